Source: an optimization exercise on an open RTL-to-GDS flow (aim: small area, a short achievable clock period and few clock cycles per item). Production flows keep margins and buffers that such runs may drop.
Where RTL was checked, it was by simulation tests only, not by an equivalence proof against the original.
Runs are listed by start time; runs that overlapped did not see each other's results, and the first one shown may already differ from the original design.
Not every run is shown, and edits may drop behaviour that the tests do not exercise.
For runs 4, 7, 8 and 17, only the layout was checked, not whether the RTL still works.

$ cat design/flow/config.mk
export PLATFORM = sky130hd
export DESIGN_NAME = fpu
export DESIGN_NICKNAME = fpu
export VERILOG_FILES = /design/flow/design.v
export SDC_FILE = /design/flow/constraint.sdc
export NUM_CORES = 8
export LEC_CHECK = 0
export ABC_CLOCK_PERIOD_IN_PS = 20000
export CAP_MARGIN = 20
export CORE_MARGIN = 2
export CORE_UTILIZATION = 40
export SETUP_SLACK_MARGIN = 0.5
export SLEW_MARGIN = 20
$ cat design/flow/constraint.sdc
create_clock -name core_clock -period 30.0 [get_ports {clk}]
set_input_delay 6.0000 -clock core_clock [delete_from_list [all_inputs] [get_ports {clk}]]
set_output_delay 6.0000 -clock core_clock [all_outputs]
set_load 0.01 [all_outputs]
$ cat design/flow/design.v
module fpu (
    input  wire        clk,
    input  wire        rst,
    input  wire        in_valid,
    output wire        in_ready,
    input  wire [2:0]  in_op,
    input  wire [1:0]  in_rm,
    input  wire [63:0] in_a,
    input  wire [63:0] in_b,
    output reg         out_valid,
    output reg         out_dispatch,
    output reg  [7:0]  out_tag,
    output reg  [63:0] out_data
);
    localparam [2:0] OP_ADD = 3'd0, OP_SUB = 3'd1, OP_MUL = 3'd2, OP_NEG = 3'd3,
                     OP_LT = 3'd4, OP_LE = 3'd5, OP_EQ = 3'd6, OP_CMP = 3'd7;
    localparam [1:0] RNE = 2'd0, RTZ = 2'd1, RUP = 2'd2, RDN = 2'd3;
    localparam [63:0] DEFAULT_NAN = 64'h7FF8_0000_0000_0000;
    localparam [63:0] QNAN_BIT    = 64'h0008_0000_0000_0000;
    reg        busy;
    reg [2:0]  op;
    reg [1:0]  rm;
    reg [63:0] a, b;
    assign in_ready = !busy;
    wire        sa = a[63];
    wire        sb_raw = b[63];
    wire        sb = (op == OP_SUB) ? ~sb_raw : sb_raw;
    wire [10:0] ea_f = a[62:52];
    wire [10:0] eb_f = b[62:52];
    wire        a_nan = (ea_f == 11'h7FF) && (a[51:0] != 52'd0);
    wire        b_nan = (eb_f == 11'h7FF) && (b[51:0] != 52'd0);
    wire        a_inf = (ea_f == 11'h7FF) && (a[51:0] == 52'd0);
    wire        b_inf = (eb_f == 11'h7FF) && (b[51:0] == 52'd0);
    wire        a_zero = (a[62:0] == 63'd0);
    wire        b_zero = (b[62:0] == 63'd0);
    wire [52:0] ma = {(ea_f != 11'd0), a[51:0]};
    wire [52:0] mb = {(eb_f != 11'd0), b[51:0]};
    wire [10:0] ea = (ea_f == 11'd0) ? 11'd1 : ea_f;
    wire [10:0] eb = (eb_f == 11'd0) ? 11'd1 : eb_f;
    function [63:0] round_pack(input s, input [1:0] mode, input [107:0] sig,
                               input integer exp, input integer g,
                               input sticky_in);
        integer i, p, be, sh;
        reg [107:0] n, rest;
        reg         rbit, st, up;
        reg [64:0]  total;
        begin
            p = -1;
            for (i = 0; i < 108; i = i + 1)
                if (sig[i]) p = i;
            if (p < 0) begin
                round_pack = {s, 63'd0};
            end else begin
                be = p + exp - g - 52;
                if (be >= 1)
                    sh = p - 52;
                else
                    sh = p - 52 + 1 - be;
                if (sh <= 0) begin
                    n = sig << (-sh);
                    rbit = 1'b0;
                    st = sticky_in;
                end else if (sh > 107) begin
                    n = 108'd0;
                    rbit = 1'b0;
                    st = 1'b1;
                end else begin
                    n = sig >> sh;
                    rbit = sig[sh - 1];
                    rest = sig << (109 - sh);
                    st = sticky_in || (rest != 108'd0);
                end
                case (mode)
                    RNE: up = rbit && (st || n[0]);
                    RTZ: up = 1'b0;
                    RUP: up = (rbit || st) && !s;
                    default: up = (rbit || st) && s;
                endcase
                total = {1'b0, n[63:0]} + {64'd0, up};
                if (be >= 1)
                    total = total + ({54'd0, be[10:0]} - 65'd1 << 52);
                if (be >= 2047 || total[64:52] >= 13'h7FF) begin
                    if (mode == RNE || (mode == RUP && !s) || (mode == RDN && s))
                        round_pack = {s, 11'h7FF, 52'd0};
                    else
                        round_pack = {s, 11'h7FE, {52{1'b1}}};
                end else begin
                    round_pack = {s, total[62:0]};
                end
            end
        end
    endfunction
    wire        a_big = {ea, ma} >= {eb, mb};
    wire [52:0] m_hi = a_big ? ma : mb;
    wire [52:0] m_lo = a_big ? mb : ma;
    wire [10:0] e_hi = a_big ? ea : eb;
    wire [10:0] e_lo = a_big ? eb : ea;
    wire        s_hi = a_big ? sa : sb;
    wire [10:0] ediff = e_hi - e_lo;
    wire [55:0] lo_ext = {m_lo, 3'b000};
    wire [55:0] lo_sh  = (ediff > 11'd55) ? 56'd0 : (lo_ext >> ediff);
    wire        lo_st  = (ediff > 11'd55) ? (m_lo != 53'd0)
                                          : ((lo_ext & ~({56{1'b1}} << ediff)) != 56'd0);
    wire [55:0] lo_al  = {lo_sh[55:1], lo_sh[0] | lo_st};
    wire [56:0] add_sig = (sa == sb) ? ({1'b0, m_hi, 3'b000} + {1'b0, lo_al})
                                     : ({1'b0, m_hi, 3'b000} - {1'b0, lo_al});
    wire [63:0] add_rounded = round_pack(s_hi, rm, {51'd0, add_sig},
                                         {21'd0, e_hi}, 3, 1'b0);
    reg  [63:0] add_res;
    always @(*) begin
        if (a_inf && b_inf)
            add_res = (sa == sb) ? {sa, a[62:0]} : DEFAULT_NAN;
        else if (a_inf)
            add_res = a;
        else if (b_inf)
            add_res = {sb, b[62:0]};
        else if (add_sig == 57'd0)
            add_res = (sa == sb) ? {sa, 63'd0} : {(rm == RDN), 63'd0};
        else
            add_res = add_rounded;
    end
    wire        sm = sa ^ sb_raw;
    wire [105:0] mul_sig = ma * mb;
    wire [63:0] mul_rounded = round_pack(sm, rm, {2'b00, mul_sig},
                                         $signed({21'd0, ea}) + $signed({21'd0, eb}) - 1075,
                                         0, 1'b0);
    reg  [63:0] mul_res;
    always @(*) begin
        if (a_inf || b_inf)
            mul_res = (a_zero || b_zero) ? DEFAULT_NAN : {sm, 11'h7FF, 52'd0};
        else
            mul_res = mul_rounded;
    end
    wire both_zero = a_zero && b_zero;
    wire mag_lt = a[62:0] < b[62:0];
    wire mag_eq = a[62:0] == b[62:0];
    wire c_eq = both_zero || (a == b);
    wire c_lt = !both_zero && (
                  (sa && !sb_raw) ||
                  (!sa && !sb_raw && mag_lt) ||
                  (sa && sb_raw && !mag_lt && !mag_eq));
    wire unordered = a_nan || b_nan;
    always @(posedge clk) begin
        if (rst) begin
            busy         <= 1'b0;
            out_valid    <= 1'b0;
            out_dispatch <= 1'b0;
            out_tag      <= 8'd0;
            out_data     <= 64'd0;
        end else begin
            out_valid <= 1'b0;
            if (!busy) begin
                if (in_valid) begin
                    op   <= in_op;
                    rm   <= in_rm;
                    a    <= in_a;
                    b    <= in_b;
                    busy <= 1'b1;
                end
            end else begin
                busy         <= 1'b0;
                out_valid    <= 1'b1;
                out_dispatch <= 1'b0;
                case (op)
                OP_ADD, OP_SUB, OP_MUL: begin
                    out_tag <= 8'h01;
                    if (a_nan)
                        out_data <= a | QNAN_BIT;
                    else if (b_nan)
                        out_data <= b | QNAN_BIT;
                    else if (op == OP_MUL)
                        out_data <= mul_res;
                    else
                        out_data <= add_res;
                end
                OP_NEG: begin
                    out_tag  <= 8'h01;
                    out_data <= {~a[63], a[62:0]};
                end
                OP_LT, OP_LE, OP_EQ: begin
                    out_tag <= 8'h03;
                    if (unordered)
                        out_data <= 64'd2;
                    else if (op == OP_LT)
                        out_data <= c_lt ? 64'd1 : 64'd2;
                    else if (op == OP_LE)
                        out_data <= (c_lt || c_eq) ? 64'd1 : 64'd2;
                    else
                        out_data <= c_eq ? 64'd1 : 64'd2;
                end
                default: begin
                    if (unordered) begin
                        out_dispatch <= 1'b1;
                        out_tag      <= 8'h00;
                        out_data     <= 64'd0;
                    end else begin
                        out_tag  <= 8'h00;
                        out_data <= c_lt ? 64'hFFFF_FFFF_FFFF_FFFF :
                                    (c_eq ? 64'd0 : 64'd1);
                    end
                end
                endcase
            end
        end
    end
endmodule
$ cat design/flow/run.sh
#!/bin/bash
# synth_recipe.tcl (not shown) runs the flow's synth.tcl, then flattens the netlist and writes it again
# the make line also repeats each setting of config.mk as NAME=value (left out here)
make -C /OpenROAD-flow-scripts/flow DESIGN_CONFIG=/design/flow/config.mk WORK_HOME=/design/flow/orfs CLKGATE_MAP_FILE= SYNTH_SCRIPT=/design/flow/synth_recipe.tcl finish
==> impl_metrics.json, run 1 <==
{
  "run_status": "no timing/DRC/antenna violations",
  "drc": 0,
  "synth_top_cells_by_area": "sky130_fd_sc_hd__fa_1 (32%), sky130_fd_sc_hd__ha_1 (7.2%), sky130_fd_sc_hd__inv_1 (6.7%), sky130_fd_sc_hd__nand2_1 (6.3%), sky130_fd_sc_hd__and2_1 (4.4%)",
  "synth.top_cells.by_count": "sky130_fd_sc_hd__inv_1 (2906), sky130_fd_sc_hd__nand2_1 (2764), sky130_fd_sc_hd__fa_1 (2612)",
  "io-pin-count": 211,
  "rsz0062_at_grt": "no",
  "clock_tree.root_cell": "sky130_fd_sc_hd__clkbuf_16",
  "simple_gate_area_share_of_the_yosys_netlist_pct": 21.15,
  "startpoint_type": "flip-flop",
  "final_max_slew_viol_count": 0,
  "grt_overflow": 0,
  "final_nets": 25350,
  "clk_pin_slew_worst_paths_ns": 0.07,
  "yosys.area_share.adder_pct": 39.19,
  "finalHoldWorstSlack_ns": 0.4740,
  "ys_async_sr_fraction_pct": 0,
  "detailed_place_hpwl_mm": 810.9,
  "cts_inserted_buffers": 30,
  "post_drt_via_cell_ratio": 6.460,
  "cpPeakStageDelay_ns": 0.81,
  "grt_first_pass_wirelength_mm": 1387,
  "final_antenna_net_count": 0,
  "multi_input_area_sq_um": 143000,
  "r2r_start": "b[61]",
  "worst_path_most_repeated_cell": "sky130_fd_sc_hd__a21o_1",
  "number_of_enable_flip_flop_cells_after_synthesis": 133,
  "clk_latency_worst_skew_pair_ns": 0.80,
  "startpoint": "b[61]",
  "ff_latch_area_sq_um": 5375,
  "cp-endpoint": "out_data[15]",
  "synth.largest_area_cell": "sky130_fd_sc_hd__fa_1",
  "tritoncts_num_sinks": 202,
  "ctsHoldBuffers": 0,
  "core.rowCount": 234,
  "sequential_cell_area_fraction_in_the_yosys_report_pct": 3.285,
  "tritoncts": "done",
  "timing.slew.headroom_pct": 9.648,
  "ys.warnings.count": 1,
  "number_of_port_buffers": 204,
  "synth_compound_area_share_pct": 19.10,
  "worstMarginPinSlew_ns": 1.341,
  "worst_clock_skew_ns": 0.04421,
  "grt_antenna_before_repair": 115,
  "worst-setup-path-type": "flip-flop to flip-flop",
  "drtPass1Iterations": 11,
  "synthXorXnorAreaFrac_pct": 2.449,
  "floorplan.initialDensity_pct": 40.24,
  "fillCellCount": 41290,
  "cp_slowest_cell": "sky130_fd_sc_hd__or4_1",
  "cts-htree-levels": 1,
  "synth-seq-cells": 202,
  "design.core.area_sq_um": 406700,
  "worstPathArrival_ns": 29.27,
  "dominant_combinational_cell_family_by_area_after_synthesis": "adder cells",
  "setup_violations": 0,
  "worstHoldPathType": "flip-flop to flip-flop",
  "final_min_period_over_clock_period_pct": 95.25,
  "critPathCaptureType": "flip-flop",
  "share_of_cells_above_drive_strength_1_pct": 11.32,
  "maximum_number_of_pins_on_one_net_before_global_route_repair": 122,
  "max_cap_viol_count": 0,
  "global_route_total_usage_across_every_layer_pct": 47.66,
  "cts_buffer_depth": 3,
  "via_count_of_the_first_global_routing_pass": 171000,
  "die_h_microns": 643.6,
  "critical_path.max_fanout": 50,
  "wirelength_mm": 1005,
  "ys.flop_type": "sky130_fd_sc_hd__edfxtp_1",
  "globalplace.congestion": 1.127,
  "fp.dieArea_sq_um": 414300,
  "timing.final.hold_violations": 0,
  "detailedRoute.firstIterationViolations": 23190,
  "endpoint_of_the_worst_slack_reg_to_reg_timing_path": "out_data[15]",
  "synthToLayoutAreaGrowth_pct": 12.62,
  "post_syn_area_per_cell_sq_um": 7.711,
  "fmax_mhz": 34.99,
  "r2r.worst_path.cells": 112,
  "setup.reg_to_reg.worst_slack_ns": 1.42,
  "vias": 175700,
  "top_cell_type_s_share_of_synthesized_area_pct": 31.95,
  "die_w_microns": 643.6,
  "yosys.cell_count.top_type": "sky130_fd_sc_hd__inv_1",
  "required_ns": 30.69,
  "synth.area.mux_share_pct": 4.425,
  "min_period_ns": 28.58,
  "ys_types": 128,
  "synth_cells": 21220,
  "routed_wire_length_per_instance_microns": 36.96,
  "syn-cell-area_sq_um": 163600
}
==> through the flow <==
| stage | setup slack [ns] | TNS (ns) | utilization (%) | std cells | area, sq um |
|---|---|---|---|---|---|
| after CTS | 0.5017 | 0 | 44.78 | 27020 | 182100 |
| after detailed placement | -1.849 | -93.17 | 44.36 | 26920 | 180400 |
| after global routing | 0.3909 | 0 | 45.28 | 27130 | 184100 |
| after global placement | -2.205 | -115.94 | 44.34 | 26920 | 180300 |
| final | 1.424 | 0 | 45.32 | 27200 | 184300 |
| after floorplan | 2.478 | 0 | - | 21230 | 163700 |
==> worst min path at each step <==
| stage | from | endpoint | slack (ns) | cells past startpoint |
|---|---|---|---|---|
| 3_3_place_gp | out_tag[1] | out_tag[1] | 0.46 | 2 |
| 2_1_floorplan | out_dispatch | out_dispatch | 0.48 | 2 |
| 6_report | out_tag[1] | out_tag[1] | 0.47 | 2 |
| 5_1_grt | out_tag[1] | out_tag[1] | 0.50 | 2 |
| 4_1_cts | out_tag[1] | out_tag[1] | 0.47 | 2 |
| 3_5_place_dp | out_tag[1] | out_tag[1] | 0.46 | 2 |
==> state kept, by name, indices dropped and copies added, names as in the netlist <==
signal        count
out_valid         1
out_dispatch      1
a                64
out_tag           2
out_data         64
b                64
rm                2
op                3
busy              1
==> worst max-delay path: cells and delay by family (launching register included) <==
| family | cells | cell delay, ns |
|---|---|---|
| simple gates | 37 | 10.16 |
| compound gates | 45 | 11.29 |
| flops | 1 | 0.50 |
| fa+ha+maj | 9 | 2.67 |
| mux | 2 | 0.37 |
| buf+inv | 17 | 2.78 |
| xor+xnor | 2 | 0.52 |
==> kinds of logic after synthesis <==
kind of cell | after synthesis
flip-flops | 202
buffers and inverters | 4466
AND/OR/NAND/NOR | 7267
other | 1
adder cells (fa/ha/maj) | 3558
XOR/XNOR | 455
multiplexers | 607
AO/OA/AOI/OAI | 4666
==> area by class of cell <==
type / instances / area share [%]
antenna: 98 / 0.1331
clock buffer: 36 / 0.4304
multi-input combinational: 16560 / 77.61
inverter: 2924 / 5.972
sequential: 202 / 2.917
clock inverter: 20 / 0.1059
tap: 5428 / 3.685
timing repair buffer: 1934 / 9.145
==> placed cells by master, fill, tap and decap left out, types with 196 or more instances in the layout <==
| master | synthesis | final |
|---|---|---|
| sky130_fd_sc_hd__a21oi_1 | 1077 | 1061 |
| sky130_fd_sc_hd__nand2_1 | 2764 | 2757 |
| sky130_fd_sc_hd__o21ai_0 | 914 | 884 |
| sky130_fd_sc_hd__mux2i_1 | 413 | 408 |
| sky130_fd_sc_hd__o211ai_1 | 278 | 278 |
| sky130_fd_sc_hd__a211oi_1 | 214 | 208 |
| sky130_fd_sc_hd__fa_1 | 2612 | 2610 |
| sky130_fd_sc_hd__and2_1 | 1161 | 1159 |
| sky130_fd_sc_hd__nand4_1 | 196 | 196 |
| sky130_fd_sc_hd__xnor2_1 | 307 | 281 |
| sky130_fd_sc_hd__nand3_1 | 452 | 445 |
| sky130_fd_sc_hd__clkdlybuf4s50_1 | 0 | 204 |
| sky130_fd_sc_hd__a21o_1 | 244 | 244 |
| sky130_fd_sc_hd__nor3_1 | 445 | 429 |
| sky130_fd_sc_hd__ha_1 | 946 | 932 |
| sky130_fd_sc_hd__buf_4 | 23 | 1567 |
| sky130_fd_sc_hd__nor2_1 | 1361 | 1332 |
| sky130_fd_sc_hd__inv_1 | 2906 | 2894 |
==> per-layer routing <==
layer	GRT usage [%]	share of wire, %	vias up
li1	-	-	72130
met1	59.82	38	88560
met2	66.12	40	12000
met3	17.95	13	2957
met4	35.38	9.3	77
met5	0.4625	0.091	-
==> timing repair <==
action                                  CTS  global route
gates resized for setup                  40           156
setup buffers                            46            61
endpoints found under the setup margin   63            63
pin swaps                                 2            11
Testbench counts, summed over its fixed seeds: cycles 16,008, ops 8,000.
Power of run 1 is left out: the tool's default activity adds up to more than one toggle a clock period on the data nets, which glitch-free logic cannot reach.
==> run 2: too many edits to list; what changed since run 1 <==
design/flow/design.v: 206 -> 2995 lines; modules unchanged: 0
  fpu: edited, 206 -> 366 lines
  fpu_mtree: new, 2629 lines, shown in part
==> module fpu as of run 2 <==
module fpu (
    input  wire        clk,
    input  wire        rst,
    input  wire        in_valid,
    output wire        in_ready,
    input  wire [2:0]  in_op,
    input  wire [1:0]  in_rm,
    input  wire [63:0] in_a,
    input  wire [63:0] in_b,
    output reg         out_valid,
    output reg         out_dispatch,
    output reg  [7:0]  out_tag,
    output reg  [63:0] out_data
);
    localparam [2:0] OP_ADD = 3'd0, OP_SUB = 3'd1, OP_MUL = 3'd2, OP_NEG = 3'd3,
                     OP_LT = 3'd4, OP_LE = 3'd5, OP_EQ = 3'd6, OP_CMP = 3'd7;
    localparam [1:0] RNE = 2'd0, RTZ = 2'd1, RUP = 2'd2, RDN = 2'd3;
    reg        rdy;
    reg        s0_v;
    reg [2:0]  s0_op;
    reg [1:0]  s0_rm;
    reg [63:0] s0_a, s0_b;
    reg        s0_ah, s0_bh;      
    reg [6:0]  s0_k;              
    reg        s0_rare;
    reg        rare;              
    assign in_ready = rdy;
    wire        sa = s0_a[63];
    wire        sb_raw = s0_b[63];
    wire        is_sub = (s0_op == OP_SUB);
    wire        is_mul = (s0_op == OP_MUL);
    wire        is_add = (s0_op == OP_ADD) || is_sub;
    wire        sb = is_sub ? ~sb_raw : sb_raw;
    wire [10:0] ea_f = s0_a[62:52];
    wire [10:0] eb_f = s0_b[62:52];
    wire        a_fz = (s0_a[51:0] == 52'd0);
    wire        b_fz = (s0_b[51:0] == 52'd0);
    wire        a_e1 = (ea_f == 11'h7FF);
    wire        b_e1 = (eb_f == 11'h7FF);
    wire        a_e0 = (ea_f == 11'd0);
    wire        b_e0 = (eb_f == 11'd0);
    wire        a_nan = a_e1 && !a_fz;
    wire        b_nan = b_e1 && !b_fz;
    wire        a_inf = a_e1 && a_fz;
    wire        b_inf = b_e1 && b_fz;
    wire        a_zero = a_e0 && a_fz && !s0_ah;
    wire        b_zero = b_e0 && b_fz && !s0_bh;
    wire [52:0] ma = {!a_e0 || s0_ah, s0_a[51:0]};
    wire [52:0] mb = {!b_e0 || s0_bh, s0_b[51:0]};
    wire [10:0] ea = a_e0 ? 11'd1 : ea_f;
    wire [10:0] eb = b_e0 ? 11'd1 : eb_f;
    wire        mag_lt = s0_a[62:0] < s0_b[62:0];
    wire        mag_eq = s0_a[62:0] == s0_b[62:0];
    wire        both_zero = a_zero && b_zero;
    wire        c_eq = both_zero || (mag_eq && (sa == sb_raw));
    wire        c_lt = !both_zero && (
                         (sa && !sb_raw) ||
                         (!sa && !sb_raw && mag_lt) ||
                         (sa && sb_raw && !mag_lt && !mag_eq));
    wire        unordered = a_nan || b_nan;
    reg         pt;
    reg  [63:0] pv;
    reg  [1:0]  tag;
    reg         disp;
    wire        sm = sa ^ sb_raw;
    always @(*) begin
        pt = 1'b1;
        pv = 64'd0;
        tag = 2'd1;
        disp = 1'b0;
        case (s0_op)
        OP_ADD, OP_SUB, OP_MUL: begin
            if (a_nan)
                pv = s0_a | 64'h0008_0000_0000_0000;
            else if (b_nan)
                pv = s0_b | 64'h0008_0000_0000_0000;
            else if (is_mul) begin
                if (a_inf || b_inf)
                    pv = (a_zero || b_zero) ? 64'h7FF8_0000_0000_0000
                                            : {sm, 11'h7FF, 52'd0};
                else if (a_zero || b_zero)
                    pv = {sm, 63'd0};
                else
                    pt = 1'b0;
            end else begin
                if (a_inf && b_inf)
                    pv = (sa == sb) ? {sa, 11'h7FF, 52'd0} : 64'h7FF8_0000_0000_0000;
                else if (a_inf)
                    pv = s0_a;
                else if (b_inf)
                    pv = {sb, s0_b[62:0]};
                else
                    pt = 1'b0;
            end
        end
        OP_NEG: pv = {~sa, s0_a[62:0]};
        OP_LT, OP_LE, OP_EQ: begin
            tag = 2'd3;
            if (unordered)
                pv = 64'd2;
            else if (s0_op == OP_LT)
                pv = c_lt ? 64'd1 : 64'd2;
            else if (s0_op == OP_LE)
                pv = (c_lt || c_eq) ? 64'd1 : 64'd2;
            else
                pv = c_eq ? 64'd1 : 64'd2;
        end
        default: begin
            tag = 2'd0;
            if (unordered)
                disp = 1'b1;
            else
                pv = c_lt ? 64'hFFFF_FFFF_FFFF_FFFF : (c_eq ? 64'd0 : 64'd1);
        end
        endcase
    end
    wire        swap = is_add && mag_lt;
    wire [52:0] hi_m = swap ? mb : ma;
    wire [52:0] lo_m = swap ? ma : mb;
    wire [10:0] e_hi = swap ? eb : ea;
    wire [10:0] d_ab = ea - eb;
    wire [10:0] d_ba = eb - ea;
    wire [5:0]  sh_ab = (d_ab[10:6] != 5'd0) ? 6'd63 : d_ab[5:0];
    wire [5:0]  sh_ba = (d_ba[10:6] != 5'd0) ? 6'd63 : d_ba[5:0];
    wire [5:0]  ash = swap ? sh_ba : sh_ab;
    wire        s_hi = swap ? sb : sa;
    wire        esub = sa ^ sb;
    wire [12:0] e_mul = {2'b00, ea} + {2'b00, eb} - 13'd1023 - {6'd0, s0_k};
    wire        a_nrm = a_e0 && !a_fz && !s0_ah;
    wire        b_nrm = b_e0 && !b_fz && !s0_bh;
    wire        s0_norm = s0_v && is_mul && !pt && (a_nrm || b_nrm);
    reg        s1_v;
    reg        s1_mul;            
    reg        s1_pt;
    reg        s1_rare;
    reg [52:0] s1_hi, s1_lo;
    reg [12:0] s1_e;
    reg [5:0]  s1_sh;
    reg        s1_sub;
    reg        s1_s, s1_zs;
    reg [1:0]  s1_rm;
    reg [1:0]  s1_tag;
    reg        s1_disp;
    reg [54:0] acc0, acc1;        
    reg        acc_c, acc_st;     
    reg        p2;                
    reg [52:0] mxr;               
    reg [26:0] myr;               
    wire [81:0] mr0, mr1;
    fpu_mtree u_mtree (.x(mxr), .yy(myr), .a0(acc0), .a1(acc1), .cin(acc_c),
                       .p2(p2), .r0(mr0), .r1(mr1));
    wire [27:0] p1_lo = {1'b0, mr0[26:0]} + {1'b0, mr1[26:0]};
    wire [26:0] p1_z;
    genvar gi;
    generate
        for (gi = 0; gi < 27; gi = gi + 1) begin : g_p1z
            if (gi == 0) begin : g0
                assign p1_z[gi] = mr0[0] ^ mr1[0];
            end else begin : gn
                assign p1_z[gi] = (mr0[gi] ^ mr1[gi]) ^ (mr0[gi-1] | mr1[gi-1]);
            end
        end
    endgenerate
    wire s0_mulop = s0_v && is_mul;
    wire s0_mv = s0_v && !(s0_mulop && p2) && !s0_norm;
    wire mv_mul = s0_mv && is_mul;
    wire s0_ld = !s0_v || s0_mv;
    wire acc = in_valid && rdy;
    wire rare_in = (in_op == OP_MUL) && ((in_a[62:61] == 2'b00) || (in_b[62:61] == 2'b00));
    reg        s3_v;
    reg        s3_pt;
    reg        s3_rare;
    reg [56:0] s3_sum;
    reg [5:0]  s3_lz;
    reg        s3_st, s3_zero;
    reg [12:0] s3_e;
    reg        s3_s, s3_zs;
    reg [1:0]  s3_rm;
    reg [1:0]  s3_tag;
    reg        s3_disp;
    wire       s3_iter = s3_v && s3_e[12];
    wire       s3_out = s3_v && !s3_iter;
    wire rare_nx = rare ? !(s3_out && s3_rare) : (acc && rare_in);
    always @(posedge clk) begin
        if (rst) begin
            rdy  <= 1'b1;
            s0_v <= 1'b0;
            rare <= 1'b0;
        end else begin
            rare <= rare_nx;
            rdy  <= !rare_nx && !(acc && in_op == OP_MUL && mv_mul);
            s0_v <= rdy ? in_valid : (s0_v && !s0_mv);
        end
        if (s0_ld) begin
            s0_op   <= in_op;
            s0_rm   <= in_rm;
            s0_a    <= in_a;
            s0_b    <= in_b;
            s0_ah   <= 1'b0;
            s0_bh   <= 1'b0;
            s0_k    <= 7'd0;
            s0_rare <= rare_in;
        end else if (s0_norm) begin
            if (a_nrm)
                {s0_ah, s0_a[51:0]} <= {s0_a[51:0], 1'b0};
            if (b_nrm)
                {s0_bh, s0_b[51:0]} <= {s0_b[51:0], 1'b0};
            s0_k <= s0_k + {6'd0, a_nrm} + {6'd0, b_nrm};
        end
        if (mv_mul) begin
            mxr <= ma;
            myr <= {1'b0, mb[52:27]};
        end else if (s0_ld) begin
            mxr <= {in_a[62:52] != 11'd0, in_a[51:0]};
            myr <= in_b[26:0];
        end else if (s0_norm) begin
            mxr <= a_nrm ? {s0_a[51:0], 1'b0} : ma;
            myr <= b_nrm ? {s0_b[25:0], 1'b0} : s0_b[26:0];
        end else begin
            mxr <= ma;
            myr <= s0_b[26:0];
        end
    end
    always @(posedge clk) begin
        if (rst)
            s1_v <= 1'b0;
        else
            s1_v <= s0_mv;
        s1_mul   <= is_mul && !pt;
        s1_pt    <= pt;
        s1_rare  <= s0_rare;
        s1_hi    <= pt ? {1'b0, pv[51:0]} : hi_m;
        s1_lo    <= pt ? 53'd0 : lo_m;
        s1_e     <= pt ? {2'b00, pv[62:52]} : (is_mul ? e_mul : {2'b00, e_hi});
        s1_sh    <= (pt || is_mul) ? 6'd0 : ash;
        s1_sub   <= !pt && is_add && esub;
        s1_s     <= pt ? pv[63] : (is_mul ? sm : s_hi);
        s1_zs    <= esub ? (s0_rm == RDN) : sa;
        s1_rm    <= s0_rm;
        s1_tag   <= tag;
        s1_disp  <= disp;
        p2       <= mv_mul;
        acc0     <= mv_mul ? mr0[81:27] : 55'd0;
        acc1     <= mv_mul ? mr1[81:27] : 55'd0;
        acc_c    <= mv_mul && p1_lo[27];
        acc_st   <= (p1_z != 27'd0);
    end
    wire [55:0] lo_ext = {s1_lo, 3'b000};
    wire [55:0] lo_sh  = lo_ext >> s1_sh;
    wire [55:0] lo_msk = ~({56{1'b1}} << s1_sh);
    wire        lo_st  = (lo_ext & lo_msk) != 56'd0;
    wire [56:0] lo_al  = {1'b0, lo_sh[55:1], lo_sh[0] | lo_st};
    wire [79:0] ax = {1'b0, 1'b0, s1_hi, 3'b000, {22{s1_sub}}};
    wire [79:0] ay = {1'b0, s1_sub ? ~lo_al : lo_al, 21'd0, s1_sub};
    reg        s2_v;
    reg        s2_pt;
    reg        s2_rare;
    reg [79:0] s2_x, s2_y;
    reg        s2_stm;
    reg [12:0] s2_e;
    reg        s2_s, s2_zs;
    reg [1:0]  s2_rm;
    reg [1:0]  s2_tag;
    reg        s2_disp;
    always @(posedge clk) begin
        if (rst)
            s2_v <= 1'b0;
        else
            s2_v <= s1_v;
        s2_pt   <= s1_pt;
        s2_rare <= s1_rare;
        s2_x    <= s1_mul ? mr0[79:0] : ax;
        s2_y    <= s1_mul ? mr1[79:0] : ay;
        s2_stm  <= s1_mul && acc_st;
        s2_e    <= s1_e;
        s2_s    <= s1_s;
        s2_zs   <= s1_zs;
        s2_rm   <= s1_rm;
        s2_tag  <= s1_tag;
        s2_disp <= s1_disp;
    end
    wire [79:0] csum = s2_x + s2_y;
    wire [56:0] sum = csum[78:22];
    wire        c_st = (csum[21:0] != 22'd0) || s2_stm;
    wire [56:0] lim = (s2_e[12:6] == 7'd0) ? ({1'b1, 56'd0} >> s2_e[5:0]) : 57'd0;
    wire [56:0] lz_in = sum | lim;
    reg  [5:0]  lz;
    integer     li;
    always @(*) begin
        lz = 6'd57;
        for (li = 0; li < 57; li = li + 1)
            if (lz_in[li]) lz = 56 - li;
    end
    always @(posedge clk) begin
        if (rst)
            s3_v <= 1'b0;
        else if (!s3_iter)
            s3_v <= s2_v;
        if (s3_iter) begin
            if (s3_e[12:6] != 7'h7F) begin
                s3_sum <= 57'd0;
                s3_st  <= s3_st || (s3_sum != 57'd0);
                s3_e   <= 13'd0;
            end else begin
                s3_sum <= {1'b0, s3_sum[56:1]};
                s3_st  <= s3_st || s3_sum[0];
                s3_e   <= s3_e + 13'd1;
            end
        end else begin
            s3_pt   <= s2_pt;
            s3_rare <= s2_rare;
            s3_sum  <= sum;
            s3_lz   <= s2_e[12] ? 6'd0 : lz;
            s3_st   <= c_st;
            s3_zero <= (sum == 57'd0) && !c_st;
            s3_e    <= s2_e;
            s3_s    <= s2_s;
            s3_zs   <= s2_zs;
            s3_rm   <= s2_rm;
            s3_tag  <= s2_tag;
            s3_disp <= s2_disp;
        end
    end
    wire [56:0] nrm = s3_sum << s3_lz;
    wire        rb  = nrm[3];
    wire        stk = (nrm[2:0] != 3'd0) || s3_st;
    reg         up;
    always @(*) begin
        case (s3_rm)
            RNE: up = rb && (stk || nrm[4]);
            RTZ: up = 1'b0;
            RUP: up = (rb || stk) && !s3_s;
            default: up = (rb || stk) && s3_s;
        endcase
    end
    wire [51:0] frc = nrm[55:4] + {51'd0, up};
    wire        cup = up && (nrm[55:4] == {52{1'b1}});
    wire [12:0] s3_f = s3_e - {7'd0, s3_lz};
    wire [12:0] f0 = s3_f + {12'd0, nrm[56]};
    wire [12:0] f1 = s3_f + {12'd0, nrm[56]} + 13'd1;
    wire        ovf0 = !f0[12] && (f0[11:0] >= 12'h7FF);
    wire        ovf1 = !f1[12] && (f1[11:0] >= 12'h7FF);
    wire [12:0] fld = cup ? f1 : f0;
    wire        ovf = cup ? ovf1 : ovf0;
    wire        ovf_inf = (s3_rm == RNE) || (s3_rm == RUP && !s3_s) || (s3_rm == RDN && s3_s);
    reg  [63:0] res;
    always @(*) begin
        if (s3_pt)
            res = {s3_s, s3_e[10:0], s3_sum[54:3]};
        else if (s3_zero)
            res = {s3_zs, 63'd0};
        else if (ovf)
            res = ovf_inf ? {s3_s, 11'h7FF, 52'd0} : {s3_s, 11'h7FE, {52{1'b1}}};
        else
            res = {s3_s, fld[10:0], frc};
    end
    always @(posedge clk) begin
        if (rst)
            out_valid <= 1'b0;
        else
            out_valid <= s3_out;
        out_dispatch <= s3_disp;
        out_tag      <= {6'd0, s3_tag};
        out_data     <= res;
    end
endmodule
==> module fpu_mtree as of run 2, first 36 of 2629 lines <==
module fpu_mtree (
    input  wire [52:0] x,
    input  wire [26:0] yy,
    input  wire [54:0] a0,
    input  wire [54:0] a1,
    input  wire        cin,
    input  wire        p2,
    output wire [81:0] r0,
    output wire [81:0] r1
);
    wire s1_0 = yy[0] ^ 1'b0;
    wire s2_0 = (yy[1] & ~yy[0] & ~1'b0) | (~yy[1] & yy[0] & 1'b0);
    wire ng_0 = yy[1] & ~(yy[0] & 1'b0);
    wire [53:0] pp_0;
    assign pp_0[0] = ((s1_0 & x[0]) | (s2_0 & 1'b0)) ^ ng_0;
    assign pp_0[1] = ((s1_0 & x[1]) | (s2_0 & x[0])) ^ ng_0;
    assign pp_0[2] = ((s1_0 & x[2]) | (s2_0 & x[1])) ^ ng_0;
    assign pp_0[3] = ((s1_0 & x[3]) | (s2_0 & x[2])) ^ ng_0;
    assign pp_0[4] = ((s1_0 & x[4]) | (s2_0 & x[3])) ^ ng_0;
    assign pp_0[5] = ((s1_0 & x[5]) | (s2_0 & x[4])) ^ ng_0;
    assign pp_0[6] = ((s1_0 & x[6]) | (s2_0 & x[5])) ^ ng_0;
    assign pp_0[7] = ((s1_0 & x[7]) | (s2_0 & x[6])) ^ ng_0;
    assign pp_0[8] = ((s1_0 & x[8]) | (s2_0 & x[7])) ^ ng_0;
    assign pp_0[9] = ((s1_0 & x[9]) | (s2_0 & x[8])) ^ ng_0;
    assign pp_0[10] = ((s1_0 & x[10]) | (s2_0 & x[9])) ^ ng_0;
    assign pp_0[11] = ((s1_0 & x[11]) | (s2_0 & x[10])) ^ ng_0;
    assign pp_0[12] = ((s1_0 & x[12]) | (s2_0 & x[11])) ^ ng_0;
    assign pp_0[13] = ((s1_0 & x[13]) | (s2_0 & x[12])) ^ ng_0;
    assign pp_0[14] = ((s1_0 & x[14]) | (s2_0 & x[13])) ^ ng_0;
    assign pp_0[15] = ((s1_0 & x[15]) | (s2_0 & x[14])) ^ ng_0;
    assign pp_0[16] = ((s1_0 & x[16]) | (s2_0 & x[15])) ^ ng_0;
    assign pp_0[17] = ((s1_0 & x[17]) | (s2_0 & x[16])) ^ ng_0;
    assign pp_0[18] = ((s1_0 & x[18]) | (s2_0 & x[17])) ^ ng_0;
    assign pp_0[19] = ((s1_0 & x[19]) | (s2_0 & x[18])) ^ ng_0;
    assign pp_0[20] = ((s1_0 & x[20]) | (s2_0 & x[19])) ^ ng_0;
    assign pp_0[21] = ((s1_0 & x[21]) | (s2_0 & x[20])) ^ ng_0;
==> impl_metrics.json, run 2 <==
{
  "tritoncts_num_sinks": 811,
  "globalplace.congestion": 0.9813,
  "simple_gate_area_share_of_the_yosys_netlist_pct": 12.28,
  "cts_buffer_depth": 3,
  "ys.flop_type": "sky130_fd_sc_hd__dfxtp_1",
  "design.core.area_sq_um": 207100,
  "critical_path.cell_chain": "clkdlybuf4s50_1",
  "cp_slowest_cell": "sky130_fd_sc_hd__clkdlybuf4s50_1",
  "required_ns": 24.00,
  "detailedRoute.firstIterationViolations": 10580,
  "drtPass1Iterations": 9,
  "core.rowCount": 167,
  "maximum_number_of_pins_on_one_net_before_global_route_repair": 122,
  "vias": 74590,
  "synth.largest_area_cell": "sky130_fd_sc_hd__fa_1",
  "fp.dieArea_sq_um": 211900,
  "share_of_cells_above_drive_strength_1_pct": 8.003,
  "global_route_total_usage_across_every_layer_pct": 32.99,
  "hp-start": "s1_e[2]",
  "synth-seq-cells": 811,
  "routed_wire_length_per_instance_microns": 29.83,
  "worst_clock_skew_ns": 0.06363,
  "critPathTopFamily": "buffers and inverters",
  "drc": 0,
  "worst-path-stages": 1,
  "synth_top_cells_by_area": "sky130_fd_sc_hd__fa_1 (19%), sky130_fd_sc_hd__dfxtp_1 (16%), sky130_fd_sc_hd__a22oi_1 (6.5%), sky130_fd_sc_hd__xnor2_1 (6.4%), sky130_fd_sc_hd__edfxtp_1 (5.4%)",
  "critical_path.max_fanout": 4,
  "largest_registers": "s2_x: 79 flops, s2_y: 79 flops",
  "synth.top_cells.by_count": "sky130_fd_sc_hd__inv_1 (929), sky130_fd_sc_hd__nand2_1 (856), sky130_fd_sc_hd__fa_1 (771)",
  "synthXorXnorAreaFrac_pct": 9.368,
  "fmax_mhz": 130.0,
  "max_cap_viol_count": 0,
  "worstHoldPathType": "flip-flop to flip-flop",
  "final_nets": 10340,
  "grt_first_pass_wirelength_mm": 515.4,
  "min_path_cells": 0,
  "ys_async_sr_fraction_pct": 0,
  "post_syn_area_per_cell_sq_um": 8.888,
  "sequential_cell_area_fraction_in_the_yosys_report_pct": 21.29,
  "yosys.cell_count.top_type": "sky130_fd_sc_hd__inv_1",
  "critPathCaptureType": "output pin",
  "dominant_combinational_cell_family_by_area_after_synthesis": "adder cells",
  "io-pin-count": 211,
  "worstMarginPinSlew_ns": 1.199,
  "run_status": "no timing/DRC/antenna violations",
  "floorplan.initialDensity_pct": 40.23,
  "startpoint_type": "flip-flop",
  "grt_antenna_before_repair": 29,
  "grt_overflow": 0,
  "critical_path.n_buffers_inverters": 1,
  "cts_inserted_buffers": 95,
  "timing.final.hold_violations": 0,
  "worst-setup-path-type": "flip-flop to output pin",
  "timing.hold.worst_endpoint": "s2_e[2]",
  "post_drt_via_cell_ratio": 6.226,
  "clock_tree.root_cell": "sky130_fd_sc_hd__clkbuf_16",
  "die_h_microns": 460.3,
  "cts_resized": 0,
  "ys.warnings.count": 1,
  "setup_violations": 0,
  "r2r_start": "myr[1]",
  "r2r.worst_path.cells": 27,
  "final_antenna_net_count": 0,
  "ctsHoldBuffers": 0,
  "endpoint_of_the_worst_slack_reg_to_reg_timing_path": "acc_c",
  "min_period_ns": 7.690,
  "mostFrequentLayoutCells": "sky130_fd_sc_hd__inv_1 (924), sky130_fd_sc_hd__nand2_1 (854), sky130_fd_sc_hd__fa_1 (771)",
  "number_of_port_buffers": 204,
  "synth.area.mux_share_pct": 7.471,
  "worstPathArrival_ns": 1.69,
  "top_cell_type_s_share_of_synthesized_area_pct": 18.53,
  "synth_compound_area_share_pct": 17.84,
  "cts-htree-levels": 3,
  "tritoncts": "done",
  "fillCellCount": 20160,
  "wirelength_mm": 357.4,
  "setup.reg_to_reg.worst_slack_ns": 22.56,
  "synthToLayoutAreaGrowth_pct": 8.945,
  "final_max_slew_viol_count": 0,
  "detailed_place_hpwl_mm": 258.9,
  "timing.slew.headroom_pct": 18.93,
  "clk_pin_slew_worst_paths_ns": 0.06,
  "number_of_enable_flip_flop_cells_after_synthesis": 150,
  "clk_latency_worst_skew_pair_ns": 0.77,
  "final_common_cell": "sky130_fd_sc_hd__inv_1",
  "final_min_period_over_clock_period_pct": 25.63,
  "ys_types": 119,
  "via_count_of_the_first_global_routing_pass": 73610,
  "setup_tns_final_ns": 0,
  "syn-cell-area_sq_um": 83300,
  "synth_cells": 9372,
  "cpPeakStageDelay_ns": 0.57,
  "die_w_microns": 460.3,
  "yosys.area_share.adder_pct": 23.61,
  "cts.repair_timing.setup_buffer_count": 0,
  "rsz0062_at_grt": "no"
}
[run 2: cell type report]
class	count	area (sq um)	share of cell area, %
antenna	21	52.55	0.05791
clock buffer	118	2555	2.815
clock inverter	59	653.1	0.7197
inverter	947	3561	3.924
multi-input combinational	6834	59110	65.13
sequential	811	17760	19.57
tap	2788	3488	3.844
timing repair buffer	403	3573	3.938
[run 2: how the worst max path moves through the flow]
stage	startpoint	endpoint
2_1_floorplan	in_op[0]	rdy
3_3_place_gp	in_op[1]	rdy
3_5_place_dp	in_op[1]	rdy
4_1_cts	rdy	in_ready
5_1_grt	s3_lz[0]	out_data[58]
6_report	rdy	in_ready
[run 2: metrics by stage]
stage	std cells	setup slack, ns	util, %	hold slack [ns]	area (sq um)
after global placement	11780	22.38	42.23	0.3124	87440
after global routing	11970	22.05	43.81	0.3302	90720
after floorplan	9377	23.19	-	0.3096	83320
final	11980	22.31	43.83	0.3256	90750
after CTS	11960	22.27	43.78	0.3262	90650
after detailed placement	11780	22.34	42.23	0.3121	87440
[run 2: cell families (layout without fill, tap and decap cells)]
family,after synthesis,in the layout
AOI/OAI and AO/OA,2183,2183
and+or+nand+nor,2178,2178
buffers and inverters,1732,1527
adders and majority gates,1109,1109
xor gates and xnor gates,891,891
DFF,811,811
muxes,467,467
other,1,27
[run 2: per-layer routing]
| metal | GRT usage [%] | vias up | part of all wire (%) |
|---|---|---|---|
| li1 | - | 31530 | - |
| met1 | 44.18 | 36740 | 40 |
| met2 | 48.37 | 5125 | 42 |
| met3 | 8.021 | 1178 | 11 |
| met4 | 18.88 | 18 | 6.8 |
| met5 | 0 | - | 0.031 |
Testbench counts for the RTL of run 2, summed over its fixed seeds: cycles 8,752, ops 8,000.
Power of run 2 is left out for the same reason.
==> run 3, diff against run 2 <==
--- a/design/flow/design.v
+++ b/design/flow/design.v
@@ -127,4 +127,16 @@
     wire        esub = sa ^ sb;
     wire [12:0] e_mul = {2'b00, ea} + {2'b00, eb} - 13'd1023 - {6'd0, s0_k};
+    reg  [5:0]  tza, tzb;
+    integer     ti;
+    always @(*) begin
+        tza = 6'd53;
+        tzb = 6'd53;
+        for (ti = 52; ti >= 0; ti = ti - 1) begin
+            if (ma[ti]) tza = ti;
+            if (mb[ti]) tzb = ti;
+        end
+    end
+    wire [6:0]  tzs = {1'b0, tza} + {1'b0, tzb};
+    wire        mst = (tzs < 7'd49);
     wire        a_nrm = a_e0 && !a_fz && !s0_ah;
     wire        b_nrm = b_e0 && !b_fz && !s0_bh;
@@ -143,5 +155,6 @@
     reg        s1_disp;
     reg [54:0] acc0, acc1;        
-    reg        acc_c, acc_st;     
+    reg        acc_c;             
+    reg        s1_stm;            
     reg        p2;                
     reg [52:0] mxr;               
@@ -151,15 +164,5 @@
                        .p2(p2), .r0(mr0), .r1(mr1));
     wire [27:0] p1_lo = {1'b0, mr0[26:0]} + {1'b0, mr1[26:0]};
-    wire [26:0] p1_z;
     genvar gi;
-    generate
-        for (gi = 0; gi < 27; gi = gi + 1) begin : g_p1z
-            if (gi == 0) begin : g0
-                assign p1_z[gi] = mr0[0] ^ mr1[0];
-            end else begin : gn
-                assign p1_z[gi] = (mr0[gi] ^ mr1[gi]) ^ (mr0[gi-1] | mr1[gi-1]);
-            end
-        end
-    endgenerate
     wire s0_mulop = s0_v && is_mul;
     wire s0_mv = s0_v && !(s0_mulop && p2) && !s0_norm;
@@ -174,5 +177,5 @@
     reg [5:0]  s3_lz;
     reg        s3_st, s3_zero;
-    reg [12:0] s3_e;
+    reg [12:0] s3_e;              
     reg        s3_s, s3_zs;
     reg [1:0]  s3_rm;
@@ -244,5 +247,5 @@
         acc1     <= mv_mul ? mr1[81:27] : 55'd0;
         acc_c    <= mv_mul && p1_lo[27];
-        acc_st   <= (p1_z != 27'd0);
+        s1_stm   <= mst;
     end
     wire [55:0] lo_ext = {s1_lo, 3'b000};
@@ -251,10 +254,12 @@
     wire        lo_st  = (lo_ext & lo_msk) != 56'd0;
     wire [56:0] lo_al  = {1'b0, lo_sh[55:1], lo_sh[0] | lo_st};
-    wire [79:0] ax = {1'b0, 1'b0, s1_hi, 3'b000, {22{s1_sub}}};
-    wire [79:0] ay = {1'b0, s1_sub ? ~lo_al : lo_al, 21'd0, s1_sub};
+    wire [56:0] ax = {1'b0, s1_hi, 3'b000};
+    wire [56:0] ay = s1_sub ? ~lo_al : lo_al;
+    wire [22:0] t_lo = {1'b0, mr0[21:0]} + {1'b0, mr1[21:0]};
     reg        s2_v;
     reg        s2_pt;
     reg        s2_rare;
-    reg [79:0] s2_x, s2_y;
+    reg [56:0] s2_x, s2_y;
+    reg        s2_ci;
     reg        s2_stm;
     reg [12:0] s2_e;
@@ -270,7 +275,8 @@
         s2_pt   <= s1_pt;
         s2_rare <= s1_rare;
-        s2_x    <= s1_mul ? mr0[79:0] : ax;
-        s2_y    <= s1_mul ? mr1[79:0] : ay;
-        s2_stm  <= s1_mul && acc_st;
+        s2_x    <= s1_mul ? mr0[78:22] : ax;
+        s2_y    <= s1_mul ? mr1[78:22] : ay;
+        s2_ci   <= s1_mul ? t_lo[22] : s1_sub;
+        s2_stm  <= s1_mul && s1_stm;
         s2_e    <= s1_e;
         s2_s    <= s1_s;
@@ -280,7 +286,6 @@
         s2_disp <= s1_disp;
     end
-    wire [79:0] csum = s2_x + s2_y;
-    wire [56:0] sum = csum[78:22];
-    wire        c_st = (csum[21:0] != 22'd0) || s2_stm;
+    wire [56:0] sum = s2_x + s2_y + {56'd0, s2_ci};
+    wire        c_st = s2_stm;
     wire [56:0] lim = (s2_e[12:6] == 7'd0) ? ({1'b1, 56'd0} >> s2_e[5:0]) : 57'd0;
     wire [56:0] lz_in = sum | lim;
@@ -292,4 +297,5 @@
             if (lz_in[li]) lz = 56 - li;
     end
+    wire [5:0]  lzc = (s2_e[12] || s2_pt) ? 6'd0 : lz;
     always @(posedge clk) begin
         if (rst)
@@ -310,9 +316,9 @@
             s3_pt   <= s2_pt;
             s3_rare <= s2_rare;
-            s3_sum  <= sum;
-            s3_lz   <= s2_e[12] ? 6'd0 : lz;
+            s3_sum  <= sum << {lzc[5:3], 3'b000};
+            s3_lz   <= lzc;
             s3_st   <= c_st;
             s3_zero <= (sum == 57'd0) && !c_st;
-            s3_e    <= s2_e;
+            s3_e    <= s2_e - {7'd0, lzc};
             s3_s    <= s2_s;
             s3_zs   <= s2_zs;
@@ -322,5 +328,5 @@
         end
     end
-    wire [56:0] nrm = s3_sum << s3_lz;
+    wire [56:0] nrm = s3_sum << s3_lz[2:0];
     wire        rb  = nrm[3];
     wire        stk = (nrm[2:0] != 3'd0) || s3_st;
@@ -334,13 +340,11 @@
         endcase
     end
-    wire [51:0] frc = nrm[55:4] + {51'd0, up};
-    wire        cup = up && (nrm[55:4] == {52{1'b1}});
-    wire [12:0] s3_f = s3_e - {7'd0, s3_lz};
-    wire [12:0] f0 = s3_f + {12'd0, nrm[56]};
-    wire [12:0] f1 = s3_f + {12'd0, nrm[56]} + 13'd1;
-    wire        ovf0 = !f0[12] && (f0[11:0] >= 12'h7FF);
-    wire        ovf1 = !f1[12] && (f1[11:0] >= 12'h7FF);
-    wire [12:0] fld = cup ? f1 : f0;
-    wire        ovf = cup ? ovf1 : ovf0;
+    wire [52:0] frc = {1'b0, nrm[55:4]} + {52'd0, up};
+    wire        cup = frc[52];
+    wire [10:0] fe0 = s3_e[10:0];
+    wire [10:0] fe1 = s3_e[10:0] + 11'd1;
+    wire [10:0] fe2 = s3_e[10:0] + 11'd2;
+    wire [10:0] fld = (nrm[56] && cup) ? fe2 : ((nrm[56] || cup) ? fe1 : fe0);
+    wire        ovf = !s3_e[12] && (s3_e[11:0] >= 12'd2046);
     wire        ovf_inf = (s3_rm == RNE) || (s3_rm == RUP && !s3_s) || (s3_rm == RDN && s3_s);
     reg  [63:0] res;
@@ -353,5 +357,5 @@
             res = ovf_inf ? {s3_s, 11'h7FF, 52'd0} : {s3_s, 11'h7FE, {52{1'b1}}};
         else
-            res = {s3_s, fld[10:0], frc};
+            res = {s3_s, fld, frc[51:0]};
     end
     always @(posedge clk) begin
==> impl_metrics.json, run 3 <==
{
  "timing.slew.headroom_pct": 12.93,
  "critical_path.n_buffers_inverters": 1,
  "synth-seq-cells": 765,
  "fmax_mhz": 130.1,
  "largest_registers": "out_data: 64 flops, s0_a: 64 flops, s0_b: 64 flops",
  "worstPathArrival_ns": 1.68,
  "ys_async_sr_fraction_pct": 0,
  "required_ns": 24.00,
  "ys.flop_type": "sky130_fd_sc_hd__dfxtp_1",
  "synth_top_cells_by_area": "sky130_fd_sc_hd__fa_1 (19%), sky130_fd_sc_hd__dfxtp_1 (15%), sky130_fd_sc_hd__a22oi_1 (6.2%), sky130_fd_sc_hd__xnor2_1 (5.6%), sky130_fd_sc_hd__edfxtp_1 (5.5%)",
  "synth.top_cells.by_count": "sky130_fd_sc_hd__nand2_1 (1052), sky130_fd_sc_hd__inv_1 (890), sky130_fd_sc_hd__fa_1 (772)",
  "dp_worst_setup_slack_ns": 22.42,
  "grt_first_pass_wirelength_mm": 504.8,
  "fp.dieArea_sq_um": 203800,
  "drtPass1Iterations": 11,
  "detailed_place_hpwl_mm": 251.1,
  "post_syn_area_per_cell_sq_um": 8.602,
  "ctsHoldBuffers": 0,
  "routed_wire_length_per_instance_microns": 29.80,
  "run_status": "no timing/DRC/antenna violations",
  "clock_tree.root_cell": "sky130_fd_sc_hd__clkbuf_16",
  "critical_path.max_fanout": 4,
  "sequential_cell_area_fraction_in_the_yosys_report_pct": 20.96,
  "die_w_microns": 451.4,
  "share_of_cells_above_drive_strength_1_pct": 8.068,
  "final.setup.worst_slack_ns": 22.32,
  "maximum_number_of_pins_on_one_net_before_global_route_repair": 139,
  "critPathTopFamily": "buffers and inverters",
  "grt_overflow": 0,
  "core.rowCount": 164,
  "drc": 0,
  "top_cell_type_s_share_of_synthesized_area_pct": 19.30,
  "worstMarginPinSlew_ns": 1.292,
  "timing.final.hold_violations": 0,
  "synthToLayoutAreaGrowth_pct": 9.405,
  "wirelength_mm": 350.4,
  "worstHoldPathType": "flip-flop to flip-flop",
  "rsz0062_at_grt": "no",
  "ys.warnings.count": 1,
  "globalplace.congestion": 1.006,
  "final_antenna_net_count": 0,
  "floorplan.initialDensity_pct": 40.19,
  "vias": 73540,
  "final_min_period_over_clock_period_pct": 25.62,
  "cts_buffer_depth": 3,
  "tritoncts": "done",
  "max_cap_viol_count": 0,
  "final_common_cell": "sky130_fd_sc_hd__nand2_1",
  "startpoint_type": "flip-flop",
  "post_drt_via_cell_ratio": 6.255,
  "synth_cells": 9308,
  "cts_inserted_buffers": 94,
  "worst_clock_skew_ns": 0.07127,
  "clk_latency_worst_skew_pair_ns": 0.79,
  "cts-htree-levels": 3,
  "die_h_microns": 451.4,
  "setup_violations": 0,
  "mostFrequentLayoutCells": "sky130_fd_sc_hd__nand2_1 (1050), sky130_fd_sc_hd__inv_1 (888), sky130_fd_sc_hd__fa_1 (772)",
  "critPathCaptureType": "output pin",
  "min_period_ns": 7.685,
  "synth.largest_area_cell": "sky130_fd_sc_hd__fa_1",
  "detailedRoute.firstIterationViolations": 9551,
  "cp_slowest_cell": "sky130_fd_sc_hd__clkdlybuf4s50_1",
  "setup_tns_final_ns": 0,
  "cpPeakStageDelay_ns": 0.56,
  "final_max_slew_viol_count": 0,
  "critical_path.cell_chain": "clkdlybuf4s50_1",
  "number_of_enable_flip_flop_cells_after_synthesis": 147,
  "global_route_total_usage_across_every_layer_pct": 33.47,
  "number_of_port_buffers": 204,
  "via_count_of_the_first_global_routing_pass": 72910,
  "syn-cell-area_sq_um": 80070,
  "ys_types": 120,
  "yosys.cell_count.top_type": "sky130_fd_sc_hd__nand2_1",
  "design.core.area_sq_um": 199200,
  "worst-setup-path-type": "flip-flop to output pin",
  "grt_antenna_before_repair": 33,
  "final_nets": 10180,
  "cts_resized": 0,
  "io-pin-count": 211,
  "cts.repair_timing.setup_buffer_count": 0,
  "setup.reg_to_reg.worst_slack_ns": 22.48,
  "finalHoldWorstSlack_ns": 0.3244,
  "tritoncts_num_sinks": 765,
  "clk_pin_slew_worst_paths_ns": 0.06
}
## run 3: layer usage
metal	up-vias	global-route usage [%]	wire length, microns
met3	1300	9.526	41280
met2	5102	49.22	146900
met4	24	21.36	26740
li1	31040	-	-
met5	-	0	241
met1	36070	43.05	135200
## run 3: final timing paths
kind / start / to / cells past startpoint
worst max-delay path: rdy / in_ready / 1
worst min-delay path: s1_rm[0] / s2_rm[0] / 0
worst max register to register: s0_a[24] / s0_a[17] / 18
worst min register to register: s1_rm[0] / s2_rm[0] / 0
## run 3: logic make-up (layout without fill, tap and decap cells)
group,count (synthesis),in the layout,share of synthesized area [%]
fa+ha+maj,1053,1053,23.68
simple gates,2289,2289,13.05
compound gates,2200,2200,18.44
flops,765,765,20.96
mux,355,355,5.654
other cells,1,35,0.004683
xor+xnor,890,890,9.735
buf+inv,1755,1515,8.474
## run 3: area by class of cell
cell class	instances	area [sq um]
fillers	19460	111600
multi-input cells	6793	56890
flip-flops and latches	765	16820
repair buffers	431	3771
inverters	908	3417
well taps	2656	3323
clock buffers	134	2715
clock inverters	42	586.8
diodes	29	72.57
## run 3: per-stage QoR
| stage | cells | area (sq um) | utilization (%) |
|---|---|---|---|
| 6_report | 11760 | 87600 | 43.97 |
| 5_1_grt | 11740 | 87550 | 43.94 |
| 4_1_cts | 11730 | 87520 | 43.93 |
| 3_5_place_dp | 11550 | 84220 | 42.27 |
| 3_3_place_gp | 11550 | 84200 | 42.26 |
| 2_1_floorplan | 9313 | 80090 | - |
Testbench counts for the RTL of run 3, summed over its fixed seeds: cycles 8,752, ops 8,000.
Power of run 3 is left out for the same reason.
==> run 4: too many edits to list; what changed since run 3 <==
design/flow/design.v: 2999 -> 3116 lines; modules unchanged: 0
  fpu: edited, 370 -> 373 lines
  fpu_mtree: edited, 2629 -> 2643 lines, shown in part
  fpu_cout27: new, 55 lines
  fpu_cout22: new, 45 lines
==> module fpu, changes in run 4 <==
@@ -163,5 +163,6 @@
     fpu_mtree u_mtree (.x(mxr), .yy(myr), .a0(acc0), .a1(acc1), .cin(acc_c),
                        .p2(p2), .r0(mr0), .r1(mr1));
-    wire [27:0] p1_lo = {1'b0, mr0[26:0]} + {1'b0, mr1[26:0]};
+    wire        p1_c;
+    fpu_cout27 u_c27 (.a(mr0[26:0]), .b(mr1[26:0]), .c(p1_c));
     genvar gi;
     wire s0_mulop = s0_v && is_mul;
@@ -177,5 +178,5 @@
     reg [5:0]  s3_lz;
     reg        s3_st, s3_zero;
-    reg [12:0] s3_e;              
+    reg [12:0] s3_e;
     reg        s3_s, s3_zs;
     reg [1:0]  s3_rm;
@@ -246,5 +247,5 @@
         acc0     <= mv_mul ? mr0[81:27] : 55'd0;
         acc1     <= mv_mul ? mr1[81:27] : 55'd0;
-        acc_c    <= mv_mul && p1_lo[27];
+        acc_c    <= mv_mul && p1_c;
         s1_stm   <= mst;
     end
@@ -256,5 +257,6 @@
     wire [56:0] ax = {1'b0, s1_hi, 3'b000};
     wire [56:0] ay = s1_sub ? ~lo_al : lo_al;
-    wire [22:0] t_lo = {1'b0, mr0[21:0]} + {1'b0, mr1[21:0]};
+    wire        t_c;
+    fpu_cout22 u_c22 (.a(mr0[21:0]), .b(mr1[21:0]), .c(t_c));
     reg        s2_v;
     reg        s2_pt;
@@ -277,5 +279,5 @@
         s2_x    <= s1_mul ? mr0[78:22] : ax;
         s2_y    <= s1_mul ? mr1[78:22] : ay;
-        s2_ci   <= s1_mul ? t_lo[22] : s1_sub;
+        s2_ci   <= s1_mul ? t_c : s1_sub;
         s2_stm  <= s1_mul && s1_stm;
         s2_e    <= s1_e;
@@ -320,5 +322,5 @@
             s3_st   <= c_st;
             s3_zero <= (sum == 57'd0) && !c_st;
-            s3_e    <= s2_e - {7'd0, lzc};
+            s3_e    <= s2_e;
             s3_s    <= s2_s;
             s3_zs   <= s2_zs;
@@ -342,9 +344,10 @@
     wire [52:0] frc = {1'b0, nrm[55:4]} + {52'd0, up};
     wire        cup = frc[52];
-    wire [10:0] fe0 = s3_e[10:0];
-    wire [10:0] fe1 = s3_e[10:0] + 11'd1;
-    wire [10:0] fe2 = s3_e[10:0] + 11'd2;
+    wire [12:0] e0  = s3_e - {7'd0, s3_lz};
+    wire [10:0] fe0 = e0[10:0];
+    wire [10:0] fe1 = e0[10:0] + 11'd1;
+    wire [10:0] fe2 = e0[10:0] + 11'd2;
     wire [10:0] fld = (nrm[56] && cup) ? fe2 : ((nrm[56] || cup) ? fe1 : fe0);
-    wire        ovf = !s3_e[12] && (s3_e[11:0] >= 12'd2046);
+    wire        ovf = !e0[12] && (e0[11:0] >= 12'd2046);
     wire        ovf_inf = (s3_rm == RNE) || (s3_rm == RUP && !s3_s) || (s3_rm == RDN && s3_s);
     reg  [63:0] res;
==> module fpu_mtree, changes in run 4, first 30 of 1597 lines <==
@@ -12,826 +12,840 @@
     wire s2_0 = (yy[1] & ~yy[0] & ~1'b0) | (~yy[1] & yy[0] & 1'b0);
     wire ng_0 = yy[1] & ~(yy[0] & 1'b0);
+    wire [53:0] xn_0 = {1'b0, x} ^ {54{ng_0}};
     wire [53:0] pp_0;
-    assign pp_0[0] = ((s1_0 & x[0]) | (s2_0 & 1'b0)) ^ ng_0;
-    assign pp_0[1] = ((s1_0 & x[1]) | (s2_0 & x[0])) ^ ng_0;
-    assign pp_0[2] = ((s1_0 & x[2]) | (s2_0 & x[1])) ^ ng_0;
-    assign pp_0[3] = ((s1_0 & x[3]) | (s2_0 & x[2])) ^ ng_0;
-    assign pp_0[4] = ((s1_0 & x[4]) | (s2_0 & x[3])) ^ ng_0;
-    assign pp_0[5] = ((s1_0 & x[5]) | (s2_0 & x[4])) ^ ng_0;
-    assign pp_0[6] = ((s1_0 & x[6]) | (s2_0 & x[5])) ^ ng_0;
-    assign pp_0[7] = ((s1_0 & x[7]) | (s2_0 & x[6])) ^ ng_0;
-    assign pp_0[8] = ((s1_0 & x[8]) | (s2_0 & x[7])) ^ ng_0;
-    assign pp_0[9] = ((s1_0 & x[9]) | (s2_0 & x[8])) ^ ng_0;
-    assign pp_0[10] = ((s1_0 & x[10]) | (s2_0 & x[9])) ^ ng_0;
-    assign pp_0[11] = ((s1_0 & x[11]) | (s2_0 & x[10])) ^ ng_0;
-    assign pp_0[12] = ((s1_0 & x[12]) | (s2_0 & x[11])) ^ ng_0;
-    assign pp_0[13] = ((s1_0 & x[13]) | (s2_0 & x[12])) ^ ng_0;
-    assign pp_0[14] = ((s1_0 & x[14]) | (s2_0 & x[13])) ^ ng_0;
-    assign pp_0[15] = ((s1_0 & x[15]) | (s2_0 & x[14])) ^ ng_0;
-    assign pp_0[16] = ((s1_0 & x[16]) | (s2_0 & x[15])) ^ ng_0;
-    assign pp_0[17] = ((s1_0 & x[17]) | (s2_0 & x[16])) ^ ng_0;
-    assign pp_0[18] = ((s1_0 & x[18]) | (s2_0 & x[17])) ^ ng_0;
-    assign pp_0[19] = ((s1_0 & x[19]) | (s2_0 & x[18])) ^ ng_0;
-    assign pp_0[20] = ((s1_0 & x[20]) | (s2_0 & x[19])) ^ ng_0;
-    assign pp_0[21] = ((s1_0 & x[21]) | (s2_0 & x[20])) ^ ng_0;
-    assign pp_0[22] = ((s1_0 & x[22]) | (s2_0 & x[21])) ^ ng_0;
-    assign pp_0[23] = ((s1_0 & x[23]) | (s2_0 & x[22])) ^ ng_0;
-    assign pp_0[24] = ((s1_0 & x[24]) | (s2_0 & x[23])) ^ ng_0;
==> module fpu_cout27 as of run 4 <==
module fpu_cout27 (input wire [26:0] a, input wire [26:0] b, output wire c);
    wire g0_0 = (a[1] & b[1]) | ((a[1] | b[1]) & (a[0] & b[0]));
    wire p0_0 = (a[1] | b[1]) & (a[0] | b[0]);
    wire g0_1 = (a[3] & b[3]) | ((a[3] | b[3]) & (a[2] & b[2]));
    wire p0_1 = (a[3] | b[3]) & (a[2] | b[2]);
    wire g0_2 = (a[5] & b[5]) | ((a[5] | b[5]) & (a[4] & b[4]));
    wire p0_2 = (a[5] | b[5]) & (a[4] | b[4]);
    wire g0_3 = (a[7] & b[7]) | ((a[7] | b[7]) & (a[6] & b[6]));
    wire p0_3 = (a[7] | b[7]) & (a[6] | b[6]);
    wire g0_4 = (a[9] & b[9]) | ((a[9] | b[9]) & (a[8] & b[8]));
    wire p0_4 = (a[9] | b[9]) & (a[8] | b[8]);
    wire g0_5 = (a[11] & b[11]) | ((a[11] | b[11]) & (a[10] & b[10]));
    wire p0_5 = (a[11] | b[11]) & (a[10] | b[10]);
    wire g0_6 = (a[13] & b[13]) | ((a[13] | b[13]) & (a[12] & b[12]));
    wire p0_6 = (a[13] | b[13]) & (a[12] | b[12]);
    wire g0_7 = (a[15] & b[15]) | ((a[15] | b[15]) & (a[14] & b[14]));
    wire p0_7 = (a[15] | b[15]) & (a[14] | b[14]);
    wire g0_8 = (a[17] & b[17]) | ((a[17] | b[17]) & (a[16] & b[16]));
    wire p0_8 = (a[17] | b[17]) & (a[16] | b[16]);
    wire g0_9 = (a[19] & b[19]) | ((a[19] | b[19]) & (a[18] & b[18]));
    wire p0_9 = (a[19] | b[19]) & (a[18] | b[18]);
    wire g0_10 = (a[21] & b[21]) | ((a[21] | b[21]) & (a[20] & b[20]));
    wire p0_10 = (a[21] | b[21]) & (a[20] | b[20]);
    wire g0_11 = (a[23] & b[23]) | ((a[23] | b[23]) & (a[22] & b[22]));
    wire p0_11 = (a[23] | b[23]) & (a[22] | b[22]);
    wire g0_12 = (a[25] & b[25]) | ((a[25] | b[25]) & (a[24] & b[24]));
    wire p0_12 = (a[25] | b[25]) & (a[24] | b[24]);
    wire g1_0 = g0_1 | (p0_1 & g0_0);
    wire p1_0 = p0_1 & p0_0;
    wire g1_1 = g0_3 | (p0_3 & g0_2);
    wire p1_1 = p0_3 & p0_2;
    wire g1_2 = g0_5 | (p0_5 & g0_4);
    wire p1_2 = p0_5 & p0_4;
    wire g1_3 = g0_7 | (p0_7 & g0_6);
    wire p1_3 = p0_7 & p0_6;
    wire g1_4 = g0_9 | (p0_9 & g0_8);
    wire p1_4 = p0_9 & p0_8;
    wire g1_5 = g0_11 | (p0_11 & g0_10);
    wire p1_5 = p0_11 & p0_10;
    wire g1_6 = (a[26] & b[26]) | ((a[26] | b[26]) & g0_12);
    wire p1_6 = (a[26] | b[26]) & p0_12;
    wire g2_0 = g1_1 | (p1_1 & g1_0);
    wire p2_0 = p1_1 & p1_0;
    wire g2_1 = g1_3 | (p1_3 & g1_2);
    wire p2_1 = p1_3 & p1_2;
    wire g2_2 = g1_5 | (p1_5 & g1_4);
    wire p2_2 = p1_5 & p1_4;
    wire g3_0 = g2_1 | (p2_1 & g2_0);
    wire p3_0 = p2_1 & p2_0;
    wire g3_1 = g1_6 | (p1_6 & g2_2);
    wire p3_1 = p1_6 & p2_2;
    wire g4_0 = g3_1 | (p3_1 & g3_0);
    wire p4_0 = p3_1 & p3_0;
    assign c = g4_0;
endmodule
==> module fpu_cout22 as of run 4 <==
module fpu_cout22 (input wire [21:0] a, input wire [21:0] b, output wire c);
    wire g0_0 = (a[1] & b[1]) | ((a[1] | b[1]) & (a[0] & b[0]));
    wire p0_0 = (a[1] | b[1]) & (a[0] | b[0]);
    wire g0_1 = (a[3] & b[3]) | ((a[3] | b[3]) & (a[2] & b[2]));
    wire p0_1 = (a[3] | b[3]) & (a[2] | b[2]);
    wire g0_2 = (a[5] & b[5]) | ((a[5] | b[5]) & (a[4] & b[4]));
    wire p0_2 = (a[5] | b[5]) & (a[4] | b[4]);
    wire g0_3 = (a[7] & b[7]) | ((a[7] | b[7]) & (a[6] & b[6]));
    wire p0_3 = (a[7] | b[7]) & (a[6] | b[6]);
    wire g0_4 = (a[9] & b[9]) | ((a[9] | b[9]) & (a[8] & b[8]));
    wire p0_4 = (a[9] | b[9]) & (a[8] | b[8]);
    wire g0_5 = (a[11] & b[11]) | ((a[11] | b[11]) & (a[10] & b[10]));
    wire p0_5 = (a[11] | b[11]) & (a[10] | b[10]);
    wire g0_6 = (a[13] & b[13]) | ((a[13] | b[13]) & (a[12] & b[12]));
    wire p0_6 = (a[13] | b[13]) & (a[12] | b[12]);
    wire g0_7 = (a[15] & b[15]) | ((a[15] | b[15]) & (a[14] & b[14]));
    wire p0_7 = (a[15] | b[15]) & (a[14] | b[14]);
    wire g0_8 = (a[17] & b[17]) | ((a[17] | b[17]) & (a[16] & b[16]));
    wire p0_8 = (a[17] | b[17]) & (a[16] | b[16]);
    wire g0_9 = (a[19] & b[19]) | ((a[19] | b[19]) & (a[18] & b[18]));
    wire p0_9 = (a[19] | b[19]) & (a[18] | b[18]);
    wire g0_10 = (a[21] & b[21]) | ((a[21] | b[21]) & (a[20] & b[20]));
    wire p0_10 = (a[21] | b[21]) & (a[20] | b[20]);
    wire g1_0 = g0_1 | (p0_1 & g0_0);
    wire p1_0 = p0_1 & p0_0;
    wire g1_1 = g0_3 | (p0_3 & g0_2);
    wire p1_1 = p0_3 & p0_2;
    wire g1_2 = g0_5 | (p0_5 & g0_4);
    wire p1_2 = p0_5 & p0_4;
    wire g1_3 = g0_7 | (p0_7 & g0_6);
    wire p1_3 = p0_7 & p0_6;
    wire g1_4 = g0_9 | (p0_9 & g0_8);
    wire p1_4 = p0_9 & p0_8;
    wire g2_0 = g1_1 | (p1_1 & g1_0);
    wire p2_0 = p1_1 & p1_0;
    wire g2_1 = g1_3 | (p1_3 & g1_2);
    wire p2_1 = p1_3 & p1_2;
    wire g2_2 = g0_10 | (p0_10 & g1_4);
    wire p2_2 = p0_10 & p1_4;
    wire g3_0 = g2_1 | (p2_1 & g2_0);
    wire p3_0 = p2_1 & p2_0;
    wire g4_0 = g2_2 | (p2_2 & g3_0);
    wire p4_0 = p2_2 & p3_0;
    assign c = g4_0;
endmodule
removed: design/flow/run.sh
==> design/flow/flow/run.sh (new file) <==
#!/bin/bash
# Standard layout, with the port buffers made of a plain buffer cell instead
# of the delay cell buffer_ports picks by default.
set -e
cp standard.sh standard_sh.txt
cat config.mk > config_mk.txt
export BUFFER_PORTS_ARGS="-buffer_cell sky130_fd_sc_hd__buf_2"
bash standard.sh > standard.log 2>&1
==> design/flow/standard.sh (new file) <==
#!/bin/bash
# synth_recipe.tcl (not shown) runs the flow's synth.tcl, then flattens the netlist and writes it again
# the make line also repeats each setting of config.mk as NAME=value (left out here)
make -C /OpenROAD-flow-scripts/flow DESIGN_CONFIG=/design/flow/config.mk WORK_HOME=/design/flow/orfs CLKGATE_MAP_FILE= SYNTH_SCRIPT=/design/flow/synth_recipe.tcl "${@:-finish}"
--- a/design/flow/config.mk
+++ b/design/flow/config.mk
@@ -6,4 +6,5 @@
 export NUM_CORES = 8
 export LEC_CHECK = 0
+export ABC_AREA = 1
 export ABC_CLOCK_PERIOD_IN_PS = 20000
 export CAP_MARGIN = 20
==> impl_metrics.json, run 4 <==
{
  "run_status": "no timing/DRC/antenna violations",
  "detailedRoute.firstIterationViolations": 9230,
  "worstHoldPathType": "flip-flop to flip-flop",
  "sequential_cell_area_fraction_in_the_yosys_report_pct": 21.52,
  "endpoint_of_the_worst_slack_reg_to_reg_timing_path": "s0_b[12]",
  "ys.warnings.count": 1,
  "hp-start": "s1_rm[0]",
  "synth_cells": 10210,
  "finalHoldWorstSlack_ns": 0.3269,
  "fp.dieArea_sq_um": 199600,
  "post_syn_area_per_cell_sq_um": 7.686,
  "mostFrequentLayoutCells": "sky130_fd_sc_hd__inv_1 (1887), sky130_fd_sc_hd__nand2_1 (1337), sky130_fd_sc_hd__o21ai_0 (802)",
  "setup.reg_to_reg.worst_slack_ns": 21.80,
  "finish.utilization_pct": 43.38,
  "ctsHoldBuffers": 0,
  "top_cell_type_s_share_of_synthesized_area_pct": 19.70,
  "global_route_total_usage_across_every_layer_pct": 34.69,
  "critPathCaptureType": "flip-flop",
  "cp_slowest_cell": "sky130_fd_sc_hd__nor4_1",
  "tritoncts_num_sinks": 768,
  "routed_wire_length_per_instance_microns": 27.83,
  "worstMarginPinSlew_ns": 1.282,
  "number_of_enable_flip_flop_cells_after_synthesis": 150,
  "design.core.area_sq_um": 195000,
  "vias": 74830,
  "startpoint_type": "flip-flop",
  "ys_types": 92,
  "worst-setup-path-type": "flip-flop to flip-flop",
  "min_period_ns": 8.197,
  "r2r.worst_path.cells": 24,
  "synth.top_cells.by_count": "sky130_fd_sc_hd__inv_1 (1891), sky130_fd_sc_hd__nand2_1 (1346), sky130_fd_sc_hd__o21ai_0 (802)",
  "share_of_cells_above_drive_strength_1_pct": 6.725,
  "grt_overflow": 0,
  "synth_top_cells_by_area": "sky130_fd_sc_hd__fa_1 (20%), sky130_fd_sc_hd__dfxtp_1 (16%), sky130_fd_sc_hd__inv_1 (9.0%), sky130_fd_sc_hd__xor2_1 (7.9%), sky130_fd_sc_hd__nand2_1 (6.4%)",
  "worstPathArrival_ns": 8.58,
  "clk_latency_worst_skew_pair_ns": 0.74,
  "synth.largest_area_cell": "sky130_fd_sc_hd__fa_1",
  "via_count_of_the_first_global_routing_pass": 72630,
  "max_cap_viol_count": 0,
  "worst_clock_skew_ns": 0.04866,
  "number_of_port_buffers": 204,
  "timing.hold.worst_endpoint": "s2_rm[0]",
  "die_h_microns": 446.8,
  "final_max_slew_viol_count": 0,
  "grt_antenna_before_repair": 17,
  "fmax_mhz": 122.0,
  "tritoncts": "done",
  "min_path_cells": 0,
  "clock_tree.root_cell": "sky130_fd_sc_hd__clkbuf_16",
  "synthToLayoutAreaGrowth_pct": 7.853,
  "final_min_period_over_clock_period_pct": 27.32,
  "timing.final.hold_violations": 0,
  "timing.slew.headroom_pct": 13.77,
  "yosys.cell_count.top_type": "sky130_fd_sc_hd__inv_1",
  "cpPeakStageDelay_ns": 0.76,
  "cts_inserted_buffers": 87,
  "cts.repair_timing.setup_buffer_count": 0,
  "drtPass1Iterations": 14,
  "final_common_cell": "sky130_fd_sc_hd__inv_1",
  "worst_path_most_repeated_cell": "sky130_fd_sc_hd__nor2_1",
  "ys_async_sr_fraction_pct": 0,
  "grt_first_pass_wirelength_mm": 505.4,
  "globalplace.congestion": 1.059,
  "ys.flop_type": "sky130_fd_sc_hd__dfxtp_1",
  "final_antenna_net_count": 0,
  "cts_resized": 0,
  "die_w_microns": 446.8,
  "critical_path.max_fanout": 208,
  "io-pin-count": 211,
  "setup_tns_final_ns": 0,
  "synth-seq-cells": 768,
  "critical_path.cell_chain": "nor2_1, nand3_1, nor2_1, nand2_1, nor4_1, inv_1, buf_4, nor2_1, inv_1, o21ai_0, inv_1, nor2_1, nor3_1, nand2_2, buf_4, inv_2, buf_4, o211ai_1, o211ai_1, nand2_4, buf_12, nor2_1, inv_2, buf_4",
  "syn-cell-area_sq_um": 78440,
  "r2r_start": "s0_a[47]",
  "maximum_number_of_pins_on_one_net_before_global_route_repair": 209,
  "required_ns": 30.39,
  "final_nets": 11180,
  "post_drt_via_cell_ratio": 5.878,
  "detailed_place_hpwl_mm": 277.4,
  "cts_buffer_depth": 3,
  "cts-htree-levels": 3,
  "core.rowCount": 162,
  "clk_pin_slew_worst_paths_ns": 0.06,
  "wirelength_mm": 354.2,
  "rsz0062_at_grt": "no",
  "largest_registers": "out_data: 64 flops, s0_a: 64 flops, s0_b: 64 flops",
  "setup_violations": 0,
  "drc": 0,
  "floorplan.initialDensity_pct": 40.22
}
==> run 4: layout make-up <==
cell class                      count  area, sq um
Fill cell                       20080       110400
Multi-Input combinational cell   6890        51980
Sequential cell                   768        16880
Inverter                         1949         7345
Tap cell                         2624         3283
Clock buffer                      117         2496
Timing Repair Buffer              327         1957
Clock inverter                     46        626.9
Antenna cell                        8        20.02
==> run 4: worst max-delay path: cells and delay by family (launching register included) <==
| family | cells | cell delay [ns] |
|---|---|---|
| buffers and inverters | 10 | 3.22 |
| and+or+nand+nor | 11 | 2.97 |
| AOI/OAI and AO/OA | 3 | 0.85 |
| DFF | 1 | 0.49 |
==> run 4: worst max-delay path by stage <==
stage / from / endpoint / slack (ns) / depth (start not counted)
after floorplan: in_op[0] / rdy / 23.20 / 7
after global placement: s0_a[46] / s0_b[13] / 22.11 / 24
after detailed placement: s0_a[47] / s0_b[12] / 22.09 / 24
after CTS: s0_a[47] / s0_b[12] / 22.07 / 24
after global routing: s0_a[44] / s0_b[12] / 21.29 / 24
final: s0_a[47] / s0_b[12] / 21.80 / 24
==> run 4: layer usage <==
metal	global-route usage (%)	share of wire (%)
met4	23.17	8.2
met3	8.726	11
met1	44.58	39
met2	51.37	42
met5	0	0.019
==> run 4: logic make-up (layout without fill, tap and decap cells) <==
kind of cell / Yosys count / in the layout / share of synthesized area [%]
and+or+nand+nor: 2583 / 2583 / 13.98
buffers and inverters: 2552 / 2439 / 12.52
AOI/OAI and AO/OA: 2431 / 2431 / 18.67
adders and majority gates: 1024 / 1024 / 23.72
xor gates and xnor gates: 780 / 780 / 8.748
DFF: 768 / 768 / 21.52
muxes: 66 / 66 / 0.8423
other: 1 / 14 / 0.004781
==> run 4: metrics by stage <==
step,instances,setup slack [ns],instance area (sq um)
floorplan,10210,23.20,78450
global placement,12560,22.11,81450
detailed placement,12560,22.09,81450
CTS,12720,22.07,84570
global route,12720,21.29,84570
finish,12730,21.80,84590
Power of run 4 is left out for the same reason.
==> run 5, diff against run 4 <==
--- a/design/flow/design.v
+++ b/design/flow/design.v
@@ -142,4 +142,5 @@
     wire        b_nrm = b_e0 && !b_fz && !s0_bh;
     wire        s0_norm = s0_v && is_mul && !pt && (a_nrm || b_nrm);
+    reg         rn_q, rd_q;
     reg        s1_v;
     reg        s1_mul;            
@@ -167,5 +168,5 @@
     genvar gi;
     wire s0_mulop = s0_v && is_mul;
-    wire s0_mv = s0_v && !(s0_mulop && p2) && !s0_norm;
+    wire s0_mv = s0_v && !(s0_mulop && p2) && !(s0_rare && !rd_q);
     wire mv_mul = s0_mv && is_mul;
     wire s0_ld = !s0_v || s0_mv;
@@ -205,5 +206,5 @@
             s0_k    <= 7'd0;
             s0_rare <= rare_in;
-        end else if (s0_norm) begin
+        end else if (rn_q) begin
             if (a_nrm)
                 {s0_ah, s0_a[51:0]} <= {s0_a[51:0], 1'b0};
@@ -212,4 +213,11 @@
             s0_k <= s0_k + {6'd0, a_nrm} + {6'd0, b_nrm};
         end
+        if (s0_ld) begin
+            rn_q <= 1'b0;
+            rd_q <= 1'b0;
+        end else begin
+            rn_q <= s0_norm;
+            rd_q <= !s0_norm;
+        end
         if (mv_mul) begin
             mxr <= ma;
@@ -218,10 +226,7 @@
             mxr <= {in_a[62:52] != 11'd0, in_a[51:0]};
             myr <= in_b[26:0];
-        end else if (s0_norm) begin
-            mxr <= a_nrm ? {s0_a[51:0], 1'b0} : ma;
-            myr <= b_nrm ? {s0_b[25:0], 1'b0} : s0_b[26:0];
         end else begin
-            mxr <= ma;
-            myr <= s0_b[26:0];
+            mxr <= (rn_q && a_nrm) ? {s0_a[51:0], 1'b0} : ma;
+            myr <= (rn_q && b_nrm) ? {s0_b[25:0], 1'b0} : s0_b[26:0];
         end
     end
==> impl_metrics.json, run 5 <==
{
  "design.core.area_sq_um": 194600,
  "finish.utilization_pct": 43.44,
  "die_h_microns": 446.1,
  "placed_area_sq_um": 81330,
  "cts.repair_timing.setup_buffer_count": 0,
  "setup_tns_final_ns": 0,
  "synth.top_cells.by_count": "sky130_fd_sc_hd__inv_1 (1882), sky130_fd_sc_hd__nand2_1 (1296), sky130_fd_sc_hd__o21ai_0 (846)",
  "number_of_enable_flip_flop_cells_after_synthesis": 150,
  "sequential_cell_area_fraction_in_the_yosys_report_pct": 21.64,
  "io-pin-count": 211,
  "detailedRoute.firstIterationViolations": 9286,
  "ctsHoldBuffers": 0,
  "mostFrequentLayoutCells": "sky130_fd_sc_hd__inv_1 (1879), sky130_fd_sc_hd__nand2_1 (1286), sky130_fd_sc_hd__o21ai_0 (846)",
  "dp_worst_setup_slack_ns": 22.57,
  "timing.slew.headroom_pct": 19.36,
  "routed_wire_length_per_instance_microns": 27.85,
  "setup_violations": 0,
  "post_drt_via_cell_ratio": 5.875,
  "fp.dieArea_sq_um": 199000,
  "clk_latency_worst_skew_pair_ns": 0.75,
  "critPathCaptureType": "output pin",
  "cts_buffer_depth": 3,
  "synth_top_cells_by_area": "sky130_fd_sc_hd__fa_1 (20%), sky130_fd_sc_hd__dfxtp_1 (16%), sky130_fd_sc_hd__inv_1 (9.0%), sky130_fd_sc_hd__xor2_1 (8.1%), sky130_fd_sc_hd__o22ai_1 (6.3%)",
  "critical_path.n_buffers_inverters": 1,
  "global_route_total_usage_across_every_layer_pct": 34.65,
  "yosys.cell_count.top_type": "sky130_fd_sc_hd__inv_1",
  "tritoncts": "done",
  "number_of_port_buffers": 204,
  "synth_cells": 10200,
  "post_syn_area_per_cell_sq_um": 7.668,
  "vias": 74400,
  "globalplace.congestion": 1.052,
  "final_max_slew_viol_count": 0,
  "top_cell_type_s_share_of_synthesized_area_pct": 19.77,
  "tritoncts_num_sinks": 770,
  "share_of_cells_above_drive_strength_1_pct": 6.981,
  "grt_overflow": 0,
  "clk_pin_slew_worst_paths_ns": 0.06,
  "cts-htree-levels": 3,
  "detailed_place_hpwl_mm": 281.3,
  "ys.flop_type": "sky130_fd_sc_hd__dfxtp_1",
  "grt_first_pass_wirelength_mm": 503.7,
  "fmax_mhz": 135.7,
  "setup.reg_to_reg.worst_slack_ns": 22.63,
  "worstHoldPathType": "flip-flop to flip-flop",
  "final.setup.worst_slack_ns": 22.63,
  "multi_input_area_sq_um": 51860,
  "largest_registers": "out_data: 64 flops, s0_a: 64 flops, s0_b: 64 flops",
  "timing.final.hold_violations": 0,
  "rsz0062_at_grt": "no",
  "hp-start": "s1_disp",
  "cts_resized": 0,
  "die_w_microns": 446.1,
  "final_cell_area_sq_um": 84520,
  "fillCellCount": 19770,
  "cpPeakStageDelay_ns": 0.43,
  "floorplan.initialDensity_pct": 40.18,
  "worstMarginPinSlew_ns": 1.208,
  "min_path_cells": 0,
  "wirelength_mm": 352.7,
  "critical_path.cell_chain": "buf_2",
  "min_period_ns": 7.369,
  "final_min_period_over_clock_period_pct": 24.56,
  "ys.warnings.count": 1,
  "synth-seq-cells": 770,
  "endpoint_of_the_worst_slack_reg_to_reg_timing_path": "s2_y[20]",
  "r2r_start": "myr[1]",
  "timing.hold.worst_endpoint": "s2_disp",
  "ff_latch_area_sq_um": 16920,
  "critPathTopFamily": "flip-flops",
  "maximum_number_of_pins_on_one_net_before_global_route_repair": 113,
  "r2r.worst_path.cells": 16,
  "final_nets": 11200,
  "core.rowCount": 162,
  "worst_clock_skew_ns": 0.05804,
  "via_count_of_the_first_global_routing_pass": 71900,
  "drtPass1Iterations": 9,
  "grt_antenna_before_repair": 23,
  "synth.largest_area_cell": "sky130_fd_sc_hd__fa_1",
  "cp_slowest_cell": "sky130_fd_sc_hd__dfxtp_1",
  "cts_inserted_buffers": 92,
  "clock_tree.root_cell": "sky130_fd_sc_hd__clkbuf_16",
  "worst-setup-path-type": "flip-flop to output pin",
  "drc": 0,
  "max_cap_viol_count": 0,
  "required_ns": 24.00,
  "critical_path.max_fanout": 1,
  "final_antenna_net_count": 0,
  "synthToLayoutAreaGrowth_pct": 8.114,
  "ys_async_sr_fraction_pct": 0,
  "syn-cell-area_sq_um": 78180,
  "final_common_cell": "sky130_fd_sc_hd__inv_1",
  "startpoint_type": "flip-flop",
  "ys_types": 84,
  "run_status": "no timing/DRC/antenna violations",
  "worstPathArrival_ns": 1.37
}
[run 5: worst register-to-register path: cells and delay by family (launching register included)]
family | cells | cell delay, ns
buf+inv | 5 | 2.13
simple gates | 1 | 0.72
compound gates | 3 | 0.76
flops | 1 | 0.49
fa+ha+maj | 7 | 3.05
[run 5: cells by family (layout without fill, tap and decap cells)]
kind of cell | after synthesis | count (layout) | synth area share (%)
other | 1 | 16 | 0.004797
DFF | 770 | 770 | 21.64
muxes | 78 | 78 | 0.9987
adders and majority gates | 1024 | 1024 | 23.80
and+or+nand+nor | 2557 | 2557 | 14.01
xor gates and xnor gates | 789 | 789 | 8.849
buffers and inverters | 2542 | 2454 | 12.38
AOI/OAI and AO/OA | 2435 | 2435 | 18.33
[run 5: worst max path at each step]
stage,startpoint,endpoint,slack [ns],depth (start not counted)
global placement,in_a[61],rdy,22.49,8
finish,out_data[52],out_data[52],22.63,1
detailed placement,in_a[61],rdy,22.57,8
CTS,out_data[52],out_data[52],22.59,1
floorplan,in_a[61],rdy,23.16,7
global route,myr[1],acc_c,22.51,19
[run 5: layout make-up]
class	instances	share of cell area [%]
Multi-Input combinational cell	6889	61.35
Inverter	1938	8.617
Antenna cell	10	0.02961
Clock inverter	50	0.6499
Clock buffer	122	3.098
Tap cell	2542	3.763
Sequential cell	770	20.02
Timing Repair Buffer	344	2.466
[run 5: metrics by stage]
stage,cells,hold slack [ns]
2_1_floorplan,10200,0.3096
3_3_place_gp,12480,0.3122
3_5_place_dp,12480,0.3128
4_1_cts,12660,0.3208
5_1_grt,12660,0.3247
6_report,12670,0.3108
[run 5: per-layer routing]
layer,vias up,track usage [%],routed length [microns]
met2,4311,52.25,151000
li1,32900,-,-
met1,36300,44.25,137600
met3,878,8.595,37280
met4,16,22.06,26760
met5,-,0,99
Testbench counts for the RTL of run 5, summed over its fixed seeds: cycles 8,752, ops 8,000.
Power of run 5 is left out for the same reason.
==> run 6, diff against run 5 <==
--- a/design/flow/config.mk
+++ b/design/flow/config.mk
@@ -10,5 +10,6 @@
 export CAP_MARGIN = 20
 export CORE_MARGIN = 2
-export CORE_UTILIZATION = 40
+export CORE_UTILIZATION = 55
+export CTS_BUF_LIST = sky130_fd_sc_hd__clkbuf_8
 export SETUP_SLACK_MARGIN = 0.5
 export SLEW_MARGIN = 20
==> impl_metrics.json, run 6 <==
{
  "run_status": "no timing/DRC/antenna violations",
  "grt_first_pass_wirelength_mm": 484.2,
  "critical_path.n_buffers_inverters": 1,
  "critical_path.max_fanout": 3,
  "synthToLayoutAreaGrowth_pct": 6.893,
  "cts-htree-levels": 4,
  "io-pin-count": 211,
  "grt_antenna_before_repair": 15,
  "synth_cells": 10200,
  "synth-seq-cells": 770,
  "timing.final.hold_violations": 0,
  "synthXorXnorAreaFrac_pct": 8.849,
  "setup.reg_to_reg.worst_slack_ns": 23.03,
  "final.setup.worst_slack_ns": 22.56,
  "cpPeakStageDelay_ns": 0.35,
  "rsz0062_at_grt": "no",
  "startpoint_type": "flip-flop",
  "detailedRoute.firstIterationViolations": 11680,
  "worst_clock_skew_ns": 0.05541,
  "wirelength_mm": 335.1,
  "critPathTopFamily": "flip-flops",
  "min_path_cells": 0,
  "clk_pin_slew_worst_paths_ns": 0.06,
  "ys.warnings.count": 1,
  "worstPathArrival_ns": 1.44,
  "timing.hold.worst_endpoint": "s2_e[4]",
  "largest_registers": "out_data: 64 flops, s0_a: 64 flops, s0_b: 64 flops",
  "globalplace.congestion": 1.047,
  "cts_buffer_depth": 3,
  "required_ns": 24.00,
  "worstMarginPinSlew_ns": 1.150,
  "ys_async_sr_fraction_pct": 0,
  "fmax_mhz": 134.4,
  "hp-start": "s1_e[4]",
  "max_cap_viol_count": 0,
  "ys_types": 84,
  "post_syn_area_per_cell_sq_um": 7.668,
  "min_period_ns": 7.438,
  "ff_latch_area_sq_um": 16920,
  "global_route_total_usage_across_every_layer_pct": 45.22,
  "worstHoldPathType": "flip-flop to flip-flop",
  "critical_path.cell_chain": "buf_2",
  "die_w_microns": 381.0,
  "synth.largest_area_cell": "sky130_fd_sc_hd__fa_1",
  "critPathCaptureType": "output pin",
  "maximum_number_of_pins_on_one_net_before_global_route_repair": 154,
  "final_common_cell": "sky130_fd_sc_hd__inv_1",
  "dp_worst_setup_slack_ns": 22.57,
  "clk_latency_worst_skew_pair_ns": 0.96,
  "die_h_microns": 381.0,
  "worst-setup-path-type": "flip-flop to output pin",
  "synth_top_cells_by_area": "sky130_fd_sc_hd__fa_1 (20%), sky130_fd_sc_hd__dfxtp_1 (16%), sky130_fd_sc_hd__inv_1 (9.0%), sky130_fd_sc_hd__xor2_1 (8.1%), sky130_fd_sc_hd__o22ai_1 (6.3%)",
  "tritoncts": "done",
  "mostFrequentLayoutCells": "sky130_fd_sc_hd__inv_1 (1916), sky130_fd_sc_hd__nand2_1 (1287), sky130_fd_sc_hd__o21ai_0 (846)",
  "fp.dieArea_sq_um": 145200,
  "routed_wire_length_per_instance_microns": 27.74,
  "ys.flop_type": "sky130_fd_sc_hd__dfxtp_1",
  "drc": 0,
  "cts_inserted_buffers": 141,
  "cts_resized": 0,
  "drtPass1Iterations": 7,
  "number_of_enable_flip_flop_cells_after_synthesis": 150,
  "cts.repair_timing.setup_buffer_count": 0,
  "share_of_cells_above_drive_strength_1_pct": 7.268,
  "cp_slowest_cell": "sky130_fd_sc_hd__dfxtp_1",
  "number_of_port_buffers": 204,
  "core.rowCount": 138,
  "synth.area.mux_share_pct": 0.9987,
  "r2r.worst_path.cells": 64,
  "setup_tns_final_ns": 0,
  "r2r_start": "s0_a[53]",
  "yosys.area_share.adder_pct": 23.80,
  "synth.top_cells.by_count": "sky130_fd_sc_hd__inv_1 (1882), sky130_fd_sc_hd__nand2_1 (1296), sky130_fd_sc_hd__o21ai_0 (846)",
  "setup_violations": 0,
  "tritoncts_num_sinks": 770,
  "clock_tree.root_cell": "sky130_fd_sc_hd__clkbuf_8",
  "via_count_of_the_first_global_routing_pass": 72220,
  "design.core.area_sq_um": 141200,
  "sequential_cell_area_fraction_in_the_yosys_report_pct": 21.64,
  "final_antenna_net_count": 0,
  "endpoint_of_the_worst_slack_reg_to_reg_timing_path": "s1_stm",
  "dominant_combinational_cell_family_by_area_after_synthesis": "adder cells",
  "syn-cell-area_sq_um": 78180,
  "simple_gate_area_share_of_the_yosys_netlist_pct": 14.01,
  "detailed_place_hpwl_mm": 262.2,
  "worst-path-stages": 1,
  "timing.slew.headroom_pct": 23.25,
  "grt_overflow": 0,
  "floorplan.initialDensity_pct": 55.35,
  "top_cell_type_s_share_of_synthesized_area_pct": 19.77,
  "final_max_slew_viol_count": 0,
  "final_min_period_over_clock_period_pct": 24.79,
  "post_drt_via_cell_ratio": 6.259,
  "synth_compound_area_share_pct": 18.33,
  "ctsHoldBuffers": 0,
  "finish.utilization_pct": 59.17,
  "final_nets": 11220,
  "yosys.cell_count.top_type": "sky130_fd_sc_hd__inv_1",
  "multi_input_area_sq_um": 51850,
  "vias": 75600,
  "fillCellCount": 13200
}
-- run 6: cell counts after synthesis --
Identical to the previous run, type by type.
-- run 6: kinds of logic (layout without fill, tap and decap cells) --
family | after synthesis | after routing
simple gates | 2557 | 2557
xor+xnor | 789 | 789
compound gates | 2435 | 2435
other cells | 1 | 15
fa+ha+maj | 1024 | 1024
mux | 78 | 78
flops | 770 | 770
buf+inv | 2542 | 2522
-- run 6: how the worst max path moves through the flow --
stage,slack [ns],start,end
floorplan,23.16,in_a[61],rdy
finish,22.56,rdy,in_ready
detailed placement,22.57,in_a[61],rdy
global placement,22.50,in_a[61],rdy
CTS,22.50,rdy,in_ready
global route,22.29,s0_a[54],s1_stm
-- run 6: area by class of cell --
| cell class | instances | area share [%] |
|---|---|---|
| flip-flops and latches | 770 | 20.25 |
| multi-input cells | 6889 | 62.04 |
| diodes | 9 | 0.02695 |
| clock inverters | 88 | 0.9462 |
| inverters | 1938 | 8.715 |
| clock buffers | 173 | 2.849 |
| repair buffers | 323 | 2.339 |
| well taps | 1890 | 2.830 |
-- run 6: metal layers --
layer	GRT usage, %	part of all wire, %	vias to the layer above
met2	64.56	41	5479
met1	58.56	38	36010
met4	28.03	7.6	12
met5	0.2315	0.024	-
li1	-	-	32970
met3	15.58	14	1129
-- run 6: per-stage QoR --
step | cell area [sq um] | instances | hold WS (ns)
2_1_floorplan | 78200 | 10200 | 0.3096
3_3_place_gp | 80320 | 11810 | 0.3104
3_5_place_dp | 80320 | 11810 | 0.3121
4_1_cts | 83490 | 12070 | 0.3216
5_1_grt | 83550 | 12070 | 0.3277
6_report | 83570 | 12080 | 0.3181
Power of run 6 is left out for the same reason.
==> run 7: too many edits to list; what changed since run 6 <==
design/flow/design.v: 3121 -> 3139 lines; modules unchanged: 0
  fpu: edited, 378 -> 393 lines
  fpu_mtree: edited, 2643 -> 2646 lines, shown in part
  fpu_cout27: edited, 55 -> 55 lines
  fpu_cout22: edited, 45 -> 45 lines
==> module fpu, changes in run 7 <==
@@ -160,10 +160,25 @@
     reg        p2;                
     reg [52:0] mxr;               
-    reg [26:0] myr;               
+    reg [13:0] mb1, mb2, mbn;     
+    function [41:0] booth(input [26:0] y);
+        integer d;
+        reg b2, b1, b0;
+        begin
+            for (d = 0; d < 14; d = d + 1) begin
+                b2 = (2 * d + 1 < 27) ? y[2 * d + 1] : 1'b0;
+                b1 = y[2 * d];
+                b0 = (d > 0) ? y[2 * d - 1] : 1'b0;
+                booth[d]      = b1 ^ b0;
+                booth[14 + d] = (b2 & ~b1 & ~b0) | (~b2 & b1 & b0);
+                booth[28 + d] = b2 & ~(b1 & b0);
+            end
+        end
+    endfunction
     wire [81:0] mr0, mr1;
-    fpu_mtree u_mtree (.x(mxr), .yy(myr), .a0(acc0), .a1(acc1), .cin(acc_c),
-                       .p2(p2), .r0(mr0), .r1(mr1));
+    fpu_mtree u_mtree (.x(mxr), .bs1(mb1), .bs2(mb2), .bng(mbn),
+                       .na0(acc0), .na1(acc1), .ncin(acc_c),
+                       .p2(p2), .n0(mr0), .n1(mr1));
     wire        p1_c;
-    fpu_cout27 u_c27 (.a(mr0[26:0]), .b(mr1[26:0]), .c(p1_c));
+    fpu_cout27 u_c27 (.na(mr0[26:0]), .nb(mr1[26:0]), .c(p1_c));
     genvar gi;
     wire s0_mulop = s0_v && is_mul;
@@ -171,4 +186,7 @@
     wire mv_mul = s0_mv && is_mul;
     wire s0_ld = !s0_v || s0_mv;
+    wire [26:0] my_nx = mv_mul ? {1'b0, mb[52:27]} :
+                        s0_ld ? in_b[26:0] :
+                        (rn_q && b_nrm) ? {s0_b[25:0], 1'b0} : s0_b[26:0];
     wire acc = in_valid && rdy;
     wire rare_in = (in_op == OP_MUL) && ((in_a[62:61] == 2'b00) || (in_b[62:61] == 2'b00));
@@ -220,14 +238,11 @@
             rd_q <= !s0_norm;
         end
-        if (mv_mul) begin
+        if (mv_mul)
             mxr <= ma;
-            myr <= {1'b0, mb[52:27]};
-        end else if (s0_ld) begin
+        else if (s0_ld)
             mxr <= {in_a[62:52] != 11'd0, in_a[51:0]};
-            myr <= in_b[26:0];
-        end else begin
+        else
             mxr <= (rn_q && a_nrm) ? {s0_a[51:0], 1'b0} : ma;
-            myr <= (rn_q && b_nrm) ? {s0_b[25:0], 1'b0} : s0_b[26:0];
-        end
+        {mbn, mb2, mb1} <= booth(my_nx);
     end
     always @(posedge clk) begin
@@ -250,7 +265,7 @@
         s1_disp  <= disp;
         p2       <= mv_mul;
-        acc0     <= mv_mul ? mr0[81:27] : 55'd0;
-        acc1     <= mv_mul ? mr1[81:27] : 55'd0;
-        acc_c    <= mv_mul && p1_c;
+        acc0     <= mv_mul ? mr0[81:27] : {55{1'b1}};
+        acc1     <= mv_mul ? mr1[81:27] : {55{1'b1}};
+        acc_c    <= !(mv_mul && p1_c);
         s1_stm   <= mst;
     end
@@ -263,9 +278,9 @@
     wire [56:0] ay = s1_sub ? ~lo_al : lo_al;
     wire        t_c;
-    fpu_cout22 u_c22 (.a(mr0[21:0]), .b(mr1[21:0]), .c(t_c));
+    fpu_cout22 u_c22 (.na(mr0[21:0]), .nb(mr1[21:0]), .c(t_c));
     reg        s2_v;
     reg        s2_pt;
     reg        s2_rare;
-    reg [56:0] s2_x, s2_y;
+    reg [56:0] s2_x, s2_y;        
     reg        s2_ci;
     reg        s2_stm;
@@ -282,6 +297,6 @@
         s2_pt   <= s1_pt;
         s2_rare <= s1_rare;
-        s2_x    <= s1_mul ? mr0[78:22] : ax;
-        s2_y    <= s1_mul ? mr1[78:22] : ay;
+        s2_x    <= s1_mul ? mr0[78:22] : ~ax;
+        s2_y    <= s1_mul ? mr1[78:22] : ~ay;
         s2_ci   <= s1_mul ? t_c : s1_sub;
         s2_stm  <= s1_mul && s1_stm;
@@ -293,5 +308,5 @@
         s2_disp <= s1_disp;
     end
-    wire [56:0] sum = s2_x + s2_y + {56'd0, s2_ci};
+    wire [56:0] sum = ~s2_x + ~s2_y + {56'd0, s2_ci};
     wire        c_st = s2_stm;
     wire [56:0] lim = (s2_e[12:6] == 7'd0) ? ({1'b1, 56'd0} >> s2_e[5:0]) : 57'd0;
==> module fpu_mtree, changes in run 7, first 44 of 5271 lines <==
@@ -1,2643 +1,2646 @@
 module fpu_mtree (
     input  wire [52:0] x,
-    input  wire [26:0] yy,
-    input  wire [54:0] a0,
-    input  wire [54:0] a1,
-    input  wire        cin,
+    input  wire [13:0] bs1,    
+    input  wire [13:0] bs2,    
+    input  wire [13:0] bng,    
+    input  wire [54:0] na0,
+    input  wire [54:0] na1,
+    input  wire        ncin,
     input  wire        p2,
-    output wire [81:0] r0,
-    output wire [81:0] r1
+    output wire [81:0] n0,
+    output wire [81:0] n1
 );
-    wire s1_0 = yy[0] ^ 1'b0;
-    wire s2_0 = (yy[1] & ~yy[0] & ~1'b0) | (~yy[1] & yy[0] & 1'b0);
-    wire ng_0 = yy[1] & ~(yy[0] & 1'b0);
+    wire s1_0 = bs1[0];
+    wire s2_0 = bs2[0];
+    wire ng_0 = bng[0];
+    wire nn_0 = ~ng_0;
     wire [53:0] xn_0 = {1'b0, x} ^ {54{ng_0}};
-    wire [53:0] pp_0;
-    assign pp_0[0] = (s1_0 & xn_0[0]) | (s2_0 & ng_0);
-    assign pp_0[1] = (s1_0 & xn_0[1]) | (s2_0 & xn_0[0]);
-    assign pp_0[2] = (s1_0 & xn_0[2]) | (s2_0 & xn_0[1]);
-    assign pp_0[3] = (s1_0 & xn_0[3]) | (s2_0 & xn_0[2]);
-    assign pp_0[4] = (s1_0 & xn_0[4]) | (s2_0 & xn_0[3]);
-    assign pp_0[5] = (s1_0 & xn_0[5]) | (s2_0 & xn_0[4]);
-    assign pp_0[6] = (s1_0 & xn_0[6]) | (s2_0 & xn_0[5]);
-    assign pp_0[7] = (s1_0 & xn_0[7]) | (s2_0 & xn_0[6]);
-    assign pp_0[8] = (s1_0 & xn_0[8]) | (s2_0 & xn_0[7]);
-    assign pp_0[9] = (s1_0 & xn_0[9]) | (s2_0 & xn_0[8]);
-    assign pp_0[10] = (s1_0 & xn_0[10]) | (s2_0 & xn_0[9]);
-    assign pp_0[11] = (s1_0 & xn_0[11]) | (s2_0 & xn_0[10]);
-    assign pp_0[12] = (s1_0 & xn_0[12]) | (s2_0 & xn_0[11]);
-    assign pp_0[13] = (s1_0 & xn_0[13]) | (s2_0 & xn_0[12]);
-    assign pp_0[14] = (s1_0 & xn_0[14]) | (s2_0 & xn_0[13]);
-    assign pp_0[15] = (s1_0 & xn_0[15]) | (s2_0 & xn_0[14]);
==> module fpu_cout27 as of run 7 <==
module fpu_cout27 (input wire [26:0] na, input wire [26:0] nb, output wire c);
    wire g0_0 = (~(na[1] | nb[1])) | ((~(na[1] & nb[1])) & (~(na[0] | nb[0])));
    wire p0_0 = (~(na[1] & nb[1])) & (~(na[0] & nb[0]));
    wire g0_1 = (~(na[3] | nb[3])) | ((~(na[3] & nb[3])) & (~(na[2] | nb[2])));
    wire p0_1 = (~(na[3] & nb[3])) & (~(na[2] & nb[2]));
    wire g0_2 = (~(na[5] | nb[5])) | ((~(na[5] & nb[5])) & (~(na[4] | nb[4])));
    wire p0_2 = (~(na[5] & nb[5])) & (~(na[4] & nb[4]));
    wire g0_3 = (~(na[7] | nb[7])) | ((~(na[7] & nb[7])) & (~(na[6] | nb[6])));
    wire p0_3 = (~(na[7] & nb[7])) & (~(na[6] & nb[6]));
    wire g0_4 = (~(na[9] | nb[9])) | ((~(na[9] & nb[9])) & (~(na[8] | nb[8])));
    wire p0_4 = (~(na[9] & nb[9])) & (~(na[8] & nb[8]));
    wire g0_5 = (~(na[11] | nb[11])) | ((~(na[11] & nb[11])) & (~(na[10] | nb[10])));
    wire p0_5 = (~(na[11] & nb[11])) & (~(na[10] & nb[10]));
    wire g0_6 = (~(na[13] | nb[13])) | ((~(na[13] & nb[13])) & (~(na[12] | nb[12])));
    wire p0_6 = (~(na[13] & nb[13])) & (~(na[12] & nb[12]));
    wire g0_7 = (~(na[15] | nb[15])) | ((~(na[15] & nb[15])) & (~(na[14] | nb[14])));
    wire p0_7 = (~(na[15] & nb[15])) & (~(na[14] & nb[14]));
    wire g0_8 = (~(na[17] | nb[17])) | ((~(na[17] & nb[17])) & (~(na[16] | nb[16])));
    wire p0_8 = (~(na[17] & nb[17])) & (~(na[16] & nb[16]));
    wire g0_9 = (~(na[19] | nb[19])) | ((~(na[19] & nb[19])) & (~(na[18] | nb[18])));
    wire p0_9 = (~(na[19] & nb[19])) & (~(na[18] & nb[18]));
    wire g0_10 = (~(na[21] | nb[21])) | ((~(na[21] & nb[21])) & (~(na[20] | nb[20])));
    wire p0_10 = (~(na[21] & nb[21])) & (~(na[20] & nb[20]));
    wire g0_11 = (~(na[23] | nb[23])) | ((~(na[23] & nb[23])) & (~(na[22] | nb[22])));
    wire p0_11 = (~(na[23] & nb[23])) & (~(na[22] & nb[22]));
    wire g0_12 = (~(na[25] | nb[25])) | ((~(na[25] & nb[25])) & (~(na[24] | nb[24])));
    wire p0_12 = (~(na[25] & nb[25])) & (~(na[24] & nb[24]));
    wire g1_0 = (g0_1) | ((p0_1) & (g0_0));
    wire p1_0 = (p0_1) & (p0_0);
    wire g1_1 = (g0_3) | ((p0_3) & (g0_2));
    wire p1_1 = (p0_3) & (p0_2);
    wire g1_2 = (g0_5) | ((p0_5) & (g0_4));
    wire p1_2 = (p0_5) & (p0_4);
    wire g1_3 = (g0_7) | ((p0_7) & (g0_6));
    wire p1_3 = (p0_7) & (p0_6);
    wire g1_4 = (g0_9) | ((p0_9) & (g0_8));
    wire p1_4 = (p0_9) & (p0_8);
    wire g1_5 = (g0_11) | ((p0_11) & (g0_10));
    wire p1_5 = (p0_11) & (p0_10);
    wire g1_6 = (~(na[26] | nb[26])) | ((~(na[26] & nb[26])) & (g0_12));
    wire p1_6 = (~(na[26] & nb[26])) & (p0_12);
    wire g2_0 = (g1_1) | ((p1_1) & (g1_0));
    wire p2_0 = (p1_1) & (p1_0);
    wire g2_1 = (g1_3) | ((p1_3) & (g1_2));
    wire p2_1 = (p1_3) & (p1_2);
    wire g2_2 = (g1_5) | ((p1_5) & (g1_4));
    wire p2_2 = (p1_5) & (p1_4);
    wire g3_0 = (g2_1) | ((p2_1) & (g2_0));
    wire p3_0 = (p2_1) & (p2_0);
    wire g3_1 = (g1_6) | ((p1_6) & (g2_2));
    wire p3_1 = (p1_6) & (p2_2);
    wire g4_0 = (g3_1) | ((p3_1) & (g3_0));
    wire p4_0 = (p3_1) & (p3_0);
    assign c = g4_0;
endmodule
==> module fpu_cout22 as of run 7 <==
module fpu_cout22 (input wire [21:0] na, input wire [21:0] nb, output wire c);
    wire g0_0 = (~(na[1] | nb[1])) | ((~(na[1] & nb[1])) & (~(na[0] | nb[0])));
    wire p0_0 = (~(na[1] & nb[1])) & (~(na[0] & nb[0]));
    wire g0_1 = (~(na[3] | nb[3])) | ((~(na[3] & nb[3])) & (~(na[2] | nb[2])));
    wire p0_1 = (~(na[3] & nb[3])) & (~(na[2] & nb[2]));
    wire g0_2 = (~(na[5] | nb[5])) | ((~(na[5] & nb[5])) & (~(na[4] | nb[4])));
    wire p0_2 = (~(na[5] & nb[5])) & (~(na[4] & nb[4]));
    wire g0_3 = (~(na[7] | nb[7])) | ((~(na[7] & nb[7])) & (~(na[6] | nb[6])));
    wire p0_3 = (~(na[7] & nb[7])) & (~(na[6] & nb[6]));
    wire g0_4 = (~(na[9] | nb[9])) | ((~(na[9] & nb[9])) & (~(na[8] | nb[8])));
    wire p0_4 = (~(na[9] & nb[9])) & (~(na[8] & nb[8]));
    wire g0_5 = (~(na[11] | nb[11])) | ((~(na[11] & nb[11])) & (~(na[10] | nb[10])));
    wire p0_5 = (~(na[11] & nb[11])) & (~(na[10] & nb[10]));
    wire g0_6 = (~(na[13] | nb[13])) | ((~(na[13] & nb[13])) & (~(na[12] | nb[12])));
    wire p0_6 = (~(na[13] & nb[13])) & (~(na[12] & nb[12]));
    wire g0_7 = (~(na[15] | nb[15])) | ((~(na[15] & nb[15])) & (~(na[14] | nb[14])));
    wire p0_7 = (~(na[15] & nb[15])) & (~(na[14] & nb[14]));
    wire g0_8 = (~(na[17] | nb[17])) | ((~(na[17] & nb[17])) & (~(na[16] | nb[16])));
    wire p0_8 = (~(na[17] & nb[17])) & (~(na[16] & nb[16]));
    wire g0_9 = (~(na[19] | nb[19])) | ((~(na[19] & nb[19])) & (~(na[18] | nb[18])));
    wire p0_9 = (~(na[19] & nb[19])) & (~(na[18] & nb[18]));
    wire g0_10 = (~(na[21] | nb[21])) | ((~(na[21] & nb[21])) & (~(na[20] | nb[20])));
    wire p0_10 = (~(na[21] & nb[21])) & (~(na[20] & nb[20]));
    wire g1_0 = (g0_1) | ((p0_1) & (g0_0));
    wire p1_0 = (p0_1) & (p0_0);
    wire g1_1 = (g0_3) | ((p0_3) & (g0_2));
    wire p1_1 = (p0_3) & (p0_2);
    wire g1_2 = (g0_5) | ((p0_5) & (g0_4));
    wire p1_2 = (p0_5) & (p0_4);
    wire g1_3 = (g0_7) | ((p0_7) & (g0_6));
    wire p1_3 = (p0_7) & (p0_6);
    wire g1_4 = (g0_9) | ((p0_9) & (g0_8));
    wire p1_4 = (p0_9) & (p0_8);
    wire g2_0 = (g1_1) | ((p1_1) & (g1_0));
    wire p2_0 = (p1_1) & (p1_0);
    wire g2_1 = (g1_3) | ((p1_3) & (g1_2));
    wire p2_1 = (p1_3) & (p1_2);
    wire g2_2 = (g0_10) | ((p0_10) & (g1_4));
    wire p2_2 = (p0_10) & (p1_4);
    wire g3_0 = (g2_1) | ((p2_1) & (g2_0));
    wire p3_0 = (p2_1) & (p2_0);
    wire g4_0 = (g2_2) | ((p2_2) & (g3_0));
    wire p4_0 = (p2_2) & (p3_0);
    assign c = g4_0;
endmodule
--- a/design/flow/config.mk
+++ b/design/flow/config.mk
@@ -10,6 +10,5 @@
 export CAP_MARGIN = 20
 export CORE_MARGIN = 2
-export CORE_UTILIZATION = 55
-export CTS_BUF_LIST = sky130_fd_sc_hd__clkbuf_8
+export CORE_UTILIZATION = 40
 export SETUP_SLACK_MARGIN = 0.5
-export SLEW_MARGIN = 20
+export SLEW_MARGIN = 60
==> impl_metrics.json, run 7 <==
{
  "run_status": "no timing/DRC/antenna violations",
  "worstHoldPathType": "flip-flop to flip-flop",
  "detailedRoute.firstIterationViolations": 9082,
  "die_w_microns": 442.8,
  "final_antenna_net_count": 0,
  "number_of_enable_flip_flop_cells_after_synthesis": 150,
  "cp_slowest_cell": "sky130_fd_sc_hd__dfxtp_1",
  "globalplace.congestion": 1.011,
  "worst_clock_skew_ns": 0.06328,
  "ys_types": 83,
  "final_max_slew_viol_count": 0,
  "startpoint": "rdy",
  "cts_inserted_buffers": 92,
  "synth.top_cells.by_count": "sky130_fd_sc_hd__inv_1 (1491), sky130_fd_sc_hd__nand2_1 (1309), sky130_fd_sc_hd__o22ai_1 (831)",
  "r2r_start": "s0_a[56]",
  "synthToLayoutAreaGrowth_pct": 10.06,
  "worst-path-stages": 1,
  "core.rowCount": 161,
  "global_route_total_usage_across_every_layer_pct": 35.28,
  "post_syn_area_per_cell_sq_um": 7.917,
  "grt_first_pass_wirelength_mm": 505.7,
  "clock_tree.root_cell": "sky130_fd_sc_hd__clkbuf_16",
  "drtPass1Iterations": 7,
  "detailed_place_hpwl_mm": 283.0,
  "wirelength_mm": 355.6,
  "sequential_cell_area_fraction_in_the_yosys_report_pct": 22.36,
  "cts.repair_timing.setup_buffer_count": 0,
  "clk_pin_slew_worst_paths_ns": 0.06,
  "worst-setup-path-type": "flip-flop to output pin",
  "syn-cell-area_sq_um": 77010,
  "worstMarginPinSlew_ns": 0.6523,
  "ys.flop_type": "sky130_fd_sc_hd__dfxtp_1",
  "post_drt_via_cell_ratio": 5.984,
  "io-pin-count": 211,
  "setup.reg_to_reg.worst_slack_ns": 23.25,
  "ctsHoldBuffers": 0,
  "cp-endpoint": "in_ready",
  "critical_path.n_buffers_inverters": 1,
  "share_of_cells_above_drive_strength_1_pct": 8.982,
  "ys_async_sr_fraction_pct": 0,
  "fmax_mhz": 136.6,
  "cts-htree-levels": 3,
  "yosys.cell_count.top_type": "sky130_fd_sc_hd__inv_1",
  "synth-seq-cells": 785,
  "top_cell_type_s_share_of_synthesized_area_pct": 20.07,
  "critical_path.max_fanout": 4,
  "number_of_port_buffers": 204,
  "critPathCaptureType": "output pin",
  "cts_buffer_depth": 3,
  "endpoint_of_the_worst_slack_reg_to_reg_timing_path": "s1_stm",
  "vias": 72930,
  "cpPeakStageDelay_ns": 0.40,
  "final_min_period_over_clock_period_pct": 24.41,
  "tritoncts": "done",
  "grt_antenna_before_repair": 31,
  "drc": 0,
  "largest_registers": "out_data: 64 flops, s0_a: 64 flops, s0_b: 64 flops",
  "startpoint_type": "flip-flop",
  "r2r.worst_path.cells": 59,
  "grt_overflow": 0,
  "min_period_ns": 7.322,
  "timing.final.hold_violations": 0,
  "worstPathArrival_ns": 1.32,
  "max_cap_viol_count": 0,
  "design.core.area_sq_um": 192000,
  "synth_top_cells_by_area": "sky130_fd_sc_hd__fa_1 (20%), sky130_fd_sc_hd__dfxtp_1 (17%), sky130_fd_sc_hd__xnor2_1 (7.9%), sky130_fd_sc_hd__inv_1 (7.3%), sky130_fd_sc_hd__o22ai_1 (6.8%)",
  "ys.warnings.count": 1,
  "via_count_of_the_first_global_routing_pass": 71410,
  "fp.dieArea_sq_um": 196100,
  "critPathTopFamily": "flip-flops",
  "tritoncts_num_sinks": 785,
  "setup_tns_final_ns": 0,
  "maximum_number_of_pins_on_one_net_before_global_route_repair": 113,
  "cts_resized": 0,
  "setup_violations": 0,
  "clk_latency_worst_skew_pair_ns": 0.78,
  "hp-start": "s1_pt",
  "synth_cells": 9727,
  "final_common_cell": "sky130_fd_sc_hd__inv_1",
  "required_ns": 24.00,
  "die_h_microns": 442.8,
  "rsz0062_at_grt": "no",
  "fillCellCount": 19220,
  "timing.slew.headroom_pct": 55.27,
  "routed_wire_length_per_instance_microns": 29.18,
  "final_nets": 10740,
  "mostFrequentLayoutCells": "sky130_fd_sc_hd__inv_1 (1476), sky130_fd_sc_hd__nand2_1 (1306), sky130_fd_sc_hd__o22ai_1 (830)",
  "synth.largest_area_cell": "sky130_fd_sc_hd__fa_1",
  "critical_path.cell_chain": "buf_2",
  "floorplan.initialDensity_pct": 40.12
}
[run 7: cell types whose count changed after synthesis, moves of 23 or more]
cell                       change
sky130_fd_sc_hd__a21oi_1      +28
sky130_fd_sc_hd__a31oi_1      -23
sky130_fd_sc_hd__buf_2        -27
sky130_fd_sc_hd__clkbuf_1     +43
sky130_fd_sc_hd__inv_1       -391
sky130_fd_sc_hd__mux2i_1      +51
sky130_fd_sc_hd__nand3_1     -165
sky130_fd_sc_hd__o21ai_0     -184
sky130_fd_sc_hd__o221ai_1     +33
sky130_fd_sc_hd__o22ai_1      +44
sky130_fd_sc_hd__o32a_1       +51
sky130_fd_sc_hd__xnor2_1     +637
sky130_fd_sc_hd__xor2_1      -640
[run 7: cells by family after synthesis]
logic type / count (synthesis) / synth area share, %
flops: 785 / 22.36
xor+xnor: 785 / 8.928
simple gates: 2417 / 13.12
mux: 129 / 1.677
compound gates: 2388 / 18.83
buf+inv: 2198 / 10.92
other cells: 1 / 0.004869
fa+ha+maj: 1024 / 24.16
[run 7: worst min-delay path by stage]
| stage | to | slack [ns] | cells past startpoint |
|---|---|---|---|
| 2_1_floorplan | s2_disp | 0.31 | 0 |
| 3_3_place_gp | s2_pt | 0.31 | 0 |
| 3_5_place_dp | s2_e[8] | 0.31 | 0 |
| 4_1_cts | s2_pt | 0.33 | 0 |
| 5_1_grt | s2_e[7] | 0.33 | 0 |
| 6_report | s2_pt | 0.33 | 0 |
[run 7: layout make-up]
cell class | count | area [sq um] | share of cell area [%]
sequential | 785 | 17330 | 20.44
antenna | 9 | 22.52 | 0.02657
clock buffer | 124 | 2699 | 3.184
tap | 2526 | 3161 | 3.729
timing repair buffer | 404 | 3035 | 3.581
multi-input combinational | 6749 | 51950 | 61.29
inverter | 1544 | 5839 | 6.889
clock inverter | 47 | 721.9 | 0.8517
[run 7: metal layers]
layer  vias up  GRT usage (%)  routed length [microns]
li1      31990              -                        -
met1     35680          45.53                   140800
met2      4255          53.54                   152800
met3       972          8.356                    35590
met4        30          21.25                    25960
met5         -              0                      469
[run 7: metrics by stage]
stage	area, sq um	setup slack (ns)	hold slack [ns]	std cells	util, %
2_1_floorplan	77030	23.07	0.3096	9732	-
3_3_place_gp	79930	22.60	0.3100	11970	41.64
3_5_place_dp	81010	22.60	0.3121	12000	42.20
4_1_cts	84430	22.66	0.3257	12170	43.98
5_1_grt	84750	22.64	0.3332	12180	44.14
6_report	84760	22.68	0.3250	12190	44.15
Power of run 7 is left out for the same reason.
==> run 8, diff against run 7 <==
--- a/design/flow/design.v
+++ b/design/flow/design.v
@@ -59,61 +59,36 @@
                          (sa && sb_raw && !mag_lt && !mag_eq));
     wire        unordered = a_nan || b_nan;
-    reg         pt;
-    reg  [63:0] pv;
-    reg  [1:0]  tag;
-    reg         disp;
+    wire        arith = is_add || is_mul;
+    wire        is_neg = (s0_op == OP_NEG);
+    wire        is_cmp = (s0_op == OP_CMP);
+    wire        is_rel = s0_op[2] && !is_cmp;             
     wire        sm = sa ^ sb_raw;
-    always @(*) begin
-        pt = 1'b1;
-        pv = 64'd0;
-        tag = 2'd1;
-        disp = 1'b0;
-        case (s0_op)
-        OP_ADD, OP_SUB, OP_MUL: begin
-            if (a_nan)
-                pv = s0_a | 64'h0008_0000_0000_0000;
-            else if (b_nan)
-                pv = s0_b | 64'h0008_0000_0000_0000;
-            else if (is_mul) begin
-                if (a_inf || b_inf)
-                    pv = (a_zero || b_zero) ? 64'h7FF8_0000_0000_0000
-                                            : {sm, 11'h7FF, 52'd0};
-                else if (a_zero || b_zero)
-                    pv = {sm, 63'd0};
-                else
-                    pt = 1'b0;
-            end else begin
-                if (a_inf && b_inf)
-                    pv = (sa == sb) ? {sa, 11'h7FF, 52'd0} : 64'h7FF8_0000_0000_0000;
-                else if (a_inf)
-                    pv = s0_a;
-                else if (b_inf)
-                    pv = {sb, s0_b[62:0]};
-                else
-                    pt = 1'b0;
-            end
-        end
-        OP_NEG: pv = {~sa, s0_a[62:0]};
-        OP_LT, OP_LE, OP_EQ: begin
-            tag = 2'd3;
-            if (unordered)
-                pv = 64'd2;
-            else if (s0_op == OP_LT)
-                pv = c_lt ? 64'd1 : 64'd2;
-            else if (s0_op == OP_LE)
-                pv = (c_lt || c_eq) ? 64'd1 : 64'd2;
-            else
-                pv = c_eq ? 64'd1 : 64'd2;
-        end
-        default: begin
-            tag = 2'd0;
-            if (unordered)
-                disp = 1'b1;
-            else
-                pv = c_lt ? 64'hFFFF_FFFF_FFFF_FFFF : (c_eq ? 64'd0 : 64'd1);
-        end
-        endcase
-    end
-    wire        swap = is_add && mag_lt;
+    wire        a_any0 = a_zero || b_zero;
+    wire        m_inf = is_mul && (a_inf || b_inf);
+    wire        m_zero = is_mul && !a_inf && !b_inf && a_any0;
+    wire        s_inf = is_add && (a_inf || b_inf);
+    wire        s_dn = is_add && a_inf && b_inf && (sa != sb);
+    wire        nan_in = arith && (a_nan || b_nan);
+    wire        dnan = !nan_in && ((m_inf && a_any0) || s_dn);
+    wire        pinf = !nan_in && !dnan && (m_inf || s_inf);
+    wire        fa_sel = (arith && a_nan) || is_neg;      
+    wire        fb_sel = arith && !a_nan && b_nan;        
+    wire        pt = !arith || nan_in || m_inf || m_zero || s_inf;
+    wire        rel_t = (s0_op == OP_LT) ? c_lt : (s0_op == OP_LE) ? (c_lt || c_eq) : c_eq;
+    wire        c_one = (is_rel && !unordered && rel_t) ||
+                        (is_cmp && !unordered && !c_lt && !c_eq);
+    wire        c_two = is_rel && (unordered || !rel_t);
+    wire        c_m1 = is_cmp && !unordered && c_lt;
+    wire [51:0] pv_or = {nan_in || dnan, 49'd0, c_two, c_one} | {52{c_m1}};
+    wire [10:0] pv_e = fa_sel ? ea_f : fb_sel ? eb_f :
+                       ((nan_in || dnan || pinf || c_m1) ? 11'h7FF : 11'd0);
+    wire        pv_s = fa_sel ? (sa ^ is_neg) : fb_sel ? sb_raw :
+                       dnan ? 1'b0 :
+                       (m_inf || m_zero) ? sm :
+                       (is_add && a_inf) ? sa :
+                       (is_add && b_inf) ? sb : c_m1;
+    wire [1:0]  tag = is_cmp ? 2'd0 : is_rel ? 2'd3 : 2'd1;
+    wire        disp = is_cmp && unordered;
+    wire        swap = pt ? fb_sel : (is_add && mag_lt);
     wire [52:0] hi_m = swap ? mb : ma;
     wire [52:0] lo_m = swap ? ma : mb;
@@ -139,4 +114,6 @@
     wire [6:0]  tzs = {1'b0, tza} + {1'b0, tzb};
     wire        mst = (tzs < 7'd49);
+    wire [5:0]  lo_tz = swap ? tza : tzb;
+    wire        ast = (lo_tz != 6'd53) && ({1'b0, lo_tz} + 7'd3 < {1'b0, ash});
     wire        a_nrm = a_e0 && !a_fz && !s0_ah;
     wire        b_nrm = b_e0 && !b_fz && !s0_bh;
@@ -150,4 +127,5 @@
     reg [12:0] s1_e;
     reg [5:0]  s1_sh;
+    reg        s1_ast;            
     reg        s1_sub;
     reg        s1_s, s1_zs;
@@ -254,10 +232,12 @@
         s1_pt    <= pt;
         s1_rare  <= s0_rare;
-        s1_hi    <= pt ? {1'b0, pv[51:0]} : hi_m;
-        s1_lo    <= pt ? 53'd0 : lo_m;
-        s1_e     <= pt ? {2'b00, pv[62:52]} : (is_mul ? e_mul : {2'b00, e_hi});
-        s1_sh    <= (pt || is_mul) ? 6'd0 : ash;
+        s1_hi    <= {!pt && hi_m[52],
+                     (hi_m[51:0] & {52{!pt || fa_sel || fb_sel}}) | (pt ? pv_or : 52'd0)};
+        s1_lo    <= lo_m;
+        s1_e     <= pt ? {2'b00, pv_e} : (is_mul ? e_mul : {2'b00, e_hi});
+        s1_sh    <= pt ? 6'd63 : ash;
+        s1_ast   <= !pt && ast;
         s1_sub   <= !pt && is_add && esub;
-        s1_s     <= pt ? pv[63] : (is_mul ? sm : s_hi);
+        s1_s     <= pt ? pv_s : (is_mul ? sm : s_hi);
         s1_zs    <= esub ? (s0_rm == RDN) : sa;
         s1_rm    <= s0_rm;
@@ -272,7 +252,5 @@
     wire [55:0] lo_ext = {s1_lo, 3'b000};
     wire [55:0] lo_sh  = lo_ext >> s1_sh;
-    wire [55:0] lo_msk = ~({56{1'b1}} << s1_sh);
-    wire        lo_st  = (lo_ext & lo_msk) != 56'd0;
-    wire [56:0] lo_al  = {1'b0, lo_sh[55:1], lo_sh[0] | lo_st};
+    wire [56:0] lo_al  = {1'b0, lo_sh[55:1], lo_sh[0] | s1_ast};
     wire [56:0] ax = {1'b0, s1_hi, 3'b000};
     wire [56:0] ay = s1_sub ? ~lo_al : lo_al;
--- a/design/flow/config.mk
+++ b/design/flow/config.mk
@@ -10,5 +10,5 @@
 export CAP_MARGIN = 20
 export CORE_MARGIN = 2
-export CORE_UTILIZATION = 40
+export CORE_UTILIZATION = 55
 export SETUP_SLACK_MARGIN = 0.5
-export SLEW_MARGIN = 60
+export SLEW_MARGIN = 20
==> impl_metrics.json, run 8 <==
{
  "top_cell_type_s_share_of_synthesized_area_pct": 20.28,
  "fmax_mhz": 138.4,
  "grt_antenna_before_repair": 5,
  "tritoncts_num_sinks": 786,
  "clk_latency_worst_skew_pair_ns": 0.74,
  "cts_inserted_buffers": 91,
  "synth_compound_area_share_pct": 17.00,
  "worstMarginPinSlew_ns": 1.150,
  "cts_buffer_depth": 3,
  "via_count_of_the_first_global_routing_pass": 67460,
  "required_ns": 24.00,
  "share_of_cells_above_drive_strength_1_pct": 7.633,
  "number_of_enable_flip_flop_cells_after_synthesis": 150,
  "simple_gate_area_share_of_the_yosys_netlist_pct": 14.11,
  "worst-setup-path-type": "flip-flop to output pin",
  "drc": 0,
  "critical_path.cell_chain": "buf_2",
  "number_of_port_buffers": 204,
  "final_max_slew_viol_count": 0,
  "sequential_cell_area_fraction_in_the_yosys_report_pct": 22.59,
  "floorplan.initialDensity_pct": 55.43,
  "cp_slowest_cell": "sky130_fd_sc_hd__dfxtp_1",
  "detailedRoute.firstIterationViolations": 9539,
  "worst_clock_skew_ns": 0.04992,
  "drtPass1Iterations": 9,
  "syn-cell-area_sq_um": 76300,
  "ys_types": 91,
  "maximum_number_of_pins_on_one_net_before_global_route_repair": 121,
  "cts.repair_timing.setup_buffer_count": 0,
  "post_drt_via_cell_ratio": 6.252,
  "final_min_period_over_clock_period_pct": 24.08,
  "worstHoldPathType": "flip-flop to flip-flop",
  "synth.largest_area_cell": "sky130_fd_sc_hd__fa_1",
  "timing.final.hold_violations": 0,
  "timing.slew.headroom_pct": 23.25,
  "synth_top_cells_by_area": "sky130_fd_sc_hd__fa_1 (20%), sky130_fd_sc_hd__dfxtp_1 (17%), sky130_fd_sc_hd__xnor2_1 (8.1%), sky130_fd_sc_hd__inv_1 (7.5%), sky130_fd_sc_hd__nand2_1 (6.9%)",
  "synth_cells": 9628,
  "ys.flop_type": "sky130_fd_sc_hd__dfxtp_1",
  "yosys.area_share.adder_pct": 24.50,
  "wirelength_mm": 309.1,
  "detailed_place_hpwl_mm": 244.2,
  "die_w_microns": 376.5,
  "cpPeakStageDelay_ns": 0.35,
  "ctsHoldBuffers": 0,
  "die_h_microns": 376.5,
  "clock_tree.root_cell": "sky130_fd_sc_hd__clkbuf_16",
  "worstPathArrival_ns": 1.22,
  "synth-seq-cells": 786,
  "synthXorXnorAreaFrac_pct": 9.134,
  "setup_tns_final_ns": 0,
  "synthToLayoutAreaGrowth_pct": 6.878,
  "max_cap_viol_count": 0,
  "synth.area.mux_share_pct": 1.496,
  "final_antenna_net_count": 0,
  "final_common_cell": "sky130_fd_sc_hd__inv_1",
  "final.setup.worst_slack_ns": 22.78,
  "cts_resized": 0,
  "fp.dieArea_sq_um": 141700,
  "design.core.area_sq_um": 137700,
  "vias": 70900,
  "dp_worst_setup_slack_ns": 22.51,
  "critical_path.max_fanout": 3,
  "rsz0062_at_grt": "no",
  "global_route_total_usage_across_every_layer_pct": 42.80,
  "run_status": "no timing/DRC/antenna violations",
  "ys.warnings.count": 1,
  "ff_latch_area_sq_um": 17320,
  "dominant_combinational_cell_family_by_area_after_synthesis": "adder cells",
  "final_nets": 10630,
  "grt_overflow": 0,
  "cts-htree-levels": 3,
  "critPathCaptureType": "output pin",
  "routed_wire_length_per_instance_microns": 27.26,
  "multi_input_area_sq_um": 50580,
  "startpoint_type": "flip-flop",
  "ys_async_sr_fraction_pct": 0,
  "tritoncts": "done",
  "min_period_ns": 7.224,
  "setup_violations": 0,
  "io-pin-count": 211,
  "yosys.cell_count.top_type": "sky130_fd_sc_hd__inv_1",
  "critPathTopFamily": "flip-flops",
  "mostFrequentLayoutCells": "sky130_fd_sc_hd__inv_1 (1518), sky130_fd_sc_hd__nand2_1 (1405), sky130_fd_sc_hd__o22ai_1 (812)",
  "clk_pin_slew_worst_paths_ns": 0.07,
  "largest_registers": "out_data: 64 flops, s0_a: 64 flops, s0_b: 64 flops",
  "grt_first_pass_wirelength_mm": 447.0,
  "core.rowCount": 136,
  "fillCellCount": 12810,
  "synth.top_cells.by_count": "sky130_fd_sc_hd__inv_1 (1519), sky130_fd_sc_hd__nand2_1 (1408), sky130_fd_sc_hd__o22ai_1 (812)",
  "globalplace.congestion": 1.057,
  "post_syn_area_per_cell_sq_um": 7.925,
  "critical_path.n_buffers_inverters": 1
}
## run 8: cell count changes after synthesis, moves of 12 or more
cell                        change
sky130_fd_sc_hd__a21oi_1      -105
sky130_fd_sc_hd__a21oi_2       -12
sky130_fd_sc_hd__a32oi_1       -37
sky130_fd_sc_hd__buf_1         -13
sky130_fd_sc_hd__inv_1         +28
sky130_fd_sc_hd__mux2i_1       -15
sky130_fd_sc_hd__nand2_1       +99
sky130_fd_sc_hd__nand3_1       +47
sky130_fd_sc_hd__nand4_1       -15
sky130_fd_sc_hd__o2111ai_1     -14
sky130_fd_sc_hd__o21ai_0       -30
sky130_fd_sc_hd__o22ai_1       -19
## run 8: cells by family after synthesis
family	Yosys count
xor+xnor	794
other cells	1
simple gates	2562
fa+ha+maj	1030
mux	114
buf+inv	2196
flops	786
compound gates	2145
## run 8: per-stage QoR
step,hold WS (ns),instance area [sq um],utilization [%],instances
CTS,0.3240,81520,59.22,11330
detailed placement,0.3128,78290,56.87,11160
global placement,0.3116,78270,56.85,11160
global route,0.3283,81530,59.22,11330
finish,0.3234,81550,59.24,11340
floorplan,0.3096,76320,-,9633
## run 8: worst paths after layout
| kind | slack, ns | to | cells after the start | from |
|---|---|---|---|---|
| worst max-delay path | 22.78 | in_ready | 1 | rdy |
| worst min-delay path | 0.32 | s2_rm[1] | 0 | s1_rm[1] |
| worst max register to register | 23.13 | out_data[50] | 36 | s3_lz[1] |
| worst min register to register | 0.32 | s2_rm[1] | 0 | s1_rm[1] |
## run 8: cell type report
type	instances	area share, %
Antenna cell	8	0.02455
Clock buffer	114	3.150
Clock inverter	58	0.8117
Inverter	1561	7.204
Multi-Input combinational cell	6651	62.03
Sequential cell	786	21.24
Tap cell	1794	2.753
Timing Repair Buffer	368	2.791
## run 8: routing by layer
metal,vias up,global-route usage [%],share of wire [%]
li1,31250,-,-
met1,33900,57.84,40
met2,4861,61.03,41
met3,882,13.27,13
met4,2,23.03,6.5
met5,-,0.4117,0.025
Power of run 8 is left out for the same reason.
==> run 9, diff against run 8 <==
--- a/design/flow/design.v
+++ b/design/flow/design.v
@@ -16,5 +16,6 @@
                      OP_LT = 3'd4, OP_LE = 3'd5, OP_EQ = 3'd6, OP_CMP = 3'd7;
     localparam [1:0] RNE = 2'd0, RTZ = 2'd1, RUP = 2'd2, RDN = 2'd3;
-    reg        rdy;
+    reg        rdy;               
+    reg        stl;               
     reg        s0_v;
     reg [2:0]  s0_op;
@@ -112,8 +113,5 @@
         end
     end
-    wire [6:0]  tzs = {1'b0, tza} + {1'b0, tzb};
-    wire        mst = (tzs < 7'd49);
-    wire [5:0]  lo_tz = swap ? tza : tzb;
-    wire        ast = (lo_tz != 6'd53) && ({1'b0, lo_tz} + 7'd3 < {1'b0, ash});
+    wire [5:0]  tz1 = pt ? 6'd53 : (swap ? tza : (is_mul ? tza : tzb));
     wire        a_nrm = a_e0 && !a_fz && !s0_ah;
     wire        b_nrm = b_e0 && !b_fz && !s0_bh;
@@ -124,8 +122,7 @@
     reg        s1_pt;
     reg        s1_rare;
-    reg [52:0] s1_hi, s1_lo;
     reg [12:0] s1_e;
     reg [5:0]  s1_sh;
-    reg        s1_ast;            
+    reg [5:0]  s1_tz1, s1_tz2;    
     reg        s1_sub;
     reg        s1_s, s1_zs;
@@ -133,7 +130,8 @@
     reg [1:0]  s1_tag;
     reg        s1_disp;
-    reg [54:0] acc0, acc1;        
+    reg [54:0] acc0, acc1;
+    wire [52:0] s1_hi = acc0[52:0];
+    wire [52:0] s1_lo = acc1[52:0];
     reg        acc_c;             
-    reg        s1_stm;            
     reg        p2;                
     reg [52:0] mxr;               
@@ -155,5 +153,5 @@
     wire [81:0] mr0, mr1;
     fpu_mtree u_mtree (.x(mxr), .bs1(mb1), .bs2(mb2), .bng(mbn),
-                       .na0(acc0), .na1(acc1), .ncin(acc_c),
+                       .na0(acc0 | {55{!p2}}), .na1(acc1 | {55{!p2}}), .ncin(acc_c),
                        .p2(p2), .n0(mr0), .n1(mr1));
     wire        p1_c;
@@ -167,5 +165,6 @@
                         s0_ld ? in_b[26:0] :
                         (rn_q && b_nrm) ? {s0_b[25:0], 1'b0} : s0_b[26:0];
-    wire acc = in_valid && rdy;
+    wire rdy_i = !rare && !stl;   
+    wire acc = in_valid && rdy_i;
     wire rare_in = (in_op == OP_MUL) && ((in_a[62:61] == 2'b00) || (in_b[62:61] == 2'b00));
     reg        s3_v;
@@ -186,10 +185,12 @@
         if (rst) begin
             rdy  <= 1'b1;
+            stl  <= 1'b0;
             s0_v <= 1'b0;
             rare <= 1'b0;
         end else begin
             rare <= rare_nx;
+            stl  <= acc && in_op == OP_MUL && mv_mul;
             rdy  <= !rare_nx && !(acc && in_op == OP_MUL && mv_mul);
-            s0_v <= rdy ? in_valid : (s0_v && !s0_mv);
+            s0_v <= rdy_i ? in_valid : (s0_v && !s0_mv);
         end
         if (s0_ld) begin
@@ -232,10 +233,8 @@
         s1_pt    <= pt;
         s1_rare  <= s0_rare;
-        s1_hi    <= {!pt && hi_m[52],
-                     (hi_m[51:0] & {52{!pt || fa_sel || fb_sel}}) | (pt ? pv_or : 52'd0)};
-        s1_lo    <= lo_m;
         s1_e     <= pt ? {2'b00, pv_e} : (is_mul ? e_mul : {2'b00, e_hi});
         s1_sh    <= pt ? 6'd63 : ash;
-        s1_ast   <= !pt && ast;
+        s1_tz1   <= tz1;
+        s1_tz2   <= tzb;
         s1_sub   <= !pt && is_add && esub;
         s1_s     <= pt ? pv_s : (is_mul ? sm : s_hi);
@@ -245,12 +244,15 @@
         s1_disp  <= disp;
         p2       <= mv_mul;
-        acc0     <= mv_mul ? mr0[81:27] : {55{1'b1}};
-        acc1     <= mv_mul ? mr1[81:27] : {55{1'b1}};
+        acc0     <= (mv_mul && !pt) ? mr0[81:27] :
+                    {2'b00, !pt && hi_m[52],
+                     (hi_m[51:0] & {52{!pt || fa_sel || fb_sel}}) | (pt ? pv_or : 52'd0)};
+        acc1     <= (mv_mul && !pt) ? mr1[81:27] : {2'b00, lo_m};
         acc_c    <= !(mv_mul && p1_c);
-        s1_stm   <= mst;
     end
     wire [55:0] lo_ext = {s1_lo, 3'b000};
     wire [55:0] lo_sh  = lo_ext >> s1_sh;
+    wire        s1_ast = (s1_tz1 != 6'd53) && ({1'b0, s1_tz1} + 7'd3 < {1'b0, s1_sh});
     wire [56:0] lo_al  = {1'b0, lo_sh[55:1], lo_sh[0] | s1_ast};
+    wire        s1_stm = ({1'b0, s1_tz1} + {1'b0, s1_tz2}) < 7'd49;
     wire [56:0] ax = {1'b0, s1_hi, 3'b000};
     wire [56:0] ay = s1_sub ? ~lo_al : lo_al;
@@ -286,5 +288,6 @@
         s2_disp <= s1_disp;
     end
-    wire [56:0] sum = ~s2_x + ~s2_y + {56'd0, s2_ci};
+    wire [56:0] sum_n = s2_x + s2_y + {56'd0, !s2_ci};
+    wire [56:0] sum = ~sum_n;
     wire        c_st = s2_stm;
     wire [56:0] lim = (s2_e[12:6] == 7'd0) ? ({1'b1, 56'd0} >> s2_e[5:0]) : 57'd0;
--- a/design/flow/config.mk
+++ b/design/flow/config.mk
@@ -12,3 +12,3 @@
 export CORE_UTILIZATION = 55
 export SETUP_SLACK_MARGIN = 0.5
-export SLEW_MARGIN = 20
+export SLEW_MARGIN = 60
==> impl_metrics.json, run 9 <==
{
  "final_antenna_net_count": 0,
  "endpoint_of_the_worst_slack_reg_to_reg_timing_path": "s3_sum[17]",
  "final_cell_area_sq_um": 80340,
  "ys.warnings.count": 1,
  "synthToLayoutAreaGrowth_pct": 7.724,
  "worstMarginPinSlew_ns": 0.6915,
  "number_of_port_buffers": 204,
  "synth.top_cells.by_count": "sky130_fd_sc_hd__inv_1 (1358), sky130_fd_sc_hd__nand2_1 (1323), sky130_fd_sc_hd__o22ai_1 (817)",
  "cts_inserted_buffers": 76,
  "worstPathArrival_ns": 1.21,
  "final_common_cell": "sky130_fd_sc_hd__inv_1",
  "critPathTopFamily": "flip-flops",
  "cts_resized": 0,
  "startpoint_type": "flip-flop",
  "timing.hold.worst_endpoint": "s2_rm[0]",
  "multi_input_area_sq_um": 51760,
  "cts-htree-levels": 3,
  "final_min_period_over_clock_period_pct": 24.05,
  "largest_registers": "out_data: 64 flops, s0_a: 64 flops, s0_b: 64 flops",
  "r2r_start": "s2_x[0]",
  "timing.slew.headroom_pct": 53.70,
  "clock_tree.root_cell": "sky130_fd_sc_hd__clkbuf_16",
  "share_of_cells_above_drive_strength_1_pct": 8.733,
  "tritoncts": "done",
  "post_syn_area_per_cell_sq_um": 7.848,
  "design.core.area_sq_um": 135000,
  "cts.repair_timing.setup_buffer_count": 0,
  "clk_latency_worst_skew_pair_ns": 0.73,
  "run_status": "no timing/DRC/antenna violations",
  "routed_wire_length_per_instance_microns": 28.60,
  "ctsHoldBuffers": 0,
  "die_w_microns": 372.2,
  "timing.final.hold_violations": 0,
  "final_nets": 10490,
  "ys_types": 86,
  "floorplan.initialDensity_pct": 55.26,
  "number_of_enable_flip_flop_cells_after_synthesis": 150,
  "yosys.cell_count.top_type": "sky130_fd_sc_hd__inv_1",
  "setup_tns_final_ns": 0,
  "global_route_total_usage_across_every_layer_pct": 45.27,
  "synth_top_cells_by_area": "sky130_fd_sc_hd__fa_1 (20%), sky130_fd_sc_hd__dfxtp_1 (15%), sky130_fd_sc_hd__xnor2_1 (8.4%), sky130_fd_sc_hd__o22ai_1 (6.9%), sky130_fd_sc_hd__inv_1 (6.8%)",
  "rsz0062_at_grt": "no",
  "synth-seq-cells": 691,
  "ys.flop_type": "sky130_fd_sc_hd__dfxtp_1",
  "r2r.worst_path.cells": 38,
  "fmax_mhz": 138.6,
  "clk_pin_slew_worst_paths_ns": 0.06,
  "critical_path.n_buffers_inverters": 1,
  "tritoncts_num_sinks": 691,
  "wirelength_mm": 319.2,
  "critical_path.max_fanout": 1,
  "synth.largest_area_cell": "sky130_fd_sc_hd__fa_1",
  "worst_clock_skew_ns": 0.05004,
  "grt_overflow": 0,
  "post_drt_via_cell_ratio": 6.462,
  "maximum_number_of_pins_on_one_net_before_global_route_repair": 112,
  "setup_violations": 0,
  "grt_antenna_before_repair": 19,
  "setup.reg_to_reg.worst_slack_ns": 23.04,
  "ff_latch_area_sq_um": 15440,
  "detailed_place_hpwl_mm": 253.0,
  "hp-start": "s1_rm[0]",
  "die_h_microns": 372.2,
  "cts_buffer_depth": 3,
  "required_ns": 24.00,
  "critPathCaptureType": "output pin",
  "core.rowCount": 135,
  "globalplace.congestion": 1.099,
  "fillCellCount": 12510,
  "critical_path.cell_chain": "buf_2",
  "grt_first_pass_wirelength_mm": 458.6,
  "synth_cells": 9502,
  "sequential_cell_area_fraction_in_the_yosys_report_pct": 20.56,
  "top_cell_type_s_share_of_synthesized_area_pct": 20.40,
  "syn-cell-area_sq_um": 74580,
  "worstHoldPathType": "flip-flop to flip-flop",
  "vias": 72140,
  "cpPeakStageDelay_ns": 0.36,
  "mostFrequentLayoutCells": "sky130_fd_sc_hd__inv_1 (1345), sky130_fd_sc_hd__nand2_1 (1319), sky130_fd_sc_hd__o22ai_1 (817)",
  "final_max_slew_viol_count": 0,
  "io-pin-count": 211,
  "drtPass1Iterations": 8,
  "min_period_ns": 7.214,
  "cp_slowest_cell": "sky130_fd_sc_hd__dfxtp_1",
  "ys_async_sr_fraction_pct": 0,
  "drc": 0,
  "placed_area_sq_um": 77280,
  "min_path_cells": 0,
  "fp.dieArea_sq_um": 138600,
  "max_cap_viol_count": 0,
  "detailedRoute.firstIterationViolations": 10430,
  "via_count_of_the_first_global_routing_pass": 68270,
  "worst-setup-path-type": "flip-flop to output pin"
}
## run 9: changes by cell type in the layout (fill, tap and decap cells not counted), moves of 48 or more
| cell | delta |
|---|---|
| sky130_fd_sc_hd__a2bb2oi_1 | +49 |
| sky130_fd_sc_hd__inv_1 | -173 |
| sky130_fd_sc_hd__nor2_1 | +68 |
| sky130_fd_sc_hd__buf_4 | -55 |
| sky130_fd_sc_hd__dfxtp_1 | -94 |
| sky130_fd_sc_hd__o21ai_0 | -48 |
| sky130_fd_sc_hd__nand2_1 | -86 |
| sky130_fd_sc_hd__o32ai_1 | +51 |
| sky130_fd_sc_hd__o32a_1 | -51 |
## run 9: how the worst max path moves through the flow
stage / end / slack [ns] / start / depth (start not counted)
3_5_place_dp: mb1[7] / 22.71 / in_b[13] / 6
5_1_grt: s3_sum[32] / 22.52 / s2_x[0] / 39
6_report: out_data[28] / 22.79 / out_data[28] / 1
4_1_cts: out_data[28] / 22.73 / out_data[28] / 1
2_1_floorplan: mb1[11] / 23.05 / in_b[21] / 5
3_3_place_gp: mb1[7] / 22.70 / in_b[13] / 6
## run 9: final cells by class
type | count | area share (%)
inverter | 1407 | 6.622
clock inverter | 34 | 0.6168
tap | 1781 | 2.774
antenna | 5 | 0.01557
multi-input combinational | 6754 | 64.43
clock buffer | 105 | 2.758
timing repair buffer | 387 | 3.560
sequential | 691 | 19.22
## run 9: cell families after synthesis
family,count (synthesis),share of synthesized area (%)
flops,691,20.56
other cells,1,0.005028
compound gates,2239,18.27
simple gates,2570,14.64
mux,110,1.476
buf+inv,2062,10.68
xor+xnor,796,9.389
fa+ha+maj,1033,24.98
## run 9: routing by layer
layer,track usage (%),share of wire [%],up-vias
met3,16.15,14,1010
met5,0.4196,0.042,-
li1,-,-,31180
met1,60.54,39,34600
met2,63.24,40,5332
met4,25.09,6.8,18
## run 9: stage by stage
step	utilization (%)	instances	hold slack, ns	setup WS, ns
detailed placement	57.26	11010	0.3121	22.71
global placement	56.59	10980	0.3128	22.70
floorplan	-	9507	0.3096	23.05
global route	59.52	11160	0.3312	22.52
CTS	59.27	11140	0.3276	22.73
finish	59.53	11160	0.3269	22.79
Testbench counts for the RTL of run 9, summed over its fixed seeds: cycles 8,752, ops 8,000.
Power of run 9 is left out for the same reason.
==> run 10, diff against run 9 <==
--- a/design/flow/config.mk
+++ b/design/flow/config.mk
@@ -12,3 +12,3 @@
 export CORE_UTILIZATION = 55
 export SETUP_SLACK_MARGIN = 0.5
-export SLEW_MARGIN = 60
+export SLEW_MARGIN = 20
==> impl_metrics.json, run 10 <==
{
  "run_status": "no timing/DRC/antenna violations",
  "tritoncts": "done",
  "die_w_microns": 372.2,
  "rsz0062_at_grt": "no",
  "sequential_cell_area_fraction_in_the_yosys_report_pct": 20.56,
  "synth_cells": 9502,
  "maximum_number_of_pins_on_one_net_before_global_route_repair": 227,
  "startpoint_type": "flip-flop",
  "via_count_of_the_first_global_routing_pass": 68310,
  "critPathCaptureType": "output pin",
  "cts.repair_timing.setup_buffer_count": 0,
  "cts-htree-levels": 3,
  "vias": 72000,
  "final_nets": 10450,
  "ys.warnings.count": 1,
  "synth-seq-cells": 691,
  "worst_clock_skew_ns": 0.06327,
  "worstPathArrival_ns": 1.18,
  "die_h_microns": 372.2,
  "final_antenna_net_count": 0,
  "clk_latency_worst_skew_pair_ns": 0.73,
  "largest_registers": "out_data: 64 flops, s0_a: 64 flops, s0_b: 64 flops",
  "floorplan.initialDensity_pct": 55.26,
  "drc": 0,
  "synthToLayoutAreaGrowth_pct": 6.097,
  "grt_overflow": 0,
  "post_drt_via_cell_ratio": 6.471,
  "grt_first_pass_wirelength_mm": 460.3,
  "final_max_slew_viol_count": 0,
  "post_syn_area_per_cell_sq_um": 7.848,
  "critical_path.n_buffers_inverters": 1,
  "setup_violations": 0,
  "routed_wire_length_per_instance_microns": 28.78,
  "grt_antenna_before_repair": 19,
  "worstHoldPathType": "flip-flop to flip-flop",
  "final_min_period_over_clock_period_pct": 23.94,
  "critPathTopFamily": "flip-flops",
  "number_of_port_buffers": 204,
  "share_of_cells_above_drive_strength_1_pct": 7.472,
  "global_route_total_usage_across_every_layer_pct": 45.50,
  "synth_top_cells_by_area": "sky130_fd_sc_hd__fa_1 (20%), sky130_fd_sc_hd__dfxtp_1 (15%), sky130_fd_sc_hd__xnor2_1 (8.4%), sky130_fd_sc_hd__o22ai_1 (6.9%), sky130_fd_sc_hd__inv_1 (6.8%)",
  "min_period_ns": 7.182,
  "cpPeakStageDelay_ns": 0.34,
  "timing.final.hold_violations": 0,
  "timing.slew.headroom_pct": 22.37,
  "tritoncts_num_sinks": 691,
  "globalplace.congestion": 1.099,
  "detailed_place_hpwl_mm": 251.1,
  "ys.flop_type": "sky130_fd_sc_hd__dfxtp_1",
  "core.rowCount": 135,
  "ys_async_sr_fraction_pct": 0,
  "number_of_enable_flip_flop_cells_after_synthesis": 150,
  "final_common_cell": "sky130_fd_sc_hd__inv_1",
  "yosys.cell_count.top_type": "sky130_fd_sc_hd__inv_1",
  "required_ns": 24.00,
  "ys_types": 86,
  "ctsHoldBuffers": 0,
  "cts_resized": 0,
  "design.core.area_sq_um": 135000,
  "setup_tns_final_ns": 0,
  "synth.largest_area_cell": "sky130_fd_sc_hd__fa_1",
  "cp_slowest_cell": "sky130_fd_sc_hd__dfxtp_1",
  "clk_pin_slew_worst_paths_ns": 0.07,
  "fmax_mhz": 139.2,
  "synth.top_cells.by_count": "sky130_fd_sc_hd__inv_1 (1358), sky130_fd_sc_hd__nand2_1 (1323), sky130_fd_sc_hd__o22ai_1 (817)",
  "worst-setup-path-type": "flip-flop to output pin",
  "clock_tree.root_cell": "sky130_fd_sc_hd__clkbuf_16",
  "worstMarginPinSlew_ns": 1.152,
  "cts_buffer_depth": 3,
  "io-pin-count": 211,
  "wirelength_mm": 320.2,
  "mostFrequentLayoutCells": "sky130_fd_sc_hd__inv_1 (1356), sky130_fd_sc_hd__nand2_1 (1320), sky130_fd_sc_hd__o22ai_1 (817)",
  "detailedRoute.firstIterationViolations": 9903,
  "syn-cell-area_sq_um": 74580,
  "critical_path.max_fanout": 1,
  "top_cell_type_s_share_of_synthesized_area_pct": 20.40,
  "drtPass1Iterations": 7,
  "fp.dieArea_sq_um": 138600,
  "critical_path.cell_chain": "buf_2",
  "cts_inserted_buffers": 77,
  "max_cap_viol_count": 0
}
run 10: cell counts after synthesis:
Identical to the previous run, type by type.
run 10: area by class of cell:
type	count	area, sq um
multi-input combinational	6754	51350
fill	12580	55840
tap	1781	2228
clock inverter	36	456.7
clock buffer	106	2230
antenna	3	7.507
timing repair buffer	348	2138
sequential	691	15410
inverter	1407	5295
run 10: worst paths after layout:
path | start | to | slack [ns] | cells past startpoint
max | out_data[28] | out_data[28] | 22.82 | 1
min | s1_e[12] | s2_e[12] | 0.32 | 0
max reg2reg | s0_b[30] | acc0[23] | 22.99 | 19
min reg2reg | s1_e[12] | s2_e[12] | 0.32 | 0
run 10: cells by family (layout without fill, tap and decap cells):
logic type	Yosys count	after routing	share of synthesized area, %
buffers and inverters	2062	1897	10.68
other	1	9	0.005028
adder cells (fa/ha/maj)	1033	1033	24.98
multiplexers	110	110	1.476
AO/OA/AOI/OAI	2239	2239	18.27
AND/OR/NAND/NOR	2570	2570	14.64
XOR/XNOR	796	796	9.389
flip-flops	691	691	20.56
run 10: layer usage:
metal  vias up  part of all wire, %  GRT usage (%)
met5         -                0.067         0.2448
met4        26                  6.9          25.36
met3      1067                   14          16.14
met2      5387                   40          63.34
met1     34410                   39          61.04
li1      31110                    -              -
run 10: stage by stage:
stage / util [%] / worst slack, ns / hold slack (ns) / cells / area [sq um]
global placement: 56.59 / 22.70 / 0.3128 / 10980 / 76380
floorplan: - / 23.05 / 0.3096 / 9507 / 74590
finish: 58.63 / 22.82 / 0.3207 / 11130 / 79120
CTS: 58.60 / 22.77 / 0.3262 / 11120 / 79090
global route: 58.62 / 22.55 / 0.3315 / 11120 / 79110
detailed placement: 56.61 / 22.66 / 0.3121 / 10980 / 76400
Power of run 10 is left out for the same reason.
==> run 11, diff against run 10 <==
--- a/design/flow/design.v
+++ b/design/flow/design.v
@@ -288,5 +288,6 @@
         s2_disp <= s1_disp;
     end
-    wire [56:0] sum_n = s2_x + s2_y + {56'd0, !s2_ci};
+    wire [56:0] sum_n;
+    fpu_add57 u_add (.a(s2_x), .b(s2_y), .ci(!s2_ci), .s(sum_n));
     wire [56:0] sum = ~sum_n;
     wire        c_st = s2_stm;
@@ -3119,2 +3120,444 @@
     assign c = g4_0;
 endmodule
+module fpu_add57 (input wire [56:0] a, input wire [56:0] b, input wire ci, output wire [56:0] s);
+    wire g0_0 = a[0] & b[0];
+    wire p0_0 = a[0] ^ b[0];
+    wire g0_1 = a[1] & b[1];
+    wire p0_1 = a[1] ^ b[1];
+    wire g0_2 = a[2] & b[2];
+    wire p0_2 = a[2] ^ b[2];
+    wire g0_3 = a[3] & b[3];
+    wire p0_3 = a[3] ^ b[3];
+    wire g0_4 = a[4] & b[4];
+    wire p0_4 = a[4] ^ b[4];
+    wire g0_5 = a[5] & b[5];
+    wire p0_5 = a[5] ^ b[5];
+    wire g0_6 = a[6] & b[6];
+    wire p0_6 = a[6] ^ b[6];
+    wire g0_7 = a[7] & b[7];
+    wire p0_7 = a[7] ^ b[7];
+    wire g0_8 = a[8] & b[8];
+    wire p0_8 = a[8] ^ b[8];
+    wire g0_9 = a[9] & b[9];
+    wire p0_9 = a[9] ^ b[9];
+    wire g0_10 = a[10] & b[10];
+    wire p0_10 = a[10] ^ b[10];
+    wire g0_11 = a[11] & b[11];
+    wire p0_11 = a[11] ^ b[11];
+    wire g0_12 = a[12] & b[12];
+    wire p0_12 = a[12] ^ b[12];
+    wire g0_13 = a[13] & b[13];
+    wire p0_13 = a[13] ^ b[13];
+    wire g0_14 = a[14] & b[14];
+    wire p0_14 = a[14] ^ b[14];
+    wire g0_15 = a[15] & b[15];
+    wire p0_15 = a[15] ^ b[15];
+    wire g0_16 = a[16] & b[16];
+    wire p0_16 = a[16] ^ b[16];
+    wire g0_17 = a[17] & b[17];
+    wire p0_17 = a[17] ^ b[17];
+    wire g0_18 = a[18] & b[18];
+    wire p0_18 = a[18] ^ b[18];
+    wire g0_19 = a[19] & b[19];
+    wire p0_19 = a[19] ^ b[19];
+    wire g0_20 = a[20] & b[20];
+    wire p0_20 = a[20] ^ b[20];
+    wire g0_21 = a[21] & b[21];
+    wire p0_21 = a[21] ^ b[21];
+    wire g0_22 = a[22] & b[22];
+    wire p0_22 = a[22] ^ b[22];
+    wire g0_23 = a[23] & b[23];
+    wire p0_23 = a[23] ^ b[23];
+    wire g0_24 = a[24] & b[24];
+    wire p0_24 = a[24] ^ b[24];
+    wire g0_25 = a[25] & b[25];
+    wire p0_25 = a[25] ^ b[25];
+    wire g0_26 = a[26] & b[26];
+    wire p0_26 = a[26] ^ b[26];
+    wire g0_27 = a[27] & b[27];
+    wire p0_27 = a[27] ^ b[27];
+    wire g0_28 = a[28] & b[28];
+    wire p0_28 = a[28] ^ b[28];
+    wire g0_29 = a[29] & b[29];
+    wire p0_29 = a[29] ^ b[29];
+    wire g0_30 = a[30] & b[30];
+    wire p0_30 = a[30] ^ b[30];
+    wire g0_31 = a[31] & b[31];
+    wire p0_31 = a[31] ^ b[31];
+    wire g0_32 = a[32] & b[32];
+    wire p0_32 = a[32] ^ b[32];
+    wire g0_33 = a[33] & b[33];
+    wire p0_33 = a[33] ^ b[33];
+    wire g0_34 = a[34] & b[34];
+    wire p0_34 = a[34] ^ b[34];
+    wire g0_35 = a[35] & b[35];
+    wire p0_35 = a[35] ^ b[35];
+    wire g0_36 = a[36] & b[36];
+    wire p0_36 = a[36] ^ b[36];
+    wire g0_37 = a[37] & b[37];
+    wire p0_37 = a[37] ^ b[37];
+    wire g0_38 = a[38] & b[38];
+    wire p0_38 = a[38] ^ b[38];
+    wire g0_39 = a[39] & b[39];
+    wire p0_39 = a[39] ^ b[39];
+    wire g0_40 = a[40] & b[40];
+    wire p0_40 = a[40] ^ b[40];
+    wire g0_41 = a[41] & b[41];
+    wire p0_41 = a[41] ^ b[41];
+    wire g0_42 = a[42] & b[42];
+    wire p0_42 = a[42] ^ b[42];
+    wire g0_43 = a[43] & b[43];
+    wire p0_43 = a[43] ^ b[43];
+    wire g0_44 = a[44] & b[44];
+    wire p0_44 = a[44] ^ b[44];
+    wire g0_45 = a[45] & b[45];
+    wire p0_45 = a[45] ^ b[45];
+    wire g0_46 = a[46] & b[46];
+    wire p0_46 = a[46] ^ b[46];
+    wire g0_47 = a[47] & b[47];
+    wire p0_47 = a[47] ^ b[47];
+    wire g0_48 = a[48] & b[48];
+    wire p0_48 = a[48] ^ b[48];
+    wire g0_49 = a[49] & b[49];
+    wire p0_49 = a[49] ^ b[49];
+    wire g0_50 = a[50] & b[50];
+    wire p0_50 = a[50] ^ b[50];
+    wire g0_51 = a[51] & b[51];
+    wire p0_51 = a[51] ^ b[51];
+    wire g0_52 = a[52] & b[52];
+    wire p0_52 = a[52] ^ b[52];
+    wire g0_53 = a[53] & b[53];
+    wire p0_53 = a[53] ^ b[53];
+    wire g0_54 = a[54] & b[54];
+    wire p0_54 = a[54] ^ b[54];
+    wire g0_55 = a[55] & b[55];
+    wire p0_55 = a[55] ^ b[55];
+    wire g0_56 = a[56] & b[56];
+    wire p0_56 = a[56] ^ b[56];
+    wire G0_1 = g0_0 | (p0_0 & ci);
+    wire G0_3 = g0_2 | (p0_2 & g0_1);
+    wire P0_3 = p0_2 & p0_1;
+    wire G0_5 = g0_4 | (p0_4 & g0_3);
+    wire P0_5 = p0_4 & p0_3;
+    wire G0_7 = g0_6 | (p0_6 & g0_5);
+    wire P0_7 = p0_6 & p0_5;
+    wire G0_9 = g0_8 | (p0_8 & g0_7);
+    wire P0_9 = p0_8 & p0_7;
+    wire G0_11 = g0_10 | (p0_10 & g0_9);
+    wire P0_11 = p0_10 & p0_9;
+    wire G0_13 = g0_12 | (p0_12 & g0_11);
+    wire P0_13 = p0_12 & p0_11;
+    wire G0_15 = g0_14 | (p0_14 & g0_13);
+    wire P0_15 = p0_14 & p0_13;
+    wire G0_17 = g0_16 | (p0_16 & g0_15);
+    wire P0_17 = p0_16 & p0_15;
+    wire G0_19 = g0_18 | (p0_18 & g0_17);
+    wire P0_19 = p0_18 & p0_17;
+    wire G0_21 = g0_20 | (p0_20 & g0_19);
+    wire P0_21 = p0_20 & p0_19;
+    wire G0_23 = g0_22 | (p0_22 & g0_21);
+    wire P0_23 = p0_22 & p0_21;
+    wire G0_25 = g0_24 | (p0_24 & g0_23);
+    wire P0_25 = p0_24 & p0_23;
+    wire G0_27 = g0_26 | (p0_26 & g0_25);
+    wire P0_27 = p0_26 & p0_25;
+    wire G0_29 = g0_28 | (p0_28 & g0_27);
+    wire P0_29 = p0_28 & p0_27;
+    wire G0_31 = g0_30 | (p0_30 & g0_29);
+    wire P0_31 = p0_30 & p0_29;
+    wire G0_33 = g0_32 | (p0_32 & g0_31);
+    wire P0_33 = p0_32 & p0_31;
+    wire G0_35 = g0_34 | (p0_34 & g0_33);
+    wire P0_35 = p0_34 & p0_33;
+    wire G0_37 = g0_36 | (p0_36 & g0_35);
+    wire P0_37 = p0_36 & p0_35;
+    wire G0_39 = g0_38 | (p0_38 & g0_37);
+    wire P0_39 = p0_38 & p0_37;
+    wire G0_41 = g0_40 | (p0_40 & g0_39);
+    wire P0_41 = p0_40 & p0_39;
+    wire G0_43 = g0_42 | (p0_42 & g0_41);
+    wire P0_43 = p0_42 & p0_41;
+    wire G0_45 = g0_44 | (p0_44 & g0_43);
+    wire P0_45 = p0_44 & p0_43;
+    wire G0_47 = g0_46 | (p0_46 & g0_45);
+    wire P0_47 = p0_46 & p0_45;
+    wire G0_49 = g0_48 | (p0_48 & g0_47);
+    wire P0_49 = p0_48 & p0_47;
+    wire G0_51 = g0_50 | (p0_50 & g0_49);
+    wire P0_51 = p0_50 & p0_49;
+    wire G0_53 = g0_52 | (p0_52 & g0_51);
+    wire P0_53 = p0_52 & p0_51;
+    wire G0_55 = g0_54 | (p0_54 & g0_53);
+    wire P0_55 = p0_54 & p0_53;
+    wire G0_57 = g0_56 | (p0_56 & g0_55);
+    wire P0_57 = p0_56 & p0_55;
+    wire G1_2 = g0_1 | (p0_1 & G0_1);
+    wire G1_3 = G0_3 | (P0_3 & G0_1);
+    wire G1_6 = g0_5 | (p0_5 & G0_5);
+    wire P1_6 = p0_5 & P0_5;
+    wire G1_7 = G0_7 | (P0_7 & G0_5);
+    wire P1_7 = P0_7 & P0_5;
+    wire G1_10 = g0_9 | (p0_9 & G0_9);
+    wire P1_10 = p0_9 & P0_9;
+    wire G1_11 = G0_11 | (P0_11 & G0_9);
+    wire P1_11 = P0_11 & P0_9;
+    wire G1_14 = g0_13 | (p0_13 & G0_13);
+    wire P1_14 = p0_13 & P0_13;
+    wire G1_15 = G0_15 | (P0_15 & G0_13);
+    wire P1_15 = P0_15 & P0_13;
+    wire G1_18 = g0_17 | (p0_17 & G0_17);
+    wire P1_18 = p0_17 & P0_17;
+    wire G1_19 = G0_19 | (P0_19 & G0_17);
+    wire P1_19 = P0_19 & P0_17;
+    wire G1_22 = g0_21 | (p0_21 & G0_21);
+    wire P1_22 = p0_21 & P0_21;
+    wire G1_23 = G0_23 | (P0_23 & G0_21);
+    wire P1_23 = P0_23 & P0_21;
+    wire G1_26 = g0_25 | (p0_25 & G0_25);
+    wire P1_26 = p0_25 & P0_25;
+    wire G1_27 = G0_27 | (P0_27 & G0_25);
+    wire P1_27 = P0_27 & P0_25;
+    wire G1_30 = g0_29 | (p0_29 & G0_29);
+    wire P1_30 = p0_29 & P0_29;
+    wire G1_31 = G0_31 | (P0_31 & G0_29);
+    wire P1_31 = P0_31 & P0_29;
+    wire G1_34 = g0_33 | (p0_33 & G0_33);
+    wire P1_34 = p0_33 & P0_33;
+    wire G1_35 = G0_35 | (P0_35 & G0_33);
+    wire P1_35 = P0_35 & P0_33;
+    wire G1_38 = g0_37 | (p0_37 & G0_37);
+    wire P1_38 = p0_37 & P0_37;
+    wire G1_39 = G0_39 | (P0_39 & G0_37);
+    wire P1_39 = P0_39 & P0_37;
+    wire G1_42 = g0_41 | (p0_41 & G0_41);
+    wire P1_42 = p0_41 & P0_41;
+    wire G1_43 = G0_43 | (P0_43 & G0_41);
+    wire P1_43 = P0_43 & P0_41;
+    wire G1_46 = g0_45 | (p0_45 & G0_45);
+    wire P1_46 = p0_45 & P0_45;
+    wire G1_47 = G0_47 | (P0_47 & G0_45);
+    wire P1_47 = P0_47 & P0_45;
+    wire G1_50 = g0_49 | (p0_49 & G0_49);
+    wire P1_50 = p0_49 & P0_49;
+    wire G1_51 = G0_51 | (P0_51 & G0_49);
+    wire P1_51 = P0_51 & P0_49;
+    wire G1_54 = g0_53 | (p0_53 & G0_53);
+    wire P1_54 = p0_53 & P0_53;
+    wire G1_55 = G0_55 | (P0_55 & G0_53);
+    wire P1_55 = P0_55 & P0_53;
+    wire G2_4 = g0_3 | (p0_3 & G1_3);
+    wire G2_5 = G0_5 | (P0_5 & G1_3);
+    wire G2_6 = G1_6 | (P1_6 & G1_3);
+    wire G2_7 = G1_7 | (P1_7 & G1_3);
+    wire G2_12 = g0_11 | (p0_11 & G1_11);
+    wire P2_12 = p0_11 & P1_11;
+    wire G2_13 = G0_13 | (P0_13 & G1_11);
+    wire P2_13 = P0_13 & P1_11;
+    wire G2_14 = G1_14 | (P1_14 & G1_11);
+    wire P2_14 = P1_14 & P1_11;
+    wire G2_15 = G1_15 | (P1_15 & G1_11);
+    wire P2_15 = P1_15 & P1_11;
+    wire G2_20 = g0_19 | (p0_19 & G1_19);
+    wire P2_20 = p0_19 & P1_19;
+    wire G2_21 = G0_21 | (P0_21 & G1_19);
+    wire P2_21 = P0_21 & P1_19;
+    wire G2_22 = G1_22 | (P1_22 & G1_19);
+    wire P2_22 = P1_22 & P1_19;
+    wire G2_23 = G1_23 | (P1_23 & G1_19);
+    wire P2_23 = P1_23 & P1_19;
+    wire G2_28 = g0_27 | (p0_27 & G1_27);
+    wire P2_28 = p0_27 & P1_27;
+    wire G2_29 = G0_29 | (P0_29 & G1_27);
+    wire P2_29 = P0_29 & P1_27;
+    wire G2_30 = G1_30 | (P1_30 & G1_27);
+    wire P2_30 = P1_30 & P1_27;
+    wire G2_31 = G1_31 | (P1_31 & G1_27);
+    wire P2_31 = P1_31 & P1_27;
+    wire G2_36 = g0_35 | (p0_35 & G1_35);
+    wire P2_36 = p0_35 & P1_35;
+    wire G2_37 = G0_37 | (P0_37 & G1_35);
+    wire P2_37 = P0_37 & P1_35;
+    wire G2_38 = G1_38 | (P1_38 & G1_35);
+    wire P2_38 = P1_38 & P1_35;
+    wire G2_39 = G1_39 | (P1_39 & G1_35);
+    wire P2_39 = P1_39 & P1_35;
+    wire G2_44 = g0_43 | (p0_43 & G1_43);
+    wire P2_44 = p0_43 & P1_43;
+    wire G2_45 = G0_45 | (P0_45 & G1_43);
+    wire P2_45 = P0_45 & P1_43;
+    wire G2_46 = G1_46 | (P1_46 & G1_43);
+    wire P2_46 = P1_46 & P1_43;
+    wire G2_47 = G1_47 | (P1_47 & G1_43);
+    wire P2_47 = P1_47 & P1_43;
+    wire G2_52 = g0_51 | (p0_51 & G1_51);
+    wire P2_52 = p0_51 & P1_51;
+    wire G2_53 = G0_53 | (P0_53 & G1_51);
+    wire P2_53 = P0_53 & P1_51;
+    wire G2_54 = G1_54 | (P1_54 & G1_51);
+    wire P2_54 = P1_54 & P1_51;
+    wire G2_55 = G1_55 | (P1_55 & G1_51);
+    wire P2_55 = P1_55 & P1_51;
+    wire G3_8 = g0_7 | (p0_7 & G2_7);
+    wire G3_9 = G0_9 | (P0_9 & G2_7);
+    wire G3_10 = G1_10 | (P1_10 & G2_7);
+    wire G3_11 = G1_11 | (P1_11 & G2_7);
+    wire G3_12 = G2_12 | (P2_12 & G2_7);
+    wire G3_13 = G2_13 | (P2_13 & G2_7);
+    wire G3_14 = G2_14 | (P2_14 & G2_7);
+    wire G3_15 = G2_15 | (P2_15 & G2_7);
+    wire G3_24 = g0_23 | (p0_23 & G2_23);
+    wire P3_24 = p0_23 & P2_23;
+    wire G3_25 = G0_25 | (P0_25 & G2_23);
+    wire P3_25 = P0_25 & P2_23;
+    wire G3_26 = G1_26 | (P1_26 & G2_23);
+    wire P3_26 = P1_26 & P2_23;
+    wire G3_27 = G1_27 | (P1_27 & G2_23);
+    wire P3_27 = P1_27 & P2_23;
+    wire G3_28 = G2_28 | (P2_28 & G2_23);
+    wire P3_28 = P2_28 & P2_23;
+    wire G3_29 = G2_29 | (P2_29 & G2_23);
+    wire P3_29 = P2_29 & P2_23;
+    wire G3_30 = G2_30 | (P2_30 & G2_23);
+    wire P3_30 = P2_30 & P2_23;
+    wire G3_31 = G2_31 | (P2_31 & G2_23);
+    wire P3_31 = P2_31 & P2_23;
+    wire G3_40 = g0_39 | (p0_39 & G2_39);
+    wire P3_40 = p0_39 & P2_39;
+    wire G3_41 = G0_41 | (P0_41 & G2_39);
+    wire P3_41 = P0_41 & P2_39;
+    wire G3_42 = G1_42 | (P1_42 & G2_39);
+    wire P3_42 = P1_42 & P2_39;
+    wire G3_43 = G1_43 | (P1_43 & G2_39);
+    wire P3_43 = P1_43 & P2_39;
+    wire G3_44 = G2_44 | (P2_44 & G2_39);
+    wire P3_44 = P2_44 & P2_39;
+    wire G3_45 = G2_45 | (P2_45 & G2_39);
+    wire P3_45 = P2_45 & P2_39;
+    wire G3_46 = G2_46 | (P2_46 & G2_39);
+    wire P3_46 = P2_46 & P2_39;
+    wire G3_47 = G2_47 | (P2_47 & G2_39);
+    wire P3_47 = P2_47 & P2_39;
+    wire G3_56 = g0_55 | (p0_55 & G2_55);
+    wire P3_56 = p0_55 & P2_55;
+    wire G3_57 = G0_57 | (P0_57 & G2_55);
+    wire P3_57 = P0_57 & P2_55;
+    wire G4_16 = g0_15 | (p0_15 & G3_15);
+    wire G4_17 = G0_17 | (P0_17 & G3_15);
+    wire G4_18 = G1_18 | (P1_18 & G3_15);
+    wire G4_19 = G1_19 | (P1_19 & G3_15);
+    wire G4_20 = G2_20 | (P2_20 & G3_15);
+    wire G4_21 = G2_21 | (P2_21 & G3_15);
+    wire G4_22 = G2_22 | (P2_22 & G3_15);
+    wire G4_23 = G2_23 | (P2_23 & G3_15);
+    wire G4_24 = G3_24 | (P3_24 & G3_15);
+    wire G4_25 = G3_25 | (P3_25 & G3_15);
+    wire G4_26 = G3_26 | (P3_26 & G3_15);
+    wire G4_27 = G3_27 | (P3_27 & G3_15);
+    wire G4_28 = G3_28 | (P3_28 & G3_15);
+    wire G4_29 = G3_29 | (P3_29 & G3_15);
+    wire G4_30 = G3_30 | (P3_30 & G3_15);
+    wire G4_31 = G3_31 | (P3_31 & G3_15);
+    wire G4_48 = g0_47 | (p0_47 & G3_47);
+    wire P4_48 = p0_47 & P3_47;
+    wire G4_49 = G0_49 | (P0_49 & G3_47);
+    wire P4_49 = P0_49 & P3_47;
+    wire G4_50 = G1_50 | (P1_50 & G3_47);
+    wire P4_50 = P1_50 & P3_47;
+    wire G4_51 = G1_51 | (P1_51 & G3_47);
+    wire P4_51 = P1_51 & P3_47;
+    wire G4_52 = G2_52 | (P2_52 & G3_47);
+    wire P4_52 = P2_52 & P3_47;
+    wire G4_53 = G2_53 | (P2_53 & G3_47);
+    wire P4_53 = P2_53 & P3_47;
+    wire G4_54 = G2_54 | (P2_54 & G3_47);
+    wire P4_54 = P2_54 & P3_47;
+    wire G4_55 = G2_55 | (P2_55 & G3_47);
+    wire P4_55 = P2_55 & P3_47;
+    wire G4_56 = G3_56 | (P3_56 & G3_47);
+    wire P4_56 = P3_56 & P3_47;
+    wire G4_57 = G3_57 | (P3_57 & G3_47);
+    wire P4_57 = P3_57 & P3_47;
+    wire G5_32 = g0_31 | (p0_31 & G4_31);
+    wire G5_33 = G0_33 | (P0_33 & G4_31);
+    wire G5_34 = G1_34 | (P1_34 & G4_31);
+    wire G5_35 = G1_35 | (P1_35 & G4_31);
+    wire G5_36 = G2_36 | (P2_36 & G4_31);
+    wire G5_37 = G2_37 | (P2_37 & G4_31);
+    wire G5_38 = G2_38 | (P2_38 & G4_31);
+    wire G5_39 = G2_39 | (P2_39 & G4_31);
+    wire G5_40 = G3_40 | (P3_40 & G4_31);
+    wire G5_41 = G3_41 | (P3_41 & G4_31);
+    wire G5_42 = G3_42 | (P3_42 & G4_31);
+    wire G5_43 = G3_43 | (P3_43 & G4_31);
+    wire G5_44 = G3_44 | (P3_44 & G4_31);
+    wire G5_45 = G3_45 | (P3_45 & G4_31);
+    wire G5_46 = G3_46 | (P3_46 & G4_31);
+    wire G5_47 = G3_47 | (P3_47 & G4_31);
+    wire G5_48 = G4_48 | (P4_48 & G4_31);
+    wire G5_49 = G4_49 | (P4_49 & G4_31);
+    wire G5_50 = G4_50 | (P4_50 & G4_31);
+    wire G5_51 = G4_51 | (P4_51 & G4_31);
+    wire G5_52 = G4_52 | (P4_52 & G4_31);
+    wire G5_53 = G4_53 | (P4_53 & G4_31);
+    wire G5_54 = G4_54 | (P4_54 & G4_31);
+    wire G5_55 = G4_55 | (P4_55 & G4_31);
+    wire G5_56 = G4_56 | (P4_56 & G4_31);
+    wire G5_57 = G4_57 | (P4_57 & G4_31);
+    assign s[0] = p0_0 ^ ci;
+    assign s[1] = p0_1 ^ G0_1;
+    assign s[2] = p0_2 ^ G1_2;
+    assign s[3] = p0_3 ^ G1_3;
+    assign s[4] = p0_4 ^ G2_4;
+    assign s[5] = p0_5 ^ G2_5;
+    assign s[6] = p0_6 ^ G2_6;
+    assign s[7] = p0_7 ^ G2_7;
+    assign s[8] = p0_8 ^ G3_8;
+    assign s[9] = p0_9 ^ G3_9;
+    assign s[10] = p0_10 ^ G3_10;
+    assign s[11] = p0_11 ^ G3_11;
+    assign s[12] = p0_12 ^ G3_12;
+    assign s[13] = p0_13 ^ G3_13;
+    assign s[14] = p0_14 ^ G3_14;
+    assign s[15] = p0_15 ^ G3_15;
+    assign s[16] = p0_16 ^ G4_16;
+    assign s[17] = p0_17 ^ G4_17;
+    assign s[18] = p0_18 ^ G4_18;
+    assign s[19] = p0_19 ^ G4_19;
+    assign s[20] = p0_20 ^ G4_20;
+    assign s[21] = p0_21 ^ G4_21;
+    assign s[22] = p0_22 ^ G4_22;
+    assign s[23] = p0_23 ^ G4_23;
+    assign s[24] = p0_24 ^ G4_24;
+    assign s[25] = p0_25 ^ G4_25;
+    assign s[26] = p0_26 ^ G4_26;
+    assign s[27] = p0_27 ^ G4_27;
+    assign s[28] = p0_28 ^ G4_28;
+    assign s[29] = p0_29 ^ G4_29;
+    assign s[30] = p0_30 ^ G4_30;
+    assign s[31] = p0_31 ^ G4_31;
+    assign s[32] = p0_32 ^ G5_32;
+    assign s[33] = p0_33 ^ G5_33;
+    assign s[34] = p0_34 ^ G5_34;
+    assign s[35] = p0_35 ^ G5_35;
+    assign s[36] = p0_36 ^ G5_36;
+    assign s[37] = p0_37 ^ G5_37;
+    assign s[38] = p0_38 ^ G5_38;
+    assign s[39] = p0_39 ^ G5_39;
+    assign s[40] = p0_40 ^ G5_40;
+    assign s[41] = p0_41 ^ G5_41;
+    assign s[42] = p0_42 ^ G5_42;
+    assign s[43] = p0_43 ^ G5_43;
+    assign s[44] = p0_44 ^ G5_44;
+    assign s[45] = p0_45 ^ G5_45;
+    assign s[46] = p0_46 ^ G5_46;
+    assign s[47] = p0_47 ^ G5_47;
+    assign s[48] = p0_48 ^ G5_48;
+    assign s[49] = p0_49 ^ G5_49;
+    assign s[50] = p0_50 ^ G5_50;
+    assign s[51] = p0_51 ^ G5_51;
+    assign s[52] = p0_52 ^ G5_52;
+    assign s[53] = p0_53 ^ G5_53;
+    assign s[54] = p0_54 ^ G5_54;
+    assign s[55] = p0_55 ^ G5_55;
+    assign s[56] = p0_56 ^ G5_56;
+endmodule
==> impl_metrics.json, run 11 <==
{
  "die_h_microns": 370.5,
  "min_period_ns": 7.141,
  "cts_buffer_depth": 3,
  "required_ns": 24.00,
  "global_route_total_usage_across_every_layer_pct": 46.27,
  "post_syn_area_per_cell_sq_um": 7.791,
  "ys.flop_type": "sky130_fd_sc_hd__dfxtp_1",
  "startpoint_type": "flip-flop",
  "die_w_microns": 370.5,
  "ys_types": 76,
  "routed_wire_length_per_instance_microns": 29.12,
  "final_max_slew_viol_count": 0,
  "final_nets": 10450,
  "number_of_enable_flip_flop_cells_after_synthesis": 150,
  "cp_slowest_cell": "sky130_fd_sc_hd__dfxtp_1",
  "cts.repair_timing.setup_buffer_count": 0,
  "detailedRoute.firstIterationViolations": 10280,
  "clock_tree.root_cell": "sky130_fd_sc_hd__clkbuf_16",
  "number_of_port_buffers": 204,
  "run_status": "no timing/DRC/antenna violations",
  "floorplan.initialDensity_pct": 55.34,
  "synth.top_cells.by_count": "sky130_fd_sc_hd__inv_1 (1365), sky130_fd_sc_hd__nand2_1 (1266), sky130_fd_sc_hd__o22ai_1 (915)",
  "critical_path.cell_chain": "buf_2",
  "sequential_cell_area_fraction_in_the_yosys_report_pct": 20.76,
  "synthToLayoutAreaGrowth_pct": 6.278,
  "io-pin-count": 211,
  "maximum_number_of_pins_on_one_net_before_global_route_repair": 127,
  "r2r_start": "s2_x[0]",
  "cts_inserted_buffers": 74,
  "clk_latency_worst_skew_pair_ns": 0.70,
  "timing.slew.headroom_pct": 15.32,
  "drc": 0,
  "worstMarginPinSlew_ns": 1.257,
  "worst-setup-path-type": "flip-flop to output pin",
  "final_cell_area_sq_um": 78500,
  "final_common_cell": "sky130_fd_sc_hd__inv_1",
  "post_drt_via_cell_ratio": 6.515,
  "worstHoldPathType": "flip-flop to flip-flop",
  "vias": 72440,
  "cts-htree-levels": 3,
  "dp_worst_setup_slack_ns": 22.68,
  "setup_tns_final_ns": 0,
  "final_antenna_net_count": 0,
  "setup_violations": 0,
  "tritoncts": "done",
  "final.setup.worst_slack_ns": 22.86,
  "via_count_of_the_first_global_routing_pass": 69040,
  "cp-endpoint": "out_data[63]",
  "critical_path.n_buffers_inverters": 1,
  "endpoint_of_the_worst_slack_reg_to_reg_timing_path": "s3_zero",
  "worst_clock_skew_ns": 0.03154,
  "fp.dieArea_sq_um": 137200,
  "timing.final.hold_violations": 0,
  "rsz0062_at_grt": "no",
  "synth_top_cells_by_area": "sky130_fd_sc_hd__fa_1 (21%), sky130_fd_sc_hd__dfxtp_1 (15%), sky130_fd_sc_hd__xnor2_1 (8.4%), sky130_fd_sc_hd__o22ai_1 (7.8%), sky130_fd_sc_hd__inv_1 (6.9%)",
  "syn-cell-area_sq_um": 73860,
  "grt_antenna_before_repair": 33,
  "fmax_mhz": 140.0,
  "worst-path-stages": 1,
  "detailed_place_hpwl_mm": 259.8,
  "design.core.area_sq_um": 133500,
  "top_cell_type_s_share_of_synthesized_area_pct": 20.71,
  "cpPeakStageDelay_ns": 0.32,
  "ys.warnings.count": 1,
  "mostFrequentLayoutCells": "sky130_fd_sc_hd__inv_1 (1362), sky130_fd_sc_hd__nand2_1 (1263), sky130_fd_sc_hd__o22ai_1 (915)",
  "grt_overflow": 0,
  "synth.largest_area_cell": "sky130_fd_sc_hd__fa_1",
  "largest_registers": "out_data: 64 flops, s0_a: 64 flops, s0_b: 64 flops",
  "drtPass1Iterations": 7,
  "worstPathArrival_ns": 1.14,
  "critical_path.max_fanout": 1,
  "tritoncts_num_sinks": 691,
  "synth_cells": 9480,
  "placed_area_sq_um": 75870,
  "startpoint": "out_data[63]",
  "r2r.worst_path.cells": 44,
  "final_min_period_over_clock_period_pct": 23.80,
  "ctsHoldBuffers": 0,
  "critPathCaptureType": "output pin",
  "yosys.cell_count.top_type": "sky130_fd_sc_hd__inv_1",
  "core.rowCount": 134,
  "grt_first_pass_wirelength_mm": 465.7,
  "clk_pin_slew_worst_paths_ns": 0.06,
  "setup.reg_to_reg.worst_slack_ns": 23.02,
  "cts_resized": 0,
  "wirelength_mm": 323.8,
  "max_cap_viol_count": 0,
  "critPathTopFamily": "flip-flops",
  "share_of_cells_above_drive_strength_1_pct": 6.896,
  "ys_async_sr_fraction_pct": 0,
  "synth-seq-cells": 691,
  "globalplace.congestion": 1.103
}
==> run 11: changes by cell type after synthesis, moves of 13 or more <==
cell,previous run,this run
sky130_fd_sc_hd__a22oi_1,34,90
sky130_fd_sc_hd__a2bb2oi_1,49,0
sky130_fd_sc_hd__buf_1,118,102
sky130_fd_sc_hd__clkbuf_1,490,505
sky130_fd_sc_hd__nand2_1,1323,1266
sky130_fd_sc_hd__nand3_1,325,375
sky130_fd_sc_hd__nor2_1,637,678
sky130_fd_sc_hd__o211ai_1,77,35
sky130_fd_sc_hd__o21ai_0,599,626
sky130_fd_sc_hd__o21ai_2,20,2
sky130_fd_sc_hd__o22ai_1,817,915
sky130_fd_sc_hd__o32ai_1,53,1
sky130_fd_sc_hd__xor2_1,73,60
==> run 11: how the worst min path moves through the flow <==
| stage | start | endpoint | slack (ns) | depth (start not counted) |
|---|---|---|---|---|
| 4_1_cts | s1_e[5] | s2_e[5] | 0.33 | 0 |
| 2_1_floorplan | s1_disp | s2_disp | 0.31 | 0 |
| 5_1_grt | s1_pt | s2_pt | 0.33 | 0 |
| 3_3_place_gp | s1_rare | s2_rare | 0.31 | 0 |
| 3_5_place_dp | s1_e[12] | s2_e[12] | 0.31 | 0 |
| 6_report | s1_pt | s2_pt | 0.33 | 0 |
==> run 11: logic make-up (layout without fill, tap and decap cells) <==
group	count (synthesis)	count (layout)	synth area share, %
xor gates and xnor gates	770	770	9.141
adders and majority gates	1037	1037	25.33
and+or+nand+nor	2574	2574	14.65
DFF	691	691	20.76
muxes	109	109	1.477
buffers and inverters	2065	1919	10.70
AOI/OAI and AO/OA	2233	2233	17.93
other	1	18	0.005077
==> run 11: through the flow <==
stage / instances / hold WS (ns) / utilization, %
3_5_place_dp: 10970 / 0.3121 / 56.85
6_report: 11120 / 0.3264 / 58.82
4_1_cts: 11100 / 0.3266 / 58.78
3_3_place_gp: 10970 / 0.3107 / 56.83
2_1_floorplan: 9485 / 0.3096 / -
5_1_grt: 11110 / 0.3342 / 58.80
==> run 11: layout make-up <==
| type | instances | area, sq um |
|---|---|---|
| fill | 12440 | 54960 |
| multi-input combinational | 6729 | 50700 |
| sequential | 691 | 15400 |
| inverter | 1413 | 5315 |
| timing repair buffer | 369 | 2261 |
| tap | 1768 | 2212 |
| clock buffer | 103 | 2160 |
| clock inverter | 34 | 419.2 |
| antenna | 12 | 30.03 |
==> run 11: routing by layer <==
metal	GRT usage, %	wire length (microns)	vias to the layer above
met5	0	314	-
met4	26.71	22860	42
met3	15.19	43900	1238
met2	66.36	133800	5376
met1	60.96	123000	34750
li1	-	-	31030
Testbench counts for the RTL of run 11, summed over its fixed seeds: cycles 8,752, ops 8,000.
Power of run 11 is left out for the same reason.
==> run 12, diff against run 11 <==
--- a/design/flow/config.mk
+++ b/design/flow/config.mk
@@ -11,4 +11,6 @@
 export CORE_MARGIN = 2
 export CORE_UTILIZATION = 55
+export CTS_CLUSTER_DIAMETER = 80
+export CTS_CLUSTER_SIZE = 22
 export SETUP_SLACK_MARGIN = 0.5
 export SLEW_MARGIN = 20
==> impl_metrics.json, run 12 <==
{
  "ys_async_sr_fraction_pct": 0,
  "placed_area_sq_um": 75870,
  "detailedRoute.firstIterationViolations": 9940,
  "core.rowCount": 134,
  "cts-htree-levels": 2,
  "clk_pin_slew_worst_paths_ns": 0.09,
  "critical_path.max_fanout": 1,
  "min_path_cells": 0,
  "ys.warnings.count": 1,
  "startpoint_type": "flip-flop",
  "finish.utilization_pct": 58.01,
  "setup_violations": 0,
  "ys.flop_type": "sky130_fd_sc_hd__dfxtp_1",
  "fmax_mhz": 139.7,
  "hp-start": "s1_e[12]",
  "die_h_microns": 370.5,
  "clock_tree.root_cell": "sky130_fd_sc_hd__clkbuf_16",
  "required_ns": 24.00,
  "critical_path.cell_chain": "buf_2",
  "cts_inserted_buffers": 44,
  "final_common_cell": "sky130_fd_sc_hd__inv_1",
  "cp_slowest_cell": "sky130_fd_sc_hd__dfxtp_1",
  "critPathTopFamily": "flip-flops",
  "floorplan.initialDensity_pct": 55.34,
  "critical_path.n_buffers_inverters": 1,
  "ys_types": 76,
  "drtPass1Iterations": 8,
  "design.core.area_sq_um": 133500,
  "post_drt_via_cell_ratio": 6.495,
  "r2r_start": "s2_x[0]",
  "tritoncts_num_sinks": 691,
  "syn-cell-area_sq_um": 73860,
  "setup.reg_to_reg.worst_slack_ns": 22.94,
  "global_route_total_usage_across_every_layer_pct": 45.95,
  "number_of_port_buffers": 204,
  "synth_top_cells_by_area": "sky130_fd_sc_hd__fa_1 (21%), sky130_fd_sc_hd__dfxtp_1 (15%), sky130_fd_sc_hd__xnor2_1 (8.4%), sky130_fd_sc_hd__o22ai_1 (7.8%), sky130_fd_sc_hd__inv_1 (6.9%)",
  "max_cap_viol_count": 0,
  "ctsHoldBuffers": 0,
  "cpPeakStageDelay_ns": 0.33,
  "mostFrequentLayoutCells": "sky130_fd_sc_hd__inv_1 (1362), sky130_fd_sc_hd__nand2_1 (1263), sky130_fd_sc_hd__o22ai_1 (915)",
  "synth.largest_area_cell": "sky130_fd_sc_hd__fa_1",
  "clk_latency_worst_skew_pair_ns": 0.71,
  "run_status": "no timing/DRC/antenna violations",
  "min_period_ns": 7.161,
  "synth-seq-cells": 691,
  "synth_cells": 9480,
  "timing.final.hold_violations": 0,
  "final_cell_area_sq_um": 77420,
  "synthToLayoutAreaGrowth_pct": 4.825,
  "timing.hold.worst_endpoint": "s2_e[12]",
  "critPathCaptureType": "output pin",
  "setup_tns_final_ns": 0,
  "cts_resized": 0,
  "detailed_place_hpwl_mm": 259.8,
  "via_count_of_the_first_global_routing_pass": 68660,
  "worstPathArrival_ns": 1.16,
  "sequential_cell_area_fraction_in_the_yosys_report_pct": 20.76,
  "routed_wire_length_per_instance_microns": 29.19,
  "grt_overflow": 0,
  "drc": 0,
  "cts_buffer_depth": 3,
  "number_of_enable_flip_flop_cells_after_synthesis": 150,
  "globalplace.congestion": 1.103,
  "worst-setup-path-type": "flip-flop to output pin",
  "post_syn_area_per_cell_sq_um": 7.791,
  "share_of_cells_above_drive_strength_1_pct": 6.336,
  "largest_registers": "out_data: 64 flops, s0_a: 64 flops, s0_b: 64 flops",
  "cts.repair_timing.setup_buffer_count": 0,
  "endpoint_of_the_worst_slack_reg_to_reg_timing_path": "s3_zero",
  "worst_clock_skew_ns": 0.07838,
  "rsz0062_at_grt": "no",
  "synth.top_cells.by_count": "sky130_fd_sc_hd__inv_1 (1365), sky130_fd_sc_hd__nand2_1 (1266), sky130_fd_sc_hd__o22ai_1 (915)",
  "vias": 71820,
  "io-pin-count": 211,
  "yosys.cell_count.top_type": "sky130_fd_sc_hd__inv_1",
  "worstMarginPinSlew_ns": 1.257,
  "maximum_number_of_pins_on_one_net_before_global_route_repair": 127,
  "grt_antenna_before_repair": 30,
  "final_max_slew_viol_count": 0,
  "die_w_microns": 370.5,
  "wirelength_mm": 322.8,
  "fp.dieArea_sq_um": 137200,
  "tritoncts": "done",
  "top_cell_type_s_share_of_synthesized_area_pct": 20.71,
  "r2r.worst_path.cells": 44,
  "final_nets": 10420,
  "grt_first_pass_wirelength_mm": 463.3,
  "final_min_period_over_clock_period_pct": 23.87,
  "fillCellCount": 12570,
  "worstHoldPathType": "flip-flop to flip-flop",
  "final_antenna_net_count": 0,
  "timing.slew.headroom_pct": 15.30
}
run 12: metrics by stage:
step / hold slack, ns / worst slack, ns / cells
CTS: 0.3294 / 22.81 / 11050
global route: 0.3384 / 22.25 / 11050
global placement: 0.3107 / 22.74 / 10970
detailed placement: 0.3121 / 22.68 / 10970
floorplan: 0.3096 / 23.07 / 9485
finish: 0.3315 / 22.84 / 11060
run 12: final cells by class:
class / instances / area [sq um] / area share, %
diodes: 10 / 25.02 / 0.03232
clock buffers: 59 / 1179 / 1.522
clock inverters: 20 / 336.6 / 0.4347
inverters: 1413 / 5315 / 6.865
multi-input cells: 6729 / 50700 / 65.49
flip-flops and latches: 691 / 15400 / 19.89
well taps: 1768 / 2212 / 2.857
repair buffers: 368 / 2256 / 2.914
run 12: per-layer routing:
metal / global-route usage, % / vias up / share of wire (%)
met1: 60.35 / 34450 / 38
met2: 66.22 / 5179 / 41
met4: 26.59 / 36 / 7.1
met5: 0 / - / 0.072
li1: - / 30970 / -
met3: 14.92 / 1184 / 14
run 12: worst max-delay path by stage:
stage                             from           end  slack (ns)  cells past startpoint
after floorplan               in_b[23]       mb1[12]       23.07                      5
after global placement        in_b[17]        mb1[9]       22.74                      6
after detailed placement      in_a[53]       mxr[52]       22.68                      5
after CTS                 out_data[61]  out_data[61]       22.81                      1
after global routing           s2_x[0]       s3_zero       22.25                     44
final                     out_data[61]  out_data[61]       22.84                      1
run 12: cell families (layout without fill, tap and decap cells):
| family | Yosys count | count (layout) | synth area share [%] |
|---|---|---|---|
| AO/OA/AOI/OAI | 2233 | 2233 | 17.93 |
| XOR/XNOR | 770 | 770 | 9.141 |
| buffers and inverters | 2065 | 1860 | 10.70 |
| other | 1 | 16 | 0.005077 |
| multiplexers | 109 | 109 | 1.477 |
| adder cells (fa/ha/maj) | 1037 | 1037 | 25.33 |
| AND/OR/NAND/NOR | 2574 | 2574 | 14.65 |
| flip-flops | 691 | 691 | 20.76 |
Power of run 12 is left out for the same reason.
==> run 13, diff against run 12 <==
--- a/design/flow/config.mk
+++ b/design/flow/config.mk
@@ -11,6 +11,6 @@
 export CORE_MARGIN = 2
 export CORE_UTILIZATION = 55
-export CTS_CLUSTER_DIAMETER = 80
-export CTS_CLUSTER_SIZE = 22
+export CTS_CLUSTER_DIAMETER = 60
+export CTS_CLUSTER_SIZE = 18
 export SETUP_SLACK_MARGIN = 0.5
 export SLEW_MARGIN = 20
==> impl_metrics.json, run 13 <==
{
  "cts-htree-levels": 3,
  "required_ns": 24.00,
  "max_cap_viol_count": 0,
  "synth.largest_area_cell": "sky130_fd_sc_hd__fa_1",
  "cp_slowest_cell": "sky130_fd_sc_hd__dfxtp_1",
  "worst-setup-path-type": "flip-flop to output pin",
  "grt_first_pass_wirelength_mm": 464.5,
  "timing.slew.headroom_pct": 9.078,
  "cts_resized": 0,
  "io-pin-count": 211,
  "cpPeakStageDelay_ns": 0.32,
  "detailedRoute.firstIterationViolations": 10350,
  "yosys.cell_count.top_type": "sky130_fd_sc_hd__inv_1",
  "startpoint_type": "flip-flop",
  "largest_registers": "out_data: 64 flops, s0_a: 64 flops, s0_b: 64 flops",
  "fillCellCount": 12490,
  "timing.final.hold_violations": 0,
  "synth.top_cells.by_count": "sky130_fd_sc_hd__inv_1 (1365), sky130_fd_sc_hd__nand2_1 (1266), sky130_fd_sc_hd__o22ai_1 (915)",
  "setup_tns_final_ns": 0,
  "final_nets": 10440,
  "critPathCaptureType": "output pin",
  "share_of_cells_above_drive_strength_1_pct": 6.783,
  "synth_cells": 9480,
  "syn-cell-area_sq_um": 73860,
  "worstHoldPathType": "flip-flop to flip-flop",
  "post_syn_area_per_cell_sq_um": 7.791,
  "critical_path.max_fanout": 1,
  "worst_clock_skew_ns": 0.05155,
  "detailed_place_hpwl_mm": 259.8,
  "floorplan.initialDensity_pct": 55.34,
  "grt_antenna_before_repair": 35,
  "clock_tree.root_cell": "sky130_fd_sc_hd__clkbuf_16",
  "ctsHoldBuffers": 0,
  "core.rowCount": 134,
  "ys.flop_type": "sky130_fd_sc_hd__dfxtp_1",
  "drtPass1Iterations": 10,
  "final_min_period_over_clock_period_pct": 23.87,
  "top_cell_type_s_share_of_synthesized_area_pct": 20.71,
  "via_count_of_the_first_global_routing_pass": 68830,
  "run_status": "no timing/DRC/antenna violations",
  "ys_async_sr_fraction_pct": 0,
  "clk_pin_slew_worst_paths_ns": 0.07,
  "fp.dieArea_sq_um": 137200,
  "globalplace.congestion": 1.103,
  "wirelength_mm": 323.7,
  "maximum_number_of_pins_on_one_net_before_global_route_repair": 127,
  "finish.utilization_pct": 58.59,
  "synth-seq-cells": 691,
  "tritoncts": "done",
  "fmax_mhz": 139.6,
  "synth_top_cells_by_area": "sky130_fd_sc_hd__fa_1 (21%), sky130_fd_sc_hd__dfxtp_1 (15%), sky130_fd_sc_hd__xnor2_1 (8.4%), sky130_fd_sc_hd__o22ai_1 (7.8%), sky130_fd_sc_hd__inv_1 (6.9%)",
  "drc": 0,
  "min_period_ns": 7.162,
  "setup_violations": 0,
  "number_of_port_buffers": 204,
  "ys.warnings.count": 1,
  "final_antenna_net_count": 0,
  "post_drt_via_cell_ratio": 6.523,
  "die_h_microns": 370.5,
  "number_of_enable_flip_flop_cells_after_synthesis": 150,
  "global_route_total_usage_across_every_layer_pct": 46.15,
  "clk_latency_worst_skew_pair_ns": 0.71,
  "routed_wire_length_per_instance_microns": 29.17,
  "grt_overflow": 0,
  "mostFrequentLayoutCells": "sky130_fd_sc_hd__inv_1 (1362), sky130_fd_sc_hd__nand2_1 (1263), sky130_fd_sc_hd__o22ai_1 (915)",
  "worstPathArrival_ns": 1.16,
  "synthToLayoutAreaGrowth_pct": 5.870,
  "cts_inserted_buffers": 66,
  "cts_buffer_depth": 3,
  "tritoncts_num_sinks": 691,
  "rsz0062_at_grt": "no",
  "final_max_slew_viol_count": 0,
  "final_common_cell": "sky130_fd_sc_hd__inv_1",
  "cts.repair_timing.setup_buffer_count": 0,
  "vias": 72390,
  "critPathTopFamily": "flip-flops",
  "critical_path.n_buffers_inverters": 1,
  "critical_path.cell_chain": "buf_2",
  "ys_types": 76,
  "sequential_cell_area_fraction_in_the_yosys_report_pct": 20.76,
  "die_w_microns": 370.5,
  "design.core.area_sq_um": 133500,
  "worstMarginPinSlew_ns": 1.350
}
[run 13: cell families (layout without fill, tap and decap cells)]
logic type	count (synthesis)	count (layout)	share of synthesized area (%)
AO/OA/AOI/OAI	2233	2233	17.93
XOR/XNOR	770	770	9.141
adder cells (fa/ha/maj)	1037	1037	25.33
buffers and inverters	2065	1897	10.70
flip-flops	691	691	20.76
multiplexers	109	109	1.477
other	1	19	0.005077
AND/OR/NAND/NOR	2574	2574	14.65
[run 13: cell type report]
class                           count  area, sq um  share of cell area, %
Inverter                         1413         5315                  6.797
Sequential cell                   691        15400                  19.69
Clock buffer                       75         1717                  2.195
Multi-Input combinational cell   6729        50700                  64.84
Timing Repair Buffer              368         2253                  2.882
Clock inverter                     41        565.5                 0.7232
Antenna cell                       13        32.53                0.04160
Tap cell                         1768         2212                  2.829
[run 13: path summary, 6_finish.rpt]
| kind | slack, ns | end | start | cells past startpoint |
|---|---|---|---|---|
| max | 22.84 | out_data[61] | out_data[61] | 1 |
| min reg2reg | 0.33 | s2_e[12] | s1_e[12] | 0 |
| min | 0.33 | s2_e[12] | s1_e[12] | 0 |
| max reg2reg | 23.03 | s3_zero | s2_x[0] | 44 |
[run 13: through the flow]
stage	cells	hold WS [ns]	worst slack (ns)	area, sq um
CTS	11080	0.3302	22.81	78150
finish	11100	0.3257	22.84	78200
global route	11090	0.3389	22.25	78160
floorplan	9485	0.3096	23.07	73880
global placement	10970	0.3107	22.74	75850
detailed placement	10970	0.3121	22.68	75870
[run 13: routing by layer]
layer | share of wire (%) | vias up | global-route usage, % | wire length [microns]
met5 | 0.086 | - | 0 | 279
met4 | 7.2 | 40 | 26.49 | 23280
met3 | 13 | 1274 | 14.81 | 43030
met2 | 41 | 5365 | 66.48 | 133500
met1 | 38 | 34690 | 60.85 | 123700
li1 | - | 31030 | - | -
Power of run 13 is left out for the same reason.
==> run 14, diff against run 13 <==
--- a/design/flow/config.mk
+++ b/design/flow/config.mk
@@ -10,7 +10,7 @@
 export CAP_MARGIN = 20
 export CORE_MARGIN = 2
-export CORE_UTILIZATION = 55
-export CTS_CLUSTER_DIAMETER = 60
-export CTS_CLUSTER_SIZE = 18
+export CORE_UTILIZATION = 65
+export CTS_CLUSTER_DIAMETER = 80
+export CTS_CLUSTER_SIZE = 22
 export SETUP_SLACK_MARGIN = 0.5
 export SLEW_MARGIN = 20
==> impl_metrics.json, run 14 <==
{
  "final_min_period_over_clock_period_pct": 23.83,
  "ys.flop_type": "sky130_fd_sc_hd__dfxtp_1",
  "timing.slew.headroom_pct": 16.57,
  "critPathCaptureType": "output pin",
  "r2r_start": "s2_x[0]",
  "ys_async_sr_fraction_pct": 0,
  "final_nets": 10400,
  "required_ns": 24.00,
  "yosys.cell_count.top_type": "sky130_fd_sc_hd__inv_1",
  "design.core.area_sq_um": 112700,
  "final_antenna_net_count": 0,
  "drc": 0,
  "grt_overflow": 0,
  "routed_wire_length_per_instance_microns": 29.32,
  "grt_antenna_before_repair": 31,
  "cts.repair_timing.setup_buffer_count": 0,
  "synth_cells": 9480,
  "detailedRoute.firstIterationViolations": 12900,
  "worst-setup-path-type": "flip-flop to output pin",
  "startpoint_type": "flip-flop",
  "post_syn_area_per_cell_sq_um": 7.791,
  "detailed_place_hpwl_mm": 248.0,
  "number_of_port_buffers": 204,
  "clk_latency_worst_skew_pair_ns": 0.67,
  "setup_violations": 0,
  "fp.dieArea_sq_um": 116300,
  "tritoncts": "done",
  "r2r.worst_path.cells": 38,
  "floorplan.initialDensity_pct": 65.56,
  "cts_inserted_buffers": 43,
  "cts_buffer_depth": 3,
  "endpoint_of_the_worst_slack_reg_to_reg_timing_path": "s3_sum[0]",
  "setup_tns_final_ns": 0,
  "globalplace.congestion": 1.146,
  "cpPeakStageDelay_ns": 0.34,
  "syn-cell-area_sq_um": 73860,
  "die_w_microns": 341.1,
  "clk_pin_slew_worst_paths_ns": 0.09,
  "hp-start": "s1_s",
  "via_count_of_the_first_global_routing_pass": 71130,
  "placed_area_sq_um": 75370,
  "largest_registers": "out_data: 64 flops, s0_a: 64 flops, s0_b: 64 flops",
  "io-pin-count": 211,
  "core.rowCount": 123,
  "synth.largest_area_cell": "sky130_fd_sc_hd__fa_1",
  "rsz0062_at_grt": "no",
  "wirelength_mm": 315.7,
  "final_common_cell": "sky130_fd_sc_hd__inv_1",
  "run_status": "no timing/DRC/antenna violations",
  "ctsHoldBuffers": 0,
  "critical_path.max_fanout": 1,
  "timing.hold.worst_endpoint": "s2_s",
  "cts_resized": 0,
  "synth.top_cells.by_count": "sky130_fd_sc_hd__inv_1 (1365), sky130_fd_sc_hd__nand2_1 (1266), sky130_fd_sc_hd__o22ai_1 (915)",
  "cts-htree-levels": 2,
  "final_cell_area_sq_um": 76890,
  "tritoncts_num_sinks": 691,
  "finish.utilization_pct": 68.25,
  "mostFrequentLayoutCells": "sky130_fd_sc_hd__inv_1 (1362), sky130_fd_sc_hd__nand2_1 (1263), sky130_fd_sc_hd__o22ai_1 (915)",
  "worstPathArrival_ns": 1.15,
  "critPathTopFamily": "flip-flops",
  "share_of_cells_above_drive_strength_1_pct": 6.147,
  "synth-seq-cells": 691,
  "number_of_enable_flip_flop_cells_after_synthesis": 150,
  "die_h_microns": 341.1,
  "global_route_total_usage_across_every_layer_pct": 53.16,
  "setup.reg_to_reg.worst_slack_ns": 23.00,
  "min_period_ns": 7.149,
  "top_cell_type_s_share_of_synthesized_area_pct": 20.71,
  "critical_path.cell_chain": "buf_2",
  "sequential_cell_area_fraction_in_the_yosys_report_pct": 20.76,
  "cp_slowest_cell": "sky130_fd_sc_hd__dfxtp_1",
  "fmax_mhz": 139.9,
  "vias": 74360,
  "post_drt_via_cell_ratio": 6.906,
  "grt_first_pass_wirelength_mm": 458.6,
  "min_path_cells": 0,
  "dp_worst_setup_slack_ns": 22.58,
  "synth_top_cells_by_area": "sky130_fd_sc_hd__fa_1 (21%), sky130_fd_sc_hd__dfxtp_1 (15%), sky130_fd_sc_hd__xnor2_1 (8.4%), sky130_fd_sc_hd__o22ai_1 (7.8%), sky130_fd_sc_hd__inv_1 (6.9%)",
  "drtPass1Iterations": 15,
  "final_max_slew_viol_count": 0,
  "synthToLayoutAreaGrowth_pct": 4.096,
  "max_cap_viol_count": 0,
  "ys.warnings.count": 1,
  "worst_clock_skew_ns": 0.03808,
  "ys_types": 76,
  "timing.final.hold_violations": 0,
  "critical_path.n_buffers_inverters": 1,
  "worstHoldPathType": "flip-flop to flip-flop",
  "maximum_number_of_pins_on_one_net_before_global_route_repair": 121,
  "clock_tree.root_cell": "sky130_fd_sc_hd__clkbuf_16",
  "worstMarginPinSlew_ns": 1.238,
  "final.setup.worst_slack_ns": 22.85
}
## run 14: cell counts after synthesis
No cell type changed its count.
## run 14: how the worst max path moves through the flow
stage / from / to / slack [ns] / cells past startpoint
CTS: out_data[61] / out_data[61] / 22.84 / 1
floorplan: in_b[23] / mb1[12] / 23.07 / 5
global placement: in_b[13] / mb1[7] / 22.61 / 6
global route: s2_x[0] / s3_zero / 22.51 / 44
detailed placement: in_b[13] / mb1[7] / 22.58 / 6
finish: out_data[61] / out_data[61] / 22.85 / 1
## run 14: logic make-up (layout without fill, tap and decap cells)
| family | Yosys count | after routing | synth area share [%] |
|---|---|---|---|
| AO/OA/AOI/OAI | 2233 | 2233 | 17.93 |
| other | 1 | 17 | 0.005077 |
| flip-flops | 691 | 691 | 20.76 |
| XOR/XNOR | 770 | 770 | 9.141 |
| multiplexers | 109 | 109 | 1.477 |
| buffers and inverters | 2065 | 1837 | 10.70 |
| adder cells (fa/ha/maj) | 1037 | 1037 | 25.33 |
| AND/OR/NAND/NOR | 2574 | 2574 | 14.65 |
## run 14: layout make-up
type,instances,area [sq um]
Sequential cell,691,15400
Clock buffer,59,1199
Tap cell,1500,1877
Timing Repair Buffer,349,2107
Multi-Input combinational cell,6729,50700
Inverter,1413,5313
Clock inverter,16,264.0
Fill cell,9185,35770
Antenna cell,11,27.53
## run 14: through the flow
stage | std cells | hold slack, ns
global placement | 10680 | 0.3100
CTS | 10760 | 0.3321
floorplan | 9485 | 0.3096
detailed placement | 10680 | 0.3121
finish | 10770 | 0.3336
global route | 10760 | 0.3373
## run 14: layer usage
| metal | GRT usage, % | routed length [microns] |
|---|---|---|
| met1 | 67.82 | 109100 |
| met2 | 72.57 | 123200 |
| met3 | 20.35 | 51920 |
| met4 | 40.30 | 31230 |
| met5 | 0.2451 | 195 |
Power of run 14 is left out for the same reason.
==> run 15, diff against run 14 <==
==> design/flow/flow/run.sh (replaced) <==
#!/bin/bash
# Standard layout, with the port buffers made of a plain buffer cell instead
# of the delay cell buffer_ports picks by default, and a clock tree without
# dummy balancing loads.
set -e
cp standard.sh standard_sh.txt
cat config.mk > config_mk.txt
export BUFFER_PORTS_ARGS="-buffer_cell sky130_fd_sc_hd__buf_2"
export CTS_ARGS="-sink_clustering_enable -repair_clock_nets -sink_clustering_size 22 -sink_clustering_max_diameter 80 -dont_use_dummy_load"
bash standard.sh > standard.log 2>&1
==> impl_metrics.json, run 15 <==
{
  "detailed_place_hpwl_mm": 248.0,
  "vias": 74250,
  "maximum_number_of_pins_on_one_net_before_global_route_repair": 121,
  "design.core.area_sq_um": 112700,
  "rsz0062_at_grt": "no",
  "top_cell_type_s_share_of_synthesized_area_pct": 20.71,
  "numPlacedInstances": 10680,
  "grt_antenna_before_repair": 33,
  "cts_buffer_depth": 3,
  "finish.utilization_pct": 67.92,
  "post_syn_area_per_cell_sq_um": 7.791,
  "number_of_port_buffers": 204,
  "critPathCaptureType": "output pin",
  "clk_pin_slew_worst_paths_ns": 0.09,
  "clock_tree.root_cell": "sky130_fd_sc_hd__clkbuf_16",
  "number_of_enable_flip_flop_cells_after_synthesis": 150,
  "worst_clock_skew_ns": 0.08670,
  "timing.final.hold_violations": 0,
  "final_cell_count_no_fill": 10740,
  "fmax_mhz": 139.8,
  "run_status": "no timing/DRC/antenna violations",
  "cts.repair_timing.setup_buffer_count": 0,
  "critPathTopFamily": "flip-flops",
  "min_period_ns": 7.155,
  "synth.largest_area_cell": "sky130_fd_sc_hd__fa_1",
  "ys.warnings.count": 1,
  "grt_overflow": 0,
  "cts-htree-levels": 2,
  "die_w_microns": 341.1,
  "cpPeakStageDelay_ns": 0.34,
  "cp_slowest_cell": "sky130_fd_sc_hd__dfxtp_1",
  "mostFrequentLayoutCells": "sky130_fd_sc_hd__inv_1 (1362), sky130_fd_sc_hd__nand2_1 (1263), sky130_fd_sc_hd__o22ai_1 (915)",
  "cts_resized": 0,
  "final_nets": 10400,
  "tritoncts": "done",
  "required_ns": 24.00,
  "worstPathArrival_ns": 1.16,
  "via_count_of_the_first_global_routing_pass": 70810,
  "wirelength_mm": 315.2,
  "clk_latency_worst_skew_pair_ns": 0.67,
  "globalplace.congestion": 1.146,
  "final_min_period_over_clock_period_pct": 23.85,
  "sequential_cell_area_fraction_in_the_yosys_report_pct": 20.76,
  "tritoncts_num_sinks": 691,
  "critical_path.cell_chain": "buf_2",
  "largest_registers": "out_data: 64 flops, s0_a: 64 flops, s0_b: 64 flops",
  "worstHoldPathType": "flip-flop to flip-flop",
  "ctsHoldBuffers": 0,
  "setup_tns_final_ns": 0,
  "worst-setup-path-type": "flip-flop to output pin",
  "max_cap_viol_count": 0,
  "synth.top_cells.by_count": "sky130_fd_sc_hd__inv_1 (1365), sky130_fd_sc_hd__nand2_1 (1266), sky130_fd_sc_hd__o22ai_1 (915)",
  "detailedRoute.firstIterationViolations": 12730,
  "drtPass1Iterations": 12,
  "critical_path.n_buffers_inverters": 1,
  "core.rowCount": 123,
  "final_antenna_net_count": 0,
  "floorplan.initialDensity_pct": 65.56,
  "final_common_cell": "sky130_fd_sc_hd__inv_1",
  "io-pin-count": 211,
  "synth-seq-cells": 691,
  "synth_cells": 9480,
  "ys_types": 76,
  "fillCellCount": 9228,
  "grt_first_pass_wirelength_mm": 457.3,
  "ys_async_sr_fraction_pct": 0,
  "synth_top_cells_by_area": "sky130_fd_sc_hd__fa_1 (21%), sky130_fd_sc_hd__dfxtp_1 (15%), sky130_fd_sc_hd__xnor2_1 (8.4%), sky130_fd_sc_hd__o22ai_1 (7.8%), sky130_fd_sc_hd__inv_1 (6.9%)",
  "routed_wire_length_per_instance_microns": 29.35,
  "worstMarginPinSlew_ns": 1.257,
  "share_of_cells_above_drive_strength_1_pct": 5.940,
  "startpoint_type": "flip-flop",
  "ys.flop_type": "sky130_fd_sc_hd__dfxtp_1",
  "critical_path.max_fanout": 1,
  "drc": 0,
  "cts_inserted_buffers": 43,
  "yosys.cell_count.top_type": "sky130_fd_sc_hd__inv_1",
  "final_max_slew_viol_count": 0,
  "syn-cell-area_sq_um": 73860,
  "synthToLayoutAreaGrowth_pct": 3.586,
  "die_h_microns": 341.1,
  "fp.dieArea_sq_um": 116300,
  "post_drt_via_cell_ratio": 6.912,
  "setup_violations": 0,
  "timing.slew.headroom_pct": 15.28,
  "global_route_total_usage_across_every_layer_pct": 53.04
}
==> run 15: path summary, 6_finish.rpt <==
path / startpoint / endpoint / slack (ns) / cells after the start
worst max-delay path: out_data[61] / out_data[61] / 22.84 / 1
worst min-delay path: s1_s / s2_s / 0.33 / 0
worst max register to register: p2 / s2_y[16] / 22.92 / 15
worst min register to register: s1_s / s2_s / 0.33 / 0
==> run 15: kinds of logic after synthesis <==
| logic type | count (synthesis) | share of synthesized area (%) |
|---|---|---|
| adder cells (fa/ha/maj) | 1037 | 25.33 |
| AND/OR/NAND/NOR | 2574 | 14.65 |
| multiplexers | 109 | 1.477 |
| XOR/XNOR | 770 | 9.141 |
| buffers and inverters | 2065 | 10.70 |
| other | 1 | 0.005077 |
| flip-flops | 691 | 20.76 |
| AO/OA/AOI/OAI | 2233 | 17.93 |
==> run 15: layout make-up <==
class	count	area (sq um)	share of cell area, %
timing repair buffer	349	2107	2.754
sequential	691	15400	20.13
antenna	17	42.54	0.05560
inverter	1413	5313	6.944
multi-input combinational	6729	50690	66.26
tap	1500	1877	2.453
clock buffer	43	1076	1.406
==> run 15: per-layer routing <==
metal  up-vias  global-route usage (%)  wire length, microns
li1      30850                       -                     -
met1     34610                   67.68                109000
met2      6917                   72.80                124200
met3      1840                   20.23                 51610
met4        30                   39.45                 30170
met5         -                  0.2042                   211
==> run 15: stage by stage <==
step | cell area, sq um | setup WS, ns | hold slack [ns]
final | 76510 | 22.84 | 0.3324
after floorplan | 73880 | 23.07 | 0.3096
after global routing | 76470 | 22.48 | 0.3364
after detailed placement | 75370 | 22.58 | 0.3121
after CTS | 76450 | 22.84 | 0.3331
after global placement | 75370 | 22.61 | 0.3100
Power of run 15 is left out for the same reason.
==> run 16, diff against run 15 <==
--- a/design/flow/design.v
+++ b/design/flow/design.v
@@ -164,5 +164,5 @@
     wire [26:0] my_nx = mv_mul ? {1'b0, mb[52:27]} :
                         s0_ld ? in_b[26:0] :
-                        (rn_q && b_nrm) ? {s0_b[25:0], 1'b0} : s0_b[26:0];
+                        s0_b[26:0];
     wire rdy_i = !rare && !stl;   
     wire acc = in_valid && rdy_i;
@@ -222,5 +222,5 @@
             mxr <= {in_a[62:52] != 11'd0, in_a[51:0]};
         else
-            mxr <= (rn_q && a_nrm) ? {s0_a[51:0], 1'b0} : ma;
+            mxr <= ma;
         {mbn, mb2, mb1} <= booth(my_nx);
     end
==> design/flow/flow/run.sh (replaced) <==
#!/bin/bash
# Standard layout, with the port buffers made of a plain buffer cell instead
# of the delay cell buffer_ports picks by default.
set -e
cp standard.sh standard_sh.txt
cat config.mk > config_mk.txt
export BUFFER_PORTS_ARGS="-buffer_cell sky130_fd_sc_hd__buf_2"
bash standard.sh > standard.log 2>&1
==> impl_metrics.json, run 16 <==
{
  "setup_tns_final_ns": 0,
  "cts_buffer_depth": 3,
  "grt_antenna_before_repair": 39,
  "critical_path.max_fanout": 1,
  "critPathTopFamily": "flip-flops",
  "worst-setup-path-type": "flip-flop to output pin",
  "rsz0062_at_grt": "no",
  "min_period_ns": 7.150,
  "cts_resized": 0,
  "final_antenna_net_count": 0,
  "drc": 0,
  "cts.repair_timing.setup_buffer_count": 0,
  "startpoint_type": "flip-flop",
  "via_count_of_the_first_global_routing_pass": 70570,
  "ys.flop_type": "sky130_fd_sc_hd__dfxtp_1",
  "cts-htree-levels": 2,
  "mostFrequentLayoutCells": "sky130_fd_sc_hd__nand2_1 (1449), sky130_fd_sc_hd__inv_1 (1321), sky130_fd_sc_hd__o22ai_1 (842)",
  "timing.slew.headroom_pct": 9.001,
  "finish.utilization_pct": 68.10,
  "tritoncts": "done",
  "cts_inserted_buffers": 44,
  "cp_slowest_cell": "sky130_fd_sc_hd__dfxtp_1",
  "detailedRoute.firstIterationViolations": 12510,
  "post_drt_via_cell_ratio": 6.913,
  "multi_input_area_sq_um": 50170,
  "critPathCaptureType": "output pin",
  "ys_async_sr_fraction_pct": 0,
  "ctsHoldBuffers": 0,
  "startpoint": "out_data[56]",
  "synthToLayoutAreaGrowth_pct": 4.239,
  "design.core.area_sq_um": 112000,
  "post_syn_area_per_cell_sq_um": 7.830,
  "critical_path.n_buffers_inverters": 1,
  "fmax_mhz": 139.9,
  "number_of_enable_flip_flop_cells_after_synthesis": 150,
  "ys_types": 82,
  "synth.top_cells.by_count": "sky130_fd_sc_hd__nand2_1 (1451), sky130_fd_sc_hd__inv_1 (1322), sky130_fd_sc_hd__o22ai_1 (842)",
  "io-pin-count": 211,
  "clock_tree.root_cell": "sky130_fd_sc_hd__clkbuf_16",
  "wirelength_mm": 317.7,
  "critical_path.cell_chain": "buf_2",
  "core.rowCount": 123,
  "largest_registers": "out_data: 64 flops, s0_a: 64 flops, s0_b: 64 flops",
  "synth_top_cells_by_area": "sky130_fd_sc_hd__fa_1 (21%), sky130_fd_sc_hd__dfxtp_1 (15%), sky130_fd_sc_hd__xnor2_1 (8.4%), sky130_fd_sc_hd__nand2_1 (7.4%), sky130_fd_sc_hd__o22ai_1 (7.2%)",
  "top_cell_type_s_share_of_synthesized_area_pct": 20.90,
  "maximum_number_of_pins_on_one_net_before_global_route_repair": 135,
  "syn-cell-area_sq_um": 73190,
  "grt_first_pass_wirelength_mm": 459.0,
  "detailed_place_hpwl_mm": 251.2,
  "synth_cells": 9348,
  "globalplace.congestion": 1.124,
  "worstHoldPathType": "flip-flop to flip-flop",
  "global_route_total_usage_across_every_layer_pct": 53.71,
  "synth.largest_area_cell": "sky130_fd_sc_hd__fa_1",
  "routed_wire_length_per_instance_microns": 29.76,
  "final_min_period_over_clock_period_pct": 23.83,
  "synth-seq-cells": 691,
  "max_cap_viol_count": 0,
  "die_w_microns": 339.6,
  "floorplan.initialDensity_pct": 65.33,
  "clk_latency_worst_skew_pair_ns": 0.68,
  "drtPass1Iterations": 11,
  "timing.final.hold_violations": 0,
  "fillCellCount": 9096,
  "clk_pin_slew_worst_paths_ns": 0.09,
  "worstMarginPinSlew_ns": 1.351,
  "grt_overflow": 0,
  "final_max_slew_viol_count": 0,
  "share_of_cells_above_drive_strength_1_pct": 6.381,
  "hp-start": "s1_tag[1]",
  "yosys.cell_count.top_type": "sky130_fd_sc_hd__nand2_1",
  "setup_violations": 0,
  "cpPeakStageDelay_ns": 0.34,
  "sequential_cell_area_fraction_in_the_yosys_report_pct": 20.95,
  "die_h_microns": 339.6,
  "fp.dieArea_sq_um": 115300,
  "ys.warnings.count": 1,
  "number_of_port_buffers": 204,
  "vias": 73790,
  "required_ns": 24.00,
  "final_nets": 10290,
  "run_status": "no timing/DRC/antenna violations",
  "ff_latch_area_sq_um": 15410,
  "worstPathArrival_ns": 1.15,
  "final_common_cell": "sky130_fd_sc_hd__nand2_1",
  "tritoncts_num_sinks": 691,
  "r2r_start": "s0_b[34]",
  "worst_clock_skew_ns": 0.05505
}
-- run 16: cell types whose count changed after synthesis, sizes merged, moves of 23 or more --
cell / change
nand2: +182
nor2: -128
nand3: -122
o21ai: +79
o22ai: -73
inv: -38
a21oi: -25
o211ai: +23
-- run 16: per-layer routing --
metal	up-vias	track usage [%]	share of wire, %	routed length, microns
met5	-	0	0.072	228
met4	30	38.74	9.7	30760
met2	6924	75.56	40	127000
li1	30440	-	-	-
met1	34420	66.69	34	108200
met3	1978	21.64	16	51510
-- run 16: path summary, 6_finish.rpt --
path         cells after the start      endpoint  slack, ns
min                              0     s2_tag[1]       0.33
max reg2reg                     18      acc1[28]      22.92
min reg2reg                      0     s2_tag[1]       0.33
max                              1  out_data[56]      22.85
-- run 16: layout make-up --
class	instances	area share, %
Inverter	1373	6.773
Multi-Input combinational cell	6656	65.76
Clock inverter	24	0.4067
Antenna cell	22	0.07216
Tap cell	1500	2.460
Clock buffer	55	1.525
Timing Repair Buffer	353	2.811
Sequential cell	691	20.20
-- run 16: kinds of logic (layout without fill, tap and decap cells) --
family | count (synthesis) | count (layout) | share of synthesized area [%]
compound gates | 2217 | 2217 | 17.88
xor+xnor | 772 | 772 | 9.258
fa+ha+maj | 1037 | 1037 | 25.56
buf+inv | 2006 | 1805 | 10.61
flops | 691 | 691 | 20.95
mux | 108 | 108 | 1.477
other cells | 1 | 28 | 0.005123
simple gates | 2516 | 2516 | 14.25
-- run 16: metrics by stage --
stage	hold slack, ns	setup WS, ns	instance area (sq um)	std cells
2_1_floorplan	0.3096	23.29	73210	9353
3_3_place_gp	0.3109	22.99	74740	10570
3_5_place_dp	0.3128	22.92	74740	10570
4_1_cts	0.3330	22.82	76210	10650
5_1_grt	0.3354	22.82	76250	10650
6_report	0.3303	22.85	76300	10670
Testbench counts for the RTL of run 16, summed over its fixed seeds: cycles 8,752, ops 8,000.
Power of run 16 is left out for the same reason.
==> run 17, diff against run 16 <==
--- a/design/flow/design.v
+++ b/design/flow/design.v
@@ -102,5 +102,6 @@
     wire        s_hi = swap ? sb : sa;
     wire        esub = sa ^ sb;
-    wire [12:0] e_mul = {2'b00, ea} + {2'b00, eb} - 13'd1023 - {6'd0, s0_k};
+    wire [12:0] e_mul0 = {2'b00, ea} + {2'b00, eb} - 13'd1023 - {6'd0, s0_k};
+    wire [12:0] e_mul = (e_mul0[12] && e_mul0[11:6] != 6'h3F) ? 13'h1FC0 : e_mul0;
     reg  [5:0]  tza, tzb;
     integer     ti;
@@ -308,13 +309,7 @@
             s3_v <= s2_v;
         if (s3_iter) begin
-            if (s3_e[12:6] != 7'h7F) begin
-                s3_sum <= 57'd0;
-                s3_st  <= s3_st || (s3_sum != 57'd0);
-                s3_e   <= 13'd0;
-            end else begin
-                s3_sum <= {1'b0, s3_sum[56:1]};
-                s3_st  <= s3_st || s3_sum[0];
-                s3_e   <= s3_e + 13'd1;
-            end
+            s3_sum <= {1'b0, s3_sum[56:1]};
+            s3_st  <= s3_st || s3_sum[0];
+            s3_e   <= s3_e + 13'd1;
         end else begin
             s3_pt   <= s2_pt;
--- a/design/flow/config.mk
+++ b/design/flow/config.mk
@@ -14,3 +14,3 @@
 export CTS_CLUSTER_SIZE = 22
 export SETUP_SLACK_MARGIN = 0.5
-export SLEW_MARGIN = 20
+export SLEW_MARGIN = 40
==> impl_metrics.json, run 17 <==
{
  "synth-seq-cells": 691,
  "simple_gate_area_share_of_the_yosys_netlist_pct": 14.43,
  "design.core.area_sq_um": 112200,
  "min_period_ns": 7.158,
  "via_count_of_the_first_global_routing_pass": 69940,
  "required_ns": 24.00,
  "cpPeakStageDelay_ns": 0.35,
  "critical_path.n_buffers_inverters": 1,
  "dominant_combinational_cell_family_by_area_after_synthesis": "adder cells",
  "setup_violations": 0,
  "detailed_place_hpwl_mm": 243.4,
  "final_min_period_over_clock_period_pct": 23.86,
  "vias": 72720,
  "synthXorXnorAreaFrac_pct": 9.370,
  "drtPass1Iterations": 11,
  "synthToLayoutAreaGrowth_pct": 3.931,
  "routed_wire_length_per_instance_microns": 29.02,
  "drc": 0,
  "io-pin-count": 211,
  "cts_buffer_depth": 3,
  "synth_compound_area_share_pct": 17.52,
  "yosys.area_share.adder_pct": 25.52,
  "timing.final.hold_violations": 0,
  "grt.met2_usage_pct": 73.11,
  "startpoint": "out_data[63]",
  "synth_cells": 9320,
  "grt_first_pass_wirelength_mm": 447.9,
  "critPathCaptureType": "output pin",
  "largest_registers": "out_data: 64 flops, s0_a: 64 flops, s0_b: 64 flops",
  "fillCellCount": 9035,
  "final_max_slew_viol_count": 0,
  "startpoint_type": "flip-flop",
  "clk_latency_worst_skew_pair_ns": 0.67,
  "worstHoldPathType": "flip-flop to flip-flop",
  "wirelength_mm": 308.1,
  "sequential_cell_area_fraction_in_the_yosys_report_pct": 20.91,
  "ys_types": 90,
  "cts.repair_timing.setup_buffer_count": 0,
  "setup_tns_final_ns": 0,
  "grt-busiest-layer": "met2",
  "critPathTopFamily": "flip-flops",
  "final_common_cell": "sky130_fd_sc_hd__nand2_1",
  "synth.top_cells.by_count": "sky130_fd_sc_hd__nand2_1 (1400), sky130_fd_sc_hd__inv_1 (1315), sky130_fd_sc_hd__o22ai_1 (847)",
  "critical_path.cell_chain": "buf_2",
  "worstPathArrival_ns": 1.16,
  "run_status": "no timing/DRC/antenna violations",
  "top_cell_type_s_share_of_synthesized_area_pct": 20.86,
  "synth.area.mux_share_pct": 1.474,
  "gr-usage-met3_pct": 16.92,
  "syn-cell-area_sq_um": 73330,
  "global_route_total_usage_across_every_layer_pct": 51.98,
  "clock_tree.root_cell": "sky130_fd_sc_hd__clkbuf_16",
  "worst_clock_skew_ns": 0.04316,
  "cts_inserted_buffers": 43,
  "floorplan.initialDensity_pct": 65.36,
  "synth_top_cells_by_area": "sky130_fd_sc_hd__fa_1 (21%), sky130_fd_sc_hd__dfxtp_1 (15%), sky130_fd_sc_hd__xnor2_1 (8.5%), sky130_fd_sc_hd__o22ai_1 (7.2%), sky130_fd_sc_hd__nand2_1 (7.2%)",
  "final_antenna_net_count": 0,
  "cts_resized": 0,
  "ctsHoldBuffers": 0,
  "max_cap_viol_count": 0,
  "core.rowCount": 123,
  "timing.slew.headroom_pct": 31.68,
  "ys.flop_type": "sky130_fd_sc_hd__dfxtp_1",
  "timing.hold.worst_endpoint": "s2_e[8]",
  "hp-start": "s1_e[8]",
  "r2r.worst_path.cells": 45,
  "ys.warnings.count": 1,
  "tritoncts": "done",
  "endpoint_of_the_worst_slack_reg_to_reg_timing_path": "s3_zero",
  "yosys.cell_count.top_type": "sky130_fd_sc_hd__nand2_1",
  "final_nets": 10250,
  "maximum_number_of_pins_on_one_net_before_global_route_repair": 118,
  "grt_overflow": 0,
  "worstMarginPinSlew_ns": 1.011,
  "grt_antenna_before_repair": 24,
  "use_met1_pct": 66.77,
  "number_of_port_buffers": 204,
  "min_path_cells": 0,
  "synth.largest_area_cell": "sky130_fd_sc_hd__fa_1",
  "worst-setup-path-type": "flip-flop to output pin",
  "die_w_microns": 339.9,
  "clk_pin_slew_worst_paths_ns": 0.09,
  "mostFrequentLayoutCells": "sky130_fd_sc_hd__nand2_1 (1397), sky130_fd_sc_hd__inv_1 (1313), sky130_fd_sc_hd__o22ai_1 (847)",
  "post_syn_area_per_cell_sq_um": 7.868,
  "r2r_start": "s2_x[0]",
  "tritoncts_num_sinks": 691,
  "fmax_mhz": 139.7,
  "ys_async_sr_fraction_pct": 0,
  "number_of_enable_flip_flop_cells_after_synthesis": 150,
  "cts-htree-levels": 2,
  "share_of_cells_above_drive_strength_1_pct": 6.443,
  "post_drt_via_cell_ratio": 6.847,
  "cp_slowest_cell": "sky130_fd_sc_hd__dfxtp_1",
  "die_h_microns": 339.9,
  "setup.reg_to_reg.worst_slack_ns": 23.03,
  "critical_path.max_fanout": 1,
  "globalplace.congestion": 1.137,
  "detailedRoute.firstIterationViolations": 12430,
  "fp.dieArea_sq_um": 115500,
  "rsz0062_at_grt": "no"
}
run 17: cell types whose count changed after synthesis, moves of 8 or more:
cell	previous run	this run
sky130_fd_sc_hd__a22oi_1	68	24
sky130_fd_sc_hd__a2bb2oi_1	0	49
sky130_fd_sc_hd__buf_1	93	112
sky130_fd_sc_hd__clkbuf_1	493	471
sky130_fd_sc_hd__clkbuf_8	0	10
sky130_fd_sc_hd__nand2_1	1451	1400
sky130_fd_sc_hd__nand2_2	12	25
sky130_fd_sc_hd__nand3_1	251	316
sky130_fd_sc_hd__nor2_1	550	565
sky130_fd_sc_hd__nor4_1	43	26
sky130_fd_sc_hd__o211ai_1	59	41
sky130_fd_sc_hd__o21ai_0	675	655
sky130_fd_sc_hd__o21ai_1	54	27
sky130_fd_sc_hd__o221ai_1	49	57
run 17: logic make-up (layout without fill, tap and decap cells):
kind of cell	count (synthesis)	count (layout)
XOR/XNOR	781	781
flip-flops	691	691
AO/OA/AOI/OAI	2157	2157
multiplexers	108	108
adder cells (fa/ha/maj)	1037	1037
AND/OR/NAND/NOR	2537	2537
buffers and inverters	2008	1793
other	1	16
run 17: how the worst max path moves through the flow:
stage	end	slack [ns]	cells after the start
final	out_data[63]	22.84	1
after global routing	s3_zero	22.59	45
after CTS	out_data[63]	22.83	1
after detailed placement	mb2[5]	22.92	8
after global placement	mb2[5]	22.93	8
after floorplan	mb1[4]	23.28	5
run 17: stage by stage:
step	hold slack (ns)	instances	util [%]	instance area [sq um]	setup slack, ns
after global routing	0.3375	10610	67.91	76190	22.59
after CTS	0.3313	10610	67.82	76090	22.83
after detailed placement	0.3121	10530	66.59	74700	22.92
final	0.3318	10620	67.93	76210	22.84
after floorplan	0.3096	9325	-	73350	23.28
after global placement	0.3099	10530	66.56	74670	22.93
run 17: layer usage:
layer,up-vias,wire (microns)
met1,33670,107600
met3,1937,47240
met2,6822,122400
li1,30270,-
met5,-,170
met4,26,30750
run 17: layout make-up:
type	instances	area (sq um)	area share, %
diodes	10	25.02	0.03284
multi-input cells	6626	50220	65.90
inverters	1368	5149	6.756
clock buffers	61	1164	1.527
repair buffers	347	2151	2.822
flip-flops and latches	691	15400	20.21
well taps	1500	1877	2.463
clock inverters	17	226.5	0.2972
run 17: worst reg2reg max path, delay by kind of cell (launching register included):
| kind | cells | cell delay [ns] |
|---|---|---|
| DFF | 1 | 0.32 |
| buffers and inverters | 4 | 0.36 |
| adders and majority gates | 2 | 0.98 |
| and+or+nand+nor | 35 | 4.60 |
| AOI/OAI and AO/OA | 4 | 0.56 |
Power of run 17 is left out for the same reason.
==> run 18, diff against run 17 <==
--- a/design/flow/design.v
+++ b/design/flow/design.v
@@ -127,4 +127,5 @@
     reg [5:0]  s1_tz1, s1_tz2;    
     reg        s1_sub;
+    reg        s1_zf;             
     reg        s1_s, s1_zs;
     reg [1:0]  s1_rm;
@@ -239,4 +240,5 @@
         s1_tz2   <= tzb;
         s1_sub   <= !pt && is_add && esub;
+        s1_zf    <= !pt && is_add && ((mag_eq && esub) || both_zero);
         s1_s     <= pt ? pv_s : (is_mul ? sm : s_hi);
         s1_zs    <= esub ? (s0_rm == RDN) : sa;
@@ -266,4 +268,5 @@
     reg        s2_ci;
     reg        s2_stm;
+    reg        s2_zf;
     reg [12:0] s2_e;
     reg        s2_s, s2_zs;
@@ -282,4 +285,5 @@
         s2_ci   <= s1_mul ? t_c : s1_sub;
         s2_stm  <= s1_mul && s1_stm;
+        s2_zf   <= s1_zf;
         s2_e    <= s1_e;
         s2_s    <= s1_s;
@@ -318,5 +322,5 @@
             s3_lz   <= lzc;
             s3_st   <= c_st;
-            s3_zero <= (sum == 57'd0) && !c_st;
+            s3_zero <= s2_zf;
             s3_e    <= s2_e;
             s3_s    <= s2_s;
==> impl_metrics.json, run 18 <==
{
  "critical_path.cell_chain": "buf_2",
  "critPathCaptureType": "output pin",
  "final_common_cell": "sky130_fd_sc_hd__nand2_1",
  "cpPeakStageDelay_ns": 0.33,
  "multi_input_area_sq_um": 49780,
  "routed_wire_length_per_instance_microns": 28.92,
  "io-pin-count": 211,
  "floorplan.initialDensity_pct": 65.60,
  "largest_registers": "out_data: 64 flops, s0_a: 64 flops, s0_b: 64 flops",
  "rsz0062_at_grt": "no",
  "grt_antenna_before_repair": 26,
  "final_antenna_net_count": 0,
  "wirelength_mm": 304.1,
  "critPathTopFamily": "flip-flops",
  "cts_resized": 0,
  "worstMarginPinSlew_ns": 1.126,
  "max_cap_viol_count": 0,
  "final_nets": 10160,
  "critical_path.n_buffers_inverters": 1,
  "design.core.area_sq_um": 110700,
  "synth_cells": 9228,
  "detailedRoute.firstIterationViolations": 11990,
  "ys_async_sr_fraction_pct": 0,
  "cts-htree-levels": 2,
  "worstHoldPathType": "flip-flop to flip-flop",
  "worst-path-stages": 1,
  "min_path_cells": 0,
  "yosys.cell_count.top_type": "sky130_fd_sc_hd__nand2_1",
  "critical_path.max_fanout": 1,
  "synth-seq-cells": 693,
  "r2r.worst_path.cells": 15,
  "synthXorXnorAreaFrac_pct": 9.480,
  "cts.repair_timing.setup_buffer_count": 0,
  "post_drt_via_cell_ratio": 6.844,
  "worst-setup-path-type": "flip-flop to output pin",
  "globalplace.congestion": 1.094,
  "clock_tree.root_cell": "sky130_fd_sc_hd__clkbuf_16",
  "dominant_combinational_cell_family_by_area_after_synthesis": "adder cells",
  "grt_overflow": 0,
  "min_period_ns": 7.104,
  "cts_inserted_buffers": 42,
  "fillCellCount": 8952,
  "startpoint_type": "flip-flop",
  "worstPathArrival_ns": 1.10,
  "cts_buffer_depth": 3,
  "post_syn_area_per_cell_sq_um": 7.867,
  "synth.largest_area_cell": "sky130_fd_sc_hd__fa_1",
  "die_w_microns": 338.2,
  "number_of_enable_flip_flop_cells_after_synthesis": 150,
  "synth_top_cells_by_area": "sky130_fd_sc_hd__fa_1 (21%), sky130_fd_sc_hd__dfxtp_1 (15%), sky130_fd_sc_hd__xnor2_1 (8.6%), sky130_fd_sc_hd__nand2_1 (7.4%), sky130_fd_sc_hd__o22ai_1 (7.2%)",
  "timing.final.hold_violations": 0,
  "ff_latch_area_sq_um": 15450,
  "core.rowCount": 122,
  "syn-cell-area_sq_um": 72600,
  "number_of_port_buffers": 204,
  "tritoncts": "done",
  "clk_pin_slew_worst_paths_ns": 0.10,
  "drtPass1Iterations": 14,
  "sequential_cell_area_fraction_in_the_yosys_report_pct": 21.18,
  "mostFrequentLayoutCells": "sky130_fd_sc_hd__nand2_1 (1429), sky130_fd_sc_hd__inv_1 (1293), sky130_fd_sc_hd__o22ai_1 (837)",
  "synthToLayoutAreaGrowth_pct": 4.276,
  "final_min_period_over_clock_period_pct": 23.68,
  "clk_latency_worst_skew_pair_ns": 0.67,
  "setup_violations": 0,
  "setup_tns_final_ns": 0,
  "vias": 71980,
  "top_cell_type_s_share_of_synthesized_area_pct": 21.07,
  "synth.top_cells.by_count": "sky130_fd_sc_hd__nand2_1 (1433), sky130_fd_sc_hd__inv_1 (1298), sky130_fd_sc_hd__o22ai_1 (837)",
  "die_h_microns": 338.2,
  "yosys.area_share.adder_pct": 25.77,
  "synth_compound_area_share_pct": 18.22,
  "tritoncts_num_sinks": 693,
  "ys.flop_type": "sky130_fd_sc_hd__dfxtp_1",
  "ctsHoldBuffers": 0,
  "run_status": "no timing/DRC/antenna violations",
  "via_count_of_the_first_global_routing_pass": 69860,
  "drc": 0,
  "final_max_slew_viol_count": 0,
  "fp.dieArea_sq_um": 114400,
  "global_route_total_usage_across_every_layer_pct": 51.89,
  "detailed_place_hpwl_mm": 238.4,
  "finalHoldWorstSlack_ns": 0.3169,
  "timing.slew.headroom_pct": 24.14,
  "ys.warnings.count": 1,
  "worst_clock_skew_ns": 0.06675,
  "share_of_cells_above_drive_strength_1_pct": 6.113,
  "ys_types": 72,
  "maximum_number_of_pins_on_one_net_before_global_route_repair": 135,
  "cp_slowest_cell": "sky130_fd_sc_hd__dfxtp_1",
  "grt_first_pass_wirelength_mm": 444.3,
  "synth.area.mux_share_pct": 1.558,
  "simple_gate_area_share_of_the_yosys_netlist_pct": 13.38,
  "fmax_mhz": 140.8,
  "required_ns": 24.00
}
run 18: per-layer routing:
layer	track usage, %	part of all wire [%]
met1	64.38	35
met2	74.07	40
met3	19.18	15
met4	37.82	9.7
met5	0.3333	0.055
run 18: layout make-up:
cell class / count / share of cell area (%)
Sequential cell: 693 / 20.41
Clock buffer: 57 / 1.519
Inverter: 1344 / 6.680
Antenna cell: 16 / 0.05289
Multi-Input combinational cell: 6558 / 65.76
Clock inverter: 16 / 0.2892
Timing Repair Buffer: 345 / 2.828
Tap cell: 1488 / 2.459
run 18: final timing paths:
path	startpoint	endpoint	slack [ns]
hold / removal	s1_e[7]	s2_e[7]	0.32
setup reg to reg	mbn[7]	acc_c	23.33
setup / recovery	out_data[56]	out_data[56]	22.90
hold reg to reg	s1_e[7]	s2_e[7]	0.32
run 18: cell families after synthesis:
logic type,count (synthesis)
AND/OR/NAND/NOR,2401
AO/OA/AOI/OAI,2216
adder cells (fa/ha/maj),1037
flip-flops,693
other,1
buffers and inverters,1982
XOR/XNOR,785
multiplexers,113
run 18: metrics by stage:
step / worst slack, ns / std cells / utilization [%] / instance area (sq um)
after floorplan: 23.26 / 9233 / - / 72620
after global placement: 22.94 / 10430 / 67.03 / 74180
after detailed placement: 22.95 / 10430 / 67.07 / 74230
after CTS: 22.89 / 10500 / 68.31 / 75600
after global routing: 22.77 / 10500 / 68.37 / 75670
final: 22.90 / 10520 / 68.41 / 75710
Testbench counts for the RTL of run 18, summed over its fixed seeds: cycles 8,752, ops 8,000.
Power of run 18 is left out for the same reason.
==> run 19, diff against run 18 <==
--- a/design/flow/config.mk
+++ b/design/flow/config.mk
@@ -10,5 +10,5 @@
 export CAP_MARGIN = 20
 export CORE_MARGIN = 2
-export CORE_UTILIZATION = 65
+export CORE_UTILIZATION = 60
 export CTS_CLUSTER_DIAMETER = 80
 export CTS_CLUSTER_SIZE = 22
==> impl_metrics.json, run 19 <==
{
  "die_h_microns": 351.9,
  "fmax_mhz": 140.0,
  "via_count_of_the_first_global_routing_pass": 66410,
  "synth_compound_area_share_pct": 18.22,
  "grt_overflow": 0,
  "post_drt_via_cell_ratio": 6.498,
  "final_min_period_over_clock_period_pct": 23.82,
  "cts-htree-levels": 2,
  "syn-cell-area_sq_um": 72600,
  "cts_buffer_depth": 3,
  "ctsHoldBuffers": 0,
  "floorplan.initialDensity_pct": 60.52,
  "clock_tree.root_cell": "sky130_fd_sc_hd__clkbuf_16",
  "grt_antenna_before_repair": 23,
  "globalplace.congestion": 1.120,
  "critical_path.cell_chain": "buf_2",
  "synthXorXnorAreaFrac_pct": 9.480,
  "final_max_slew_viol_count": 0,
  "cp-endpoint": "out_valid",
  "run_status": "no timing/DRC/antenna violations",
  "share_of_cells_above_drive_strength_1_pct": 6.239,
  "global_route_total_usage_across_every_layer_pct": 47.38,
  "final_common_cell": "sky130_fd_sc_hd__nand2_1",
  "critical_path.max_fanout": 1,
  "critPathCaptureType": "output pin",
  "ys.flop_type": "sky130_fd_sc_hd__dfxtp_1",
  "routed_wire_length_per_instance_microns": 27.86,
  "final_antenna_net_count": 0,
  "cpPeakStageDelay_ns": 0.35,
  "rsz0062_at_grt": "no",
  "min_period_ns": 7.145,
  "clk_pin_slew_worst_paths_ns": 0.09,
  "setup_violations": 0,
  "worst-setup-path-type": "flip-flop to output pin",
  "setup.reg_to_reg.worst_slack_ns": 23.31,
  "post_syn_area_per_cell_sq_um": 7.867,
  "startpoint": "out_valid",
  "max_cap_viol_count": 0,
  "tritoncts": "done",
  "required_ns": 24.00,
  "largest_registers": "out_data: 64 flops, s0_a: 64 flops, s0_b: 64 flops",
  "fp.dieArea_sq_um": 123800,
  "cts_inserted_buffers": 44,
  "mostFrequentLayoutCells": "sky130_fd_sc_hd__nand2_1 (1430), sky130_fd_sc_hd__inv_1 (1294), sky130_fd_sc_hd__o22ai_1 (837)",
  "top_cell_type_s_share_of_synthesized_area_pct": 21.07,
  "worstPathArrival_ns": 1.15,
  "ys.warnings.count": 1,
  "synth-seq-cells": 693,
  "final_nets": 10160,
  "number_of_enable_flip_flop_cells_after_synthesis": 150,
  "critical_path.n_buffers_inverters": 1,
  "critPathTopFamily": "flip-flops",
  "synth.top_cells.by_count": "sky130_fd_sc_hd__nand2_1 (1433), sky130_fd_sc_hd__inv_1 (1298), sky130_fd_sc_hd__o22ai_1 (837)",
  "tritoncts_num_sinks": 693,
  "endpoint_of_the_worst_slack_reg_to_reg_timing_path": "out_data[48]",
  "number_of_port_buffers": 204,
  "r2r.worst_path.cells": 34,
  "dp_worst_setup_slack_ns": 22.95,
  "simple_gate_area_share_of_the_yosys_netlist_pct": 13.38,
  "worst_clock_skew_ns": 0.06415,
  "cts.repair_timing.setup_buffer_count": 0,
  "final.setup.worst_slack_ns": 22.85,
  "maximum_number_of_pins_on_one_net_before_global_route_repair": 115,
  "timing.slew.headroom_pct": 30.05,
  "worst-path-stages": 1,
  "synth_top_cells_by_area": "sky130_fd_sc_hd__fa_1 (21%), sky130_fd_sc_hd__dfxtp_1 (15%), sky130_fd_sc_hd__xnor2_1 (8.6%), sky130_fd_sc_hd__nand2_1 (7.4%), sky130_fd_sc_hd__o22ai_1 (7.2%)",
  "startpoint_type": "flip-flop",
  "die_w_microns": 351.9,
  "dominant_combinational_cell_family_by_area_after_synthesis": "adder cells",
  "ys_types": 72,
  "synth_cells": 9228,
  "setup_tns_final_ns": 0,
  "yosys.cell_count.top_type": "sky130_fd_sc_hd__nand2_1",
  "drc": 0,
  "ys_async_sr_fraction_pct": 0,
  "sequential_cell_area_fraction_in_the_yosys_report_pct": 21.18,
  "synth.largest_area_cell": "sky130_fd_sc_hd__fa_1",
  "yosys.area_share.adder_pct": 25.77,
  "detailed_place_hpwl_mm": 237.0,
  "r2r_start": "s3_lz[2]",
  "grt_first_pass_wirelength_mm": 432.1,
  "cts_resized": 0,
  "cp_slowest_cell": "sky130_fd_sc_hd__dfxtp_1",
  "clk_latency_worst_skew_pair_ns": 0.68,
  "design.core.area_sq_um": 120000,
  "worstHoldPathType": "flip-flop to flip-flop",
  "timing.final.hold_violations": 0,
  "core.rowCount": 127,
  "synthToLayoutAreaGrowth_pct": 4.581,
  "synth.area.mux_share_pct": 1.558,
  "vias": 69160,
  "worstMarginPinSlew_ns": 1.038,
  "drtPass1Iterations": 8,
  "detailedRoute.firstIterationViolations": 9796,
  "wirelength_mm": 296.5,
  "io-pin-count": 211
}
run 19: cell counts after synthesis:
Identical to the previous run, type by type.
run 19: cell type report:
type | instances | area [sq um]
Multi-Input combinational cell | 6558 | 49780
Fill cell | 10790 | 44040
Sequential cell | 693 | 15450
Inverter | 1344 | 5059
Timing Repair Buffer | 350 | 2136
Tap cell | 1612 | 2017
Clock buffer | 59 | 1199
Clock inverter | 20 | 262.8
Antenna cell | 7 | 17.52
run 19: kinds of logic (layout without fill, tap and decap cells):
logic type      after synthesis  count (layout)
simple gates               2401            2401
buf+inv                    1982            1773
mux                         113             113
other cells                   1              13
compound gates             2216            2216
xor+xnor                    785             785
fa+ha+maj                  1037            1037
flops                       693             693
run 19: routing by layer:
layer | part of all wire [%] | GRT usage, % | vias up
li1 | - | - | 30020
met1 | 37 | 60.86 | 32940
met2 | 41 | 67.97 | 5085
met3 | 14 | 15.89 | 1097
met4 | 7.9 | 30.93 | 20
met5 | 0.041 | 0.3140 | -
run 19: how the worst min path moves through the flow:
stage               startpoint  endpoint  cells past startpoint
finish                   s1_zf     s2_zf                      0
global route           s1_e[4]   s2_e[4]                      0
CTS                      s1_zf     s2_zf                      0
detailed placement     s1_e[8]   s2_e[8]                      0
global placement          s1_s      s2_s                      0
floorplan              s1_disp   s2_disp                      0
run 19: metrics by stage:
step / std cells / hold WS [ns] / area [sq um] / util, %
4_1_cts: 10640 / 0.3327 / 75880 / 63.25
6_report: 10640 / 0.3285 / 75930 / 63.29
3_5_place_dp: 10560 / 0.3143 / 74420 / 62.03
5_1_grt: 10640 / 0.3355 / 75910 / 63.27
2_1_floorplan: 9233 / 0.3096 / 72620 / -
3_3_place_gp: 10560 / 0.3100 / 74390 / 62.00
Power of run 19 is left out for the same reason.
==> run 20, diff against run 19 <==
--- a/design/flow/config.mk
+++ b/design/flow/config.mk
@@ -10,7 +10,7 @@
 export CAP_MARGIN = 20
 export CORE_MARGIN = 2
-export CORE_UTILIZATION = 60
+export CORE_UTILIZATION = 65
 export CTS_CLUSTER_DIAMETER = 80
 export CTS_CLUSTER_SIZE = 22
 export SETUP_SLACK_MARGIN = 0.5
-export SLEW_MARGIN = 40
+export SLEW_MARGIN = 50
==> impl_metrics.json, run 20 <==
{
  "run_status": "no timing/DRC/antenna violations",
  "cp_slowest_cell": "sky130_fd_sc_hd__dfxtp_1",
  "io-pin-count": 211,
  "yosys.cell_count.top_type": "sky130_fd_sc_hd__nand2_1",
  "timing.slew.headroom_pct": 40.31,
  "global_route_total_usage_across_every_layer_pct": 52.11,
  "synth.top_cells.by_count": "sky130_fd_sc_hd__nand2_1 (1433), sky130_fd_sc_hd__inv_1 (1298), sky130_fd_sc_hd__o22ai_1 (837)",
  "post_drt_via_cell_ratio": 6.855,
  "die_w_microns": 338.2,
  "final_min_period_over_clock_period_pct": 23.78,
  "share_of_cells_above_drive_strength_1_pct": 6.242,
  "detailed_place_hpwl_mm": 239.0,
  "sequential_cell_area_fraction_in_the_yosys_report_pct": 21.18,
  "cpPeakStageDelay_ns": 0.33,
  "fmax_mhz": 140.2,
  "synth-seq-cells": 693,
  "cts-htree-levels": 2,
  "grt_antenna_before_repair": 28,
  "critical_path.max_fanout": 1,
  "fp.dieArea_sq_um": 114400,
  "critical_path.cell_chain": "buf_2",
  "vias": 72110,
  "ys.flop_type": "sky130_fd_sc_hd__dfxtp_1",
  "grt_first_pass_wirelength_mm": 446.3,
  "grt_overflow": 0,
  "cts_resized": 0,
  "drtPass1Iterations": 16,
  "fillCellCount": 8869,
  "die_h_microns": 338.2,
  "finalHoldWorstSlack_ns": 0.3238,
  "via_count_of_the_first_global_routing_pass": 70130,
  "multi_input_area_sq_um": 49820,
  "tritoncts_num_sinks": 693,
  "synth_cells": 9228,
  "detailedRoute.firstIterationViolations": 11900,
  "ff_latch_area_sq_um": 15450,
  "ctsHoldBuffers": 0,
  "drc": 0,
  "maximum_number_of_pins_on_one_net_before_global_route_repair": 135,
  "syn-cell-area_sq_um": 72600,
  "core.rowCount": 122,
  "worst-setup-path-type": "flip-flop to output pin",
  "critPathCaptureType": "output pin",
  "final_antenna_net_count": 0,
  "top_cell_type_s_share_of_synthesized_area_pct": 21.07,
  "startpoint_type": "flip-flop",
  "cts_buffer_depth": 3,
  "cts.repair_timing.setup_buffer_count": 0,
  "globalplace.congestion": 1.094,
  "worstMarginPinSlew_ns": 0.8860,
  "critical_path.n_buffers_inverters": 1,
  "tritoncts": "done",
  "final_max_slew_viol_count": 0,
  "worstPathArrival_ns": 1.13,
  "final_cell_count_no_fill": 10520,
  "routed_wire_length_per_instance_microns": 29.01,
  "worstHoldPathType": "flip-flop to flip-flop",
  "ys_async_sr_fraction_pct": 0,
  "mostFrequentLayoutCells": "sky130_fd_sc_hd__nand2_1 (1428), sky130_fd_sc_hd__inv_1 (1293), sky130_fd_sc_hd__o22ai_1 (835)",
  "ys_types": 72,
  "wirelength_mm": 305.1,
  "rsz0062_at_grt": "no",
  "setup_tns_final_ns": 0,
  "final_nets": 10160,
  "post_syn_area_per_cell_sq_um": 7.867,
  "timing.final.hold_violations": 0,
  "cts_inserted_buffers": 42,
  "clock_tree.root_cell": "sky130_fd_sc_hd__clkbuf_16",
  "final_common_cell": "sky130_fd_sc_hd__nand2_1",
  "numPlacedInstances": 10430,
  "worst_clock_skew_ns": 0.06988,
  "number_of_port_buffers": 204,
  "number_of_enable_flip_flop_cells_after_synthesis": 150,
  "synthToLayoutAreaGrowth_pct": 4.601,
  "largest_registers": "out_data: 64 flops, s0_a: 64 flops, s0_b: 64 flops",
  "floorplan.initialDensity_pct": 65.60,
  "required_ns": 24.00,
  "design.core.area_sq_um": 110700,
  "setup_violations": 0,
  "synth_top_cells_by_area": "sky130_fd_sc_hd__fa_1 (21%), sky130_fd_sc_hd__dfxtp_1 (15%), sky130_fd_sc_hd__xnor2_1 (8.6%), sky130_fd_sc_hd__nand2_1 (7.4%), sky130_fd_sc_hd__o22ai_1 (7.2%)",
  "finish.utilization_pct": 68.62,
  "critPathTopFamily": "flip-flops",
  "min_period_ns": 7.134,
  "clk_pin_slew_worst_paths_ns": 0.10,
  "synth.largest_area_cell": "sky130_fd_sc_hd__fa_1",
  "ys.warnings.count": 1,
  "clk_latency_worst_skew_pair_ns": 0.69,
  "max_cap_viol_count": 0
}
## run 20: cells by family after synthesis
group | after synthesis | share of synthesized area [%]
other | 1 | 0.005165
multiplexers | 113 | 1.558
adder cells (fa/ha/maj) | 1037 | 25.77
flip-flops | 693 | 21.18
AND/OR/NAND/NOR | 2401 | 13.38
AO/OA/AOI/OAI | 2216 | 18.22
buffers and inverters | 1982 | 10.40
XOR/XNOR | 785 | 9.480
## run 20: final cells by class
type                            instances  share of cell area (%)
Antenna cell                           13                 0.04284
Clock buffer                           60                   1.598
Clock inverter                         15                  0.2768
Inverter                             1344                   6.663
Multi-Input combinational cell       6558                   65.60
Sequential cell                       693                   20.35
Tap cell                             1488                   2.452
Timing Repair Buffer                  349                   3.017
## run 20: final timing paths
check	start	end	slack, ns	cells after the start
worst max-delay path	out_data[62]	out_data[62]	22.87	1
worst min-delay path	s1_e[7]	s2_e[7]	0.32	0
worst max register to register	mbn[11]	acc0[1]	23.43	12
worst min register to register	s1_e[7]	s2_e[7]	0.32	0
## run 20: stage by stage
stage | setup slack [ns] | area [sq um]
after global routing | 22.81 | 75920
after global placement | 22.94 | 74180
final | 22.87 | 75940
after CTS | 22.85 | 75780
after floorplan | 23.26 | 72620
after detailed placement | 22.95 | 74360
## run 20: layer usage
| layer | track usage (%) | share of wire [%] | routed length (microns) | vias up |
|---|---|---|---|---|
| met4 | 38.55 | 9.8 | 29990 | 28 |
| met5 | 1.500 | 0.12 | 360 | - |
| met3 | 19.16 | 15 | 46430 | 1977 |
| met1 | 64.66 | 34 | 105300 | 33530 |
| li1 | - | - | - | 29960 |
| met2 | 74.07 | 40 | 123100 | 6615 |
Power of run 20 is left out for the same reason.
==> run 21, diff against run 20 <==
==> design/flow/flow/run.sh (replaced) <==
#!/bin/bash
# Standard layout, with the port buffers made of a plain buffer cell instead
# of the delay cell buffer_ports picks by default, and a clock tree without
# dummy balancing loads.
set -e
cp standard.sh standard_sh.txt
cat config.mk > config_mk.txt
export BUFFER_PORTS_ARGS="-buffer_cell sky130_fd_sc_hd__buf_2"
export CTS_ARGS="-sink_clustering_enable -repair_clock_nets -sink_clustering_size 22 -sink_clustering_max_diameter 80 -dont_use_dummy_load"
bash standard.sh > standard.log 2>&1
--- a/design/flow/config.mk
+++ b/design/flow/config.mk
@@ -14,3 +14,3 @@
 export CTS_CLUSTER_SIZE = 22
 export SETUP_SLACK_MARGIN = 0.5
-export SLEW_MARGIN = 50
+export SLEW_MARGIN = 40
==> impl_metrics.json, run 21 <==
{
  "synth_cells": 9228,
  "worst-setup-path-type": "flip-flop to output pin",
  "globalplace.congestion": 1.094,
  "die_h_microns": 338.2,
  "post_syn_area_per_cell_sq_um": 7.867,
  "detailed_place_hpwl_mm": 238.4,
  "setup_tns_final_ns": 0,
  "clock_tree.root_cell": "sky130_fd_sc_hd__clkbuf_16",
  "fp.dieArea_sq_um": 114400,
  "die_w_microns": 338.2,
  "cts-htree-levels": 2,
  "final_nets": 10160,
  "worstHoldPathType": "flip-flop to flip-flop",
  "drtPass1Iterations": 13,
  "critPathCaptureType": "output pin",
  "numPlacedInstances": 10430,
  "timing.final.hold_violations": 0,
  "synth_top_cells_by_area": "sky130_fd_sc_hd__fa_1 (21%), sky130_fd_sc_hd__dfxtp_1 (15%), sky130_fd_sc_hd__xnor2_1 (8.6%), sky130_fd_sc_hd__nand2_1 (7.4%), sky130_fd_sc_hd__o22ai_1 (7.2%)",
  "synth-seq-cells": 693,
  "largest_registers": "out_data: 64 flops, s0_a: 64 flops, s0_b: 64 flops",
  "ys_types": 72,
  "cp_slowest_cell": "sky130_fd_sc_hd__dfxtp_1",
  "worstPathArrival_ns": 1.09,
  "critical_path.cell_chain": "buf_2",
  "cts_resized": 0,
  "fmax_mhz": 141.0,
  "maximum_number_of_pins_on_one_net_before_global_route_repair": 135,
  "cts.repair_timing.setup_buffer_count": 0,
  "setup_violations": 0,
  "final_max_slew_viol_count": 0,
  "post_drt_via_cell_ratio": 6.848,
  "tritoncts_num_sinks": 693,
  "syn-cell-area_sq_um": 72600,
  "cpPeakStageDelay_ns": 0.32,
  "global_route_total_usage_across_every_layer_pct": 51.81,
  "via_count_of_the_first_global_routing_pass": 69860,
  "min_period_ns": 7.092,
  "mostFrequentLayoutCells": "sky130_fd_sc_hd__nand2_1 (1429), sky130_fd_sc_hd__inv_1 (1293), sky130_fd_sc_hd__o22ai_1 (837)",
  "ys.warnings.count": 1,
  "ys_async_sr_fraction_pct": 0,
  "worstMarginPinSlew_ns": 1.009,
  "cts_inserted_buffers": 42,
  "synth.top_cells.by_count": "sky130_fd_sc_hd__nand2_1 (1433), sky130_fd_sc_hd__inv_1 (1298), sky130_fd_sc_hd__o22ai_1 (837)",
  "routed_wire_length_per_instance_microns": 28.97,
  "design.core.area_sq_um": 110700,
  "core.rowCount": 122,
  "cts_buffer_depth": 3,
  "sequential_cell_area_fraction_in_the_yosys_report_pct": 21.18,
  "yosys.cell_count.top_type": "sky130_fd_sc_hd__nand2_1",
  "synth.largest_area_cell": "sky130_fd_sc_hd__fa_1",
  "floorplan.initialDensity_pct": 65.60,
  "io-pin-count": 211,
  "run_status": "no timing/DRC/antenna violations",
  "final_cell_area_sq_um": 75360,
  "grt_overflow": 0,
  "ctsHoldBuffers": 0,
  "ys.flop_type": "sky130_fd_sc_hd__dfxtp_1",
  "timing.slew.headroom_pct": 32.00,
  "worst_clock_skew_ns": 0.1193,
  "vias": 71760,
  "rsz0062_at_grt": "no",
  "share_of_cells_above_drive_strength_1_pct": 5.923,
  "max_cap_viol_count": 0,
  "placed_area_sq_um": 74230,
  "grt_first_pass_wirelength_mm": 444.0,
  "synthToLayoutAreaGrowth_pct": 3.807,
  "tritoncts": "done",
  "required_ns": 24.00,
  "detailedRoute.firstIterationViolations": 12230,
  "critPathTopFamily": "flip-flops",
  "wirelength_mm": 303.6,
  "number_of_port_buffers": 204,
  "number_of_enable_flip_flop_cells_after_synthesis": 150,
  "grt_antenna_before_repair": 24,
  "drc": 0,
  "critical_path.n_buffers_inverters": 1,
  "final_common_cell": "sky130_fd_sc_hd__nand2_1",
  "final_cell_count_no_fill": 10480,
  "final_antenna_net_count": 0,
  "critical_path.max_fanout": 1,
  "startpoint_type": "flip-flop",
  "top_cell_type_s_share_of_synthesized_area_pct": 21.07,
  "final_min_period_over_clock_period_pct": 23.64,
  "clk_pin_slew_worst_paths_ns": 0.10,
  "clk_latency_worst_skew_pair_ns": 0.66
}
## run 21: path summary, 6_finish.rpt
path / start / to / slack, ns / depth (start not counted)
hold reg to reg: s1_e[7] / s2_e[7] / 0.32 / 0
hold / removal: s1_e[7] / s2_e[7] / 0.32 / 0
setup reg to reg: mbn[7] / acc_c / 23.38 / 15
setup / recovery: out_data[56] / out_data[56] / 22.91 / 1
## run 21: cells by family after synthesis
kind of cell,Yosys count,synth area share [%]
compound gates,2216,18.22
xor+xnor,785,9.480
fa+ha+maj,1037,25.77
buf+inv,1982,10.40
flops,693,21.18
mux,113,1.558
other cells,1,0.005165
simple gates,2401,13.38
## run 21: final cells by class
type	count	area, sq um
Antenna cell	10	25.02
Multi-Input combinational cell	6558	49780
Timing Repair Buffer	345	2137
Fill cell	8996	35300
Tap cell	1488	1862
Clock buffer	42	1051
Sequential cell	693	15450
Inverter	1344	5057
## run 21: metal layers
layer / GRT usage (%) / vias to the layer above / wire length, microns
met5: 0.4167 / - / 185
met4: 37.94 / 26 / 29780
met3: 18.87 / 1948 / 46260
met2: 73.72 / 6545 / 122300
met1: 64.57 / 33320 / 105100
li1: - / 29920 / -
## run 21: worst reg2reg max path, stage by stage (launching register included)
cell                        delay, ns
sky130_fd_sc_hd__dfxtp_4         0.64
sky130_fd_sc_hd__buf_4           0.76
sky130_fd_sc_hd__inv_1           0.67
sky130_fd_sc_hd__o22ai_1         0.37
sky130_fd_sc_hd__fa_1            0.52
sky130_fd_sc_hd__fa_1            0.45
sky130_fd_sc_hd__fa_1            0.47
sky130_fd_sc_hd__fa_1            0.50
sky130_fd_sc_hd__ha_1            0.34
sky130_fd_sc_hd__nor2_1          0.07
sky130_fd_sc_hd__a2111oi_0       0.45
sky130_fd_sc_hd__o2111ai_1       0.23
sky130_fd_sc_hd__o22ai_1         0.33
sky130_fd_sc_hd__nand3_1         0.23
sky130_fd_sc_hd__o21ai_0         0.30
sky130_fd_sc_hd__nand2_1         0.10
## run 21: per-stage QoR
step | util, % | setup slack [ns] | hold WS (ns)
CTS | 68.02 | 22.89 | 0.3232
finish | 68.10 | 22.91 | 0.3201
global placement | 67.03 | 22.94 | 0.3103
global route | 68.08 | 22.79 | 0.3317
floorplan | - | 23.26 | 0.3096
detailed placement | 67.07 | 22.95 | 0.3121
Power of run 21 is left out for the same reason.

## afterwards: timing with drivers on the ports
In the flow no input, the clock included, has a driving cell. The finished layouts below were timed again as built, in two steps. Step 1 sets driving cells, clkbuf_16 on the clock port and buf_2 on the other inputs (assumed; they add their load-dependent delay and slew). Step 2 moves the port delays by t, midway between the first and last clock arrival at a register: inputs arrive t later, outputs are due t later. That takes back most of the time a late clock gives input paths. a / b / c = no drivers / after step 1 / after step 2; a / b = the first two.
| run | t, ns | setup WS [ns] | hold WS [ns] | worst setup path after step 2 | worst data-port slew with drivers (ns) |
|---|---|---|---|---|---|
| run 1 | 0.899 | 1.424 / 1.424 / 1.424 | 0.474 / 0.474 / 0.474 | register to register | 0.17 |
| run 2 | 0.831 | 22.310 / 22.218 / 22.294 | 0.326 / 0.326 / 0.326 | input to register | 0.08 |
| run 3 | 0.847 | 22.315 / 22.221 / 22.415 | 0.324 / 0.324 / 0.324 | input to register | 0.09 |
| run 4 | 0.811 | 21.803 / 21.803 / 21.803 | 0.327 / 0.327 / 0.327 | register to register | 0.07 |
| run 5 | 0.810 | 22.631 / 22.547 / 22.517 | 0.311 / 0.311 / 0.311 | input to register | 0.17 |
| run 6 | 1.023 | 22.562 / 22.469 / 22.487 | 0.318 / 0.318 / 0.318 | input to register | 0.04 |
| run 7 | 0.829 | 22.678 / 22.594 / 22.585 | 0.325 / 0.325 / 0.325 | input to register | 0.08 |
| run 8 | 0.800 | 22.776 / 22.687 / 22.494 | 0.323 / 0.323 / 0.323 | input to register | 0.05 |
| run 9 | 0.786 | 22.786 / 22.702 / 22.661 | 0.327 / 0.327 / 0.327 | input to register | 0.05 |
| run 10 | 0.784 | 22.818 / 22.737 / 22.575 | 0.321 / 0.321 / 0.321 | input to register | 0.06 |
| run 11 | 0.766 | 22.859 / 22.776 / 22.673 | 0.326 / 0.326 / 0.326 | input to register | 0.06 |
| run 12 | 0.755 | 22.839 / 22.758 / 22.726 | 0.331 / 0.331 / 0.331 | input to register | 0.05 |
| run 13 | 0.767 | 22.838 / 22.756 / 22.710 | 0.326 / 0.326 / 0.326 | input to register | 0.05 |
| run 14 | 0.742 | 22.851 / 22.763 / 22.552 | 0.334 / 0.334 / 0.334 | input to register | 0.07 |
| run 15 | 0.713 | 22.845 / 22.756 / 22.552 | 0.332 / 0.332 / 0.332 | input to register | 0.06 |
| run 16 | 0.726 | 22.850 / 22.778 / 22.920 | 0.330 / 0.330 / 0.330 | register to register | 0.05 |
| run 17 | 0.729 | 22.842 / 22.766 / 22.901 | 0.332 / 0.332 / 0.332 | input to register | 0.08 |
| run 18 | 0.718 | 22.896 / 22.817 / 22.897 | 0.317 / 0.317 / 0.317 | input to register | 0.13 |
| run 19 | 0.740 | 22.855 / 22.767 / 22.931 | 0.328 / 0.328 / 0.328 | input to register | 0.14 |
| run 20 | 0.732 | 22.865 / 22.786 / 22.933 | 0.324 / 0.324 / 0.324 | input to register | 0.14 |
| run 21 | 0.683 | 22.908 / 22.829 / 22.938 | 0.320 / 0.320 / 0.320 | input to register | 0.14 |
After both steps every run listed still meets setup and hold. For run 14, which loses most, drivers alone change the setup slack by -0.088 ns; drivers and shift together by -0.299 ns.
